This design comes from an exercise in tuning for small area, a short achievable clock period and few clock cycles on the open sky130 flow, not from production work.
Only simulation tests tie the RTL to the original design; equivalence was not proved.
Order is by start time. A run may have started before the one above it ended, and the first run may already hold edits.
Not every run is shown, and edits may drop behaviour that the tests do not exercise.

$ cat flow/config.mk
export PLATFORM = sky130hd
export DESIGN_NAME = blade_blend
export DESIGN_NICKNAME = blade_blend
export VERILOG_FILES = /design/flow/design.v
export SDC_FILE = /design/flow/constraint.sdc
export NUM_CORES = 4
export LEC_CHECK = 0
export CAP_MARGIN = 20
export CORE_MARGIN = 2
export CORE_UTILIZATION = 40
export PLACE_DENSITY = 0.6
export SLEW_MARGIN = 20
$ cat flow/constraint.sdc
create_clock -name core_clock -period 26.0 [get_ports {clk}]
set_input_delay 5.2000 -clock core_clock [delete_from_list [all_inputs] [get_ports {clk}]]
set_output_delay 5.2000 -clock core_clock [all_outputs]
set_load 0.01 [all_outputs]
$ cat flow/design.v
module blade_blend (
    input  wire        clk,
    input  wire        rst,
    input  wire        in_valid,
    output wire        in_ready,
    input  wire [1:0]  in_kind,
    input  wire        in_last,
    input  wire [19:0] in_red,
    input  wire [19:0] in_grn,
    input  wire [19:0] in_blu,
    input  wire [19:0] in_alp,
    input  wire [2:0]  in_op,
    input  wire [19:0] in_gal,
    output reg         out_valid,
    output reg  [19:0] out_red,
    output reg  [19:0] out_grn,
    output reg  [19:0] out_blu,
    output reg  [1:0]  out_cls
);
    localparam [19:0] U1   = 20'h80000;
    localparam [19:0] MAXV = 20'hFFFFF;
    localparam [2:0] OP_OVER = 3'd0, OP_ADD = 3'd1, OP_MUL = 3'd2, OP_SCREEN = 3'd3,
                     OP_MIN  = 3'd4, OP_MAX = 3'd5, OP_ERASE = 3'd6;
    localparam [2:0] ST_IDLE = 3'd0, ST_ASCALE = 3'd1, ST_COLOUR = 3'd2, ST_ABLEND = 3'd3;
    reg [2:0]  state;
    reg [1:0]  chan;           
    reg [19:0] s_col [0:2];
    reg [19:0] s_alp;
    reg [19:0] s_gal;
    reg [2:0]  s_op;
    reg [1:0]  s_kind;
    reg        s_last;
    reg [19:0] sa;
    reg [19:0] d_col [0:2];
    reg [19:0] d_alp;
    reg        f_supplied;
    reg        f_safety;
    reg        f_sealed;
    assign in_ready = (state == ST_IDLE);
    function [19:0] round_sat;
        input signed [45:0] n;
        input [19:0] maxv;
        reg   [45:0] r;
        begin
            if (n < 0) begin
                round_sat = 20'd0;
            end else begin
                r = (n + 46'sd262144) >>> 19;
                if (r > {26'd0, maxv})
                    round_sat = maxv;
                else
                    round_sat = r[19:0];
            end
        end
    endfunction
    wire [19:0] isa = U1 - sa;
    wire [19:0] ida = U1 - d_alp;
    wire [19:0] m0_a = (state == ST_ASCALE) ? s_alp : s_col[chan];
    wire [39:0] m0_p = m0_a * s_gal;
    wire [19:0] sc = round_sat({6'd0, m0_p}, MAXV);
    wire [19:0] dc = (state == ST_ABLEND) ? d_alp : d_col[chan];
    wire [39:0] p_sd   = sc * dc;
    wire [39:0] p_sida = sc * ida;
    wire [39:0] p_disa = dc * isa;
    wire signed [45:0] sc_w   = {7'd0, sc, 19'd0};
    wire signed [45:0] dc_w   = {7'd0, dc, 19'd0};
    wire signed [45:0] sd_w   = {6'd0, p_sd};
    wire signed [45:0] sida_w = {6'd0, p_sida};
    wire signed [45:0] disa_w = {6'd0, p_disa};
    reg signed [45:0] col_n;
    always @(*) begin
        case (s_op)
            OP_OVER:   col_n = sc_w + disa_w;
            OP_ADD:    col_n = sc_w + dc_w;
            OP_MUL:    col_n = sd_w + sida_w + disa_w;
            OP_SCREEN: col_n = sc_w + dc_w - sd_w;
            OP_MIN:    col_n = (sc < dc) ? sc_w : dc_w;
            OP_MAX:    col_n = (sc > dc) ? sc_w : dc_w;
            default:   col_n = disa_w;              
        endcase
    end
    wire [19:0] col_new = round_sat(col_n, MAXV);
    wire signed [45:0] sa_w = {7'd0, sa, 19'd0};
    reg signed [45:0] alp_n;
    always @(*) begin
        case (s_op)
            OP_ADD:    alp_n = sa_w + dc_w;
            OP_MIN:    alp_n = (sa < d_alp) ? sa_w : dc_w;
            OP_MAX:    alp_n = (sa > d_alp) ? sa_w : dc_w;
            OP_ERASE:  alp_n = disa_w;
            default:   alp_n = sa_w + disa_w;       
        endcase
    end
    wire [19:0] alp_new = round_sat(alp_n, U1);
    wire [19:0] sa_new = round_sat({6'd0, m0_p}, U1);
    function [1:0] cls_of;
        input supplied, safety, sealed;
        begin
            if (sealed)
                cls_of = 2'd2;
            else if (safety)
                cls_of = 2'd1;
            else if (supplied)
                cls_of = 2'd0;
            else
                cls_of = 2'd3;
        end
    endfunction
    always @(posedge clk) begin
        if (rst) begin
            state      <= ST_IDLE;
            chan       <= 2'd0;
            out_valid  <= 1'b0;
            f_supplied <= 1'b0;
            f_safety   <= 1'b0;
            f_sealed   <= 1'b0;
        end else begin
            out_valid <= 1'b0;
            case (state)
                ST_IDLE: begin
                    if (in_valid) begin
                        if (in_kind == 2'd0) begin
                            d_col[0]   <= in_red;
                            d_col[1]   <= in_grn;
                            d_col[2]   <= in_blu;
                            d_alp      <= U1;
                            f_supplied <= 1'b0;
                            f_safety   <= 1'b0;
                            f_sealed   <= 1'b0;
                            if (in_last) begin
                                out_valid <= 1'b1;
                                out_red   <= in_red;
                                out_grn   <= in_grn;
                                out_blu   <= in_blu;
                                out_cls   <= 2'd3;
                            end
                        end else begin
                            s_col[0] <= in_red;
                            s_col[1] <= in_grn;
                            s_col[2] <= in_blu;
                            s_kind   <= in_kind;
                            s_last   <= in_last;
                            if (in_kind == 2'd3) begin
                                s_alp <= U1;
                                s_gal <= U1;
                                s_op  <= OP_OVER;
                            end else begin
                                s_alp <= in_alp;
                                s_gal <= in_gal;
                                s_op  <= in_op;
                            end
                            state <= ST_ASCALE;
                        end
                    end
                end
                ST_ASCALE: begin
                    sa    <= sa_new;
                    chan  <= 2'd0;
                    state <= ST_COLOUR;
                end
                ST_COLOUR: begin
                    d_col[chan] <= col_new;
                    if (chan == 2'd2) begin
                        state <= ST_ABLEND;
                    end else begin
                        chan <= chan + 2'd1;
                    end
                end
                ST_ABLEND: begin
                    d_alp <= alp_new;
                    chan  <= 2'd0;
                    if (s_kind == 2'd3)
                        f_sealed <= 1'b1;
                    else if (sa != 20'd0) begin
                        f_supplied <= 1'b1;
                        if (s_kind == 2'd2)
                            f_safety <= 1'b1;
                    end
                    if (s_last) begin
                        out_valid <= 1'b1;
                        out_red   <= d_col[0];
                        out_grn   <= d_col[1];
                        out_blu   <= d_col[2];
                        out_cls   <= cls_of(f_supplied | (s_kind != 2'd3 && sa != 20'd0),
                                            f_safety | (s_kind == 2'd2 && sa != 20'd0),
                                            f_sealed | (s_kind == 2'd3));
                    end
                    state <= ST_IDLE;
                end
                default: state <= ST_IDLE;
            endcase
        end
    end
endmodule
$ cat flow/run.sh
#!/bin/bash
# synth_recipe.tcl (not shown) runs the flow's synth.tcl, then flattens the netlist and writes it again
# the make line also repeats each setting of config.mk as NAME=value (left out here)
make -C /OpenROAD-flow-scripts/flow DESIGN_CONFIG=/design/flow/config.mk WORK_HOME=/design/flow/orfs CLKGATE_MAP_FILE= SYNTH_SCRIPT=/design/flow/synth_recipe.tcl finish
==> flow_summary.yaml, run 1 <==
run_status:
  status: "complete, no violations"
worst_setup_path:
  worstSetupPathType: "register to register"
  cp.arrival_ns: 25.06
  worstPathMaxFanout: 64
  cp-start-kind: "register"
  end_kind: "register"
  slowest_stage: "or4_4"
  r2r-start: "chan[1]"
  startpoint: "chan[1]"
  critPathMaxStageDelay_ns: 0.62
  worstPathRequired_ns: 26.28
route:
  drt_first_pass_iters: 8
  vias: 64674
  detail_route.wirelength_um: 286000
  wl_per_cell_um: 25.04
  ant_nets: 0
  avgViaCountPerCell: 5.662
  post-route-drc-count: 0
  drtIter0Drc: 6066
logic_synthesis:
  syn_area_per_cell_um2: 8.782
  synth_fp_nets: 11053
  synth_cell_types: 107
  ys.flop_type: "edfxtp_1"
  yosysSeqAreaShare_pct: 11.40
  synth_area_um2: 77590
  synth_edf_count: 288
  synthMuxAreaShare_pct: 1.846
  synth_top_cell_area_share_pct: 35.14
  synthCells: 8835
  synthXorXnorAreaFrac_pct: 2.743
  ys.warnings.count: 2
  synth_commonest_cells: "inv_1 (1754), fa_1 (1362), nand2_1 (1173), ha_1 (747), nor2_1 (619)"
  synth-compound-area-share_pct: 10.17
  netlist.top_cell.by_area: "fa_1"
  synthAdderAreaFrac_pct: 47.19
  ys_top_cells_by_area: "fa_1 (35%), ha_1 (12%), edfxtp_1 (11%)"
  synth_comb_area_leader: "adder cells"
  yosys.area_share.simple_pct: 15.90
  ys_ff_latch: 298
  synthArstFlopShare_pct: 0
  yosysMostFrequentCell: "inv_1"
timing:
  setup_viol: 0
  postLayoutSetupSlackWorst_ns: 1.219
  slew_viol_final: 0
  skew_ns: 0.05953
  period_share_pct: 95.31
  final_hold_viol_count: 0
  layout_min_cycle_time_ns: 24.78
  slew_headroom_pct: 18.63
  fmaxAchievable_mhz: 40.35
  worst_pin_slew_ns: 1.211
cts:
  clkLatencyLatePin_ns: 0.61
  cts-root-buf: "clkbuf_16"
  cts_buffer_depth: 3
  tritoncts: "built"
  path_clk_slew_ns: 0.06
  cts_sinks: 298
  cts_buffers: 30
  htreeDepth: 1
placed_design:
  dp_hpwl_um: 230000
  globalplace.congestion: 0.9940
  io_buffer_count: 172
  post-place-ws_ns: 0.4116
  dpl_cell_area_um2: 83280
global_routing:
  grt_pass1_vias: 66233
  antenna_found_initial: 22
  grt_max_degree: 65
  overflow: 0
  grt_pass1_wl_um: 426500
  grt_usage_pct: 28.81
cells_and_area:
  drive_above_1_share_pct: 6.268
  nFillCells: 19064
  fin_nets: 11082
  fin_area_um2: 84400
  area_delta_synth_final_pct: 8.782
die:
  die_w_um: 444.4
  start_util_pct: 40.29
  rows: 161
  chipHeight_um: 444.4
  pin_count: 173
  die_area_um2: 197500
  coreArea_um2: 192600
hold_path:
  min_path_type: "register to register"
  worstHoldStart: "f_safety"
job:
  drv_cap: 0
==> area by class of cell <==
| type | count | area, um2 | share of cell area (%) |
|---|---|---|---|
| well taps | 2526 | 3161 | 3.744 |
| multi-input cells | 6339 | 61090 | 72.38 |
| clock inverters | 11 | 135.1 | 0.1601 |
| flip-flops and latches | 298 | 8848 | 10.48 |
| clock buffers | 43 | 799.5 | 0.9472 |
| diodes | 10 | 25.02 | 0.02965 |
| inverters | 1765 | 6625 | 7.849 |
| repair buffers | 430 | 3716 | 4.403 |
==> sequential cells by signal, summed over array words and instances, names as in the netlist, named ones only <==
signal / cells
chan: 2
d_alp: 20
d_col: 80
f_safety: 1
f_sealed: 1
f_supplied: 1
out_blu: 20
out_cls: 2
out_grn: 20
out_red: 20
out_valid: 1
s_alp: 20
s_col: 60
s_gal: 20
s_kind: 2
s_last: 1
s_op: 3
sa: 20
state: 2
==> metrics by stage <==
stage | util (%) | std cells | hold WS (ns) | setup TNS [ns]
final | 43.83 | 11422 | 0.4750 | 0
after floorplan | - | 8835 | 0.4375 | 0
after global placement | 43.24 | 11353 | 0.4557 | 0
after CTS | 43.73 | 11408 | 0.4742 | 0
after detailed placement | 43.25 | 11354 | 0.4629 | 0
after global routing | 43.82 | 11413 | 0.4966 | -3.074
==> path summary, 6_finish.rpt <==
| path | cells past startpoint | to | slack [ns] |
|---|---|---|---|
| hold reg to reg | 2 | f_safety | 0.47 |
| setup / recovery | 90 | d_col[2][4] | 1.22 |
| hold / removal | 2 | f_safety | 0.47 |
| setup reg to reg | 90 | d_col[2][4] | 1.22 |
==> timing repair <==
item	4_1_cts	5_1_grt
gates resized for setup	0	22
setup endpoints to repair	0	80
setup buffers	0	4
hold buffers	0	0
==> per-layer routing <==
| metal | up-vias | global-route usage, % | share of wire (%) |
|---|---|---|---|
| met5 | - | 0 | 0.040 |
| met4 | 16 | 13.70 | 5.8 |
| met3 | 645 | 4.551 | 8.6 |
| met2 | 3053 | 46.49 | 46 |
| met1 | 32888 | 37.85 | 40 |
| li1 | 28072 | - | - |
==> kinds of logic after synthesis <==
logic type / Yosys count
AND/OR/NAND/NOR: 2686
buffers and inverters: 2198
adder cells (fa/ha/maj): 2109
AO/OA/AOI/OAI: 1191
flip-flops: 298
XOR/XNOR: 243
multiplexers: 110
==> layout by cell type, fill, tap and decap left out, types with 62 or more instances in the layout <==
master / count
inv_1: 1753
fa_1: 1362
nand2_1: 1172
ha_1: 743
nor2_1: 615
and2_1: 312
edfxtp_1: 288
a21oi_1: 267
buf_4: 252
o21ai_0: 245
clkdlybuf4s50_1: 172
xnor2_1: 141
a21o_1: 108
nand3_1: 95
a31oi_1: 94
nor3_1: 87
nor2b_1: 67
xor2_1: 65
mux2_2: 65
and3_1: 62
==> critical path, delay by kind of cell, from the launching register on <==
family,cells,cell delay (ns)
buf+inv,28,3.10
fa+ha+maj,26,12.07
mux,1,0.24
simple gates,14,3.78
flops,1,0.40
compound gates,19,4.46
xor+xnor,2,0.28
Testbench counts, summed over its fixed seeds: cycles 197,688.
Power of run 1 is left out: the tool's default activity adds up to more than one toggle a clock period on the data nets, which glitch-free logic cannot reach.
==> run 2: changes to the inputs <==
==> flow/design.v (replaced) <==
module blade_blend (
    input  wire        clk,
    input  wire        rst,
    input  wire        in_valid,
    output wire        in_ready,
    input  wire [1:0]  in_kind,
    input  wire        in_last,
    input  wire [19:0] in_red,
    input  wire [19:0] in_grn,
    input  wire [19:0] in_blu,
    input  wire [19:0] in_alp,
    input  wire [2:0]  in_op,
    input  wire [19:0] in_gal,
    output reg         out_valid,
    output wire [19:0] out_red,
    output wire [19:0] out_grn,
    output wire [19:0] out_blu,
    output wire [1:0]  out_cls
);
    localparam [19:0] U1   = 20'h80000;
    localparam [19:0] MAXV = 20'hFFFFF;
    localparam [18:0] HALF = 19'h40000;
    localparam [2:0] OP_OVER = 3'd0, OP_ADD = 3'd1, OP_MUL = 3'd2, OP_SCREEN = 3'd3,
                     OP_MIN  = 3'd4, OP_MAX = 3'd5, OP_ERASE = 3'd6;
    reg        pend;           
    reg        scaled;         
    reg        prepped;        
    reg [2:0]  s_op;
    reg [1:0]  s_kind;
    reg        s_last;
    reg [19:0] s_c [0:2];      
    reg [18:0] x_c [0:2];      
    reg [19:0] s_a;            
    reg [21:0] b_c [0:2];      
    reg [19:0] d_c [0:2];      
    reg [19:0] d_a;            
    reg        f_supplied, f_safety, f_sealed;
    wire st_scale = pend & ~scaled;
    wire is_mul   = (s_op == OP_MUL);
    wire st_prep  = pend & scaled & is_mul & ~prepped;
    wire st_blend = pend & scaled & ~(is_mul & ~prepped);
    assign in_ready = ~pend | st_blend;
    wire   take     = in_valid & in_ready;
    function [19:0] round_sat;
        input signed [43:0] y;       
        input [19:0] maxv;
        reg   signed [43:0] r;
        reg   signed [43:0] mx44;
        begin
            mx44 = {24'd0, maxv};
            r = y >>> 19;
            if (y < 0)
                round_sat = 20'd0;
            else if (r > mx44)
                round_sat = maxv;
            else
                round_sat = r[19:0];
        end
    endfunction
    wire op_add   = (s_op == OP_ADD);
    wire op_scr   = (s_op == OP_SCREEN);
    wire op_minmx = (s_op == OP_MIN) | (s_op == OP_MAX);
    wire op_era_c = (s_op == OP_ERASE) | (s_op == 3'd7);
    wire op_era_a = (s_op == OP_ERASE);
    wire signed [43:0] y_c [0:2];
    wire signed [43:0] y_a;
    genvar gi;
    generate
        for (gi = 0; gi < 3; gi = gi + 1) begin : lane
            wire [19:0] a = st_blend ? d_c[gi] : s_c[gi];
            reg  signed [21:0] b;
            always @(*) begin
                if (st_scale)       b = b_c[gi];
                else if (st_prep)   b = {2'd0, d_a};
                else if (is_mul)    b = b_c[gi];
                else if (op_add)    b = 22'd0;
                else if (op_scr)    b = {2'd0, s_c[gi]};
                else                b = {2'd0, s_a};
            end
            wire [19:0] zs = (st_blend & ~op_era_c) ? s_c[gi] : 20'd0;
            wire signed [43:0] z  = {5'd0, zs, x_c[gi]};
            wire signed [43:0] as = {24'd0, a};
            wire signed [43:0] bs = {{22{b[21]}}, b} - 44'sh80000;
            assign y_c[gi] = z - as * bs;
        end
    endgenerate
    wire [19:0] a_a = st_blend ? d_a : s_a;
    reg  signed [21:0] b_a;
    always @(*) begin
        if (st_scale)       b_a = b_c[0];
        else if (op_add)    b_a = 22'd0;
        else                b_a = {2'd0, s_a};
    end
    wire [19:0] zs_a = (st_blend & ~op_era_a) ? s_a : 20'd0;
    wire signed [43:0] z_a  = {5'd0, zs_a, HALF};
    wire signed [43:0] as_a = {24'd0, a_a};
    wire signed [43:0] bs_a = {{22{b_a[21]}}, b_a} - 44'sh80000;
    assign y_a = z_a - as_a * bs_a;
    wire [19:0] r_c0 = round_sat(y_c[0], MAXV);
    wire [19:0] r_c1 = round_sat(y_c[1], MAXV);
    wire [19:0] r_c2 = round_sat(y_c[2], MAXV);
    wire [19:0] r_a  = round_sat(y_a, U1);
    wire mx = (s_op == OP_MAX);
    wire sel_c0 = mx ? (s_c[0] > d_c[0]) : (s_c[0] < d_c[0]);
    wire sel_c1 = mx ? (s_c[1] > d_c[1]) : (s_c[1] < d_c[1]);
    wire sel_c2 = mx ? (s_c[2] > d_c[2]) : (s_c[2] < d_c[2]);
    wire sel_a  = mx ? (s_a > d_a) : (s_a < d_a);
    assign out_red = d_c[0];
    assign out_grn = d_c[1];
    assign out_blu = d_c[2];
    assign out_cls = f_sealed ? 2'd2 : f_safety ? 2'd1 : f_supplied ? 2'd0 : 2'd3;
    wire sa_nz = (s_a != 20'd0);
    always @(posedge clk) begin
        if (rst) begin
            pend      <= 1'b0;
            out_valid <= 1'b0;
        end else begin
            out_valid <= st_blend & s_last;
            if (take)
                pend <= 1'b1;
            else if (st_blend)
                pend <= 1'b0;
        end
        if (st_blend) begin
            if (op_minmx) begin
                if (sel_c0) d_c[0] <= s_c[0];
                if (sel_c1) d_c[1] <= s_c[1];
                if (sel_c2) d_c[2] <= s_c[2];
                if (sel_a)  d_a    <= s_a;
            end else begin
                d_c[0] <= r_c0;
                d_c[1] <= r_c1;
                d_c[2] <= r_c2;
                d_a    <= r_a;
            end
            if (s_kind == 2'd0) begin
                f_supplied <= 1'b0;
                f_safety   <= 1'b0;
                f_sealed   <= 1'b0;
            end else if (s_kind == 2'd3) begin
                f_sealed   <= 1'b1;
            end else if (sa_nz) begin
                f_supplied <= 1'b1;
                if (s_kind == 2'd2)
                    f_safety <= 1'b1;
            end
        end
        if (take) begin
            s_kind  <= in_kind;
            s_last  <= in_last;
            prepped <= 1'b0;
            x_c[0]  <= HALF;
            x_c[1]  <= HALF;
            x_c[2]  <= HALF;
            if (in_kind == 2'd0 || in_kind == 2'd3) begin
                s_c[0] <= in_red;
                s_c[1] <= in_grn;
                s_c[2] <= in_blu;
                s_a    <= U1;
                s_op   <= OP_OVER;
                scaled <= 1'b1;
            end else begin
                s_op   <= in_op;
                if (in_gal == 20'd0) begin
                    s_c[0] <= 20'd0;
                    s_c[1] <= 20'd0;
                    s_c[2] <= 20'd0;
                    s_a    <= 20'd0;
                    scaled <= 1'b1;
                end else begin
                    s_c[0] <= in_red;
                    s_c[1] <= in_grn;
                    s_c[2] <= in_blu;
                    s_a    <= in_alp;
                    scaled <= (in_gal == U1);
                end
                b_c[0] <= {2'd0, U1 - in_gal};
                b_c[1] <= {2'd0, U1 - in_gal};
                b_c[2] <= {2'd0, U1 - in_gal};
            end
        end else if (st_scale) begin
            s_c[0] <= r_c0;
            s_c[1] <= r_c1;
            s_c[2] <= r_c2;
            s_a    <= r_a;
            scaled <= 1'b1;
        end else if (st_prep) begin
            s_c[0] <= y_c[0][38:19];
            s_c[1] <= y_c[1][38:19];
            s_c[2] <= y_c[2][38:19];
            x_c[0] <= y_c[0][18:0];
            x_c[1] <= y_c[1][18:0];
            x_c[2] <= y_c[2][18:0];
            b_c[0] <= {2'd0, s_a} - {2'd0, s_c[0]};
            b_c[1] <= {2'd0, s_a} - {2'd0, s_c[1]};
            b_c[2] <= {2'd0, s_a} - {2'd0, s_c[2]};
            prepped <= 1'b1;
        end
    end
endmodule
==> run 2 against run 1 <==
Critical endpoint is now s_c[2][1]. Register-to-register slack improved by 11 ns. Worst hold slack got worse by 0.019 ns. Still clean. Highest routed layer unchanged. Critical path depth fell by 54.
==> flow_summary.yaml, run 2 <==
cells_and_area:
  seqCellArea_um2: 8198
  layout_common_cells: "inv_1 (2221), fa_1 (1947), nor2_1 (1211)"
  largest_reg_flops: 63
  layout_commonest_cell: "inv_1"
  nFillCells: 22090
  drive_above_1_share_pct: 4.250
  regMostFlops: "b_c"
  multi_input_area_um2: 71930
  area_delta_synth_final_pct: 7.970
  reg_top3: "b_c: 63 flops, d_c: 60 flops, s_c: 60 flops"
  fin_nets: 12845
timing:
  finalSetupTns_ns: 0
  fmaxAchievable_mhz: 73.07
  setup_viol: 0
  fin_hold_ws_ns: 0.4560
  final_hold_viol_count: 0
  worst_pin_slew_ns: 1.318
  layout_min_cycle_time_ns: 13.69
  period_share_pct: 52.64
  slew_viol_final: 0
  slew_headroom_pct: 11.57
  rsz0062_at_grt: "no"
  skew_ns: 0.06067
worst_setup_path:
  critPathMaxStageDelay_ns: 1.02
  cpMostUsedCell: "fa_1"
  cp.arrival_ns: 14.10
  rrSetupSlack_ns: 12.31
  worstSetupPathType: "register to register"
  end_kind: "register"
  worstPathRequired_ns: 26.41
  reg2regPathDepth: 36
  worstPathMaxFanout: 65
  slowest_stage: "o211ai_1"
  cp-start-kind: "register"
cts:
  cts_sinks: 293
  clkLatencyLatePin_ns: 0.69
  cts-root-buf: "clkbuf_16"
  path_clk_slew_ns: 0.07
  tritoncts: "built"
  cts_hold_buf: 0
  ctsResizeCount: 0
  postCtsSetupRepairBufs: 0
  cts_buffer_depth: 3
  cts_buffers: 43
  htreeDepth: 2
placed_design:
  io_buffer_count: 172
  dp_hpwl_um: 271000
  globalplace.congestion: 0.9996
die:
  rows: 173
  start_util_pct: 40.31
  coreArea_um2: 222500
  pin_count: 173
  chipHeight_um: 477.5
  die_area_um2: 228000
  die_w_um: 477.5
logic_synthesis:
  synth_edf_count: 233
  synthCells: 10131
  yosysSeqAreaShare_pct: 9.140
  synth_cell_types: 87
  synth_area_um2: 89690
  yosysMostFrequentCell: "inv_1"
  synthArstFlopShare_pct: 0
  syn_area_per_cell_um2: 8.853
  netlist.top_cell.by_area: "fa_1"
  ys.flop_type: "edfxtp_1"
  ys_top_cells_by_area: "fa_1 (43%), ha_1 (9.5%), inv_1 (9.3%)"
  ys_ff_latch: 293
  synth_top_cell_area_share_pct: 43.46
  synth_commonest_cells: "inv_1 (2221), fa_1 (1947), nor2_1 (1216), nand2_1 (1018), ha_1 (682)"
  synth_fp_nets: 12869
  ys.warnings.count: 5
run_status:
  status: "complete, no violations"
route:
  ant_nets: 0
  wl_per_cell_um: 25.22
  drtIter0Drc: 6701
  detail_route.wirelength_um: 330900
  drt_first_pass_iters: 6
  post-route-drc-count: 0
  avgViaCountPerCell: 5.532
  vias: 72595
global_routing:
  grt_pass1_wl_um: 498600
  grt_usage_pct: 29.35
  grt_max_degree: 74
  antenna_found_initial: 12
  overflow: 0
  grt_pass1_vias: 77327
hold_path:
  min_path_type: "register to register"
  whs_path_depth: 2
job:
  drv_cap: 0
-- run 2: cell count changes in the layout (fill, tap and decap cells not counted), moves of 61 or more --
cell and change:
mux2_2 -64, ha_1 -61, a31oi_1 -64, nor2_1 +596
a21oi_1 +80, a21o_1 +92, nand2_1 -158, inv_1 +468
fa_1 +585, and2_1 -226, nand2b_1 +75
-- run 2: stage by stage --
stage	area (um2)	std cells	util, %	setup WS, ns
2_1_floorplan	89690	10131	-	15.92
5_1_grt	96820	13117	43.51	11.63
3_5_place_dp	95330	13036	42.84	12.51
4_1_cts	96790	13116	43.50	12.53
6_report	96840	13122	43.52	12.31
3_3_place_gp	95300	13036	42.83	12.75
-- run 2: worst paths after layout --
check | startpoint | to
worst max-delay path | s_op[1] | s_c[2][1]
worst min-delay path | x_c[0][17] | x_c[0][17]
worst max register to register | s_op[1] | s_c[2][1]
worst min register to register | x_c[0][17] | x_c[0][17]
-- run 2: metal layers --
layer  part of all wire (%)  global-route usage (%)  vias to the layer above
met5                 0.0097                       0                        -
met4                    7.3                   17.41                        4
met3                    8.1                   4.896                      906
met2                     46                   46.92                     3410
met1                     39                   37.46                    37124
li1                       -                       -                    31151
-- run 2: worst max-delay path: cells and delay by family, from the launching register on --
family	cells	cell delay, ns
compound gates	11	3.38
xor+xnor	2	1.12
simple gates	6	1.85
fa+ha+maj	8	4.44
flops	1	0.34
buf+inv	9	2.28
-- run 2: kinds of logic (layout without fill, tap and decap cells) --
logic type                 Yosys count  after routing  synth area share, %
xor gates and xnor gates           244            244                2.383
muxes                               11             11               0.1242
DFF                                293            293                9.140
other                                0              5                    0
and+or+nand+nor                   2866           2866                13.69
adders and majority gates         2650           2650                53.21
AOI/OAI and AO/OA                 1411           1411                10.31
buffers and inverters             2656           2667                11.15
-- run 2: layout make-up --
| type | count | area share [%] |
|---|---|---|
| Multi-Input combinational cell | 7182 | 74.28 |
| Inverter | 2223 | 8.622 |
| Sequential cell | 293 | 8.466 |
| Tap cell | 2975 | 3.844 |
| Timing Repair Buffer | 364 | 3.266 |
| Clock buffer | 53 | 1.182 |
| Clock inverter | 27 | 0.3230 |
| Antenna cell | 5 | 0.01292 |
Testbench counts for the RTL of run 2, summed over its fixed seeds: cycles 48,888.
Power of run 2 is left out for the same reason.
==> run 3: changes to the inputs <==
--- a/flow/design.v
+++ b/flow/design.v
@@ -26,4 +26,5 @@
     reg        scaled;         
     reg        prepped;        
+    reg        pre_b;          
     reg [2:0]  s_op;
     reg [1:0]  s_kind;
@@ -36,26 +37,12 @@
     reg [19:0] d_a;            
     reg        f_supplied, f_safety, f_sealed;
-    wire st_scale = pend & ~scaled;
+    reg        da_full;        
     wire is_mul   = (s_op == OP_MUL);
-    wire st_prep  = pend & scaled & is_mul & ~prepped;
-    wire st_blend = pend & scaled & ~(is_mul & ~prepped);
+    wire mul_nop  = is_mul & ~prepped & da_full & pre_b;    
+    wire st_scale = pend & ~scaled;
+    wire st_prep  = pend & scaled & is_mul & ~prepped & ~(da_full & pre_b);
+    wire st_blend = pend & scaled & ~(is_mul & ~prepped & ~(da_full & pre_b));
     assign in_ready = ~pend | st_blend;
     wire   take     = in_valid & in_ready;
-    function [19:0] round_sat;
-        input signed [43:0] y;       
-        input [19:0] maxv;
-        reg   signed [43:0] r;
-        reg   signed [43:0] mx44;
-        begin
-            mx44 = {24'd0, maxv};
-            r = y >>> 19;
-            if (y < 0)
-                round_sat = 20'd0;
-            else if (r > mx44)
-                round_sat = maxv;
-            else
-                round_sat = r[19:0];
-        end
-    endfunction
     wire op_add   = (s_op == OP_ADD);
     wire op_scr   = (s_op == OP_SCREEN);
@@ -63,42 +50,55 @@
     wire op_era_c = (s_op == OP_ERASE) | (s_op == 3'd7);
     wire op_era_a = (s_op == OP_ERASE);
-    wire signed [43:0] y_c [0:2];
-    wire signed [43:0] y_a;
+    function [21:0] m1;
+        input [19:0] x;
+        begin
+            m1 = {~x[19], ~x[19], ~x[19], x[18:0]};
+        end
+    endfunction
+    localparam [21:0] M_ZERO = 22'h380000;    
+    wire [41:0] y_c [0:2];
+    wire [41:0] y_a;
     genvar gi;
     generate
         for (gi = 0; gi < 3; gi = gi + 1) begin : lane
             wire [19:0] a = st_blend ? d_c[gi] : s_c[gi];
-            reg  signed [21:0] b;
+            reg  [21:0] m;
             always @(*) begin
-                if (st_scale)       b = b_c[gi];
-                else if (st_prep)   b = {2'd0, d_a};
-                else if (is_mul)    b = b_c[gi];
-                else if (op_add)    b = 22'd0;
-                else if (op_scr)    b = {2'd0, s_c[gi]};
-                else                b = {2'd0, s_a};
+                if (st_scale)       m = b_c[gi];
+                else if (st_prep)   m = m1(d_a);
+                else if (is_mul)    m = b_c[gi];
+                else if (op_add)    m = M_ZERO;
+                else if (op_scr)    m = m1(s_c[gi]);
+                else                m = m1(s_a);
             end
-            wire [19:0] zs = (st_blend & ~op_era_c) ? s_c[gi] : 20'd0;
-            wire signed [43:0] z  = {5'd0, zs, x_c[gi]};
-            wire signed [43:0] as = {24'd0, a};
-            wire signed [43:0] bs = {{22{b[21]}}, b} - 44'sh80000;
-            assign y_c[gi] = z - as * bs;
+            wire [19:0] zs = (st_blend & ~op_era_c & ~mul_nop) ? s_c[gi] : 20'd0;
+            blade_blend_lane u_lane (.a(a), .m(m), .z({zs, x_c[gi]}), .y(y_c[gi]));
         end
     endgenerate
     wire [19:0] a_a = st_blend ? d_a : s_a;
-    reg  signed [21:0] b_a;
+    reg  [21:0] m_a;
     always @(*) begin
-        if (st_scale)       b_a = b_c[0];
-        else if (op_add)    b_a = 22'd0;
-        else                b_a = {2'd0, s_a};
+        if (st_scale)       m_a = b_c[0];
+        else if (op_add)    m_a = M_ZERO;
+        else                m_a = m1(s_a);
     end
     wire [19:0] zs_a = (st_blend & ~op_era_a) ? s_a : 20'd0;
-    wire signed [43:0] z_a  = {5'd0, zs_a, HALF};
-    wire signed [43:0] as_a = {24'd0, a_a};
-    wire signed [43:0] bs_a = {{22{b_a[21]}}, b_a} - 44'sh80000;
-    assign y_a = z_a - as_a * bs_a;
-    wire [19:0] r_c0 = round_sat(y_c[0], MAXV);
-    wire [19:0] r_c1 = round_sat(y_c[1], MAXV);
-    wire [19:0] r_c2 = round_sat(y_c[2], MAXV);
-    wire [19:0] r_a  = round_sat(y_a, U1);
+    blade_blend_lane u_lane_a (.a(a_a), .m(m_a), .z({zs_a, HALF}), .y(y_a));
+    function [19:0] sat_c;
+        input [41:0] y;
+        begin
+            if (y[41])
+                sat_c = 20'd0;
+            else if (y[40:39] != 2'd0)
+                sat_c = MAXV;
+            else
+                sat_c = y[38:19];
+        end
+    endfunction
+    wire [19:0] r_c0 = sat_c(y_c[0]);
+    wire [19:0] r_c1 = sat_c(y_c[1]);
+    wire [19:0] r_c2 = sat_c(y_c[2]);
+    wire        a_top = ~y_a[41] & (y_a[40:38] != 3'd0);       
+    wire [19:0] r_a  = y_a[41] ? 20'd0 : a_top ? U1 : {1'b0, y_a[37:19]};
     wire mx = (s_op == OP_MAX);
     wire sel_c0 = mx ? (s_c[0] > d_c[0]) : (s_c[0] < d_c[0]);
@@ -128,4 +128,5 @@
                 if (sel_c2) d_c[2] <= s_c[2];
                 if (sel_a)  d_a    <= s_a;
+                if (sel_a)  da_full <= (s_a == U1);
             end else begin
                 d_c[0] <= r_c0;
@@ -133,4 +134,5 @@
                 d_c[2] <= r_c2;
                 d_a    <= r_a;
+                da_full <= a_top;
             end
             if (s_kind == 2'd0) begin
@@ -160,4 +162,5 @@
                 s_op   <= OP_OVER;
                 scaled <= 1'b1;
+                pre_b  <= 1'b0;
             end else begin
                 s_op   <= in_op;
@@ -175,7 +178,14 @@
                     scaled <= (in_gal == U1);
                 end
-                b_c[0] <= {2'd0, U1 - in_gal};
-                b_c[1] <= {2'd0, U1 - in_gal};
-                b_c[2] <= {2'd0, U1 - in_gal};
+                if (in_gal == U1) begin
+                    b_c[0] <= {2'd0, in_alp} - {2'd0, in_red} - 22'h80000;
+                    b_c[1] <= {2'd0, in_alp} - {2'd0, in_grn} - 22'h80000;
+                    b_c[2] <= {2'd0, in_alp} - {2'd0, in_blu} - 22'h80000;
+                end else begin
+                    b_c[0] <= 22'd0 - {2'd0, in_gal};
+                    b_c[1] <= 22'd0 - {2'd0, in_gal};
+                    b_c[2] <= 22'd0 - {2'd0, in_gal};
+                end
+                pre_b <= (in_gal == U1);
             end
         end else if (st_scale) begin
@@ -192,9 +202,794 @@
             x_c[1] <= y_c[1][18:0];
             x_c[2] <= y_c[2][18:0];
-            b_c[0] <= {2'd0, s_a} - {2'd0, s_c[0]};
-            b_c[1] <= {2'd0, s_a} - {2'd0, s_c[1]};
-            b_c[2] <= {2'd0, s_a} - {2'd0, s_c[2]};
+            b_c[0] <= {2'd0, s_a} - {2'd0, s_c[0]} - 22'h80000;
+            b_c[1] <= {2'd0, s_a} - {2'd0, s_c[1]} - 22'h80000;
+            b_c[2] <= {2'd0, s_a} - {2'd0, s_c[2]} - 22'h80000;
             prepped <= 1'b1;
         end
     end
 endmodule
+module blade_blend_lane (
+    input  wire [19:0] a,
+    input  wire [21:0] m,
+    input  wire [38:0] z,
+    output wire [41:0] y
+);
+    wire one0 = m[0] ^ 1'b0;
+    wire two0 = (m[1] & ~m[0] & ~1'b0) | (~m[1] & m[0] & 1'b0);
+    wire neg0 = ~m[1];
+    wire p0_0 = ((one0 & a[0]) | (two0 & 1'b0)) ^ neg0;
+    wire p0_1 = ((one0 & a[1]) | (two0 & a[0])) ^ neg0;
+    wire p0_2 = ((one0 & a[2]) | (two0 & a[1])) ^ neg0;
+    wire p0_3 = ((one0 & a[3]) | (two0 & a[2])) ^ neg0;
+    wire p0_4 = ((one0 & a[4]) | (two0 & a[3])) ^ neg0;
+    wire p0_5 = ((one0 & a[5]) | (two0 & a[4])) ^ neg0;
+    wire p0_6 = ((one0 & a[6]) | (two0 & a[5])) ^ neg0;
+    wire p0_7 = ((one0 & a[7]) | (two0 & a[6])) ^ neg0;
+    wire p0_8 = ((one0 & a[8]) | (two0 & a[7])) ^ neg0;
+    wire p0_9 = ((one0 & a[9]) | (two0 & a[8])) ^ neg0;
+    wire p0_10 = ((one0 & a[10]) | (two0 & a[9])) ^ neg0;
+    wire p0_11 = ((one0 & a[11]) | (two0 & a[10])) ^ neg0;
+    wire p0_12 = ((one0 & a[12]) | (two0 & a[11])) ^ neg0;
+    wire p0_13 = ((one0 & a[13]) | (two0 & a[12])) ^ neg0;
+    wire p0_14 = ((one0 & a[14]) | (two0 & a[13])) ^ neg0;
+    wire p0_15 = ((one0 & a[15]) | (two0 & a[14])) ^ neg0;
+    wire p0_16 = ((one0 & a[16]) | (two0 & a[15])) ^ neg0;
+    wire p0_17 = ((one0 & a[17]) | (two0 & a[16])) ^ neg0;
+    wire p0_18 = ((one0 & a[18]) | (two0 & a[17])) ^ neg0;
+    wire p0_19 = ((one0 & a[19]) | (two0 & a[18])) ^ neg0;
+    wire p0_20 = ((one0 & 1'b0) | (two0 & a[19])) ^ neg0;
+    wire ns0 = ~neg0;
+    wire one1 = m[2] ^ m[1];
+    wire two1 = (m[3] & ~m[2] & ~m[1]) | (~m[3] & m[2] & m[1]);
+    wire neg1 = ~m[3];
+    wire p1_0 = ((one1 & a[0]) | (two1 & 1'b0)) ^ neg1;
+    wire p1_1 = ((one1 & a[1]) | (two1 & a[0])) ^ neg1;
+    wire p1_2 = ((one1 & a[2]) | (two1 & a[1])) ^ neg1;
+    wire p1_3 = ((one1 & a[3]) | (two1 & a[2])) ^ neg1;
+    wire p1_4 = ((one1 & a[4]) | (two1 & a[3])) ^ neg1;
+    wire p1_5 = ((one1 & a[5]) | (two1 & a[4])) ^ neg1;
+    wire p1_6 = ((one1 & a[6]) | (two1 & a[5])) ^ neg1;
+    wire p1_7 = ((one1 & a[7]) | (two1 & a[6])) ^ neg1;
+    wire p1_8 = ((one1 & a[8]) | (two1 & a[7])) ^ neg1;
+    wire p1_9 = ((one1 & a[9]) | (two1 & a[8])) ^ neg1;
+    wire p1_10 = ((one1 & a[10]) | (two1 & a[9])) ^ neg1;
+    wire p1_11 = ((one1 & a[11]) | (two1 & a[10])) ^ neg1;
+    wire p1_12 = ((one1 & a[12]) | (two1 & a[11])) ^ neg1;
+    wire p1_13 = ((one1 & a[13]) | (two1 & a[12])) ^ neg1;
+    wire p1_14 = ((one1 & a[14]) | (two1 & a[13])) ^ neg1;
+    wire p1_15 = ((one1 & a[15]) | (two1 & a[14])) ^ neg1;
+    wire p1_16 = ((one1 & a[16]) | (two1 & a[15])) ^ neg1;
+    wire p1_17 = ((one1 & a[17]) | (two1 & a[16])) ^ neg1;
+    wire p1_18 = ((one1 & a[18]) | (two1 & a[17])) ^ neg1;
+    wire p1_19 = ((one1 & a[19]) | (two1 & a[18])) ^ neg1;
+    wire p1_20 = ((one1 & 1'b0) | (two1 & a[19])) ^ neg1;
+    wire ns1 = ~neg1;
+    wire one2 = m[4] ^ m[3];
+    wire two2 = (m[5] & ~m[4] & ~m[3]) | (~m[5] & m[4] & m[3]);
+    wire neg2 = ~m[5];
+    wire p2_0 = ((one2 & a[0]) | (two2 & 1'b0)) ^ neg2;
+    wire p2_1 = ((one2 & a[1]) | (two2 & a[0])) ^ neg2;
+    wire p2_2 = ((one2 & a[2]) | (two2 & a[1])) ^ neg2;
+    wire p2_3 = ((one2 & a[3]) | (two2 & a[2])) ^ neg2;
+    wire p2_4 = ((one2 & a[4]) | (two2 & a[3])) ^ neg2;
+    wire p2_5 = ((one2 & a[5]) | (two2 & a[4])) ^ neg2;
+    wire p2_6 = ((one2 & a[6]) | (two2 & a[5])) ^ neg2;
+    wire p2_7 = ((one2 & a[7]) | (two2 & a[6])) ^ neg2;
+    wire p2_8 = ((one2 & a[8]) | (two2 & a[7])) ^ neg2;
+    wire p2_9 = ((one2 & a[9]) | (two2 & a[8])) ^ neg2;
+    wire p2_10 = ((one2 & a[10]) | (two2 & a[9])) ^ neg2;
+    wire p2_11 = ((one2 & a[11]) | (two2 & a[10])) ^ neg2;
+    wire p2_12 = ((one2 & a[12]) | (two2 & a[11])) ^ neg2;
+    wire p2_13 = ((one2 & a[13]) | (two2 & a[12])) ^ neg2;
+    wire p2_14 = ((one2 & a[14]) | (two2 & a[13])) ^ neg2;
+    wire p2_15 = ((one2 & a[15]) | (two2 & a[14])) ^ neg2;
+    wire p2_16 = ((one2 & a[16]) | (two2 & a[15])) ^ neg2;
+    wire p2_17 = ((one2 & a[17]) | (two2 & a[16])) ^ neg2;
+    wire p2_18 = ((one2 & a[18]) | (two2 & a[17])) ^ neg2;
+    wire p2_19 = ((one2 & a[19]) | (two2 & a[18])) ^ neg2;
+    wire p2_20 = ((one2 & 1'b0) | (two2 & a[19])) ^ neg2;
+    wire ns2 = ~neg2;
+    wire one3 = m[6] ^ m[5];
+    wire two3 = (m[7] & ~m[6] & ~m[5]) | (~m[7] & m[6] & m[5]);
+    wire neg3 = ~m[7];
+    wire p3_0 = ((one3 & a[0]) | (two3 & 1'b0)) ^ neg3;
+    wire p3_1 = ((one3 & a[1]) | (two3 & a[0])) ^ neg3;
+    wire p3_2 = ((one3 & a[2]) | (two3 & a[1])) ^ neg3;
+    wire p3_3 = ((one3 & a[3]) | (two3 & a[2])) ^ neg3;
+    wire p3_4 = ((one3 & a[4]) | (two3 & a[3])) ^ neg3;
+    wire p3_5 = ((one3 & a[5]) | (two3 & a[4])) ^ neg3;
+    wire p3_6 = ((one3 & a[6]) | (two3 & a[5])) ^ neg3;
+    wire p3_7 = ((one3 & a[7]) | (two3 & a[6])) ^ neg3;
+    wire p3_8 = ((one3 & a[8]) | (two3 & a[7])) ^ neg3;
+    wire p3_9 = ((one3 & a[9]) | (two3 & a[8])) ^ neg3;
+    wire p3_10 = ((one3 & a[10]) | (two3 & a[9])) ^ neg3;
+    wire p3_11 = ((one3 & a[11]) | (two3 & a[10])) ^ neg3;
+    wire p3_12 = ((one3 & a[12]) | (two3 & a[11])) ^ neg3;
+    wire p3_13 = ((one3 & a[13]) | (two3 & a[12])) ^ neg3;
+    wire p3_14 = ((one3 & a[14]) | (two3 & a[13])) ^ neg3;
+    wire p3_15 = ((one3 & a[15]) | (two3 & a[14])) ^ neg3;
+    wire p3_16 = ((one3 & a[16]) | (two3 & a[15])) ^ neg3;
+    wire p3_17 = ((one3 & a[17]) | (two3 & a[16])) ^ neg3;
+    wire p3_18 = ((one3 & a[18]) | (two3 & a[17])) ^ neg3;
+    wire p3_19 = ((one3 & a[19]) | (two3 & a[18])) ^ neg3;
+    wire p3_20 = ((one3 & 1'b0) | (two3 & a[19])) ^ neg3;
+    wire ns3 = ~neg3;
+    wire one4 = m[8] ^ m[7];
+    wire two4 = (m[9] & ~m[8] & ~m[7]) | (~m[9] & m[8] & m[7]);
+    wire neg4 = ~m[9];
+    wire p4_0 = ((one4 & a[0]) | (two4 & 1'b0)) ^ neg4;
+    wire p4_1 = ((one4 & a[1]) | (two4 & a[0])) ^ neg4;
+    wire p4_2 = ((one4 & a[2]) | (two4 & a[1])) ^ neg4;
+    wire p4_3 = ((one4 & a[3]) | (two4 & a[2])) ^ neg4;
+    wire p4_4 = ((one4 & a[4]) | (two4 & a[3])) ^ neg4;
+    wire p4_5 = ((one4 & a[5]) | (two4 & a[4])) ^ neg4;
+    wire p4_6 = ((one4 & a[6]) | (two4 & a[5])) ^ neg4;
+    wire p4_7 = ((one4 & a[7]) | (two4 & a[6])) ^ neg4;
+    wire p4_8 = ((one4 & a[8]) | (two4 & a[7])) ^ neg4;
+    wire p4_9 = ((one4 & a[9]) | (two4 & a[8])) ^ neg4;
+    wire p4_10 = ((one4 & a[10]) | (two4 & a[9])) ^ neg4;
+    wire p4_11 = ((one4 & a[11]) | (two4 & a[10])) ^ neg4;
+    wire p4_12 = ((one4 & a[12]) | (two4 & a[11])) ^ neg4;
+    wire p4_13 = ((one4 & a[13]) | (two4 & a[12])) ^ neg4;
+    wire p4_14 = ((one4 & a[14]) | (two4 & a[13])) ^ neg4;
+    wire p4_15 = ((one4 & a[15]) | (two4 & a[14])) ^ neg4;
+    wire p4_16 = ((one4 & a[16]) | (two4 & a[15])) ^ neg4;
+    wire p4_17 = ((one4 & a[17]) | (two4 & a[16])) ^ neg4;
+    wire p4_18 = ((one4 & a[18]) | (two4 & a[17])) ^ neg4;
+    wire p4_19 = ((one4 & a[19]) | (two4 & a[18])) ^ neg4;
+    wire p4_20 = ((one4 & 1'b0) | (two4 & a[19])) ^ neg4;
+    wire ns4 = ~neg4;
+    wire one5 = m[10] ^ m[9];
+    wire two5 = (m[11] & ~m[10] & ~m[9]) | (~m[11] & m[10] & m[9]);
+    wire neg5 = ~m[11];
+    wire p5_0 = ((one5 & a[0]) | (two5 & 1'b0)) ^ neg5;
+    wire p5_1 = ((one5 & a[1]) | (two5 & a[0])) ^ neg5;
+    wire p5_2 = ((one5 & a[2]) | (two5 & a[1])) ^ neg5;
+    wire p5_3 = ((one5 & a[3]) | (two5 & a[2])) ^ neg5;
+    wire p5_4 = ((one5 & a[4]) | (two5 & a[3])) ^ neg5;
+    wire p5_5 = ((one5 & a[5]) | (two5 & a[4])) ^ neg5;
+    wire p5_6 = ((one5 & a[6]) | (two5 & a[5])) ^ neg5;
+    wire p5_7 = ((one5 & a[7]) | (two5 & a[6])) ^ neg5;
+    wire p5_8 = ((one5 & a[8]) | (two5 & a[7])) ^ neg5;
+    wire p5_9 = ((one5 & a[9]) | (two5 & a[8])) ^ neg5;
+    wire p5_10 = ((one5 & a[10]) | (two5 & a[9])) ^ neg5;
+    wire p5_11 = ((one5 & a[11]) | (two5 & a[10])) ^ neg5;
+    wire p5_12 = ((one5 & a[12]) | (two5 & a[11])) ^ neg5;
+    wire p5_13 = ((one5 & a[13]) | (two5 & a[12])) ^ neg5;
+    wire p5_14 = ((one5 & a[14]) | (two5 & a[13])) ^ neg5;
+    wire p5_15 = ((one5 & a[15]) | (two5 & a[14])) ^ neg5;
+    wire p5_16 = ((one5 & a[16]) | (two5 & a[15])) ^ neg5;
+    wire p5_17 = ((one5 & a[17]) | (two5 & a[16])) ^ neg5;
+    wire p5_18 = ((one5 & a[18]) | (two5 & a[17])) ^ neg5;
+    wire p5_19 = ((one5 & a[19]) | (two5 & a[18])) ^ neg5;
+    wire p5_20 = ((one5 & 1'b0) | (two5 & a[19])) ^ neg5;
+    wire ns5 = ~neg5;
+    wire one6 = m[12] ^ m[11];
+    wire two6 = (m[13] & ~m[12] & ~m[11]) | (~m[13] & m[12] & m[11]);
+    wire neg6 = ~m[13];
+    wire p6_0 = ((one6 & a[0]) | (two6 & 1'b0)) ^ neg6;
+    wire p6_1 = ((one6 & a[1]) | (two6 & a[0])) ^ neg6;
+    wire p6_2 = ((one6 & a[2]) | (two6 & a[1])) ^ neg6;
+    wire p6_3 = ((one6 & a[3]) | (two6 & a[2])) ^ neg6;
+    wire p6_4 = ((one6 & a[4]) | (two6 & a[3])) ^ neg6;
+    wire p6_5 = ((one6 & a[5]) | (two6 & a[4])) ^ neg6;
+    wire p6_6 = ((one6 & a[6]) | (two6 & a[5])) ^ neg6;
+    wire p6_7 = ((one6 & a[7]) | (two6 & a[6])) ^ neg6;
+    wire p6_8 = ((one6 & a[8]) | (two6 & a[7])) ^ neg6;
+    wire p6_9 = ((one6 & a[9]) | (two6 & a[8])) ^ neg6;
+    wire p6_10 = ((one6 & a[10]) | (two6 & a[9])) ^ neg6;
+    wire p6_11 = ((one6 & a[11]) | (two6 & a[10])) ^ neg6;
+    wire p6_12 = ((one6 & a[12]) | (two6 & a[11])) ^ neg6;
+    wire p6_13 = ((one6 & a[13]) | (two6 & a[12])) ^ neg6;
+    wire p6_14 = ((one6 & a[14]) | (two6 & a[13])) ^ neg6;
+    wire p6_15 = ((one6 & a[15]) | (two6 & a[14])) ^ neg6;
+    wire p6_16 = ((one6 & a[16]) | (two6 & a[15])) ^ neg6;
+    wire p6_17 = ((one6 & a[17]) | (two6 & a[16])) ^ neg6;
+    wire p6_18 = ((one6 & a[18]) | (two6 & a[17])) ^ neg6;
+    wire p6_19 = ((one6 & a[19]) | (two6 & a[18])) ^ neg6;
+    wire p6_20 = ((one6 & 1'b0) | (two6 & a[19])) ^ neg6;
+    wire ns6 = ~neg6;
+    wire one7 = m[14] ^ m[13];
+    wire two7 = (m[15] & ~m[14] & ~m[13]) | (~m[15] & m[14] & m[13]);
+    wire neg7 = ~m[15];
+    wire p7_0 = ((one7 & a[0]) | (two7 & 1'b0)) ^ neg7;
+    wire p7_1 = ((one7 & a[1]) | (two7 & a[0])) ^ neg7;
+    wire p7_2 = ((one7 & a[2]) | (two7 & a[1])) ^ neg7;
+    wire p7_3 = ((one7 & a[3]) | (two7 & a[2])) ^ neg7;
+    wire p7_4 = ((one7 & a[4]) | (two7 & a[3])) ^ neg7;
+    wire p7_5 = ((one7 & a[5]) | (two7 & a[4])) ^ neg7;
+    wire p7_6 = ((one7 & a[6]) | (two7 & a[5])) ^ neg7;
+    wire p7_7 = ((one7 & a[7]) | (two7 & a[6])) ^ neg7;
+    wire p7_8 = ((one7 & a[8]) | (two7 & a[7])) ^ neg7;
+    wire p7_9 = ((one7 & a[9]) | (two7 & a[8])) ^ neg7;
+    wire p7_10 = ((one7 & a[10]) | (two7 & a[9])) ^ neg7;
+    wire p7_11 = ((one7 & a[11]) | (two7 & a[10])) ^ neg7;
+    wire p7_12 = ((one7 & a[12]) | (two7 & a[11])) ^ neg7;
+    wire p7_13 = ((one7 & a[13]) | (two7 & a[12])) ^ neg7;
+    wire p7_14 = ((one7 & a[14]) | (two7 & a[13])) ^ neg7;
+    wire p7_15 = ((one7 & a[15]) | (two7 & a[14])) ^ neg7;
+    wire p7_16 = ((one7 & a[16]) | (two7 & a[15])) ^ neg7;
+    wire p7_17 = ((one7 & a[17]) | (two7 & a[16])) ^ neg7;
+    wire p7_18 = ((one7 & a[18]) | (two7 & a[17])) ^ neg7;
+    wire p7_19 = ((one7 & a[19]) | (two7 & a[18])) ^ neg7;
+    wire p7_20 = ((one7 & 1'b0) | (two7 & a[19])) ^ neg7;
+    wire ns7 = ~neg7;
+    wire one8 = m[16] ^ m[15];
+    wire two8 = (m[17] & ~m[16] & ~m[15]) | (~m[17] & m[16] & m[15]);
+    wire neg8 = ~m[17];
+    wire p8_0 = ((one8 & a[0]) | (two8 & 1'b0)) ^ neg8;
+    wire p8_1 = ((one8 & a[1]) | (two8 & a[0])) ^ neg8;
+    wire p8_2 = ((one8 & a[2]) | (two8 & a[1])) ^ neg8;
+    wire p8_3 = ((one8 & a[3]) | (two8 & a[2])) ^ neg8;
+    wire p8_4 = ((one8 & a[4]) | (two8 & a[3])) ^ neg8;
+    wire p8_5 = ((one8 & a[5]) | (two8 & a[4])) ^ neg8;
+    wire p8_6 = ((one8 & a[6]) | (two8 & a[5])) ^ neg8;
+    wire p8_7 = ((one8 & a[7]) | (two8 & a[6])) ^ neg8;
+    wire p8_8 = ((one8 & a[8]) | (two8 & a[7])) ^ neg8;
+    wire p8_9 = ((one8 & a[9]) | (two8 & a[8])) ^ neg8;
+    wire p8_10 = ((one8 & a[10]) | (two8 & a[9])) ^ neg8;
+    wire p8_11 = ((one8 & a[11]) | (two8 & a[10])) ^ neg8;
+    wire p8_12 = ((one8 & a[12]) | (two8 & a[11])) ^ neg8;
+    wire p8_13 = ((one8 & a[13]) | (two8 & a[12])) ^ neg8;
+    wire p8_14 = ((one8 & a[14]) | (two8 & a[13])) ^ neg8;
+    wire p8_15 = ((one8 & a[15]) | (two8 & a[14])) ^ neg8;
+    wire p8_16 = ((one8 & a[16]) | (two8 & a[15])) ^ neg8;
+    wire p8_17 = ((one8 & a[17]) | (two8 & a[16])) ^ neg8;
+    wire p8_18 = ((one8 & a[18]) | (two8 & a[17])) ^ neg8;
+    wire p8_19 = ((one8 & a[19]) | (two8 & a[18])) ^ neg8;
+    wire p8_20 = ((one8 & 1'b0) | (two8 & a[19])) ^ neg8;
+    wire ns8 = ~neg8;
+    wire one9 = m[18] ^ m[17];
+    wire two9 = (m[19] & ~m[18] & ~m[17]) | (~m[19] & m[18] & m[17]);
+    wire neg9 = ~m[19];
+    wire p9_0 = ((one9 & a[0]) | (two9 & 1'b0)) ^ neg9;
+    wire p9_1 = ((one9 & a[1]) | (two9 & a[0])) ^ neg9;
+    wire p9_2 = ((one9 & a[2]) | (two9 & a[1])) ^ neg9;
+    wire p9_3 = ((one9 & a[3]) | (two9 & a[2])) ^ neg9;
+    wire p9_4 = ((one9 & a[4]) | (two9 & a[3])) ^ neg9;
+    wire p9_5 = ((one9 & a[5]) | (two9 & a[4])) ^ neg9;
+    wire p9_6 = ((one9 & a[6]) | (two9 & a[5])) ^ neg9;
+    wire p9_7 = ((one9 & a[7]) | (two9 & a[6])) ^ neg9;
+    wire p9_8 = ((one9 & a[8]) | (two9 & a[7])) ^ neg9;
+    wire p9_9 = ((one9 & a[9]) | (two9 & a[8])) ^ neg9;
+    wire p9_10 = ((one9 & a[10]) | (two9 & a[9])) ^ neg9;
+    wire p9_11 = ((one9 & a[11]) | (two9 & a[10])) ^ neg9;
+    wire p9_12 = ((one9 & a[12]) | (two9 & a[11])) ^ neg9;
+    wire p9_13 = ((one9 & a[13]) | (two9 & a[12])) ^ neg9;
+    wire p9_14 = ((one9 & a[14]) | (two9 & a[13])) ^ neg9;
+    wire p9_15 = ((one9 & a[15]) | (two9 & a[14])) ^ neg9;
+    wire p9_16 = ((one9 & a[16]) | (two9 & a[15])) ^ neg9;
+    wire p9_17 = ((one9 & a[17]) | (two9 & a[16])) ^ neg9;
+    wire p9_18 = ((one9 & a[18]) | (two9 & a[17])) ^ neg9;
+    wire p9_19 = ((one9 & a[19]) | (two9 & a[18])) ^ neg9;
+    wire p9_20 = ((one9 & 1'b0) | (two9 & a[19])) ^ neg9;
+    wire ns9 = ~neg9;
+    wire one10 = m[20] ^ m[19];
+    wire two10 = (m[21] & ~m[20] & ~m[19]) | (~m[21] & m[20] & m[19]);
+    wire neg10 = ~m[21];
+    wire p10_0 = ((one10 & a[0]) | (two10 & 1'b0)) ^ neg10;
+    wire p10_1 = ((one10 & a[1]) | (two10 & a[0])) ^ neg10;
+    wire p10_2 = ((one10 & a[2]) | (two10 & a[1])) ^ neg10;
+    wire p10_3 = ((one10 & a[3]) | (two10 & a[2])) ^ neg10;
+    wire p10_4 = ((one10 & a[4]) | (two10 & a[3])) ^ neg10;
+    wire p10_5 = ((one10 & a[5]) | (two10 & a[4])) ^ neg10;
+    wire p10_6 = ((one10 & a[6]) | (two10 & a[5])) ^ neg10;
+    wire p10_7 = ((one10 & a[7]) | (two10 & a[6])) ^ neg10;
+    wire p10_8 = ((one10 & a[8]) | (two10 & a[7])) ^ neg10;
+    wire p10_9 = ((one10 & a[9]) | (two10 & a[8])) ^ neg10;
+    wire p10_10 = ((one10 & a[10]) | (two10 & a[9])) ^ neg10;
+    wire p10_11 = ((one10 & a[11]) | (two10 & a[10])) ^ neg10;
+    wire p10_12 = ((one10 & a[12]) | (two10 & a[11])) ^ neg10;
+    wire p10_13 = ((one10 & a[13]) | (two10 & a[12])) ^ neg10;
+    wire p10_14 = ((one10 & a[14]) | (two10 & a[13])) ^ neg10;
+    wire p10_15 = ((one10 & a[15]) | (two10 & a[14])) ^ neg10;
+    wire p10_16 = ((one10 & a[16]) | (two10 & a[15])) ^ neg10;
+    wire p10_17 = ((one10 & a[17]) | (two10 & a[16])) ^ neg10;
+    wire p10_18 = ((one10 & a[18]) | (two10 & a[17])) ^ neg10;
+    wire p10_19 = ((one10 & a[19]) | (two10 & a[18])) ^ neg10;
+    wire p10_20 = ((one10 & 1'b0) | (two10 & a[19])) ^ neg10;
+    wire ns10 = ~neg10;
+    wire s1 = p0_14 ^ p1_12;
+    wire c2 = p0_14 & p1_12;
+    wire s3 = p0_15 ^ p1_13;
+    wire c4 = p0_15 & p1_13;
+    wire s5 = p0_16 ^ p1_14 ^ p2_12;
+    wire c6 = (p0_16 & p1_14) | (p0_16 & p2_12) | (p1_14 & p2_12);
+    wire s7 = p3_10 ^ p4_8;
+    wire c8 = p3_10 & p4_8;
+    wire s9 = p0_17 ^ p1_15 ^ p2_13;
+    wire c10 = (p0_17 & p1_15) | (p0_17 & p2_13) | (p1_15 & p2_13);
+    wire s11 = p3_11 ^ p4_9;
+    wire c12 = p3_11 & p4_9;
+    wire s13 = p0_18 ^ p1_16 ^ p2_14;
+    wire c14 = (p0_18 & p1_16) | (p0_18 & p2_14) | (p1_16 & p2_14);
+    wire s15 = p3_12 ^ p4_10 ^ p5_8;
+    wire c16 = (p3_12 & p4_10) | (p3_12 & p5_8) | (p4_10 & p5_8);
+    wire s17 = p6_6 ^ p7_4;
+    wire c18 = p6_6 & p7_4;
+    wire s19 = p0_19 ^ p1_17 ^ p2_15;
+    wire c20 = (p0_19 & p1_17) | (p0_19 & p2_15) | (p1_17 & p2_15);
+    wire s21 = p3_13 ^ p4_11 ^ p5_9;
+    wire c22 = (p3_13 & p4_11) | (p3_13 & p5_9) | (p4_11 & p5_9);
+    wire s23 = p6_7 ^ p7_5;
+    wire c24 = p6_7 & p7_5;
+    wire s25 = p0_20 ^ p1_18 ^ p2_16;
+    wire c26 = (p0_20 & p1_18) | (p0_20 & p2_16) | (p1_18 & p2_16);
+    wire s27 = p3_14 ^ p4_12 ^ p5_10;
+    wire c28 = (p3_14 & p4_12) | (p3_14 & p5_10) | (p4_12 & p5_10);
+    wire s29 = p6_8 ^ p7_6 ^ p8_4;
+    wire c30 = (p6_8 & p7_6) | (p6_8 & p8_4) | (p7_6 & p8_4);
+    wire s31 = p9_2 ^ p10_0;
+    wire c32 = p9_2 & p10_0;
+    wire s33 = ns0 ^ p1_19 ^ p2_17;
+    wire c34 = (ns0 & p1_19) | (ns0 & p2_17) | (p1_19 & p2_17);
+    wire s35 = p3_15 ^ p4_13 ^ p5_11;
+    wire c36 = (p3_15 & p4_13) | (p3_15 & p5_11) | (p4_13 & p5_11);
+    wire s37 = p6_9 ^ p7_7 ^ p8_5;
+    wire c38 = (p6_9 & p7_7) | (p6_9 & p8_5) | (p7_7 & p8_5);
+    wire s39 = p9_3 ^ p10_1 ^ z[21];
+    wire c40 = (p9_3 & p10_1) | (p9_3 & z[21]) | (p10_1 & z[21]);
+    wire s41 = p1_20 ^ p2_18 ^ p3_16;
+    wire c42 = (p1_20 & p2_18) | (p1_20 & p3_16) | (p2_18 & p3_16);
+    wire s43 = p4_14 ^ p5_12 ^ p6_10;
+    wire c44 = (p4_14 & p5_12) | (p4_14 & p6_10) | (p5_12 & p6_10);
+    wire s45 = p7_8 ^ p8_6 ^ p9_4;
+    wire c46 = (p7_8 & p8_6) | (p7_8 & p9_4) | (p8_6 & p9_4);
+    wire s47 = p10_2 ^ z[22];
+    wire c48 = p10_2 & z[22];
+    wire s49 = ns1 ^ p2_19 ^ p3_17;
+    wire c50 = (ns1 & p2_19) | (ns1 & p3_17) | (p2_19 & p3_17);
+    wire s51 = p4_15 ^ p5_13 ^ p6_11;
+    wire c52 = (p4_15 & p5_13) | (p4_15 & p6_11) | (p5_13 & p6_11);
+    wire s53 = p7_9 ^ p8_7 ^ p9_5;
+    wire c54 = (p7_9 & p8_7) | (p7_9 & p9_5) | (p8_7 & p9_5);
+    wire s55 = p2_20 ^ p3_18 ^ p4_16;
+    wire c56 = (p2_20 & p3_18) | (p2_20 & p4_16) | (p3_18 & p4_16);
+    wire s57 = p5_14 ^ p6_12 ^ p7_10;
+    wire c58 = (p5_14 & p6_12) | (p5_14 & p7_10) | (p6_12 & p7_10);
+    wire s59 = p8_8 ^ p9_6;
+    wire c60 = p8_8 & p9_6;
+    wire s61 = ns2 ^ p3_19 ^ p4_17;
+    wire c62 = (ns2 & p3_19) | (ns2 & p4_17) | (p3_19 & p4_17);
+    wire s63 = p5_15 ^ p6_13 ^ p7_11;
+    wire c64 = (p5_15 & p6_13) | (p5_15 & p7_11) | (p6_13 & p7_11);
+    wire s65 = p3_20 ^ p4_18 ^ p5_16;
+    wire c66 = (p3_20 & p4_18) | (p3_20 & p5_16) | (p4_18 & p5_16);
+    wire s67 = p6_14 ^ p7_12;
+    wire c68 = p6_14 & p7_12;
+    wire s69 = ns3 ^ p4_19 ^ p5_17;
+    wire c70 = (ns3 & p4_19) | (ns3 & p5_17) | (p4_19 & p5_17);
+    wire s71 = p4_20 ^ p5_18;
+    wire c72 = p4_20 & p5_18;
+    wire s73 = p0_8 ^ p1_6;
+    wire c74 = p0_8 & p1_6;
+    wire s75 = p0_9 ^ p1_7;
+    wire c76 = p0_9 & p1_7;
+    wire s77 = p0_10 ^ p1_8 ^ p2_6;
+    wire c78 = (p0_10 & p1_8) | (p0_10 & p2_6) | (p1_8 & p2_6);
+    wire s79 = p3_4 ^ p4_2;
+    wire c80 = p3_4 & p4_2;
+    wire s81 = p0_11 ^ p1_9 ^ p2_7;
+    wire c82 = (p0_11 & p1_9) | (p0_11 & p2_7) | (p1_9 & p2_7);
+    wire s83 = p3_5 ^ p4_3;
+    wire c84 = p3_5 & p4_3;
+    wire s85 = p0_12 ^ p1_10 ^ p2_8;
+    wire c86 = (p0_12 & p1_10) | (p0_12 & p2_8) | (p1_10 & p2_8);
+    wire s87 = p3_6 ^ p4_4 ^ p5_2;
+    wire c88 = (p3_6 & p4_4) | (p3_6 & p5_2) | (p4_4 & p5_2);
+    wire s89 = p6_0 ^ neg6;
+    wire c90 = p6_0 & neg6;
+    wire s91 = p0_13 ^ p1_11 ^ p2_9;
+    wire c92 = (p0_13 & p1_11) | (p0_13 & p2_9) | (p1_11 & p2_9);
+    wire s93 = p3_7 ^ p4_5 ^ p5_3;
+    wire c94 = (p3_7 & p4_5) | (p3_7 & p5_3) | (p4_5 & p5_3);
+    wire s95 = p6_1 ^ z[13];
+    wire c96 = p6_1 & z[13];
+    wire s97 = p2_10 ^ p3_8 ^ p4_6;
+    wire c98 = (p2_10 & p3_8) | (p2_10 & p4_6) | (p3_8 & p4_6);
+    wire s99 = p5_4 ^ p6_2 ^ p7_0;
+    wire c100 = (p5_4 & p6_2) | (p5_4 & p7_0) | (p6_2 & p7_0);
+    wire s101 = neg7 ^ z[14] ^ s1;
+    wire c102 = (neg7 & z[14]) | (neg7 & s1) | (z[14] & s1);
+    wire s103 = p2_11 ^ p3_9 ^ p4_7;
+    wire c104 = (p2_11 & p3_9) | (p2_11 & p4_7) | (p3_9 & p4_7);
+    wire s105 = p5_5 ^ p6_3 ^ p7_1;
+    wire c106 = (p5_5 & p6_3) | (p5_5 & p7_1) | (p6_3 & p7_1);
+    wire s107 = z[15] ^ s3 ^ c2;
+    wire c108 = (z[15] & s3) | (z[15] & c2) | (s3 & c2);
+    wire s109 = p5_6 ^ p6_4 ^ p7_2;
+    wire c110 = (p5_6 & p6_4) | (p5_6 & p7_2) | (p6_4 & p7_2);
+    wire s111 = p8_0 ^ neg8 ^ z[16];
+    wire c112 = (p8_0 & neg8) | (p8_0 & z[16]) | (neg8 & z[16]);
+    wire s113 = s5 ^ s7 ^ c4;
+    wire c114 = (s5 & s7) | (s5 & c4) | (s7 & c4);
+    wire s115 = p5_7 ^ p6_5 ^ p7_3;
+    wire c116 = (p5_7 & p6_5) | (p5_7 & p7_3) | (p6_5 & p7_3);
+    wire s117 = p8_1 ^ z[17] ^ s9;
+    wire c118 = (p8_1 & z[17]) | (p8_1 & s9) | (z[17] & s9);
+    wire s119 = s11 ^ c6 ^ c8;
+    wire c120 = (s11 & c6) | (s11 & c8) | (c6 & c8);
+    wire s121 = p8_2 ^ p9_0 ^ neg9;
+    wire c122 = (p8_2 & p9_0) | (p8_2 & neg9) | (p9_0 & neg9);
+    wire s123 = z[18] ^ s13 ^ s15;
+    wire c124 = (z[18] & s13) | (z[18] & s15) | (s13 & s15);
+    wire s125 = s17 ^ c10 ^ c12;
+    wire c126 = (s17 & c10) | (s17 & c12) | (c10 & c12);
+    wire s127 = p8_3 ^ p9_1 ^ z[19];
+    wire c128 = (p8_3 & p9_1) | (p8_3 & z[19]) | (p9_1 & z[19]);
+    wire s129 = s19 ^ s21 ^ s23;
+    wire c130 = (s19 & s21) | (s19 & s23) | (s21 & s23);
+    wire s131 = c14 ^ c16 ^ c18;
+    wire c132 = (c14 & c16) | (c14 & c18) | (c16 & c18);
+    wire s133 = neg10 ^ z[20] ^ s25;
+    wire c134 = (neg10 & z[20]) | (neg10 & s25) | (z[20] & s25);
+    wire s135 = s27 ^ s29 ^ s31;
+    wire c136 = (s27 & s29) | (s27 & s31) | (s29 & s31);
+    wire s137 = c20 ^ c22 ^ c24;
+    wire c138 = (c20 & c22) | (c20 & c24) | (c22 & c24);
+    wire s139 = 1'b1 ^ s33 ^ s35;
+    wire c140 = (1'b1 & s33) | (1'b1 & s35) | (s33 & s35);
+    wire s141 = s37 ^ s39 ^ c26;
+    wire c142 = (s37 & s39) | (s37 & c26) | (s39 & c26);
+    wire s143 = c28 ^ c30 ^ c32;
+    wire c144 = (c28 & c30) | (c28 & c32) | (c30 & c32);
+    wire s145 = 1'b1 ^ s41 ^ s43;
+    wire c146 = (1'b1 & s41) | (1'b1 & s43) | (s41 & s43);
+    wire s147 = s45 ^ s47 ^ c34;
+    wire c148 = (s45 & s47) | (s45 & c34) | (s47 & c34);
+    wire s149 = c36 ^ c38 ^ c40;
+    wire c150 = (c36 & c38) | (c36 & c40) | (c38 & c40);
+    wire s151 = p10_3 ^ z[23] ^ s49;
+    wire c152 = (p10_3 & z[23]) | (p10_3 & s49) | (z[23] & s49);
+    wire s153 = s51 ^ s53 ^ c42;
+    wire c154 = (s51 & s53) | (s51 & c42) | (s53 & c42);
+    wire s155 = c44 ^ c46 ^ c48;
+    wire c156 = (c44 & c46) | (c44 & c48) | (c46 & c48);
+    wire s157 = p10_4 ^ z[24] ^ 1'b1;
+    wire c158 = (p10_4 & z[24]) | (p10_4 & 1'b1) | (z[24] & 1'b1);
+    wire s159 = s55 ^ s57 ^ s59;
+    wire c160 = (s55 & s57) | (s55 & s59) | (s57 & s59);
+    wire s161 = c50 ^ c52 ^ c54;
+    wire c162 = (c50 & c52) | (c50 & c54) | (c52 & c54);
+    wire s163 = p8_9 ^ p9_7 ^ p10_5;
+    wire c164 = (p8_9 & p9_7) | (p8_9 & p10_5) | (p9_7 & p10_5);
+    wire s165 = z[25] ^ s61 ^ s63;
+    wire c166 = (z[25] & s61) | (z[25] & s63) | (s61 & s63);
+    wire s167 = c56 ^ c58 ^ c60;
+    wire c168 = (c56 & c58) | (c56 & c60) | (c58 & c60);
+    wire s169 = p8_10 ^ p9_8 ^ p10_6;
+    wire c170 = (p8_10 & p9_8) | (p8_10 & p10_6) | (p9_8 & p10_6);
+    wire s171 = z[26] ^ 1'b1 ^ s65;
+    wire c172 = (z[26] & 1'b1) | (z[26] & s65) | (1'b1 & s65);
+    wire s173 = s67 ^ c62 ^ c64;
+    wire c174 = (s67 & c62) | (s67 & c64) | (c62 & c64);
+    wire s175 = p6_15 ^ p7_13 ^ p8_11;
+    wire c176 = (p6_15 & p7_13) | (p6_15 & p8_11) | (p7_13 & p8_11);
+    wire s177 = p9_9 ^ p10_7 ^ z[27];
+    wire c178 = (p9_9 & p10_7) | (p9_9 & z[27]) | (p10_7 & z[27]);
+    wire s179 = s69 ^ c66 ^ c68;
+    wire c180 = (s69 & c66) | (s69 & c68) | (c66 & c68);
+    wire s181 = p6_16 ^ p7_14 ^ p8_12;
+    wire c182 = (p6_16 & p7_14) | (p6_16 & p8_12) | (p7_14 & p8_12);
+    wire s183 = p9_10 ^ p10_8 ^ z[28];
+    wire c184 = (p9_10 & p10_8) | (p9_10 & z[28]) | (p10_8 & z[28]);
+    wire s185 = 1'b1 ^ s71 ^ c70;
+    wire c186 = (1'b1 & s71) | (1'b1 & c70) | (s71 & c70);
+    wire s187 = ns4 ^ p5_19 ^ p6_17;
+    wire c188 = (ns4 & p5_19) | (ns4 & p6_17) | (p5_19 & p6_17);
+    wire s189 = p7_15 ^ p8_13 ^ p9_11;
+    wire c190 = (p7_15 & p8_13) | (p7_15 & p9_11) | (p8_13 & p9_11);
+    wire s191 = p10_9 ^ z[29] ^ c72;
+    wire c192 = (p10_9 & z[29]) | (p10_9 & c72) | (z[29] & c72);
+    wire s193 = p5_20 ^ p6_18 ^ p7_16;
+    wire c194 = (p5_20 & p6_18) | (p5_20 & p7_16) | (p6_18 & p7_16);
+    wire s195 = p8_14 ^ p9_12 ^ p10_10;
+    wire c196 = (p8_14 & p9_12) | (p8_14 & p10_10) | (p9_12 & p10_10);
+    wire s197 = z[30] ^ 1'b1;
+    wire c198 = z[30] & 1'b1;
+    wire s199 = ns5 ^ p6_19 ^ p7_17;
+    wire c200 = (ns5 & p6_19) | (ns5 & p7_17) | (p6_19 & p7_17);
+    wire s201 = p8_15 ^ p9_13 ^ p10_11;
+    wire c202 = (p8_15 & p9_13) | (p8_15 & p10_11) | (p9_13 & p10_11);
+    wire s203 = p6_20 ^ p7_18 ^ p8_16;
+    wire c204 = (p6_20 & p7_18) | (p6_20 & p8_16) | (p7_18 & p8_16);
+    wire s205 = p9_14 ^ p10_12;
+    wire c206 = p9_14 & p10_12;
+    wire s207 = ns6 ^ p7_19 ^ p8_17;
+    wire c208 = (ns6 & p7_19) | (ns6 & p8_17) | (p7_19 & p8_17);
+    wire s209 = p7_20 ^ p8_18;
+    wire c210 = p7_20 & p8_18;
+    wire s211 = p0_4 ^ p1_2;
+    wire c212 = p0_4 & p1_2;
+    wire s213 = p0_5 ^ p1_3;
+    wire c214 = p0_5 & p1_3;
+    wire s215 = p0_6 ^ p1_4 ^ p2_2;
+    wire c216 = (p0_6 & p1_4) | (p0_6 & p2_2) | (p1_4 & p2_2);
+    wire s217 = p3_0 ^ neg3;
+    wire c218 = p3_0 & neg3;
+    wire s219 = p0_7 ^ p1_5 ^ p2_3;
+    wire c220 = (p0_7 & p1_5) | (p0_7 & p2_3) | (p1_5 & p2_3);
+    wire s221 = p3_1 ^ z[7];
+    wire c222 = p3_1 & z[7];
+    wire s223 = p2_4 ^ p3_2 ^ p4_0;
+    wire c224 = (p2_4 & p3_2) | (p2_4 & p4_0) | (p3_2 & p4_0);
+    wire s225 = neg4 ^ z[8] ^ s73;
+    wire c226 = (neg4 & z[8]) | (neg4 & s73) | (z[8] & s73);
+    wire s227 = p2_5 ^ p3_3 ^ p4_1;
+    wire c228 = (p2_5 & p3_3) | (p2_5 & p4_1) | (p3_3 & p4_1);
+    wire s229 = z[9] ^ s75 ^ c74;
+    wire c230 = (z[9] & s75) | (z[9] & c74) | (s75 & c74);
+    wire s231 = p5_0 ^ neg5 ^ z[10];
+    wire c232 = (p5_0 & neg5) | (p5_0 & z[10]) | (neg5 & z[10]);
+    wire s233 = s77 ^ s79 ^ c76;
+    wire c234 = (s77 & s79) | (s77 & c76) | (s79 & c76);
+    wire s235 = p5_1 ^ z[11] ^ s81;
+    wire c236 = (p5_1 & z[11]) | (p5_1 & s81) | (z[11] & s81);
+    wire s237 = s83 ^ c78 ^ c80;
+    wire c238 = (s83 & c78) | (s83 & c80) | (c78 & c80);
+    wire s239 = z[12] ^ s85 ^ s87;
+    wire c240 = (z[12] & s85) | (z[12] & s87) | (s85 & s87);
+    wire s241 = s89 ^ c82 ^ c84;
+    wire c242 = (s89 & c82) | (s89 & c84) | (c82 & c84);
+    wire s243 = s91 ^ s93 ^ s95;
+    wire c244 = (s91 & s93) | (s91 & s95) | (s93 & s95);
+    wire s245 = c86 ^ c88 ^ c90;
+    wire c246 = (c86 & c88) | (c86 & c90) | (c88 & c90);
+    wire s247 = s97 ^ s99 ^ s101;
+    wire c248 = (s97 & s99) | (s97 & s101) | (s99 & s101);
+    wire s249 = c92 ^ c94 ^ c96;
+    wire c250 = (c92 & c94) | (c92 & c96) | (c94 & c96);
+    wire s251 = s103 ^ s105 ^ s107;
+    wire c252 = (s103 & s105) | (s103 & s107) | (s105 & s107);
+    wire s253 = c98 ^ c100 ^ c102;
+    wire c254 = (c98 & c100) | (c98 & c102) | (c100 & c102);
+    wire s255 = s109 ^ s111 ^ s113;
+    wire c256 = (s109 & s111) | (s109 & s113) | (s111 & s113);
+    wire s257 = c104 ^ c106 ^ c108;
+    wire c258 = (c104 & c106) | (c104 & c108) | (c106 & c108);
+    wire s259 = s115 ^ s117 ^ s119;
+    wire c260 = (s115 & s117) | (s115 & s119) | (s117 & s119);
+    wire s261 = c110 ^ c112 ^ c114;
+    wire c262 = (c110 & c112) | (c110 & c114) | (c112 & c114);
+    wire s263 = s121 ^ s123 ^ s125;
+    wire c264 = (s121 & s123) | (s121 & s125) | (s123 & s125);
+    wire s265 = c116 ^ c118 ^ c120;
+    wire c266 = (c116 & c118) | (c116 & c120) | (c118 & c120);
+    wire s267 = s127 ^ s129 ^ s131;
+    wire c268 = (s127 & s129) | (s127 & s131) | (s129 & s131);
+    wire s269 = c122 ^ c124 ^ c126;
+    wire c270 = (c122 & c124) | (c122 & c126) | (c124 & c126);
+    wire s271 = s133 ^ s135 ^ s137;
+    wire c272 = (s133 & s135) | (s133 & s137) | (s135 & s137);
+    wire s273 = c128 ^ c130 ^ c132;
+    wire c274 = (c128 & c130) | (c128 & c132) | (c130 & c132);
+    wire s275 = s139 ^ s141 ^ s143;
+    wire c276 = (s139 & s141) | (s139 & s143) | (s141 & s143);
+    wire s277 = c134 ^ c136 ^ c138;
+    wire c278 = (c134 & c136) | (c134 & c138) | (c136 & c138);
+    wire s279 = s145 ^ s147 ^ s149;
+    wire c280 = (s145 & s147) | (s145 & s149) | (s147 & s149);
+    wire s281 = c140 ^ c142 ^ c144;
+    wire c282 = (c140 & c142) | (c140 & c144) | (c142 & c144);
+    wire s283 = s151 ^ s153 ^ s155;
+    wire c284 = (s151 & s153) | (s151 & s155) | (s153 & s155);
+    wire s285 = c146 ^ c148 ^ c150;
+    wire c286 = (c146 & c148) | (c146 & c150) | (c148 & c150);
+    wire s287 = s157 ^ s159 ^ s161;
+    wire c288 = (s157 & s159) | (s157 & s161) | (s159 & s161);
+    wire s289 = c152 ^ c154 ^ c156;
+    wire c290 = (c152 & c154) | (c152 & c156) | (c154 & c156);
+    wire s291 = s163 ^ s165 ^ s167;
+    wire c292 = (s163 & s165) | (s163 & s167) | (s165 & s167);
+    wire s293 = c158 ^ c160 ^ c162;
+    wire c294 = (c158 & c160) | (c158 & c162) | (c160 & c162);
+    wire s295 = s169 ^ s171 ^ s173;
+    wire c296 = (s169 & s171) | (s169 & s173) | (s171 & s173);
+    wire s297 = c164 ^ c166 ^ c168;
+    wire c298 = (c164 & c166) | (c164 & c168) | (c166 & c168);
+    wire s299 = s175 ^ s177 ^ s179;
+    wire c300 = (s175 & s177) | (s175 & s179) | (s177 & s179);
+    wire s301 = c170 ^ c172 ^ c174;
+    wire c302 = (c170 & c172) | (c170 & c174) | (c172 & c174);
+    wire s303 = s181 ^ s183 ^ s185;
+    wire c304 = (s181 & s183) | (s181 & s185) | (s183 & s185);
+    wire s305 = c176 ^ c178 ^ c180;
+    wire c306 = (c176 & c178) | (c176 & c180) | (c178 & c180);
+    wire s307 = s187 ^ s189 ^ s191;
+    wire c308 = (s187 & s189) | (s187 & s191) | (s189 & s191);
+    wire s309 = c182 ^ c184 ^ c186;
+    wire c310 = (c182 & c184) | (c182 & c186) | (c184 & c186);
+    wire s311 = s193 ^ s195 ^ s197;
+    wire c312 = (s193 & s195) | (s193 & s197) | (s195 & s197);
+    wire s313 = c188 ^ c190 ^ c192;
+    wire c314 = (c188 & c190) | (c188 & c192) | (c190 & c192);
+    wire s315 = z[31] ^ s199 ^ s201;
+    wire c316 = (z[31] & s199) | (z[31] & s201) | (s199 & s201);
+    wire s317 = c194 ^ c196 ^ c198;
+    wire c318 = (c194 & c196) | (c194 & c198) | (c196 & c198);
+    wire s319 = z[32] ^ 1'b1 ^ s203;
+    wire c320 = (z[32] & 1'b1) | (z[32] & s203) | (1'b1 & s203);
+    wire s321 = s205 ^ c200 ^ c202;
+    wire c322 = (s205 & c200) | (s205 & c202) | (c200 & c202);
+    wire s323 = p9_15 ^ p10_13 ^ z[33];
+    wire c324 = (p9_15 & p10_13) | (p9_15 & z[33]) | (p10_13 & z[33]);
+    wire s325 = s207 ^ c204 ^ c206;
+    wire c326 = (s207 & c204) | (s207 & c206) | (c204 & c206);
+    wire s327 = p9_16 ^ p10_14 ^ z[34];
+    wire c328 = (p9_16 & p10_14) | (p9_16 & z[34]) | (p10_14 & z[34]);
+    wire s329 = 1'b1 ^ s209 ^ c208;
+    wire c330 = (1'b1 & s209) | (1'b1 & c208) | (s209 & c208);
+    wire s331 = ns7 ^ p8_19 ^ p9_17;
+    wire c332 = (ns7 & p8_19) | (ns7 & p9_17) | (p8_19 & p9_17);
+    wire s333 = p10_15 ^ z[35] ^ c210;
+    wire c334 = (p10_15 & z[35]) | (p10_15 & c210) | (z[35] & c210);
+    wire s335 = p8_20 ^ p9_18 ^ p10_16;
+    wire c336 = (p8_20 & p9_18) | (p8_20 & p10_16) | (p9_18 & p10_16);
+    wire s337 = z[36] ^ 1'b1;
+    wire c338 = z[36] & 1'b1;
+    wire s339 = ns8 ^ p9_19 ^ p10_17;
+    wire c340 = (ns8 & p9_19) | (ns8 & p10_17) | (p9_19 & p10_17);
+    wire s341 = p9_20 ^ p10_18;
+    wire c342 = p9_20 & p10_18;
+    wire s343 = p0_2 ^ p1_0;
+    wire c344 = p0_2 & p1_0;
+    wire s345 = p0_3 ^ p1_1;
+    wire c346 = p0_3 & p1_1;
+    wire s347 = p2_0 ^ neg2 ^ z[4];
+    wire c348 = (p2_0 & neg2) | (p2_0 & z[4]) | (neg2 & z[4]);
+    wire s349 = p2_1 ^ z[5] ^ s213;
+    wire c350 = (p2_1 & z[5]) | (p2_1 & s213) | (z[5] & s213);
+    wire s351 = z[6] ^ s215 ^ s217;
+    wire c352 = (z[6] & s215) | (z[6] & s217) | (s215 & s217);
+    wire s353 = s219 ^ s221 ^ c216;
+    wire c354 = (s219 & s221) | (s219 & c216) | (s221 & c216);
+    wire s355 = s223 ^ s225 ^ c220;
+    wire c356 = (s223 & s225) | (s223 & c220) | (s225 & c220);
+    wire s357 = s227 ^ s229 ^ c224;
+    wire c358 = (s227 & s229) | (s227 & c224) | (s229 & c224);
+    wire s359 = s231 ^ s233 ^ c228;
+    wire c360 = (s231 & s233) | (s231 & c228) | (s233 & c228);
+    wire s361 = s235 ^ s237 ^ c232;
+    wire c362 = (s235 & s237) | (s235 & c232) | (s237 & c232);
+    wire s363 = s239 ^ s241 ^ c236;
+    wire c364 = (s239 & s241) | (s239 & c236) | (s241 & c236);
+    wire s365 = s243 ^ s245 ^ c240;
+    wire c366 = (s243 & s245) | (s243 & c240) | (s245 & c240);
+    wire s367 = s247 ^ s249 ^ c244;
+    wire c368 = (s247 & s249) | (s247 & c244) | (s249 & c244);
+    wire s369 = s251 ^ s253 ^ c248;
+    wire c370 = (s251 & s253) | (s251 & c248) | (s253 & c248);
+    wire s371 = s255 ^ s257 ^ c252;
+    wire c372 = (s255 & s257) | (s255 & c252) | (s257 & c252);
+    wire s373 = s259 ^ s261 ^ c256;
+    wire c374 = (s259 & s261) | (s259 & c256) | (s261 & c256);
+    wire s375 = s263 ^ s265 ^ c260;
+    wire c376 = (s263 & s265) | (s263 & c260) | (s265 & c260);
+    wire s377 = s267 ^ s269 ^ c264;
+    wire c378 = (s267 & s269) | (s267 & c264) | (s269 & c264);
+    wire s379 = s271 ^ s273 ^ c268;
+    wire c380 = (s271 & s273) | (s271 & c268) | (s273 & c268);
+    wire s381 = s275 ^ s277 ^ c272;
+    wire c382 = (s275 & s277) | (s275 & c272) | (s277 & c272);
+    wire s383 = s279 ^ s281 ^ c276;
+    wire c384 = (s279 & s281) | (s279 & c276) | (s281 & c276);
+    wire s385 = s283 ^ s285 ^ c280;
+    wire c386 = (s283 & s285) | (s283 & c280) | (s285 & c280);
+    wire s387 = s287 ^ s289 ^ c284;
+    wire c388 = (s287 & s289) | (s287 & c284) | (s289 & c284);
+    wire s389 = s291 ^ s293 ^ c288;
+    wire c390 = (s291 & s293) | (s291 & c288) | (s293 & c288);
+    wire s391 = s295 ^ s297 ^ c292;
+    wire c392 = (s295 & s297) | (s295 & c292) | (s297 & c292);
+    wire s393 = s299 ^ s301 ^ c296;
+    wire c394 = (s299 & s301) | (s299 & c296) | (s301 & c296);
+    wire s395 = s303 ^ s305 ^ c300;
+    wire c396 = (s303 & s305) | (s303 & c300) | (s305 & c300);
+    wire s397 = s307 ^ s309 ^ c304;
+    wire c398 = (s307 & s309) | (s307 & c304) | (s309 & c304);
+    wire s399 = s311 ^ s313 ^ c308;
+    wire c400 = (s311 & s313) | (s311 & c308) | (s313 & c308);
+    wire s401 = s315 ^ s317 ^ c312;
+    wire c402 = (s315 & s317) | (s315 & c312) | (s317 & c312);
+    wire s403 = s319 ^ s321 ^ c316;
+    wire c404 = (s319 & s321) | (s319 & c316) | (s321 & c316);
+    wire s405 = s323 ^ s325 ^ c320;
+    wire c406 = (s323 & s325) | (s323 & c320) | (s325 & c320);
+    wire s407 = s327 ^ s329 ^ c324;
+    wire c408 = (s327 & s329) | (s327 & c324) | (s329 & c324);
+    wire s409 = s331 ^ s333 ^ c328;
+    wire c410 = (s331 & s333) | (s331 & c328) | (s333 & c328);
+    wire s411 = s335 ^ s337 ^ c332;
+    wire c412 = (s335 & s337) | (s335 & c332) | (s337 & c332);
+    wire s413 = z[37] ^ s339 ^ c336;
+    wire c414 = (z[37] & s339) | (z[37] & c336) | (s339 & c336);
+    wire s415 = z[38] ^ 1'b1 ^ s341;
+    wire c416 = (z[38] & 1'b1) | (z[38] & s341) | (1'b1 & s341);
+    wire s417 = ns9 ^ p10_19;
+    wire c418 = ns9 & p10_19;
+    wire s419 = p0_0 ^ neg0;
+    wire c420 = p0_0 & neg0;
+    wire s421 = p0_1 ^ z[1];
+    wire c422 = p0_1 & z[1];
+    wire s423 = neg1 ^ z[2] ^ s343;
+    wire c424 = (neg1 & z[2]) | (neg1 & s343) | (z[2] & s343);
+    wire s425 = z[3] ^ s345 ^ c344;
+    wire c426 = (z[3] & s345) | (z[3] & c344) | (s345 & c344);
+    wire s427 = s211 ^ s347 ^ c346;
+    wire c428 = (s211 & s347) | (s211 & c346) | (s347 & c346);
+    wire s429 = c212 ^ s349 ^ c348;
+    wire c430 = (c212 & s349) | (c212 & c348) | (s349 & c348);
+    wire s431 = c214 ^ s351 ^ c350;
+    wire c432 = (c214 & s351) | (c214 & c350) | (s351 & c350);
+    wire s433 = c218 ^ s353 ^ c352;
+    wire c434 = (c218 & s353) | (c218 & c352) | (s353 & c352);
+    wire s435 = c222 ^ s355 ^ c354;
+    wire c436 = (c222 & s355) | (c222 & c354) | (s355 & c354);
+    wire s437 = c226 ^ s357 ^ c356;
+    wire c438 = (c226 & s357) | (c226 & c356) | (s357 & c356);
+    wire s439 = c230 ^ s359 ^ c358;
+    wire c440 = (c230 & s359) | (c230 & c358) | (s359 & c358);
+    wire s441 = c234 ^ s361 ^ c360;
+    wire c442 = (c234 & s361) | (c234 & c360) | (s361 & c360);
+    wire s443 = c238 ^ s363 ^ c362;
+    wire c444 = (c238 & s363) | (c238 & c362) | (s363 & c362);
+    wire s445 = c242 ^ s365 ^ c364;
+    wire c446 = (c242 & s365) | (c242 & c364) | (s365 & c364);
+    wire s447 = c246 ^ s367 ^ c366;
+    wire c448 = (c246 & s367) | (c246 & c366) | (s367 & c366);
+    wire s449 = c250 ^ s369 ^ c368;
+    wire c450 = (c250 & s369) | (c250 & c368) | (s369 & c368);
+    wire s451 = c254 ^ s371 ^ c370;
+    wire c452 = (c254 & s371) | (c254 & c370) | (s371 & c370);
+    wire s453 = c258 ^ s373 ^ c372;
+    wire c454 = (c258 & s373) | (c258 & c372) | (s373 & c372);
+    wire s455 = c262 ^ s375 ^ c374;
+    wire c456 = (c262 & s375) | (c262 & c374) | (s375 & c374);
+    wire s457 = c266 ^ s377 ^ c376;
+    wire c458 = (c266 & s377) | (c266 & c376) | (s377 & c376);
+    wire s459 = c270 ^ s379 ^ c378;
+    wire c460 = (c270 & s379) | (c270 & c378) | (s379 & c378);
+    wire s461 = c274 ^ s381 ^ c380;
+    wire c462 = (c274 & s381) | (c274 & c380) | (s381 & c380);
+    wire s463 = c278 ^ s383 ^ c382;
+    wire c464 = (c278 & s383) | (c278 & c382) | (s383 & c382);
+    wire s465 = c282 ^ s385 ^ c384;
+    wire c466 = (c282 & s385) | (c282 & c384) | (s385 & c384);
+    wire s467 = c286 ^ s387 ^ c386;
+    wire c468 = (c286 & s387) | (c286 & c386) | (s387 & c386);
+    wire s469 = c290 ^ s389 ^ c388;
+    wire c470 = (c290 & s389) | (c290 & c388) | (s389 & c388);
+    wire s471 = c294 ^ s391 ^ c390;
+    wire c472 = (c294 & s391) | (c294 & c390) | (s391 & c390);
+    wire s473 = c298 ^ s393 ^ c392;
+    wire c474 = (c298 & s393) | (c298 & c392) | (s393 & c392);
+    wire s475 = c302 ^ s395 ^ c394;
+    wire c476 = (c302 & s395) | (c302 & c394) | (s395 & c394);
+    wire s477 = c306 ^ s397 ^ c396;
+    wire c478 = (c306 & s397) | (c306 & c396) | (s397 & c396);
+    wire s479 = c310 ^ s399 ^ c398;
+    wire c480 = (c310 & s399) | (c310 & c398) | (s399 & c398);
+    wire s481 = c314 ^ s401 ^ c400;
+    wire c482 = (c314 & s401) | (c314 & c400) | (s401 & c400);
+    wire s483 = c318 ^ s403 ^ c402;
+    wire c484 = (c318 & s403) | (c318 & c402) | (s403 & c402);
+    wire s485 = c322 ^ s405 ^ c404;
+    wire c486 = (c322 & s405) | (c322 & c404) | (s405 & c404);
+    wire s487 = c326 ^ s407 ^ c406;
+    wire c488 = (c326 & s407) | (c326 & c406) | (s407 & c406);
+    wire s489 = c330 ^ s409 ^ c408;
+    wire c490 = (c330 & s409) | (c330 & c408) | (s409 & c408);
+    wire s491 = c334 ^ s411 ^ c410;
+    wire c492 = (c334 & s411) | (c334 & c410) | (s411 & c410);
+    wire s493 = c338 ^ s413 ^ c412;
+    wire c494 = (c338 & s413) | (c338 & c412) | (s413 & c412);
+    wire s495 = c340 ^ s415 ^ c414;
+    wire c496 = (c340 & s415) | (c340 & c414) | (s415 & c414);
+    wire s497 = c342 ^ s417 ^ c416;
+    wire c498 = (c342 & s417) | (c342 & c416) | (s417 & c416);
+    wire s499 = p10_20 ^ 1'b1 ^ c418;
+    wire c500 = (p10_20 & 1'b1) | (p10_20 & c418) | (1'b1 & c418);
+    wire [41:0] r0 = {ns10, s499, s497, s495, s493, s491, s489, s487, s485, s483, s481, s479, s477, s475, s473, s471, s469, s467, s465, s463, s461, s459, s457, s455, s453, s451, s449, s447, s445, s443, s441, s439, s437, s435, s433, s431, s429, s427, s425, s423, s421, z[0]};
+    wire [41:0] r1 = {c500, c498, c496, c494, c492, c490, c488, c486, c484, c482, c480, c478, c476, c474, c472, c470, c468, c466, c464, c462, c460, c458, c456, c454, c452, c450, c448, c446, c444, c442, c440, c438, c436, c434, c432, c430, c428, c426, c424, c422, c420, s419};
+    assign y = r0 + r1;
+endmodule
--- a/flow/config.mk
+++ b/flow/config.mk
@@ -6,4 +6,5 @@
 export NUM_CORES = 4
 export LEC_CHECK = 0
+export ABC_AREA = 1
 export CAP_MARGIN = 20
 export CORE_MARGIN = 2
==> run 3 against run 2 <==
First-iteration DRC count up 37%. Wire length is 4.8% higher. Cell count is 3.4% lower. Worst hold slack improved by 0.046 ns. Register-to-register slack improved by 2.6 ns. Non-clock buffer count decreased by 28.
==> flow_summary.yaml, run 3 <==
worst_setup_path:
  worstPathRequired_ns: 26.39
  critPathMaxStageDelay_ns: 0.85
  rrSetupSlack_ns: 14.95
  cp.arrival_ns: 11.45
  cp-start-kind: "register"
  cp.buffers_inverters: 3
  slowest_stage: "nor2_2"
  worstSetupPathType: "register to register"
  r2r-start: "s_op[0]"
  worstPathMaxFanout: 38
  r2r-end: "s_c[1][11]"
  reg2regPathDepth: 33
  cpMostUsedCell: "nand2_1"
  path_delay_family: "simple AND/OR/NAND/NOR gates"
  end_kind: "register"
logic_synthesis:
  synthArstFlopShare_pct: 0
  ys.warnings.count: 9
  synth_area_um2: 76080
  ys.flop_type: "edfxtp_1"
  synth_fp_nets: 11714
  yosysSeqAreaShare_pct: 10.97
  netlist.top_cell.by_area: "fa_1"
  synth_edf_count: 238
  yosysMostFrequentCell: "inv_1"
  ys_top_cells_by_area: "fa_1 (21%), xor2_1 (11%), edfxtp_1 (9.4%)"
  syn_area_per_cell_um2: 7.407
  synthCells: 10271
  synth_commonest_cells: "inv_1 (1741), nand2_1 (1688), xor2_1 (928), fa_1 (802), o22ai_1 (758)"
  synth_top_cell_area_share_pct: 21.10
  synth_cell_types: 74
  ys_ff_latch: 298
cells_and_area:
  largest_reg_flops: 66
  regMostFlops: "b_c"
  layout_common_cells: "inv_1 (1739), nand2_1 (1685), xor2_1 (928)"
  area_delta_synth_final_pct: 7.070
  reg_top3: "b_c: 66 flops, d_c: 60 flops, s_c: 60 flops"
  nFillCells: 19474
  layout_commonest_cell: "inv_1"
  fin_nets: 11563
  drive_above_1_share_pct: 5.122
route:
  vias: 75966
  post-route-drc-count: 0
  detail_route.wirelength_um: 346900
  ant_nets: 0
  drt_first_pass_iters: 7
  avgViaCountPerCell: 5.991
  drtIter0Drc: 9160
  wl_per_cell_um: 27.36
timing:
  period_share_pct: 42.52
  worst_pin_slew_ns: 1.179
  finalSetupTns_ns: 0
  fin_hold_ws_ns: 0.5016
  final_hold_viol_count: 0
  skew_ns: 0.02499
  rsz0062_at_grt: "no"
  setup_viol: 0
  slew_viol_final: 0
  slew_headroom_pct: 20.84
  layout_min_cycle_time_ns: 11.05
  postLayoutSetupSlackWorst_ns: 14.95
  fmaxAchievable_mhz: 90.46
job:
  drv_cap: 0
placed_design:
  post-place-ws_ns: 15.39
  io_buffer_count: 172
  globalplace.congestion: 1.048
  dp_hpwl_um: 270600
global_routing:
  grt_pass1_wl_um: 504200
  grtUsageMet1_pct: 43.11
  grt_pass1_vias: 74642
  antenna_found_initial: 24
  global_route.usage.met3_pct: 6.705
  grt-busiest-layer: "met2"
  overflow: 0
  grt_util_met2_pct: 54.37
  grt_usage_pct: 35.04
  grt_max_degree: 93
hold_path:
  worstHoldEndpoint: "out_valid"
  worstHoldStart: "s_last"
  min_path_type: "register to register"
  whs_path_depth: 2
run_status:
  status: "complete, no violations"
cts:
  ctsResizeCount: 0
  clkLatencyLatePin_ns: 0.64
  cts_buffers: 42
  path_clk_slew_ns: 0.06
  cts_hold_buf: 0
  tritoncts: "built"
  cts_buffer_depth: 3
  cts_sinks: 298
  htreeDepth: 2
  cts-root-buf: "clkbuf_16"
  postCtsSetupRepairBufs: 0
die:
  pin_count: 173
  chipHeight_um: 440.1
  die_area_um2: 193700
  start_util_pct: 40.13
  rows: 160
  coreArea_um2: 189600
  die_w_um: 440.1
[run 3: changes by cell type after synthesis, moves of 84 or more]
cell      before   now
buf_2          3   155
a21o_1       200    40
fa_1        1947   802
inv_1       2221  1741
xor2_1        91   928
and2_1        86     2
nand3_1       58   370
clkbuf_1     387   292
o22ai_1       27   758
ha_1         682   532
o21ai_0      248   503
nand2b_1     121     0
nand2_1     1018  1688
nor2_1      1216   534
[run 3: worst max-delay path by stage]
stage,start,endpoint,slack [ns],cells past startpoint
floorplan,in_gal[0],s_c[0][18],18.46,16
global placement,s_op[0],s_c[1][6],15.52,35
detailed placement,s_op[0],d_c[1][13],15.39,33
CTS,s_op[0],s_c[1][6],15.34,33
global route,s_op[0],d_c[1][18],14.62,33
finish,s_op[0],s_c[1][11],14.95,33
[run 3: worst reg2reg max path: cells and delay by family (launching register included)]
| kind | cells | cell delay, ns |
|---|---|---|
| DFF | 1 | 0.48 |
| buffers and inverters | 3 | 1.07 |
| and+or+nand+nor | 19 | 5.39 |
| xor gates and xnor gates | 2 | 0.38 |
| AOI/OAI and AO/OA | 3 | 0.58 |
| adders and majority gates | 6 | 2.89 |
[run 3: cell type report]
type | instances | area, um2 | area share (%)
clock buffers | 51 | 1085 | 1.332
clock inverters | 25 | 304.0 | 0.3733
multi-input cells | 7623 | 58730 | 72.09
inverters | 1819 | 6837 | 8.393
well taps | 2511 | 3142 | 3.857
flip-flops and latches | 298 | 8348 | 10.25
repair buffers | 336 | 2973 | 3.650
diodes | 17 | 42.54 | 0.05223
[run 3: metal layers]
metal	vias to the layer above	share of wire, %
met2	4518	44
met3	1264	9.4
met4	26	9.2
met1	36719	38
met5	-	0.049
li1	33439	-
[run 3: kinds of logic after synthesis]
kind of cell / synth area share, %
fa+ha+maj: 29.85
flops: 10.97
xor+xnor: 11.87
buf+inv: 12.14
simple gates: 16.33
compound gates: 18.73
mux: 0.1053
[run 3: per-stage QoR]
step / util (%) / instances / instance area [um2]
after floorplan: - / 10271 / 76080
after global placement: 42.20 / 12586 / 80000
after detailed placement: 42.20 / 12586 / 80000
after CTS: 42.93 / 12662 / 81390
after global routing: 42.95 / 12668 / 81430
final: 42.97 / 12680 / 81460
Testbench counts for the RTL of run 3, summed over its fixed seeds: cycles 47,741.
Power of run 3 is left out for the same reason.
==> run 4: changes to the inputs <==
==> flow/flow/run.sh (new file) <==
#!/bin/bash
# Standard layout, with repair_timing aiming below the clock period so that
# the achieved period (period less setup slack) comes out short.
set -euo pipefail
MARGIN=17
bash standard.sh SETUP_SLACK_MARGIN=$MARGIN finish > make_finish.log 2>&1
==> flow/standard.sh (new file) <==
#!/bin/bash
# synth_recipe.tcl (not shown) runs the flow's synth.tcl, then flattens the netlist and writes it again
# the make line also repeats each setting of config.mk as NAME=value (left out here)
make -C /OpenROAD-flow-scripts/flow DESIGN_CONFIG=/design/flow/config.mk WORK_HOME=/design/flow/orfs CLKGATE_MAP_FILE= SYNTH_SCRIPT=/design/flow/synth_recipe.tcl "${@:-finish}"
removed: flow/run.sh
==> run 4 against run 3 <==
Still clean. Area after synthesis unchanged. Synthesized cell count unchanged. Die area did not move. Wire length is 1.7% higher. First-iteration DRC count decreased by 1.9%. Sequential share of layout area decreased by 0.19 points. Global-route usage increased by 0.56 points. Flip-flop and latch count did not move. Critical path type unchanged. Critical endpoint is now d_a[6]. Largest cell class unchanged. Highest routed layer unchanged.
==> flow_summary.yaml, run 4 <==
run_status:
  status: "complete, no violations"
route:
  drtIter0Drc: 8985
  top_layer: "met5"
  met1Wirelength_um: 130600
  vias: 76727
  wl_per_cell_um: 27.66
  wl_met2_um: 153700
  post-route-drc-count: 0
  drt_first_pass_iters: 8
  avgViaCountPerCell: 6.015
  detail_route.wirelength_um: 352800
  route.met3.wl_um: 35460
  ant_nets: 0
logic_synthesis:
  ys.warnings.count: 9
  netlist.top_cell.by_area: "fa_1"
  yosysMostFrequentCell: "inv_1"
  synth_area_um2: 76080
  synth_fp_nets: 11714
  synth_commonest_cells: "inv_1 (1741), nand2_1 (1688), xor2_1 (928), fa_1 (802), o22ai_1 (758)"
  syn_area_per_cell_um2: 7.407
  synthCells: 10271
  synth_cell_types: 74
  synth_edf_count: 238
  ys_ff_latch: 298
  ys_top_cells_by_area: "fa_1 (21%), xor2_1 (11%), edfxtp_1 (9.4%)"
  synth_top_cell_area_share_pct: 21.10
  synthArstFlopShare_pct: 0
  ys.flop_type: "edfxtp_1"
  yosysSeqAreaShare_pct: 10.97
cells_and_area:
  area_delta_synth_final_pct: 9.125
  drive_above_1_share_pct: 6.923
  largest_reg_flops: 66
  layout_commonest_cell: "inv_1"
  fin_area_um2: 83020
  nFillCells: 19344
  reg_top3: "b_c: 66 flops, d_c: 60 flops, s_c: 60 flops"
  multi_input_area_um2: 59460
  layout_common_cells: "inv_1 (1726), nand2_1 (1644), xor2_1 (921)"
  fin_cells: 12755
  seqCellArea_um2: 8348
  regMostFlops: "b_c"
  fin_nets: 11638
cts:
  cts-root-buf: "clkbuf_16"
  tritoncts: "built"
  cts_buffer_depth: 3
  cts_buffers: 42
  cts_hold_buf: 0
  htreeDepth: 2
  path_clk_slew_ns: 0.06
  cts_sinks: 298
  clkLatencyLatePin_ns: 0.65
job:
  drv_cap: 0
worst_setup_path:
  cp.arrival_ns: 9.25
  end_kind: "register"
  slowest_stage: "o21ai_0"
  worstPathRequired_ns: 26.50
  cp.buffers_inverters: 8
  path_delay_family: "adder cells"
  worstSetupPathType: "register to register"
  critPathMaxStageDelay_ns: 0.93
  cp-start-kind: "register"
  worstPathMaxFanout: 46
timing:
  rsz0062_at_grt: "no"
  layout_min_cycle_time_ns: 8.750
  finalSetupTns_ns: 0
  slew_viol_final: 0
  period_share_pct: 33.65
  slew_headroom_pct: 13.52
  fmaxAchievable_mhz: 114.3
  final_hold_viol_count: 0
  setup_viol: 0
  worst_pin_slew_ns: 1.292
  skew_ns: 0.02891
placed_design:
  io_buffer_count: 172
  dp_hpwl_um: 270600
  globalplace.congestion: 1.048
  placed_cells: 12586
  dpl_cell_area_um2: 80000
global_routing:
  antenna_found_initial: 20
  grt_pass1_wl_um: 510900
  grt_max_degree: 80
  overflow: 0
  grt_pass1_vias: 75307
  grt_usage_pct: 35.61
die:
  start_util_pct: 40.13
  die_area_um2: 193700
  pin_count: 173
  chipHeight_um: 440.1
  rows: 160
  coreArea_um2: 189600
  die_w_um: 440.1
hold_path:
  min_path_type: "register to register"
[run 4: cell counts after synthesis]
Identical to the previous run, type by type.
[run 4: worst min-delay path, cell delays in order (launching register included)]
cell	delay, ns
edfxtp_1	0.32
nand2_1	0.05
nor2_1	0.10
[run 4: timing repair]
| action | CTS | global route |
|---|---|---|
| setup endpoints to repair | 168 | 161 |
| setup buffers | 37 | 24 |
| pin swaps | 13 | 6 |
| gates resized for setup | 106 | 162 |
| cloned | 11 | 4 |
[run 4: final cells by class]
cell class,instances,area share (%)
flip-flops and latches,298,10.06
diodes,17,0.05124
clock inverters,25,0.3662
clock buffers,51,1.307
well taps,2511,3.784
repair inverters,8,0.05727
multi-input cells,7630,71.62
inverters,1819,8.383
repair buffers,396,4.378
[run 4: stage by stage]
stage                     setup WS (ns)  util [%]  hold slack, ns
after floorplan                   18.46         -          0.4551
final                             17.25     43.79          0.5021
after global placement            15.52     42.20          0.4655
after CTS                         17.00     43.33          0.5003
after detailed placement          15.39     42.20          0.4857
after global routing              16.98     43.77          0.5085
[run 4: worst paths after layout]
kind | from | to | slack (ns) | depth (start not counted)
max | scaled | d_a[6] | 17.25 | 32
max reg2reg | scaled | d_a[6] | 17.25 | 32
min reg2reg | s_last | out_valid | 0.50 | 2
min | s_last | out_valid | 0.50 | 2
[run 4: cells by family after synthesis]
family                     after synthesis  synth area share (%)
muxes                                    8                0.1053
DFF                                    298                 10.97
xor gates and xnor gates              1031                 11.87
and+or+nand+nor                       2943                 16.33
adders and majority gates             1334                 29.85
buffers and inverters                 2350                 12.14
AOI/OAI and AO/OA                     2307                 18.73
[run 4: metal layers]
layer,up-vias,track usage (%)
met5,-,0
met4,22,27.36
met3,1285,7.333
met2,4792,54.96
met1,37003,43.51
li1,33625,-
Power of run 4 is left out for the same reason.
==> run 5: changes to the inputs <==
--- a/flow/design.v
+++ b/flow/design.v
@@ -34,20 +34,15 @@
     reg [19:0] s_a;            
     reg [21:0] b_c [0:2];      
+    reg [19:0] b_a;            
     reg [19:0] d_c [0:2];      
     reg [19:0] d_a;            
     reg        f_supplied, f_safety, f_sealed;
     reg        da_full;        
-    wire is_mul   = (s_op == OP_MUL);
-    wire mul_nop  = is_mul & ~prepped & da_full & pre_b;    
-    wire st_scale = pend & ~scaled;
-    wire st_prep  = pend & scaled & is_mul & ~prepped & ~(da_full & pre_b);
-    wire st_blend = pend & scaled & ~(is_mul & ~prepped & ~(da_full & pre_b));
-    assign in_ready = ~pend | st_blend;
-    wire   take     = in_valid & in_ready;
-    wire op_add   = (s_op == OP_ADD);
-    wire op_scr   = (s_op == OP_SCREEN);
+    reg        r_scale, r_prep, r_blend;
+    reg        r_zs, r_zs_a;   
+    reg        r_ready;        
+    wire load = ~pend | r_blend;
+    assign in_ready = r_ready;
     wire op_minmx = (s_op == OP_MIN) | (s_op == OP_MAX);
-    wire op_era_c = (s_op == OP_ERASE) | (s_op == 3'd7);
-    wire op_era_a = (s_op == OP_ERASE);
     function [21:0] m1;
         input [19:0] x;
@@ -56,33 +51,20 @@
         end
     endfunction
-    localparam [21:0] M_ZERO = 22'h380000;    
     wire [41:0] y_c [0:2];
-    wire [41:0] y_a;
+    wire [39:0] y_a;
     genvar gi;
     generate
         for (gi = 0; gi < 3; gi = gi + 1) begin : lane
-            wire [19:0] a = st_blend ? d_c[gi] : s_c[gi];
-            reg  [21:0] m;
-            always @(*) begin
-                if (st_scale)       m = b_c[gi];
-                else if (st_prep)   m = m1(d_a);
-                else if (is_mul)    m = b_c[gi];
-                else if (op_add)    m = M_ZERO;
-                else if (op_scr)    m = m1(s_c[gi]);
-                else                m = m1(s_a);
-            end
-            wire [19:0] zs = (st_blend & ~op_era_c & ~mul_nop) ? s_c[gi] : 20'd0;
-            blade_blend_lane u_lane (.a(a), .m(m), .z({zs, x_c[gi]}), .y(y_c[gi]));
+            wire [19:0] a  = r_blend ? d_c[gi] : s_c[gi];
+            wire [21:0] m  = r_prep ? m1(d_a) : b_c[gi];
+            wire [19:0] zs = r_zs ? s_c[gi] : 20'd0;
+            blade_blend_lane u_lane (.a(a), .m(m), .z({zs, x_c[gi]}), .flip(r_scale),
+                                     .y(y_c[gi]));
         end
     endgenerate
-    wire [19:0] a_a = st_blend ? d_a : s_a;
-    reg  [21:0] m_a;
-    always @(*) begin
-        if (st_scale)       m_a = b_c[0];
-        else if (op_add)    m_a = M_ZERO;
-        else                m_a = m1(s_a);
-    end
-    wire [19:0] zs_a = (st_blend & ~op_era_a) ? s_a : 20'd0;
-    blade_blend_lane u_lane_a (.a(a_a), .m(m_a), .z({zs_a, HALF}), .y(y_a));
+    wire [19:0] a_a  = r_blend ? d_a : s_a;
+    wire [19:0] zs_a = r_zs_a ? s_a : 20'd0;
+    blade_blend_lane_a u_lane_a (.a(a_a), .m(b_a), .z({zs_a, HALF}), .flip(r_scale),
+                                 .y(y_a));
     function [19:0] sat_c;
         input [41:0] y;
@@ -99,6 +81,6 @@
     wire [19:0] r_c1 = sat_c(y_c[1]);
     wire [19:0] r_c2 = sat_c(y_c[2]);
-    wire        a_top = ~y_a[41] & (y_a[40:38] != 3'd0);       
-    wire [19:0] r_a  = y_a[41] ? 20'd0 : a_top ? U1 : {1'b0, y_a[37:19]};
+    wire        a_top = y_a[39] | y_a[38];                    
+    wire [19:0] r_a  = a_top ? U1 : {1'b0, y_a[37:19]};
     wire mx = (s_op == OP_MAX);
     wire sel_c0 = mx ? (s_c[0] > d_c[0]) : (s_c[0] < d_c[0]);
@@ -106,4 +88,51 @@
     wire sel_c2 = mx ? (s_c[2] > d_c[2]) : (s_c[2] < d_c[2]);
     wire sel_a  = mx ? (s_a > d_a) : (s_a < d_a);
+    wire        l_bgs = (in_kind == 2'd0) | (in_kind == 2'd3);
+    wire        l_g1  = (in_gal == U1);
+    wire        l_g0  = (in_gal == 20'd0);
+    wire        l_sc  = l_bgs | l_g1 | l_g0;      
+    wire [2:0]  l_op  = l_bgs ? OP_OVER : in_op;
+    wire        l_z   = ~l_bgs & l_g0;            
+    wire [19:0] l_a   = l_bgs ? U1 : l_z ? 20'd0 : in_alp;
+    wire [19:0] l_r   = l_z ? 20'd0 : in_red;
+    wire [19:0] l_gr  = l_z ? 20'd0 : in_grn;
+    wire [19:0] l_bl  = l_z ? 20'd0 : in_blu;
+    function [21:0] blend_m;
+        input [2:0]  op;
+        input [19:0] c;
+        input [19:0] sa;
+        begin
+            case (op)
+                OP_ADD:    blend_m = 22'h380000;                            
+                OP_SCREEN: blend_m = m1(c);
+                OP_MUL:    blend_m = {2'd0, sa} - {2'd0, c} - 22'h80000;
+                default:   blend_m = m1(sa);
+            endcase
+        end
+    endfunction
+    function [21:0] scaled_m;
+        input [2:0]  op;
+        input [19:0] c;
+        input [19:0] sa;
+        begin
+            case (op)
+                OP_ADD:    scaled_m = 22'h380000;
+                OP_SCREEN: scaled_m = m1(c);
+                default:   scaled_m = m1(sa);
+            endcase
+        end
+    endfunction
+    wire       n_pend    = ~rst & (load ? in_valid : pend);
+    wire       n_scaled  = load ? l_sc : (scaled | r_scale);
+    wire       n_prepped = ~load & (prepped | r_prep);
+    wire       n_pre_b   = load ? (l_sc & ~l_bgs) : pre_b;
+    wire [2:0] n_op      = load ? l_op : s_op;
+    wire       n_da_full = ~r_blend ? da_full :
+                           op_minmx ? (sel_a ? (s_a == U1) : da_full) : a_top;
+    wire n_mul      = (n_op == OP_MUL);
+    wire n_need     = n_mul & ~n_prepped & ~(n_da_full & n_pre_b);
+    wire n_st_scale = n_pend & ~n_scaled;
+    wire n_st_prep  = n_pend & n_scaled & n_need;
+    wire n_st_blend = n_pend & n_scaled & ~n_need;
     assign out_red = d_c[0];
     assign out_grn = d_c[1];
@@ -112,15 +141,22 @@
     wire sa_nz = (s_a != 20'd0);
     always @(posedge clk) begin
-        if (rst) begin
-            pend      <= 1'b0;
+        pend      <= n_pend;
+        scaled    <= n_scaled;
+        prepped   <= n_prepped;
+        pre_b     <= n_pre_b;
+        s_op      <= n_op;
+        da_full   <= n_da_full;
+        r_scale   <= n_st_scale;
+        r_prep    <= n_st_prep;
+        r_blend   <= n_st_blend;
+        r_ready   <= ~n_pend | n_st_blend;
+        r_zs      <= n_st_blend & (n_op != OP_ERASE) & (n_op != 3'd7) &
+                     ~(n_mul & ~n_prepped);
+        r_zs_a    <= n_st_blend & (n_op != OP_ERASE);
+        if (rst)
             out_valid <= 1'b0;
-        end else begin
-            out_valid <= st_blend & s_last;
-            if (take)
-                pend <= 1'b1;
-            else if (st_blend)
-                pend <= 1'b0;
-        end
-        if (st_blend) begin
+        else
+            out_valid <= r_blend & s_last;
+        if (r_blend) begin
             if (op_minmx) begin
                 if (sel_c0) d_c[0] <= s_c[0];
@@ -128,5 +164,4 @@
                 if (sel_c2) d_c[2] <= s_c[2];
                 if (sel_a)  d_a    <= s_a;
-                if (sel_a)  da_full <= (s_a == U1);
             end else begin
                 d_c[0] <= r_c0;
@@ -134,5 +169,4 @@
                 d_c[2] <= r_c2;
                 d_a    <= r_a;
-                da_full <= a_top;
             end
             if (s_kind == 2'd0) begin
@@ -148,52 +182,45 @@
             end
         end
-        if (take) begin
+        if (load) begin
             s_kind  <= in_kind;
             s_last  <= in_last;
-            prepped <= 1'b0;
             x_c[0]  <= HALF;
             x_c[1]  <= HALF;
             x_c[2]  <= HALF;
-            if (in_kind == 2'd0 || in_kind == 2'd3) begin
-                s_c[0] <= in_red;
-                s_c[1] <= in_grn;
-                s_c[2] <= in_blu;
-                s_a    <= U1;
-                s_op   <= OP_OVER;
-                scaled <= 1'b1;
-                pre_b  <= 1'b0;
+            s_c[0]  <= l_r;
+            s_c[1]  <= l_gr;
+            s_c[2]  <= l_bl;
+            s_a     <= l_a;
+            if (l_bgs) begin
+                b_c[0] <= 22'd0;
+                b_c[1] <= 22'd0;
+                b_c[2] <= 22'd0;
+                b_a    <= 20'd0;
+            end else if (l_g0) begin
+                b_c[0] <= 22'h380000;
+                b_c[1] <= 22'h380000;
+                b_c[2] <= 22'h380000;
+                b_a    <= 20'h80000;
+            end else if (l_g1) begin
+                b_c[0] <= blend_m(in_op, in_red, in_alp);
+                b_c[1] <= blend_m(in_op, in_grn, in_alp);
+                b_c[2] <= blend_m(in_op, in_blu, in_alp);
+                b_a    <= (in_op == OP_ADD) ? 20'h80000 : {~in_alp[19], in_alp[18:0]};
             end else begin
-                s_op   <= in_op;
-                if (in_gal == 20'd0) begin
-                    s_c[0] <= 20'd0;
-                    s_c[1] <= 20'd0;
-                    s_c[2] <= 20'd0;
-                    s_a    <= 20'd0;
-                    scaled <= 1'b1;
-                end else begin
-                    s_c[0] <= in_red;
-                    s_c[1] <= in_grn;
-                    s_c[2] <= in_blu;
-                    s_a    <= in_alp;
-                    scaled <= (in_gal == U1);
-                end
-                if (in_gal == U1) begin
-                    b_c[0] <= {2'd0, in_alp} - {2'd0, in_red} - 22'h80000;
-                    b_c[1] <= {2'd0, in_alp} - {2'd0, in_grn} - 22'h80000;
-                    b_c[2] <= {2'd0, in_alp} - {2'd0, in_blu} - 22'h80000;
-                end else begin
-                    b_c[0] <= 22'd0 - {2'd0, in_gal};
-                    b_c[1] <= 22'd0 - {2'd0, in_gal};
-                    b_c[2] <= 22'd0 - {2'd0, in_gal};
-                end
-                pre_b <= (in_gal == U1);
+                b_c[0] <= {2'd0, in_gal};
+                b_c[1] <= {2'd0, in_gal};
+                b_c[2] <= {2'd0, in_gal};
+                b_a    <= in_gal;
             end
-        end else if (st_scale) begin
+        end else if (r_scale) begin
             s_c[0] <= r_c0;
             s_c[1] <= r_c1;
             s_c[2] <= r_c2;
             s_a    <= r_a;
-            scaled <= 1'b1;
-        end else if (st_prep) begin
+            b_c[0] <= scaled_m(s_op, r_c0, r_a);
+            b_c[1] <= scaled_m(s_op, r_c1, r_a);
+            b_c[2] <= scaled_m(s_op, r_c2, r_a);
+            b_a    <= (s_op == OP_ADD) ? 20'h80000 : {~r_a[19], r_a[18:0]};
+        end else if (r_prep) begin
             s_c[0] <= y_c[0][38:19];
             s_c[1] <= y_c[1][38:19];
@@ -205,5 +232,4 @@
             b_c[1] <= {2'd0, s_a} - {2'd0, s_c[1]} - 22'h80000;
             b_c[2] <= {2'd0, s_a} - {2'd0, s_c[2]} - 22'h80000;
-            prepped <= 1'b1;
         end
     end
@@ -213,9 +239,10 @@
     input  wire [21:0] m,
     input  wire [38:0] z,
+    input  wire        flip,
     output wire [41:0] y
 );
     wire one0 = m[0] ^ 1'b0;
     wire two0 = (m[1] & ~m[0] & ~1'b0) | (~m[1] & m[0] & 1'b0);
-    wire neg0 = ~m[1];
+    wire neg0 = ~(m[1] ^ flip);
     wire p0_0 = ((one0 & a[0]) | (two0 & 1'b0)) ^ neg0;
     wire p0_1 = ((one0 & a[1]) | (two0 & a[0])) ^ neg0;
@@ -242,5 +269,5 @@
     wire one1 = m[2] ^ m[1];
     wire two1 = (m[3] & ~m[2] & ~m[1]) | (~m[3] & m[2] & m[1]);
-    wire neg1 = ~m[3];
+    wire neg1 = ~(m[3] ^ flip);
     wire p1_0 = ((one1 & a[0]) | (two1 & 1'b0)) ^ neg1;
     wire p1_1 = ((one1 & a[1]) | (two1 & a[0])) ^ neg1;
@@ -267,5 +294,5 @@
     wire one2 = m[4] ^ m[3];
     wire two2 = (m[5] & ~m[4] & ~m[3]) | (~m[5] & m[4] & m[3]);
-    wire neg2 = ~m[5];
+    wire neg2 = ~(m[5] ^ flip);
     wire p2_0 = ((one2 & a[0]) | (two2 & 1'b0)) ^ neg2;
     wire p2_1 = ((one2 & a[1]) | (two2 & a[0])) ^ neg2;
@@ -292,5 +319,5 @@
     wire one3 = m[6] ^ m[5];
     wire two3 = (m[7] & ~m[6] & ~m[5]) | (~m[7] & m[6] & m[5]);
-    wire neg3 = ~m[7];
+    wire neg3 = ~(m[7] ^ flip);
     wire p3_0 = ((one3 & a[0]) | (two3 & 1'b0)) ^ neg3;
     wire p3_1 = ((one3 & a[1]) | (two3 & a[0])) ^ neg3;
@@ -317,5 +344,5 @@
     wire one4 = m[8] ^ m[7];
     wire two4 = (m[9] & ~m[8] & ~m[7]) | (~m[9] & m[8] & m[7]);
-    wire neg4 = ~m[9];
+    wire neg4 = ~(m[9] ^ flip);
     wire p4_0 = ((one4 & a[0]) | (two4 & 1'b0)) ^ neg4;
     wire p4_1 = ((one4 & a[1]) | (two4 & a[0])) ^ neg4;
@@ -342,5 +369,5 @@
     wire one5 = m[10] ^ m[9];
     wire two5 = (m[11] & ~m[10] & ~m[9]) | (~m[11] & m[10] & m[9]);
-    wire neg5 = ~m[11];
+    wire neg5 = ~(m[11] ^ flip);
     wire p5_0 = ((one5 & a[0]) | (two5 & 1'b0)) ^ neg5;
     wire p5_1 = ((one5 & a[1]) | (two5 & a[0])) ^ neg5;
@@ -367,5 +394,5 @@
     wire one6 = m[12] ^ m[11];
     wire two6 = (m[13] & ~m[12] & ~m[11]) | (~m[13] & m[12] & m[11]);
-    wire neg6 = ~m[13];
+    wire neg6 = ~(m[13] ^ flip);
     wire p6_0 = ((one6 & a[0]) | (two6 & 1'b0)) ^ neg6;
     wire p6_1 = ((one6 & a[1]) | (two6 & a[0])) ^ neg6;
@@ -392,5 +419,5 @@
     wire one7 = m[14] ^ m[13];
     wire two7 = (m[15] & ~m[14] & ~m[13]) | (~m[15] & m[14] & m[13]);
-    wire neg7 = ~m[15];
+    wire neg7 = ~(m[15] ^ flip);
     wire p7_0 = ((one7 & a[0]) | (two7 & 1'b0)) ^ neg7;
     wire p7_1 = ((one7 & a[1]) | (two7 & a[0])) ^ neg7;
@@ -417,5 +444,5 @@
     wire one8 = m[16] ^ m[15];
     wire two8 = (m[17] & ~m[16] & ~m[15]) | (~m[17] & m[16] & m[15]);
-    wire neg8 = ~m[17];
+    wire neg8 = ~(m[17] ^ flip);
     wire p8_0 = ((one8 & a[0]) | (two8 & 1'b0)) ^ neg8;
     wire p8_1 = ((one8 & a[1]) | (two8 & a[0])) ^ neg8;
@@ -442,5 +469,5 @@
     wire one9 = m[18] ^ m[17];
     wire two9 = (m[19] & ~m[18] & ~m[17]) | (~m[19] & m[18] & m[17]);
-    wire neg9 = ~m[19];
+    wire neg9 = ~(m[19] ^ flip);
     wire p9_0 = ((one9 & a[0]) | (two9 & 1'b0)) ^ neg9;
     wire p9_1 = ((one9 & a[1]) | (two9 & a[0])) ^ neg9;
@@ -467,5 +494,5 @@
     wire one10 = m[20] ^ m[19];
     wire two10 = (m[21] & ~m[20] & ~m[19]) | (~m[21] & m[20] & m[19]);
-    wire neg10 = ~m[21];
+    wire neg10 = ~(m[21] ^ flip);
     wire p10_0 = ((one10 & a[0]) | (two10 & 1'b0)) ^ neg10;
     wire p10_1 = ((one10 & a[1]) | (two10 & a[0])) ^ neg10;
@@ -994,2 +1021,721 @@
     assign y = r0 + r1;
 endmodule
+module blade_blend_lane_a (
+    input  wire [19:0] a,
+    input  wire [19:0] m,
+    input  wire [38:0] z,
+    input  wire        flip,
+    output wire [39:0] y
+);
+    wire one0 = m[0] ^ 1'b0;
+    wire two0 = (m[1] & ~m[0] & ~1'b0) | (~m[1] & m[0] & 1'b0);
+    wire neg0 = ~(m[1] ^ flip);
+    wire p0_0 = ((one0 & a[0]) | (two0 & 1'b0)) ^ neg0;
+    wire p0_1 = ((one0 & a[1]) | (two0 & a[0])) ^ neg0;
+    wire p0_2 = ((one0 & a[2]) | (two0 & a[1])) ^ neg0;
+    wire p0_3 = ((one0 & a[3]) | (two0 & a[2])) ^ neg0;
+    wire p0_4 = ((one0 & a[4]) | (two0 & a[3])) ^ neg0;
+    wire p0_5 = ((one0 & a[5]) | (two0 & a[4])) ^ neg0;
+    wire p0_6 = ((one0 & a[6]) | (two0 & a[5])) ^ neg0;
+    wire p0_7 = ((one0 & a[7]) | (two0 & a[6])) ^ neg0;
+    wire p0_8 = ((one0 & a[8]) | (two0 & a[7])) ^ neg0;
+    wire p0_9 = ((one0 & a[9]) | (two0 & a[8])) ^ neg0;
+    wire p0_10 = ((one0 & a[10]) | (two0 & a[9])) ^ neg0;
+    wire p0_11 = ((one0 & a[11]) | (two0 & a[10])) ^ neg0;
+    wire p0_12 = ((one0 & a[12]) | (two0 & a[11])) ^ neg0;
+    wire p0_13 = ((one0 & a[13]) | (two0 & a[12])) ^ neg0;
+    wire p0_14 = ((one0 & a[14]) | (two0 & a[13])) ^ neg0;
+    wire p0_15 = ((one0 & a[15]) | (two0 & a[14])) ^ neg0;
+    wire p0_16 = ((one0 & a[16]) | (two0 & a[15])) ^ neg0;
+    wire p0_17 = ((one0 & a[17]) | (two0 & a[16])) ^ neg0;
+    wire p0_18 = ((one0 & a[18]) | (two0 & a[17])) ^ neg0;
+    wire p0_19 = ((one0 & a[19]) | (two0 & a[18])) ^ neg0;
+    wire p0_20 = ((one0 & 1'b0) | (two0 & a[19])) ^ neg0;
+    wire ns0 = ~neg0;
+    wire one1 = m[2] ^ m[1];
+    wire two1 = (m[3] & ~m[2] & ~m[1]) | (~m[3] & m[2] & m[1]);
+    wire neg1 = ~(m[3] ^ flip);
+    wire p1_0 = ((one1 & a[0]) | (two1 & 1'b0)) ^ neg1;
+    wire p1_1 = ((one1 & a[1]) | (two1 & a[0])) ^ neg1;
+    wire p1_2 = ((one1 & a[2]) | (two1 & a[1])) ^ neg1;
+    wire p1_3 = ((one1 & a[3]) | (two1 & a[2])) ^ neg1;
+    wire p1_4 = ((one1 & a[4]) | (two1 & a[3])) ^ neg1;
+    wire p1_5 = ((one1 & a[5]) | (two1 & a[4])) ^ neg1;
+    wire p1_6 = ((one1 & a[6]) | (two1 & a[5])) ^ neg1;
+    wire p1_7 = ((one1 & a[7]) | (two1 & a[6])) ^ neg1;
+    wire p1_8 = ((one1 & a[8]) | (two1 & a[7])) ^ neg1;
+    wire p1_9 = ((one1 & a[9]) | (two1 & a[8])) ^ neg1;
+    wire p1_10 = ((one1 & a[10]) | (two1 & a[9])) ^ neg1;
+    wire p1_11 = ((one1 & a[11]) | (two1 & a[10])) ^ neg1;
+    wire p1_12 = ((one1 & a[12]) | (two1 & a[11])) ^ neg1;
+    wire p1_13 = ((one1 & a[13]) | (two1 & a[12])) ^ neg1;
+    wire p1_14 = ((one1 & a[14]) | (two1 & a[13])) ^ neg1;
+    wire p1_15 = ((one1 & a[15]) | (two1 & a[14])) ^ neg1;
+    wire p1_16 = ((one1 & a[16]) | (two1 & a[15])) ^ neg1;
+    wire p1_17 = ((one1 & a[17]) | (two1 & a[16])) ^ neg1;
+    wire p1_18 = ((one1 & a[18]) | (two1 & a[17])) ^ neg1;
+    wire p1_19 = ((one1 & a[19]) | (two1 & a[18])) ^ neg1;
+    wire p1_20 = ((one1 & 1'b0) | (two1 & a[19])) ^ neg1;
+    wire ns1 = ~neg1;
+    wire one2 = m[4] ^ m[3];
+    wire two2 = (m[5] & ~m[4] & ~m[3]) | (~m[5] & m[4] & m[3]);
+    wire neg2 = ~(m[5] ^ flip);
+    wire p2_0 = ((one2 & a[0]) | (two2 & 1'b0)) ^ neg2;
+    wire p2_1 = ((one2 & a[1]) | (two2 & a[0])) ^ neg2;
+    wire p2_2 = ((one2 & a[2]) | (two2 & a[1])) ^ neg2;
+    wire p2_3 = ((one2 & a[3]) | (two2 & a[2])) ^ neg2;
+    wire p2_4 = ((one2 & a[4]) | (two2 & a[3])) ^ neg2;
+    wire p2_5 = ((one2 & a[5]) | (two2 & a[4])) ^ neg2;
+    wire p2_6 = ((one2 & a[6]) | (two2 & a[5])) ^ neg2;
+    wire p2_7 = ((one2 & a[7]) | (two2 & a[6])) ^ neg2;
+    wire p2_8 = ((one2 & a[8]) | (two2 & a[7])) ^ neg2;
+    wire p2_9 = ((one2 & a[9]) | (two2 & a[8])) ^ neg2;
+    wire p2_10 = ((one2 & a[10]) | (two2 & a[9])) ^ neg2;
+    wire p2_11 = ((one2 & a[11]) | (two2 & a[10])) ^ neg2;
+    wire p2_12 = ((one2 & a[12]) | (two2 & a[11])) ^ neg2;
+    wire p2_13 = ((one2 & a[13]) | (two2 & a[12])) ^ neg2;
+    wire p2_14 = ((one2 & a[14]) | (two2 & a[13])) ^ neg2;
+    wire p2_15 = ((one2 & a[15]) | (two2 & a[14])) ^ neg2;
+    wire p2_16 = ((one2 & a[16]) | (two2 & a[15])) ^ neg2;
+    wire p2_17 = ((one2 & a[17]) | (two2 & a[16])) ^ neg2;
+    wire p2_18 = ((one2 & a[18]) | (two2 & a[17])) ^ neg2;
+    wire p2_19 = ((one2 & a[19]) | (two2 & a[18])) ^ neg2;
+    wire p2_20 = ((one2 & 1'b0) | (two2 & a[19])) ^ neg2;
+    wire ns2 = ~neg2;
+    wire one3 = m[6] ^ m[5];
+    wire two3 = (m[7] & ~m[6] & ~m[5]) | (~m[7] & m[6] & m[5]);
+    wire neg3 = ~(m[7] ^ flip);
+    wire p3_0 = ((one3 & a[0]) | (two3 & 1'b0)) ^ neg3;
+    wire p3_1 = ((one3 & a[1]) | (two3 & a[0])) ^ neg3;
+    wire p3_2 = ((one3 & a[2]) | (two3 & a[1])) ^ neg3;
+    wire p3_3 = ((one3 & a[3]) | (two3 & a[2])) ^ neg3;
+    wire p3_4 = ((one3 & a[4]) | (two3 & a[3])) ^ neg3;
+    wire p3_5 = ((one3 & a[5]) | (two3 & a[4])) ^ neg3;
+    wire p3_6 = ((one3 & a[6]) | (two3 & a[5])) ^ neg3;
+    wire p3_7 = ((one3 & a[7]) | (two3 & a[6])) ^ neg3;
+    wire p3_8 = ((one3 & a[8]) | (two3 & a[7])) ^ neg3;
+    wire p3_9 = ((one3 & a[9]) | (two3 & a[8])) ^ neg3;
+    wire p3_10 = ((one3 & a[10]) | (two3 & a[9])) ^ neg3;
+    wire p3_11 = ((one3 & a[11]) | (two3 & a[10])) ^ neg3;
+    wire p3_12 = ((one3 & a[12]) | (two3 & a[11])) ^ neg3;
+    wire p3_13 = ((one3 & a[13]) | (two3 & a[12])) ^ neg3;
+    wire p3_14 = ((one3 & a[14]) | (two3 & a[13])) ^ neg3;
+    wire p3_15 = ((one3 & a[15]) | (two3 & a[14])) ^ neg3;
+    wire p3_16 = ((one3 & a[16]) | (two3 & a[15])) ^ neg3;
+    wire p3_17 = ((one3 & a[17]) | (two3 & a[16])) ^ neg3;
+    wire p3_18 = ((one3 & a[18]) | (two3 & a[17])) ^ neg3;
+    wire p3_19 = ((one3 & a[19]) | (two3 & a[18])) ^ neg3;
+    wire p3_20 = ((one3 & 1'b0) | (two3 & a[19])) ^ neg3;
+    wire ns3 = ~neg3;
+    wire one4 = m[8] ^ m[7];
+    wire two4 = (m[9] & ~m[8] & ~m[7]) | (~m[9] & m[8] & m[7]);
+    wire neg4 = ~(m[9] ^ flip);
+    wire p4_0 = ((one4 & a[0]) | (two4 & 1'b0)) ^ neg4;
+    wire p4_1 = ((one4 & a[1]) | (two4 & a[0])) ^ neg4;
+    wire p4_2 = ((one4 & a[2]) | (two4 & a[1])) ^ neg4;
+    wire p4_3 = ((one4 & a[3]) | (two4 & a[2])) ^ neg4;
+    wire p4_4 = ((one4 & a[4]) | (two4 & a[3])) ^ neg4;
+    wire p4_5 = ((one4 & a[5]) | (two4 & a[4])) ^ neg4;
+    wire p4_6 = ((one4 & a[6]) | (two4 & a[5])) ^ neg4;
+    wire p4_7 = ((one4 & a[7]) | (two4 & a[6])) ^ neg4;
+    wire p4_8 = ((one4 & a[8]) | (two4 & a[7])) ^ neg4;
+    wire p4_9 = ((one4 & a[9]) | (two4 & a[8])) ^ neg4;
+    wire p4_10 = ((one4 & a[10]) | (two4 & a[9])) ^ neg4;
+    wire p4_11 = ((one4 & a[11]) | (two4 & a[10])) ^ neg4;
+    wire p4_12 = ((one4 & a[12]) | (two4 & a[11])) ^ neg4;
+    wire p4_13 = ((one4 & a[13]) | (two4 & a[12])) ^ neg4;
+    wire p4_14 = ((one4 & a[14]) | (two4 & a[13])) ^ neg4;
+    wire p4_15 = ((one4 & a[15]) | (two4 & a[14])) ^ neg4;
+    wire p4_16 = ((one4 & a[16]) | (two4 & a[15])) ^ neg4;
+    wire p4_17 = ((one4 & a[17]) | (two4 & a[16])) ^ neg4;
+    wire p4_18 = ((one4 & a[18]) | (two4 & a[17])) ^ neg4;
+    wire p4_19 = ((one4 & a[19]) | (two4 & a[18])) ^ neg4;
+    wire p4_20 = ((one4 & 1'b0) | (two4 & a[19])) ^ neg4;
+    wire ns4 = ~neg4;
+    wire one5 = m[10] ^ m[9];
+    wire two5 = (m[11] & ~m[10] & ~m[9]) | (~m[11] & m[10] & m[9]);
+    wire neg5 = ~(m[11] ^ flip);
+    wire p5_0 = ((one5 & a[0]) | (two5 & 1'b0)) ^ neg5;
+    wire p5_1 = ((one5 & a[1]) | (two5 & a[0])) ^ neg5;
+    wire p5_2 = ((one5 & a[2]) | (two5 & a[1])) ^ neg5;
+    wire p5_3 = ((one5 & a[3]) | (two5 & a[2])) ^ neg5;
+    wire p5_4 = ((one5 & a[4]) | (two5 & a[3])) ^ neg5;
+    wire p5_5 = ((one5 & a[5]) | (two5 & a[4])) ^ neg5;
+    wire p5_6 = ((one5 & a[6]) | (two5 & a[5])) ^ neg5;
+    wire p5_7 = ((one5 & a[7]) | (two5 & a[6])) ^ neg5;
+    wire p5_8 = ((one5 & a[8]) | (two5 & a[7])) ^ neg5;
+    wire p5_9 = ((one5 & a[9]) | (two5 & a[8])) ^ neg5;
+    wire p5_10 = ((one5 & a[10]) | (two5 & a[9])) ^ neg5;
+    wire p5_11 = ((one5 & a[11]) | (two5 & a[10])) ^ neg5;
+    wire p5_12 = ((one5 & a[12]) | (two5 & a[11])) ^ neg5;
+    wire p5_13 = ((one5 & a[13]) | (two5 & a[12])) ^ neg5;
+    wire p5_14 = ((one5 & a[14]) | (two5 & a[13])) ^ neg5;
+    wire p5_15 = ((one5 & a[15]) | (two5 & a[14])) ^ neg5;
+    wire p5_16 = ((one5 & a[16]) | (two5 & a[15])) ^ neg5;
+    wire p5_17 = ((one5 & a[17]) | (two5 & a[16])) ^ neg5;
+    wire p5_18 = ((one5 & a[18]) | (two5 & a[17])) ^ neg5;
+    wire p5_19 = ((one5 & a[19]) | (two5 & a[18])) ^ neg5;
+    wire p5_20 = ((one5 & 1'b0) | (two5 & a[19])) ^ neg5;
+    wire ns5 = ~neg5;
+    wire one6 = m[12] ^ m[11];
+    wire two6 = (m[13] & ~m[12] & ~m[11]) | (~m[13] & m[12] & m[11]);
+    wire neg6 = ~(m[13] ^ flip);
+    wire p6_0 = ((one6 & a[0]) | (two6 & 1'b0)) ^ neg6;
+    wire p6_1 = ((one6 & a[1]) | (two6 & a[0])) ^ neg6;
+    wire p6_2 = ((one6 & a[2]) | (two6 & a[1])) ^ neg6;
+    wire p6_3 = ((one6 & a[3]) | (two6 & a[2])) ^ neg6;
+    wire p6_4 = ((one6 & a[4]) | (two6 & a[3])) ^ neg6;
+    wire p6_5 = ((one6 & a[5]) | (two6 & a[4])) ^ neg6;
+    wire p6_6 = ((one6 & a[6]) | (two6 & a[5])) ^ neg6;
+    wire p6_7 = ((one6 & a[7]) | (two6 & a[6])) ^ neg6;
+    wire p6_8 = ((one6 & a[8]) | (two6 & a[7])) ^ neg6;
+    wire p6_9 = ((one6 & a[9]) | (two6 & a[8])) ^ neg6;
+    wire p6_10 = ((one6 & a[10]) | (two6 & a[9])) ^ neg6;
+    wire p6_11 = ((one6 & a[11]) | (two6 & a[10])) ^ neg6;
+    wire p6_12 = ((one6 & a[12]) | (two6 & a[11])) ^ neg6;
+    wire p6_13 = ((one6 & a[13]) | (two6 & a[12])) ^ neg6;
+    wire p6_14 = ((one6 & a[14]) | (two6 & a[13])) ^ neg6;
+    wire p6_15 = ((one6 & a[15]) | (two6 & a[14])) ^ neg6;
+    wire p6_16 = ((one6 & a[16]) | (two6 & a[15])) ^ neg6;
+    wire p6_17 = ((one6 & a[17]) | (two6 & a[16])) ^ neg6;
+    wire p6_18 = ((one6 & a[18]) | (two6 & a[17])) ^ neg6;
+    wire p6_19 = ((one6 & a[19]) | (two6 & a[18])) ^ neg6;
+    wire p6_20 = ((one6 & 1'b0) | (two6 & a[19])) ^ neg6;
+    wire ns6 = ~neg6;
+    wire one7 = m[14] ^ m[13];
+    wire two7 = (m[15] & ~m[14] & ~m[13]) | (~m[15] & m[14] & m[13]);
+    wire neg7 = ~(m[15] ^ flip);
+    wire p7_0 = ((one7 & a[0]) | (two7 & 1'b0)) ^ neg7;
+    wire p7_1 = ((one7 & a[1]) | (two7 & a[0])) ^ neg7;
+    wire p7_2 = ((one7 & a[2]) | (two7 & a[1])) ^ neg7;
+    wire p7_3 = ((one7 & a[3]) | (two7 & a[2])) ^ neg7;
+    wire p7_4 = ((one7 & a[4]) | (two7 & a[3])) ^ neg7;
+    wire p7_5 = ((one7 & a[5]) | (two7 & a[4])) ^ neg7;
+    wire p7_6 = ((one7 & a[6]) | (two7 & a[5])) ^ neg7;
+    wire p7_7 = ((one7 & a[7]) | (two7 & a[6])) ^ neg7;
+    wire p7_8 = ((one7 & a[8]) | (two7 & a[7])) ^ neg7;
+    wire p7_9 = ((one7 & a[9]) | (two7 & a[8])) ^ neg7;
+    wire p7_10 = ((one7 & a[10]) | (two7 & a[9])) ^ neg7;
+    wire p7_11 = ((one7 & a[11]) | (two7 & a[10])) ^ neg7;
+    wire p7_12 = ((one7 & a[12]) | (two7 & a[11])) ^ neg7;
+    wire p7_13 = ((one7 & a[13]) | (two7 & a[12])) ^ neg7;
+    wire p7_14 = ((one7 & a[14]) | (two7 & a[13])) ^ neg7;
+    wire p7_15 = ((one7 & a[15]) | (two7 & a[14])) ^ neg7;
+    wire p7_16 = ((one7 & a[16]) | (two7 & a[15])) ^ neg7;
+    wire p7_17 = ((one7 & a[17]) | (two7 & a[16])) ^ neg7;
+    wire p7_18 = ((one7 & a[18]) | (two7 & a[17])) ^ neg7;
+    wire p7_19 = ((one7 & a[19]) | (two7 & a[18])) ^ neg7;
+    wire p7_20 = ((one7 & 1'b0) | (two7 & a[19])) ^ neg7;
+    wire ns7 = ~neg7;
+    wire one8 = m[16] ^ m[15];
+    wire two8 = (m[17] & ~m[16] & ~m[15]) | (~m[17] & m[16] & m[15]);
+    wire neg8 = ~(m[17] ^ flip);
+    wire p8_0 = ((one8 & a[0]) | (two8 & 1'b0)) ^ neg8;
+    wire p8_1 = ((one8 & a[1]) | (two8 & a[0])) ^ neg8;
+    wire p8_2 = ((one8 & a[2]) | (two8 & a[1])) ^ neg8;
+    wire p8_3 = ((one8 & a[3]) | (two8 & a[2])) ^ neg8;
+    wire p8_4 = ((one8 & a[4]) | (two8 & a[3])) ^ neg8;
+    wire p8_5 = ((one8 & a[5]) | (two8 & a[4])) ^ neg8;
+    wire p8_6 = ((one8 & a[6]) | (two8 & a[5])) ^ neg8;
+    wire p8_7 = ((one8 & a[7]) | (two8 & a[6])) ^ neg8;
+    wire p8_8 = ((one8 & a[8]) | (two8 & a[7])) ^ neg8;
+    wire p8_9 = ((one8 & a[9]) | (two8 & a[8])) ^ neg8;
+    wire p8_10 = ((one8 & a[10]) | (two8 & a[9])) ^ neg8;
+    wire p8_11 = ((one8 & a[11]) | (two8 & a[10])) ^ neg8;
+    wire p8_12 = ((one8 & a[12]) | (two8 & a[11])) ^ neg8;
+    wire p8_13 = ((one8 & a[13]) | (two8 & a[12])) ^ neg8;
+    wire p8_14 = ((one8 & a[14]) | (two8 & a[13])) ^ neg8;
+    wire p8_15 = ((one8 & a[15]) | (two8 & a[14])) ^ neg8;
+    wire p8_16 = ((one8 & a[16]) | (two8 & a[15])) ^ neg8;
+    wire p8_17 = ((one8 & a[17]) | (two8 & a[16])) ^ neg8;
+    wire p8_18 = ((one8 & a[18]) | (two8 & a[17])) ^ neg8;
+    wire p8_19 = ((one8 & a[19]) | (two8 & a[18])) ^ neg8;
+    wire p8_20 = ((one8 & 1'b0) | (two8 & a[19])) ^ neg8;
+    wire ns8 = ~neg8;
+    wire one9 = m[18] ^ m[17];
+    wire two9 = (m[19] & ~m[18] & ~m[17]) | (~m[19] & m[18] & m[17]);
+    wire neg9 = ~(m[19] ^ flip);
+    wire p9_0 = ((one9 & a[0]) | (two9 & 1'b0)) ^ neg9;
+    wire p9_1 = ((one9 & a[1]) | (two9 & a[0])) ^ neg9;
+    wire p9_2 = ((one9 & a[2]) | (two9 & a[1])) ^ neg9;
+    wire p9_3 = ((one9 & a[3]) | (two9 & a[2])) ^ neg9;
+    wire p9_4 = ((one9 & a[4]) | (two9 & a[3])) ^ neg9;
+    wire p9_5 = ((one9 & a[5]) | (two9 & a[4])) ^ neg9;
+    wire p9_6 = ((one9 & a[6]) | (two9 & a[5])) ^ neg9;
+    wire p9_7 = ((one9 & a[7]) | (two9 & a[6])) ^ neg9;
+    wire p9_8 = ((one9 & a[8]) | (two9 & a[7])) ^ neg9;
+    wire p9_9 = ((one9 & a[9]) | (two9 & a[8])) ^ neg9;
+    wire p9_10 = ((one9 & a[10]) | (two9 & a[9])) ^ neg9;
+    wire p9_11 = ((one9 & a[11]) | (two9 & a[10])) ^ neg9;
+    wire p9_12 = ((one9 & a[12]) | (two9 & a[11])) ^ neg9;
+    wire p9_13 = ((one9 & a[13]) | (two9 & a[12])) ^ neg9;
+    wire p9_14 = ((one9 & a[14]) | (two9 & a[13])) ^ neg9;
+    wire p9_15 = ((one9 & a[15]) | (two9 & a[14])) ^ neg9;
+    wire p9_16 = ((one9 & a[16]) | (two9 & a[15])) ^ neg9;
+    wire p9_17 = ((one9 & a[17]) | (two9 & a[16])) ^ neg9;
+    wire p9_18 = ((one9 & a[18]) | (two9 & a[17])) ^ neg9;
+    wire p9_19 = ((one9 & a[19]) | (two9 & a[18])) ^ neg9;
+    wire p9_20 = ((one9 & 1'b0) | (two9 & a[19])) ^ neg9;
+    wire ns9 = ~neg9;
+    wire s1 = p0_14 ^ p1_12;
+    wire c2 = p0_14 & p1_12;
+    wire s3 = p0_15 ^ p1_13;
+    wire c4 = p0_15 & p1_13;
+    wire s5 = p0_16 ^ p1_14 ^ p2_12;
+    wire c6 = (p0_16 & p1_14) | (p0_16 & p2_12) | (p1_14 & p2_12);
+    wire s7 = p3_10 ^ p4_8;
+    wire c8 = p3_10 & p4_8;
+    wire s9 = p0_17 ^ p1_15 ^ p2_13;
+    wire c10 = (p0_17 & p1_15) | (p0_17 & p2_13) | (p1_15 & p2_13);
+    wire s11 = p3_11 ^ p4_9;
+    wire c12 = p3_11 & p4_9;
+    wire s13 = p0_18 ^ p1_16 ^ p2_14;
+    wire c14 = (p0_18 & p1_16) | (p0_18 & p2_14) | (p1_16 & p2_14);
+    wire s15 = p3_12 ^ p4_10 ^ p5_8;
+    wire c16 = (p3_12 & p4_10) | (p3_12 & p5_8) | (p4_10 & p5_8);
+    wire s17 = p6_6 ^ p7_4;
+    wire c18 = p6_6 & p7_4;
+    wire s19 = p0_19 ^ p1_17 ^ p2_15;
+    wire c20 = (p0_19 & p1_17) | (p0_19 & p2_15) | (p1_17 & p2_15);
+    wire s21 = p3_13 ^ p4_11 ^ p5_9;
+    wire c22 = (p3_13 & p4_11) | (p3_13 & p5_9) | (p4_11 & p5_9);
+    wire s23 = p6_7 ^ p7_5;
+    wire c24 = p6_7 & p7_5;
+    wire s25 = p0_20 ^ p1_18 ^ p2_16;
+    wire c26 = (p0_20 & p1_18) | (p0_20 & p2_16) | (p1_18 & p2_16);
+    wire s27 = p3_14 ^ p4_12 ^ p5_10;
+    wire c28 = (p3_14 & p4_12) | (p3_14 & p5_10) | (p4_12 & p5_10);
+    wire s29 = p6_8 ^ p7_6;
+    wire c30 = p6_8 & p7_6;
+    wire s31 = ns0 ^ p1_19 ^ p2_17;
+    wire c32 = (ns0 & p1_19) | (ns0 & p2_17) | (p1_19 & p2_17);
+    wire s33 = p3_15 ^ p4_13 ^ p5_11;
+    wire c34 = (p3_15 & p4_13) | (p3_15 & p5_11) | (p4_13 & p5_11);
+    wire s35 = p6_9 ^ p7_7 ^ p8_5;
+    wire c36 = (p6_9 & p7_7) | (p6_9 & p8_5) | (p7_7 & p8_5);
+    wire s37 = p1_20 ^ p2_18 ^ p3_16;
+    wire c38 = (p1_20 & p2_18) | (p1_20 & p3_16) | (p2_18 & p3_16);
+    wire s39 = p4_14 ^ p5_12 ^ p6_10;
+    wire c40 = (p4_14 & p5_12) | (p4_14 & p6_10) | (p5_12 & p6_10);
+    wire s41 = p7_8 ^ p8_6;
+    wire c42 = p7_8 & p8_6;
+    wire s43 = ns1 ^ p2_19 ^ p3_17;
+    wire c44 = (ns1 & p2_19) | (ns1 & p3_17) | (p2_19 & p3_17);
+    wire s45 = p4_15 ^ p5_13 ^ p6_11;
+    wire c46 = (p4_15 & p5_13) | (p4_15 & p6_11) | (p5_13 & p6_11);
+    wire s47 = p2_20 ^ p3_18 ^ p4_16;
+    wire c48 = (p2_20 & p3_18) | (p2_20 & p4_16) | (p3_18 & p4_16);
+    wire s49 = p5_14 ^ p6_12;
+    wire c50 = p5_14 & p6_12;
+    wire s51 = ns2 ^ p3_19 ^ p4_17;
+    wire c52 = (ns2 & p3_19) | (ns2 & p4_17) | (p3_19 & p4_17);
+    wire s53 = p3_20 ^ p4_18;
+    wire c54 = p3_20 & p4_18;
+    wire s55 = p0_8 ^ p1_6;
+    wire c56 = p0_8 & p1_6;
+    wire s57 = p0_9 ^ p1_7;
+    wire c58 = p0_9 & p1_7;
+    wire s59 = p0_10 ^ p1_8 ^ p2_6;
+    wire c60 = (p0_10 & p1_8) | (p0_10 & p2_6) | (p1_8 & p2_6);
+    wire s61 = p3_4 ^ p4_2;
+    wire c62 = p3_4 & p4_2;
+    wire s63 = p0_11 ^ p1_9 ^ p2_7;
+    wire c64 = (p0_11 & p1_9) | (p0_11 & p2_7) | (p1_9 & p2_7);
+    wire s65 = p3_5 ^ p4_3;
+    wire c66 = p3_5 & p4_3;
+    wire s67 = p0_12 ^ p1_10 ^ p2_8;
+    wire c68 = (p0_12 & p1_10) | (p0_12 & p2_8) | (p1_10 & p2_8);
+    wire s69 = p3_6 ^ p4_4 ^ p5_2;
+    wire c70 = (p3_6 & p4_4) | (p3_6 & p5_2) | (p4_4 & p5_2);
+    wire s71 = p6_0 ^ neg6;
+    wire c72 = p6_0 & neg6;
+    wire s73 = p0_13 ^ p1_11 ^ p2_9;
+    wire c74 = (p0_13 & p1_11) | (p0_13 & p2_9) | (p1_11 & p2_9);
+    wire s75 = p3_7 ^ p4_5 ^ p5_3;
+    wire c76 = (p3_7 & p4_5) | (p3_7 & p5_3) | (p4_5 & p5_3);
+    wire s77 = p6_1 ^ z[13];
+    wire c78 = p6_1 & z[13];
+    wire s79 = p2_10 ^ p3_8 ^ p4_6;
+    wire c80 = (p2_10 & p3_8) | (p2_10 & p4_6) | (p3_8 & p4_6);
+    wire s81 = p5_4 ^ p6_2 ^ p7_0;
+    wire c82 = (p5_4 & p6_2) | (p5_4 & p7_0) | (p6_2 & p7_0);
+    wire s83 = neg7 ^ z[14] ^ s1;
+    wire c84 = (neg7 & z[14]) | (neg7 & s1) | (z[14] & s1);
+    wire s85 = p2_11 ^ p3_9 ^ p4_7;
+    wire c86 = (p2_11 & p3_9) | (p2_11 & p4_7) | (p3_9 & p4_7);
+    wire s87 = p5_5 ^ p6_3 ^ p7_1;
+    wire c88 = (p5_5 & p6_3) | (p5_5 & p7_1) | (p6_3 & p7_1);
+    wire s89 = z[15] ^ s3 ^ c2;
+    wire c90 = (z[15] & s3) | (z[15] & c2) | (s3 & c2);
+    wire s91 = p5_6 ^ p6_4 ^ p7_2;
+    wire c92 = (p5_6 & p6_4) | (p5_6 & p7_2) | (p6_4 & p7_2);
+    wire s93 = p8_0 ^ neg8 ^ z[16];
+    wire c94 = (p8_0 & neg8) | (p8_0 & z[16]) | (neg8 & z[16]);
+    wire s95 = s5 ^ s7 ^ c4;
+    wire c96 = (s5 & s7) | (s5 & c4) | (s7 & c4);
+    wire s97 = p5_7 ^ p6_5 ^ p7_3;
+    wire c98 = (p5_7 & p6_5) | (p5_7 & p7_3) | (p6_5 & p7_3);
+    wire s99 = p8_1 ^ z[17] ^ s9;
+    wire c100 = (p8_1 & z[17]) | (p8_1 & s9) | (z[17] & s9);
+    wire s101 = s11 ^ c6 ^ c8;
+    wire c102 = (s11 & c6) | (s11 & c8) | (c6 & c8);
+    wire s103 = p8_2 ^ p9_0 ^ neg9;
+    wire c104 = (p8_2 & p9_0) | (p8_2 & neg9) | (p9_0 & neg9);
+    wire s105 = z[18] ^ s13 ^ s15;
+    wire c106 = (z[18] & s13) | (z[18] & s15) | (s13 & s15);
+    wire s107 = s17 ^ c10 ^ c12;
+    wire c108 = (s17 & c10) | (s17 & c12) | (c10 & c12);
+    wire s109 = p8_3 ^ p9_1 ^ z[19];
+    wire c110 = (p8_3 & p9_1) | (p8_3 & z[19]) | (p9_1 & z[19]);
+    wire s111 = s19 ^ s21 ^ s23;
+    wire c112 = (s19 & s21) | (s19 & s23) | (s21 & s23);
+    wire s113 = c14 ^ c16 ^ c18;
+    wire c114 = (c14 & c16) | (c14 & c18) | (c16 & c18);
+    wire s115 = p8_4 ^ p9_2 ^ z[20];
+    wire c116 = (p8_4 & p9_2) | (p8_4 & z[20]) | (p9_2 & z[20]);
+    wire s117 = s25 ^ s27 ^ s29;
+    wire c118 = (s25 & s27) | (s25 & s29) | (s27 & s29);
+    wire s119 = c20 ^ c22 ^ c24;
+    wire c120 = (c20 & c22) | (c20 & c24) | (c22 & c24);
+    wire s121 = p9_3 ^ z[21] ^ 1'b1;
+    wire c122 = (p9_3 & z[21]) | (p9_3 & 1'b1) | (z[21] & 1'b1);
+    wire s123 = s31 ^ s33 ^ s35;
+    wire c124 = (s31 & s33) | (s31 & s35) | (s33 & s35);
+    wire s125 = c26 ^ c28 ^ c30;
+    wire c126 = (c26 & c28) | (c26 & c30) | (c28 & c30);
+    wire s127 = p9_4 ^ z[22] ^ 1'b1;
+    wire c128 = (p9_4 & z[22]) | (p9_4 & 1'b1) | (z[22] & 1'b1);
+    wire s129 = s37 ^ s39 ^ s41;
+    wire c130 = (s37 & s39) | (s37 & s41) | (s39 & s41);
+    wire s131 = c32 ^ c34 ^ c36;
+    wire c132 = (c32 & c34) | (c32 & c36) | (c34 & c36);
+    wire s133 = p7_9 ^ p8_7 ^ p9_5;
+    wire c134 = (p7_9 & p8_7) | (p7_9 & p9_5) | (p8_7 & p9_5);
+    wire s135 = z[23] ^ s43 ^ s45;
+    wire c136 = (z[23] & s43) | (z[23] & s45) | (s43 & s45);
+    wire s137 = c38 ^ c40 ^ c42;
+    wire c138 = (c38 & c40) | (c38 & c42) | (c40 & c42);
+    wire s139 = p7_10 ^ p8_8 ^ p9_6;
+    wire c140 = (p7_10 & p8_8) | (p7_10 & p9_6) | (p8_8 & p9_6);
+    wire s141 = z[24] ^ 1'b1 ^ s47;
+    wire c142 = (z[24] & 1'b1) | (z[24] & s47) | (1'b1 & s47);
+    wire s143 = s49 ^ c44 ^ c46;
+    wire c144 = (s49 & c44) | (s49 & c46) | (c44 & c46);
+    wire s145 = p5_15 ^ p6_13 ^ p7_11;
+    wire c146 = (p5_15 & p6_13) | (p5_15 & p7_11) | (p6_13 & p7_11);
+    wire s147 = p8_9 ^ p9_7 ^ z[25];
+    wire c148 = (p8_9 & p9_7) | (p8_9 & z[25]) | (p9_7 & z[25]);
+    wire s149 = s51 ^ c48 ^ c50;
+    wire c150 = (s51 & c48) | (s51 & c50) | (c48 & c50);
+    wire s151 = p5_16 ^ p6_14 ^ p7_12;
+    wire c152 = (p5_16 & p6_14) | (p5_16 & p7_12) | (p6_14 & p7_12);
+    wire s153 = p8_10 ^ p9_8 ^ z[26];
+    wire c154 = (p8_10 & p9_8) | (p8_10 & z[26]) | (p9_8 & z[26]);
+    wire s155 = 1'b1 ^ s53 ^ c52;
+    wire c156 = (1'b1 & s53) | (1'b1 & c52) | (s53 & c52);
+    wire s157 = ns3 ^ p4_19 ^ p5_17;
+    wire c158 = (ns3 & p4_19) | (ns3 & p5_17) | (p4_19 & p5_17);
+    wire s159 = p6_15 ^ p7_13 ^ p8_11;
+    wire c160 = (p6_15 & p7_13) | (p6_15 & p8_11) | (p7_13 & p8_11);
+    wire s161 = p9_9 ^ z[27] ^ c54;
+    wire c162 = (p9_9 & z[27]) | (p9_9 & c54) | (z[27] & c54);
+    wire s163 = p4_20 ^ p5_18 ^ p6_16;
+    wire c164 = (p4_20 & p5_18) | (p4_20 & p6_16) | (p5_18 & p6_16);
+    wire s165 = p7_14 ^ p8_12 ^ p9_10;
+    wire c166 = (p7_14 & p8_12) | (p7_14 & p9_10) | (p8_12 & p9_10);
+    wire s167 = z[28] ^ 1'b1;
+    wire c168 = z[28] & 1'b1;
+    wire s169 = ns4 ^ p5_19 ^ p6_17;
+    wire c170 = (ns4 & p5_19) | (ns4 & p6_17) | (p5_19 & p6_17);
+    wire s171 = p7_15 ^ p8_13 ^ p9_11;
+    wire c172 = (p7_15 & p8_13) | (p7_15 & p9_11) | (p8_13 & p9_11);
+    wire s173 = p5_20 ^ p6_18 ^ p7_16;
+    wire c174 = (p5_20 & p6_18) | (p5_20 & p7_16) | (p6_18 & p7_16);
+    wire s175 = p8_14 ^ p9_12;
+    wire c176 = p8_14 & p9_12;
+    wire s177 = ns5 ^ p6_19 ^ p7_17;
+    wire c178 = (ns5 & p6_19) | (ns5 & p7_17) | (p6_19 & p7_17);
+    wire s179 = p6_20 ^ p7_18;
+    wire c180 = p6_20 & p7_18;
+    wire s181 = p0_4 ^ p1_2;
+    wire c182 = p0_4 & p1_2;
+    wire s183 = p0_5 ^ p1_3;
+    wire c184 = p0_5 & p1_3;
+    wire s185 = p0_6 ^ p1_4 ^ p2_2;
+    wire c186 = (p0_6 & p1_4) | (p0_6 & p2_2) | (p1_4 & p2_2);
+    wire s187 = p3_0 ^ neg3;
+    wire c188 = p3_0 & neg3;
+    wire s189 = p0_7 ^ p1_5 ^ p2_3;
+    wire c190 = (p0_7 & p1_5) | (p0_7 & p2_3) | (p1_5 & p2_3);
+    wire s191 = p3_1 ^ z[7];
+    wire c192 = p3_1 & z[7];
+    wire s193 = p2_4 ^ p3_2 ^ p4_0;
+    wire c194 = (p2_4 & p3_2) | (p2_4 & p4_0) | (p3_2 & p4_0);
+    wire s195 = neg4 ^ z[8] ^ s55;
+    wire c196 = (neg4 & z[8]) | (neg4 & s55) | (z[8] & s55);
+    wire s197 = p2_5 ^ p3_3 ^ p4_1;
+    wire c198 = (p2_5 & p3_3) | (p2_5 & p4_1) | (p3_3 & p4_1);
+    wire s199 = z[9] ^ s57 ^ c56;
+    wire c200 = (z[9] & s57) | (z[9] & c56) | (s57 & c56);
+    wire s201 = p5_0 ^ neg5 ^ z[10];
+    wire c202 = (p5_0 & neg5) | (p5_0 & z[10]) | (neg5 & z[10]);
+    wire s203 = s59 ^ s61 ^ c58;
+    wire c204 = (s59 & s61) | (s59 & c58) | (s61 & c58);
+    wire s205 = p5_1 ^ z[11] ^ s63;
+    wire c206 = (p5_1 & z[11]) | (p5_1 & s63) | (z[11] & s63);
+    wire s207 = s65 ^ c60 ^ c62;
+    wire c208 = (s65 & c60) | (s65 & c62) | (c60 & c62);
+    wire s209 = z[12] ^ s67 ^ s69;
+    wire c210 = (z[12] & s67) | (z[12] & s69) | (s67 & s69);
+    wire s211 = s71 ^ c64 ^ c66;
+    wire c212 = (s71 & c64) | (s71 & c66) | (c64 & c66);
+    wire s213 = s73 ^ s75 ^ s77;
+    wire c214 = (s73 & s75) | (s73 & s77) | (s75 & s77);
+    wire s215 = c68 ^ c70 ^ c72;
+    wire c216 = (c68 & c70) | (c68 & c72) | (c70 & c72);
+    wire s217 = s79 ^ s81 ^ s83;
+    wire c218 = (s79 & s81) | (s79 & s83) | (s81 & s83);
+    wire s219 = c74 ^ c76 ^ c78;
+    wire c220 = (c74 & c76) | (c74 & c78) | (c76 & c78);
+    wire s221 = s85 ^ s87 ^ s89;
+    wire c222 = (s85 & s87) | (s85 & s89) | (s87 & s89);
+    wire s223 = c80 ^ c82 ^ c84;
+    wire c224 = (c80 & c82) | (c80 & c84) | (c82 & c84);
+    wire s225 = s91 ^ s93 ^ s95;
+    wire c226 = (s91 & s93) | (s91 & s95) | (s93 & s95);
+    wire s227 = c86 ^ c88 ^ c90;
+    wire c228 = (c86 & c88) | (c86 & c90) | (c88 & c90);
+    wire s229 = s97 ^ s99 ^ s101;
+    wire c230 = (s97 & s99) | (s97 & s101) | (s99 & s101);
+    wire s231 = c92 ^ c94 ^ c96;
+    wire c232 = (c92 & c94) | (c92 & c96) | (c94 & c96);
+    wire s233 = s103 ^ s105 ^ s107;
+    wire c234 = (s103 & s105) | (s103 & s107) | (s105 & s107);
+    wire s235 = c98 ^ c100 ^ c102;
+    wire c236 = (c98 & c100) | (c98 & c102) | (c100 & c102);
+    wire s237 = s109 ^ s111 ^ s113;
+    wire c238 = (s109 & s111) | (s109 & s113) | (s111 & s113);
+    wire s239 = c104 ^ c106 ^ c108;
+    wire c240 = (c104 & c106) | (c104 & c108) | (c106 & c108);
+    wire s241 = s115 ^ s117 ^ s119;
+    wire c242 = (s115 & s117) | (s115 & s119) | (s117 & s119);
+    wire s243 = c110 ^ c112 ^ c114;
+    wire c244 = (c110 & c112) | (c110 & c114) | (c112 & c114);
+    wire s245 = s121 ^ s123 ^ s125;
+    wire c246 = (s121 & s123) | (s121 & s125) | (s123 & s125);
+    wire s247 = c116 ^ c118 ^ c120;
+    wire c248 = (c116 & c118) | (c116 & c120) | (c118 & c120);
+    wire s249 = s127 ^ s129 ^ s131;
+    wire c250 = (s127 & s129) | (s127 & s131) | (s129 & s131);
+    wire s251 = c122 ^ c124 ^ c126;
+    wire c252 = (c122 & c124) | (c122 & c126) | (c124 & c126);
+    wire s253 = s133 ^ s135 ^ s137;
+    wire c254 = (s133 & s135) | (s133 & s137) | (s135 & s137);
+    wire s255 = c128 ^ c130 ^ c132;
+    wire c256 = (c128 & c130) | (c128 & c132) | (c130 & c132);
+    wire s257 = s139 ^ s141 ^ s143;
+    wire c258 = (s139 & s141) | (s139 & s143) | (s141 & s143);
+    wire s259 = c134 ^ c136 ^ c138;
+    wire c260 = (c134 & c136) | (c134 & c138) | (c136 & c138);
+    wire s261 = s145 ^ s147 ^ s149;
+    wire c262 = (s145 & s147) | (s145 & s149) | (s147 & s149);
+    wire s263 = c140 ^ c142 ^ c144;
+    wire c264 = (c140 & c142) | (c140 & c144) | (c142 & c144);
+    wire s265 = s151 ^ s153 ^ s155;
+    wire c266 = (s151 & s153) | (s151 & s155) | (s153 & s155);
+    wire s267 = c146 ^ c148 ^ c150;
+    wire c268 = (c146 & c148) | (c146 & c150) | (c148 & c150);
+    wire s269 = s157 ^ s159 ^ s161;
+    wire c270 = (s157 & s159) | (s157 & s161) | (s159 & s161);
+    wire s271 = c152 ^ c154 ^ c156;
+    wire c272 = (c152 & c154) | (c152 & c156) | (c154 & c156);
+    wire s273 = s163 ^ s165 ^ s167;
+    wire c274 = (s163 & s165) | (s163 & s167) | (s165 & s167);
+    wire s275 = c158 ^ c160 ^ c162;
+    wire c276 = (c158 & c160) | (c158 & c162) | (c160 & c162);
+    wire s277 = z[29] ^ s169 ^ s171;
+    wire c278 = (z[29] & s169) | (z[29] & s171) | (s169 & s171);
+    wire s279 = c164 ^ c166 ^ c168;
+    wire c280 = (c164 & c166) | (c164 & c168) | (c166 & c168);
+    wire s281 = z[30] ^ 1'b1 ^ s173;
+    wire c282 = (z[30] & 1'b1) | (z[30] & s173) | (1'b1 & s173);
+    wire s283 = s175 ^ c170 ^ c172;
+    wire c284 = (s175 & c170) | (s175 & c172) | (c170 & c172);
+    wire s285 = p8_15 ^ p9_13 ^ z[31];
+    wire c286 = (p8_15 & p9_13) | (p8_15 & z[31]) | (p9_13 & z[31]);
+    wire s287 = s177 ^ c174 ^ c176;
+    wire c288 = (s177 & c174) | (s177 & c176) | (c174 & c176);
+    wire s289 = p8_16 ^ p9_14 ^ z[32];
+    wire c290 = (p8_16 & p9_14) | (p8_16 & z[32]) | (p9_14 & z[32]);
+    wire s291 = 1'b1 ^ s179 ^ c178;
+    wire c292 = (1'b1 & s179) | (1'b1 & c178) | (s179 & c178);
+    wire s293 = ns6 ^ p7_19 ^ p8_17;
+    wire c294 = (ns6 & p7_19) | (ns6 & p8_17) | (p7_19 & p8_17);
+    wire s295 = p9_15 ^ z[33] ^ c180;
+    wire c296 = (p9_15 & z[33]) | (p9_15 & c180) | (z[33] & c180);
+    wire s297 = p7_20 ^ p8_18 ^ p9_16;
+    wire c298 = (p7_20 & p8_18) | (p7_20 & p9_16) | (p8_18 & p9_16);
+    wire s299 = z[34] ^ 1'b1;
+    wire c300 = z[34] & 1'b1;
+    wire s301 = ns7 ^ p8_19 ^ p9_17;
+    wire c302 = (ns7 & p8_19) | (ns7 & p9_17) | (p8_19 & p9_17);
+    wire s303 = p8_20 ^ p9_18;
+    wire c304 = p8_20 & p9_18;
+    wire s305 = p0_2 ^ p1_0;
+    wire c306 = p0_2 & p1_0;
+    wire s307 = p0_3 ^ p1_1;
+    wire c308 = p0_3 & p1_1;
+    wire s309 = p2_0 ^ neg2 ^ z[4];
+    wire c310 = (p2_0 & neg2) | (p2_0 & z[4]) | (neg2 & z[4]);
+    wire s311 = p2_1 ^ z[5] ^ s183;
+    wire c312 = (p2_1 & z[5]) | (p2_1 & s183) | (z[5] & s183);
+    wire s313 = z[6] ^ s185 ^ s187;
+    wire c314 = (z[6] & s185) | (z[6] & s187) | (s185 & s187);
+    wire s315 = s189 ^ s191 ^ c186;
+    wire c316 = (s189 & s191) | (s189 & c186) | (s191 & c186);
+    wire s317 = s193 ^ s195 ^ c190;
+    wire c318 = (s193 & s195) | (s193 & c190) | (s195 & c190);
+    wire s319 = s197 ^ s199 ^ c194;
+    wire c320 = (s197 & s199) | (s197 & c194) | (s199 & c194);
+    wire s321 = s201 ^ s203 ^ c198;
+    wire c322 = (s201 & s203) | (s201 & c198) | (s203 & c198);
+    wire s323 = s205 ^ s207 ^ c202;
+    wire c324 = (s205 & s207) | (s205 & c202) | (s207 & c202);
+    wire s325 = s209 ^ s211 ^ c206;
+    wire c326 = (s209 & s211) | (s209 & c206) | (s211 & c206);
+    wire s327 = s213 ^ s215 ^ c210;
+    wire c328 = (s213 & s215) | (s213 & c210) | (s215 & c210);
+    wire s329 = s217 ^ s219 ^ c214;
+    wire c330 = (s217 & s219) | (s217 & c214) | (s219 & c214);
+    wire s331 = s221 ^ s223 ^ c218;
+    wire c332 = (s221 & s223) | (s221 & c218) | (s223 & c218);
+    wire s333 = s225 ^ s227 ^ c222;
+    wire c334 = (s225 & s227) | (s225 & c222) | (s227 & c222);
+    wire s335 = s229 ^ s231 ^ c226;
+    wire c336 = (s229 & s231) | (s229 & c226) | (s231 & c226);
+    wire s337 = s233 ^ s235 ^ c230;
+    wire c338 = (s233 & s235) | (s233 & c230) | (s235 & c230);
+    wire s339 = s237 ^ s239 ^ c234;
+    wire c340 = (s237 & s239) | (s237 & c234) | (s239 & c234);
+    wire s341 = s241 ^ s243 ^ c238;
+    wire c342 = (s241 & s243) | (s241 & c238) | (s243 & c238);
+    wire s343 = s245 ^ s247 ^ c242;
+    wire c344 = (s245 & s247) | (s245 & c242) | (s247 & c242);
+    wire s345 = s249 ^ s251 ^ c246;
+    wire c346 = (s249 & s251) | (s249 & c246) | (s251 & c246);
+    wire s347 = s253 ^ s255 ^ c250;
+    wire c348 = (s253 & s255) | (s253 & c250) | (s255 & c250);
+    wire s349 = s257 ^ s259 ^ c254;
+    wire c350 = (s257 & s259) | (s257 & c254) | (s259 & c254);
+    wire s351 = s261 ^ s263 ^ c258;
+    wire c352 = (s261 & s263) | (s261 & c258) | (s263 & c258);
+    wire s353 = s265 ^ s267 ^ c262;
+    wire c354 = (s265 & s267) | (s265 & c262) | (s267 & c262);
+    wire s355 = s269 ^ s271 ^ c266;
+    wire c356 = (s269 & s271) | (s269 & c266) | (s271 & c266);
+    wire s357 = s273 ^ s275 ^ c270;
+    wire c358 = (s273 & s275) | (s273 & c270) | (s275 & c270);
+    wire s359 = s277 ^ s279 ^ c274;
+    wire c360 = (s277 & s279) | (s277 & c274) | (s279 & c274);
+    wire s361 = s281 ^ s283 ^ c278;
+    wire c362 = (s281 & s283) | (s281 & c278) | (s283 & c278);
+    wire s363 = s285 ^ s287 ^ c282;
+    wire c364 = (s285 & s287) | (s285 & c282) | (s287 & c282);
+    wire s365 = s289 ^ s291 ^ c286;
+    wire c366 = (s289 & s291) | (s289 & c286) | (s291 & c286);
+    wire s367 = s293 ^ s295 ^ c290;
+    wire c368 = (s293 & s295) | (s293 & c290) | (s295 & c290);
+    wire s369 = s297 ^ s299 ^ c294;
+    wire c370 = (s297 & s299) | (s297 & c294) | (s299 & c294);
+    wire s371 = z[35] ^ s301 ^ c298;
+    wire c372 = (z[35] & s301) | (z[35] & c298) | (s301 & c298);
+    wire s373 = z[36] ^ 1'b1 ^ s303;
+    wire c374 = (z[36] & 1'b1) | (z[36] & s303) | (1'b1 & s303);
+    wire s375 = ns8 ^ p9_19 ^ z[37];
+    wire c376 = (ns8 & p9_19) | (ns8 & z[37]) | (p9_19 & z[37]);
+    wire s377 = p9_20 ^ z[38];
+    wire c378 = p9_20 & z[38];
+    wire s379 = p0_0 ^ neg0;
+    wire c380 = p0_0 & neg0;
+    wire s381 = p0_1 ^ z[1];
+    wire c382 = p0_1 & z[1];
+    wire s383 = neg1 ^ z[2] ^ s305;
+    wire c384 = (neg1 & z[2]) | (neg1 & s305) | (z[2] & s305);
+    wire s385 = z[3] ^ s307 ^ c306;
+    wire c386 = (z[3] & s307) | (z[3] & c306) | (s307 & c306);
+    wire s387 = s181 ^ s309 ^ c308;
+    wire c388 = (s181 & s309) | (s181 & c308) | (s309 & c308);
+    wire s389 = c182 ^ s311 ^ c310;
+    wire c390 = (c182 & s311) | (c182 & c310) | (s311 & c310);
+    wire s391 = c184 ^ s313 ^ c312;
+    wire c392 = (c184 & s313) | (c184 & c312) | (s313 & c312);
+    wire s393 = c188 ^ s315 ^ c314;
+    wire c394 = (c188 & s315) | (c188 & c314) | (s315 & c314);
+    wire s395 = c192 ^ s317 ^ c316;
+    wire c396 = (c192 & s317) | (c192 & c316) | (s317 & c316);
+    wire s397 = c196 ^ s319 ^ c318;
+    wire c398 = (c196 & s319) | (c196 & c318) | (s319 & c318);
+    wire s399 = c200 ^ s321 ^ c320;
+    wire c400 = (c200 & s321) | (c200 & c320) | (s321 & c320);
+    wire s401 = c204 ^ s323 ^ c322;
+    wire c402 = (c204 & s323) | (c204 & c322) | (s323 & c322);
+    wire s403 = c208 ^ s325 ^ c324;
+    wire c404 = (c208 & s325) | (c208 & c324) | (s325 & c324);
+    wire s405 = c212 ^ s327 ^ c326;
+    wire c406 = (c212 & s327) | (c212 & c326) | (s327 & c326);
+    wire s407 = c216 ^ s329 ^ c328;
+    wire c408 = (c216 & s329) | (c216 & c328) | (s329 & c328);
+    wire s409 = c220 ^ s331 ^ c330;
+    wire c410 = (c220 & s331) | (c220 & c330) | (s331 & c330);
+    wire s411 = c224 ^ s333 ^ c332;
+    wire c412 = (c224 & s333) | (c224 & c332) | (s333 & c332);
+    wire s413 = c228 ^ s335 ^ c334;
+    wire c414 = (c228 & s335) | (c228 & c334) | (s335 & c334);
+    wire s415 = c232 ^ s337 ^ c336;
+    wire c416 = (c232 & s337) | (c232 & c336) | (s337 & c336);
+    wire s417 = c236 ^ s339 ^ c338;
+    wire c418 = (c236 & s339) | (c236 & c338) | (s339 & c338);
+    wire s419 = c240 ^ s341 ^ c340;
+    wire c420 = (c240 & s341) | (c240 & c340) | (s341 & c340);
+    wire s421 = c244 ^ s343 ^ c342;
+    wire c422 = (c244 & s343) | (c244 & c342) | (s343 & c342);
+    wire s423 = c248 ^ s345 ^ c344;
+    wire c424 = (c248 & s345) | (c248 & c344) | (s345 & c344);
+    wire s425 = c252 ^ s347 ^ c346;
+    wire c426 = (c252 & s347) | (c252 & c346) | (s347 & c346);
+    wire s427 = c256 ^ s349 ^ c348;
+    wire c428 = (c256 & s349) | (c256 & c348) | (s349 & c348);
+    wire s429 = c260 ^ s351 ^ c350;
+    wire c430 = (c260 & s351) | (c260 & c350) | (s351 & c350);
+    wire s431 = c264 ^ s353 ^ c352;
+    wire c432 = (c264 & s353) | (c264 & c352) | (s353 & c352);
+    wire s433 = c268 ^ s355 ^ c354;
+    wire c434 = (c268 & s355) | (c268 & c354) | (s355 & c354);
+    wire s435 = c272 ^ s357 ^ c356;
+    wire c436 = (c272 & s357) | (c272 & c356) | (s357 & c356);
+    wire s437 = c276 ^ s359 ^ c358;
+    wire c438 = (c276 & s359) | (c276 & c358) | (s359 & c358);
+    wire s439 = c280 ^ s361 ^ c360;
+    wire c440 = (c280 & s361) | (c280 & c360) | (s361 & c360);
+    wire s441 = c284 ^ s363 ^ c362;
+    wire c442 = (c284 & s363) | (c284 & c362) | (s363 & c362);
+    wire s443 = c288 ^ s365 ^ c364;
+    wire c444 = (c288 & s365) | (c288 & c364) | (s365 & c364);
+    wire s445 = c292 ^ s367 ^ c366;
+    wire c446 = (c292 & s367) | (c292 & c366) | (s367 & c366);
+    wire s447 = c296 ^ s369 ^ c368;
+    wire c448 = (c296 & s369) | (c296 & c368) | (s369 & c368);
+    wire s449 = c300 ^ s371 ^ c370;
+    wire c450 = (c300 & s371) | (c300 & c370) | (s371 & c370);
+    wire s451 = c302 ^ s373 ^ c372;
+    wire c452 = (c302 & s373) | (c302 & c372) | (s373 & c372);
+    wire s453 = c304 ^ s375 ^ c374;
+    wire c454 = (c304 & s375) | (c304 & c374) | (s375 & c374);
+    wire s455 = 1'b1 ^ s377 ^ c376;
+    wire c456 = (1'b1 & s377) | (1'b1 & c376) | (s377 & c376);
+    wire s457 = ns9 ^ c378;
+    wire c458 = ns9 & c378;
+    wire [39:0] r0 = {s457, s455, s453, s451, s449, s447, s445, s443, s441, s439, s437, s435, s433, s431, s429, s427, s425, s423, s421, s419, s417, s415, s413, s411, s409, s407, s405, s403, s401, s399, s397, s395, s393, s391, s389, s387, s385, s383, s381, z[0]};
+    wire [39:0] r1 = {c456, c454, c452, c450, c448, c446, c444, c442, c440, c438, c436, c434, c432, c430, c428, c426, c424, c422, c420, c418, c416, c414, c412, c410, c408, c406, c404, c402, c400, c398, c396, c394, c392, c390, c388, c386, c384, c382, c380, s379};
+    assign y = r0 + r1;
+endmodule
==> flow/flow/run.sh (replaced) <==
#!/bin/bash
# The standard layout (standard.sh: the standard flow's own ORFS flow, standard synthesis
# unchanged), with repair_timing aiming at a setup slack margin well above 0
# so that the layout is optimised for a short achieved period (clock period
# less setup slack). The clock, the I/O delays and the SDC are unchanged.
# Each ORFS step writes its full log under orfs/logs/; make's output goes to
# make_finish.log in this folder.
set -euo pipefail
MARGIN=19
bash standard.sh SETUP_SLACK_MARGIN=$MARGIN finish > make_finish.log 2>&1
==> run 5 against run 4 <==
Still clean. Global-route usage up 2.1 points. Worst setup slack gained 1.6 ns. Sequential share of layout area fell by 0.82 points. Non-clock buffer count grew 660. Clock-buffer cell count is 6 higher.
==> flow_summary.yaml, run 5 <==
logic_synthesis:
  ys_ff_latch: 324
  synthCells: 10309
  synth_top_cell_area_share_pct: 21.03
  synthArstFlopShare_pct: 0
  synth_commonest_cells: "inv_1 (1713), nand2_1 (1704), xor2_1 (982), o22ai_1 (838), fa_1 (799)"
  yosysSeqAreaShare_pct: 11.85
  ys.flop_type: "edfxtp_1"
  netlist.top_cell.by_area: "fa_1"
  synth_edf_count: 252
  syn_area_per_cell_um2: 7.376
  yosysMostFrequentCell: "inv_1"
  ys.warnings.count: 9
  ys_top_cells_by_area: "fa_1 (21%), xor2_1 (11%), edfxtp_1 (10%)"
  synth_fp_nets: 11738
  synth_cell_types: 58
  synth_area_um2: 76040
worst_setup_path:
  path_depth: 15
  cp-endpoint: "b_c[2][16]"
  r2r-start: "r_prep"
  end_kind: "register"
  critPathMaxStageDelay_ns: 0.44
  cp_cell_sequence: "buf_4 > inv_6 > ha_4 > fa_1 > inv_2 > nand3_1 > nand2_2 > a21oi_2 > o21ai_2 > nand3_1 > nand2_2 > xnor2_4 > o21ai_2 > a21oi_2 > nand2_1"
  cp.arrival_ns: 7.55
  reg2regPathDepth: 31
  worstPathRequired_ns: 26.40
  startpoint: "in_alp[0]"
  r2r-end: "b_c[2][4]"
  slowest_stage: "fa_1"
  cp.buffers_inverters: 3
  path_delay_family: "compound AO/OA/AOI/OAI gates"
  worstSetupPathType: "primary input to register"
  cp-start-kind: "primary input"
  worstPathMaxFanout: 6
  rrSetupSlack_ns: 18.86
global_routing:
  overflow: 0
  grt_pass1_wl_um: 537800
  antenna_found_initial: 20
  grt_max_degree: 96
  grt_usage_pct: 37.72
  grt_pass1_vias: 77515
route:
  drtIter0Drc: 11379
  post-route-drc-count: 0
  avgViaCountPerCell: 6.146
  vias: 82694
  ant_nets: 0
  drt_first_pass_iters: 10
  wl_per_cell_um: 29.09
  detail_route.wirelength_um: 391400
cells_and_area:
  reg_top3: "b_c: 66 flops, d_c: 60 flops, s_c: 60 flops"
  fin_cells: 13456
  layout_common_cells: "inv_1 (1580), nand2_1 (1417), xor2_1 (945)"
  drive_above_1_share_pct: 22.94
  area_delta_synth_final_pct: 28.49
  fin_nets: 12320
  layout_commonest_cell: "inv_1"
  regMostFlops: "b_c"
  largest_reg_flops: 66
placed_design:
  post-place-ws_ns: 16.64
  dp_hpwl_um: 272000
  io_buffer_count: 172
  globalplace.congestion: 1.060
  placed_cells: 12649
timing:
  period_share_pct: 27.49
  postLayoutSetupSlackWorst_ns: 18.85
  slew_viol_final: 0
  worst_pin_slew_ns: 1.019
  rsz0062_at_grt: "yes"
  fmaxAchievable_mhz: 139.9
  finalSetupTns_ns: 0
  layout_min_cycle_time_ns: 7.148
  final_hold_viol_count: 0
  slew_headroom_pct: 32.04
  setup_viol: 0
  skew_ns: 0.08646
run_status:
  status: "complete, no violations"
die:
  chipHeight_um: 440.0
  start_util_pct: 40.11
  rows: 160
  die_w_um: 440.0
  coreArea_um2: 189600
  die_area_um2: 193600
  pin_count: 173
cts:
  cts_hold_buf: 0
  tritoncts: "built"
  cts_buffer_depth: 3
  cts-root-buf: "clkbuf_16"
  clkLatencyLatePin_ns: 0.71
  cts_sinks: 324
  cts_buffers: 46
  htreeDepth: 2
  path_clk_slew_ns: 0.06
job:
  drv_cap: 0
hold_path:
  worstHoldStart: "s_last"
  whs_path_depth: 2
  min_path_type: "register to register"
-- run 5: changes by cell type after synthesis, moves of 43 or more --
cell	change
nor2_1	+125
clkbuf_1	+85
a21oi_1	+136
nand4_1	-48
xor2_1	+54
o221ai_1	+43
o22ai_2	-59
a31oi_1	-50
o22ai_1	+80
-- run 5: worst min path at each step --
stage	endpoint	slack, ns
5_1_grt	out_valid	0.54
4_1_cts	out_valid	0.48
3_3_place_gp	out_valid	0.46
3_5_place_dp	out_valid	0.46
2_1_floorplan	pre_b	0.44
6_report	out_valid	0.47
-- run 5: repair_timing --
item	CTS	global route
pin swaps	211	371
resized for setup	1466	1203
endpoints found under the setup margin	300	235
cloned	49	44
setup buffers	277	335
-- run 5: cell type report --
cell class / instances / area (um2)
repair inverters: 11 / 116.4
inverters: 1789 / 7154
diodes: 16 / 40.04
flip-flops and latches: 324 / 9021
clock inverters: 29 / 464.2
repair buffers: 1056 / 10810
well taps: 2511 / 3142
clock buffers: 57 / 1202
fillers: 18119 / 91880
multi-input cells: 7663 / 65750
-- run 5: logic make-up after synthesis --
logic type | Yosys count | share of synthesized area [%]
DFF | 324 | 11.85
and+or+nand+nor | 2968 | 15.96
adders and majority gates | 1320 | 29.61
AOI/OAI and AO/OA | 2279 | 17.65
xor gates and xnor gates | 1086 | 13.03
buffers and inverters | 2332 | 11.91
-- run 5: worst min-delay path, delay by kind of cell, from the launching register on --
kind / cells / cell delay [ns]
and+or+nand+nor: 2 / 0.12
DFF: 1 / 0.31
-- run 5: stage by stage --
stage,utilization (%),hold slack (ns),area [um2]
final,51.54,0.4659,97700
after global routing,51.52,0.5368,97670
after CTS,47.26,0.4766,89600
after detailed placement,42.55,0.4641,80660
after global placement,42.53,0.4580,80620
after floorplan,-,0.4383,76430
-- run 5: routing by layer --
metal  GRT usage (%)  part of all wire, %
met5          0.2233                0.054
met4           22.48                  8.1
met3           10.06                   13
met2           55.07                   41
met1           49.78                   37
Testbench counts for the RTL of run 5, summed over its fixed seeds: cycles 47,627.
Power of run 5 is left out for the same reason.
==> run 6: changes to the inputs <==
--- a/flow/design.v
+++ b/flow/design.v
@@ -26,5 +26,4 @@
     reg        scaled;         
     reg        prepped;        
-    reg        pre_b;          
     reg [2:0]  s_op;
     reg [1:0]  s_kind;
@@ -38,5 +37,4 @@
     reg [19:0] d_a;            
     reg        f_supplied, f_safety, f_sealed;
-    reg        da_full;        
     reg        r_scale, r_prep, r_blend;
     reg        r_zs, r_zs_a;   
@@ -98,17 +96,23 @@
     wire [19:0] l_gr  = l_z ? 20'd0 : in_grn;
     wire [19:0] l_bl  = l_z ? 20'd0 : in_blu;
-    function [21:0] blend_m;
-        input [2:0]  op;
-        input [19:0] c;
-        input [19:0] sa;
-        begin
-            case (op)
-                OP_ADD:    blend_m = 22'h380000;                            
-                OP_SCREEN: blend_m = m1(c);
-                OP_MUL:    blend_m = {2'd0, sa} - {2'd0, c} - 22'h80000;
-                default:   blend_m = m1(sa);
-            endcase
-        end
-    endfunction
+    wire        k_g0  = ~l_bgs & l_g0;
+    wire        k_g1  = ~l_bgs & l_g1;
+    wire        k_sc  = ~l_sc;                           
+    wire        s_add = k_g1 & (in_op == OP_ADD);
+    wire        s_scr = k_g1 & (in_op == OP_SCREEN);
+    wire        s_def = k_g1 & ~(in_op == OP_ADD) & ~(in_op == OP_SCREEN);
+    wire        s_m1  = k_g0 | s_add;                    
+    wire [21:0] lb_c0 = ({22{s_m1}} & 22'h380000) | ({22{s_scr}} & m1(in_red)) |
+                        ({22{s_def}} & m1(in_alp)) |
+                        ({22{k_sc}} & {2'd0, in_gal});
+    wire [21:0] lb_c1 = ({22{s_m1}} & 22'h380000) | ({22{s_scr}} & m1(in_grn)) |
+                        ({22{s_def}} & m1(in_alp)) |
+                        ({22{k_sc}} & {2'd0, in_gal});
+    wire [21:0] lb_c2 = ({22{s_m1}} & 22'h380000) | ({22{s_scr}} & m1(in_blu)) |
+                        ({22{s_def}} & m1(in_alp)) |
+                        ({22{k_sc}} & {2'd0, in_gal});
+    wire [19:0] lb_a  = ({20{s_m1}} & 20'h80000) |
+                        ({20{s_scr | s_def}} & {~in_alp[19], in_alp[18:0]}) |
+                        ({20{k_sc}} & in_gal);
     function [21:0] scaled_m;
         input [2:0]  op;
@@ -126,10 +130,7 @@
     wire       n_scaled  = load ? l_sc : (scaled | r_scale);
     wire       n_prepped = ~load & (prepped | r_prep);
-    wire       n_pre_b   = load ? (l_sc & ~l_bgs) : pre_b;
     wire [2:0] n_op      = load ? l_op : s_op;
-    wire       n_da_full = ~r_blend ? da_full :
-                           op_minmx ? (sel_a ? (s_a == U1) : da_full) : a_top;
     wire n_mul      = (n_op == OP_MUL);
-    wire n_need     = n_mul & ~n_prepped & ~(n_da_full & n_pre_b);
+    wire n_need     = n_mul & ~n_prepped;
     wire n_st_scale = n_pend & ~n_scaled;
     wire n_st_prep  = n_pend & n_scaled & n_need;
@@ -144,7 +145,5 @@
         scaled    <= n_scaled;
         prepped   <= n_prepped;
-        pre_b     <= n_pre_b;
         s_op      <= n_op;
-        da_full   <= n_da_full;
         r_scale   <= n_st_scale;
         r_prep    <= n_st_prep;
@@ -192,25 +191,8 @@
             s_c[2]  <= l_bl;
             s_a     <= l_a;
-            if (l_bgs) begin
-                b_c[0] <= 22'd0;
-                b_c[1] <= 22'd0;
-                b_c[2] <= 22'd0;
-                b_a    <= 20'd0;
-            end else if (l_g0) begin
-                b_c[0] <= 22'h380000;
-                b_c[1] <= 22'h380000;
-                b_c[2] <= 22'h380000;
-                b_a    <= 20'h80000;
-            end else if (l_g1) begin
-                b_c[0] <= blend_m(in_op, in_red, in_alp);
-                b_c[1] <= blend_m(in_op, in_grn, in_alp);
-                b_c[2] <= blend_m(in_op, in_blu, in_alp);
-                b_a    <= (in_op == OP_ADD) ? 20'h80000 : {~in_alp[19], in_alp[18:0]};
-            end else begin
-                b_c[0] <= {2'd0, in_gal};
-                b_c[1] <= {2'd0, in_gal};
-                b_c[2] <= {2'd0, in_gal};
-                b_a    <= in_gal;
-            end
+            b_c[0] <= lb_c0;
+            b_c[1] <= lb_c1;
+            b_c[2] <= lb_c2;
+            b_a    <= lb_a;
         end else if (r_scale) begin
             s_c[0] <= r_c0;
==> run 6 against run 5 <==
Non-clock buffer count decreased by 208. Cell area decreased by 10%. Synthesized cell count decreased by 7.8%. Clock skew decreased by 0.072 ns. Largest cell class unchanged. Utilization decreased by 2.5 points. Clock-buffer cell count decreased by 1. Highest routed layer unchanged. Worst setup slack improved by 0.034 ns.
==> flow_summary.yaml, run 6 <==
route:
  drt_first_pass_iters: 7
  avgViaCountPerCell: 6.058
  post-route-drc-count: 0
  ant_nets: 0
  wl_per_cell_um: 28.76
  drtIter0Drc: 8851
  vias: 74459
  detail_route.wirelength_um: 353500
logic_synthesis:
  synth_top_cell_area_share_pct: 22.20
  syn_area_per_cell_um2: 7.551
  netlist.top_cell.by_area: "fa_1"
  synthCells: 9506
  ys.warnings.count: 9
  yosysMostFrequentCell: "inv_1"
  synthArstFlopShare_pct: 0
  synth_commonest_cells: "inv_1 (1595), nand2_1 (1585), xor2_1 (937), o22ai_1 (825), fa_1 (796)"
  ys_top_cells_by_area: "fa_1 (22%), xor2_1 (11%), edfxtp_1 (11%)"
  yosysSeqAreaShare_pct: 12.49
  ys.flop_type: "edfxtp_1"
  synth_area_um2: 71780
  ys_ff_latch: 322
  synth_cell_types: 66
  synth_fp_nets: 10870
  synth_edf_count: 252
worst_setup_path:
  end_kind: "register"
  worstPathMaxFanout: 18
  worstPathRequired_ns: 26.51
  cp.arrival_ns: 7.62
  r2r-start: "r_prep"
  critPathMaxStageDelay_ns: 0.59
  cp.buffers_inverters: 7
  worstSetupPathType: "register to register"
  cp-start-kind: "register"
  startpoint: "r_prep"
  path_delay_family: "adder cells"
  slowest_stage: "fa_1"
cells_and_area:
  largest_reg_flops: 66
  nFillCells: 17528
  reg_top3: "b_c: 66 flops, d_c: 60 flops, s_c: 60 flops"
  area_delta_synth_final_pct: 21.96
  multi_input_area_um2: 58610
  layout_commonest_cell: "inv_1"
  fin_nets: 11258
  drive_above_1_share_pct: 16.96
  layout_common_cells: "inv_1 (1536), nand2_1 (1410), xor2_1 (909)"
  seqCellArea_um2: 8982
  regMostFlops: "b_c"
cts:
  tritoncts: "built"
  cts_buffer_depth: 3
  cts_sinks: 322
  htreeDepth: 2
  cts_hold_buf: 0
  cts-root-buf: "clkbuf_16"
  path_clk_slew_ns: 0.06
  cts_buffers: 46
  clkLatencyLatePin_ns: 0.67
timing:
  skew_ns: 0.01404
  layout_min_cycle_time_ns: 7.115
  worst_pin_slew_ns: 1.274
  final_hold_viol_count: 0
  fmaxAchievable_mhz: 140.6
  slew_viol_final: 0
  period_share_pct: 27.36
  setup_viol: 0
  rsz0062_at_grt: "yes"
  slew_headroom_pct: 14.72
  finalSetupTns_ns: 0
global_routing:
  overflow: 0
  grt_pass1_vias: 72726
  grt_max_degree: 82
  antenna_found_initial: 12
  grt_usage_pct: 36.98
  grt_pass1_wl_um: 496600
die:
  rows: 155
  chipHeight_um: 427.6
  pin_count: 173
  die_area_um2: 182900
  coreArea_um2: 178400
  start_util_pct: 40.23
  die_w_um: 427.6
job:
  drv_cap: 0
placed_design:
  dp_hpwl_um: 245600
  io_buffer_count: 172
  globalplace.congestion: 1.019
hold_path:
  min_path_type: "register to register"
  worstHoldStart: "s_last"
run_status:
  status: "complete, no violations"
## run 6: worst min-delay path, cell delays in order, from the launching register on
cell	delay [ns]
edfxtp_1	0.31
nand2_1	0.05
nor2_1	0.07
## run 6: timing repair
item / 4_1_cts / 5_1_grt
setup buffers: 198 / 202
endpoints found under the hold margin: 0 / 0
gates cloned: 44 / 34
gates resized for setup: 689 / 726
pin swaps: 76 / 140
endpoints found under the setup margin: 273 / 257
## run 6: cell type report
class	count	share of cell area, %
clock inverters	28	0.2673
repair buffers	848	10.12
flip-flops and latches	322	10.26
repair inverters	6	0.06145
diodes	6	0.01715
clock buffers	56	1.416
well taps	2355	3.366
inverters	1671	7.542
multi-input cells	6999	66.95
## run 6: cells by family (layout without fill, tap and decap cells)
logic type / Yosys count / after routing / synth area share, %
flip-flops: 322 / 322 / 12.49
adder cells (fa/ha/maj): 1255 / 1255 / 30.20
AND/OR/NAND/NOR: 2616 / 2623 / 14.86
XOR/XNOR: 1067 / 1067 / 13.45
AO/OA/AOI/OAI: 2054 / 2054 / 16.88
buffers and inverters: 2192 / 2609 / 12.12
other: 0 / 6 / 0
## run 6: path summary, 6_finish.rpt
path / to / slack [ns] / depth (start not counted)
setup / recovery: d_c[0][15] / 18.89 / 30
hold / removal: out_valid / 0.46 / 2
setup reg to reg: d_c[0][15] / 18.89 / 30
hold reg to reg: out_valid / 0.46 / 2
## run 6: metrics by stage
stage,instances,worst slack [ns],hold slack [ns],utilization (%),cell area [um2]
floorplan,9506,19.17,0.4373,-,71780
global placement,11723,16.65,0.4705,42.46,75770
detailed placement,11723,16.93,0.4604,42.48,75790
CTS,12049,18.95,0.4714,46.19,82410
global route,12285,18.66,0.4844,49.06,87530
finish,12291,18.89,0.4625,49.07,87550
## run 6: per-layer routing
layer	share of wire, %	global-route usage [%]	wire length [um]
met1	36	45.94	128400
met2	42	55.41	148700
met3	12	9.624	42100
met4	9.7	27.06	34220
met5	0.017	0	59
Testbench counts for the RTL of run 6, summed over its fixed seeds: cycles 48,888.
Power of run 6 is left out for the same reason.
==> run 7: changes to the inputs <==
==> flow/flow/run.sh (replaced) <==
#!/bin/bash
# The standard layout (standard.sh: the standard flow's own ORFS flow, standard synthesis
# unchanged), with repair_timing aiming at a setup slack margin well above 0
# so that the layout is optimised for a short achieved period (clock period
# less setup slack). The clock, the I/O delays and the SDC are unchanged.
# The margin is higher up to clock tree synthesis than after global routing,
# where a high margin mostly grows the area. Each ORFS step writes its full
# log under orfs/logs/; make's output goes to make_*.log in this folder.
set -euo pipefail
bash standard.sh SETUP_SLACK_MARGIN=19 cts > make_cts.log 2>&1
bash standard.sh SETUP_SLACK_MARGIN=18 finish > make_finish.log 2>&1
==> run 7 against run 6 <==
Still clean on timing, DRC and antenna. Cell area is 5.8% lower. Cell count is 1.9% lower. Non-clock buffer count is 231 lower. Maximum frequency is 6.0% lower. Wire length is 2.8% lower. Utilization is 2.9 points lower. First-iteration DRC count is 0.34% higher. Sequential share of layout area is 0.63 points higher.
==> flow_summary.yaml, run 7 <==
run_status:
  status: "complete, no violations"
worst_setup_path:
  cp.arrival_ns: 7.98
  worstPathRequired_ns: 26.41
  worstPathMaxFanout: 13
  critPathMaxStageDelay_ns: 0.66
  slowest_stage: "fa_1"
  startpoint: "b_a[13]"
  r2r-end: "b_c[2][19]"
  r2r-start: "b_a[13]"
  cp-endpoint: "b_c[2][19]"
  cp-start-kind: "register"
  cpMostUsedCell: "nand2_1"
  worstSetupPathType: "register to register"
  reg2regPathDepth: 31
  end_kind: "register"
  rrSetupSlack_ns: 18.43
timing:
  worst_pin_slew_ns: 1.217
  period_share_pct: 29.12
  layout_min_cycle_time_ns: 7.570
  setup_viol: 0
  slew_headroom_pct: 18.58
  final_hold_viol_count: 0
  finalSetupTns_ns: 0
  skew_ns: 0.01844
  fin_hold_ws_ns: 0.4626
  slew_viol_final: 0
  fmaxAchievable_mhz: 132.1
  rsz0062_at_grt: "no"
logic_synthesis:
  synth_fp_nets: 10870
  synth_area_um2: 71780
  ys_ff_latch: 322
  synth_cell_types: 66
  synth_commonest_cells: "inv_1 (1595), nand2_1 (1585), xor2_1 (937), o22ai_1 (825), fa_1 (796)"
  yosysSeqAreaShare_pct: 12.49
  synth_top_cell_area_share_pct: 22.20
  ys.warnings.count: 9
  synthArstFlopShare_pct: 0
  ys.flop_type: "edfxtp_1"
  ys_top_cells_by_area: "fa_1 (22%), xor2_1 (11%), edfxtp_1 (11%)"
  syn_area_per_cell_um2: 7.551
  netlist.top_cell.by_area: "fa_1"
  synthCells: 9506
  yosysMostFrequentCell: "inv_1"
  synth_edf_count: 252
cts:
  path_clk_slew_ns: 0.06
  cts_buffers: 46
  cts_hold_buf: 0
  cts_buffer_depth: 3
  cts-root-buf: "clkbuf_16"
  tritoncts: "built"
  htreeDepth: 2
  clkLatencyLatePin_ns: 0.67
  cts_sinks: 322
die:
  chipHeight_um: 427.6
  die_area_um2: 182900
  pin_count: 173
  die_w_um: 427.6
  start_util_pct: 40.23
  coreArea_um2: 178400
  rows: 155
route:
  ant_nets: 0
  detail_route.wirelength_um: 343500
  drtIter0Drc: 8881
  post-route-drc-count: 0
  vias: 72710
  wl_per_cell_um: 28.50
  drt_first_pass_iters: 6
  avgViaCountPerCell: 6.032
cells_and_area:
  regMostFlops: "b_c"
  drive_above_1_share_pct: 10.75
  layout_common_cells: "inv_1 (1566), nand2_1 (1517), xor2_1 (924)"
  nFillCells: 17953
  area_delta_synth_final_pct: 14.84
  fin_nets: 11022
  fin_area_um2: 82440
  largest_reg_flops: 66
  reg_top3: "b_c: 66 flops, d_c: 60 flops, s_c: 60 flops"
  layout_commonest_cell: "inv_1"
global_routing:
  global_route.usage.met3_pct: 9.624
  grt-busiest-layer: "met2"
  antenna_found_initial: 14
  grt_pass1_wl_um: 496600
  overflow: 0
  grtUsageMet1_pct: 45.94
  grt_pass1_vias: 72726
  grt_util_met2_pct: 55.41
  grt_usage_pct: 36.98
  grt_max_degree: 82
placed_design:
  globalplace.congestion: 1.019
  io_buffer_count: 172
  dp_hpwl_um: 245600
  dpl_cell_area_um2: 75790
hold_path:
  min_path_type: "register to register"
  worstHoldStart: "s_last"
job:
  drv_cap: 0
## run 7: worst min path at each step
stage / end / cells past startpoint
2_1_floorplan: prepped / 2
3_3_place_gp: prepped / 2
3_5_place_dp: out_valid / 2
4_1_cts: out_valid / 2
5_1_grt: out_valid / 2
6_report: out_valid / 2
## run 7: kinds of logic after synthesis
kind of cell,synth area share [%]
buf+inv,12.12
flops,12.49
xor+xnor,13.45
compound gates,16.88
simple gates,14.86
fa+ha+maj,30.20
## run 7: layer usage
metal  up-vias  share of wire (%)
li1      31186                  -
met1     35176                 37
met2      4957                 42
met3      1375                 11
met4        16                9.2
met5         -              0.031
## run 7: through the flow
stage                     std cells  worst slack, ns  util (%)
after CTS                     12049            18.95     46.19
after global routing          12049            18.22     46.19
after detailed placement      11723            16.93     42.48
final                         12055            18.43     46.20
after global placement        11723            16.65     42.46
after floorplan                9506            19.17         -
## run 7: timing repair
item	in CTS	in global routing
setup buffers	198	0
resized for setup	689	0
endpoints found under the setup margin	273	0
## run 7: final cells by class
class	instances	area, um2	share of cell area [%]
diodes	6	15.01	0.01821
clock buffers	56	1240	1.504
multi-input cells	6995	56200	68.17
inverters	1671	6529	7.920
repair inverters	5	38.79	0.04705
well taps	2355	2947	3.574
clock inverters	28	234.0	0.2838
repair buffers	617	6252	7.584
flip-flops and latches	322	8981	10.89
## run 7: critical path: cells and delay by family (launching register included)
kind / cells / cell delay, ns
fa+ha+maj: 6 / 3.09
buf+inv: 8 / 1.24
flops: 1 / 0.44
compound gates: 2 / 0.27
simple gates: 13 / 1.46
xor+xnor: 2 / 0.78
Power of run 7 is left out for the same reason.
==> run 8: changes to the inputs <==
--- a/flow/flow/run.sh
+++ b/flow/flow/run.sh
@@ -8,4 +8,4 @@
 # log under orfs/logs/; make's output goes to make_*.log in this folder.
 set -euo pipefail
-bash standard.sh SETUP_SLACK_MARGIN=19 cts > make_cts.log 2>&1
-bash standard.sh SETUP_SLACK_MARGIN=18 finish > make_finish.log 2>&1
+bash standard.sh SETUP_SLACK_MARGIN=18.5 cts > make_cts.log 2>&1
+bash standard.sh SETUP_SLACK_MARGIN=17 finish > make_finish.log 2>&1
==> run 8 against run 7 <==
Still clean. Maximum frequency is 2.8% lower. Wire length is 4.4% lower. Sequential share of layout area is 0.57 points higher. Flip-flop and latch count stayed put. Synthesized cell count stayed put. Cell count is 1.6% lower. Critical endpoint is now b_c[2][18].
==> flow_summary.yaml, run 8 <==
run_status:
  status: "complete, no violations"
logic_synthesis:
  synth_cell_types: 66
  synth_area_um2: 71780
  ys.flop_type: "edfxtp_1"
  synthArstFlopShare_pct: 0
  ys_top_cells_by_area: "fa_1 (22%), xor2_1 (11%), edfxtp_1 (11%)"
  yosysMostFrequentCell: "inv_1"
  syn_area_per_cell_um2: 7.551
  ys_ff_latch: 322
  synth_fp_nets: 10870
  netlist.top_cell.by_area: "fa_1"
  yosysSeqAreaShare_pct: 12.49
  synth_top_cell_area_share_pct: 22.20
  synth_edf_count: 252
  synthCells: 9506
  synth_commonest_cells: "inv_1 (1595), nand2_1 (1585), xor2_1 (937), o22ai_1 (825), fa_1 (796)"
  ys.warnings.count: 9
cells_and_area:
  regMostFlops: "b_c"
  post-route-util_pct: 43.92
  largest_reg_flops: 66
  drive_above_1_share_pct: 6.451
  fin_nets: 10830
  nFillCells: 18310
  layout_common_cells: "inv_1 (1577), nand2_1 (1574), xor2_1 (931)"
  layout_commonest_cell: "inv_1"
  area_delta_synth_final_pct: 9.169
  reg_top3: "b_c: 66 flops, d_c: 60 flops, s_c: 60 flops"
cts:
  cts_hold_buf: 0
  htreeDepth: 2
  cts_buffer_depth: 3
  cts-root-buf: "clkbuf_16"
  cts_sinks: 322
  tritoncts: "built"
  cts_buffers: 46
  path_clk_slew_ns: 0.06
  clkLatencyLatePin_ns: 0.66
timing:
  layout_min_cycle_time_ns: 7.790
  setup_viol: 0
  worst_pin_slew_ns: 1.243
  slew_viol_final: 0
  period_share_pct: 29.96
  slew_headroom_pct: 16.85
  skew_ns: 0.01980
  rsz0062_at_grt: "no"
  final_hold_viol_count: 0
  finalSetupTns_ns: 0
  fmaxAchievable_mhz: 128.4
route:
  ant_nets: 0
  wl_per_cell_um: 27.69
  detail_route.wirelength_um: 328400
  drt_first_pass_iters: 6
  post-route-drc-count: 0
  avgViaCountPerCell: 5.980
  vias: 70918
  drtIter0Drc: 8651
global_routing:
  grt_pass1_wl_um: 477600
  grt_usage_pct: 35.35
  antenna_found_initial: 5
  overflow: 0
  grt_pass1_vias: 70555
  grt_max_degree: 82
die:
  coreArea_um2: 178400
  start_util_pct: 40.23
  pin_count: 173
  die_area_um2: 182900
  die_w_um: 427.6
  chipHeight_um: 427.6
  rows: 155
placed_design:
  io_buffer_count: 172
  globalplace.congestion: 1.019
  dp_hpwl_um: 245600
worst_setup_path:
  slowest_stage: "fa_1"
  worstPathMaxFanout: 35
  cpMostUsedCell: "nand2_1"
  critPathMaxStageDelay_ns: 0.65
  worstPathRequired_ns: 26.52
  worstSetupPathType: "register to register"
  cp.arrival_ns: 8.31
  cp-start-kind: "register"
  end_kind: "register"
hold_path:
  min_path_type: "register to register"
job:
  drv_cap: 0
==> run 8: cell counts after synthesis <==
No cell type changed its count.
==> run 8: final cells by class <==
type	instances	area, um2	area share (%)
Inverter	1671	6420	8.193
Clock inverter	28	234.0	0.2986
Timing Repair Buffer	430	3865	4.932
Multi-Input combinational cell	6994	54660	69.75
Antenna cell	3	7.507	0.009580
Timing Repair inverter	1	8.758	0.01118
Sequential cell	322	8981	11.46
Clock buffer	56	1240	1.582
Tap cell	2355	2947	3.760
==> run 8: metal layers <==
layer | share of wire, % | up-vias | GRT usage, % | wire length, um
li1 | - | 30775 | - | -
met4 | 8.4 | 4 | 23.81 | 27440
met3 | 10 | 1143 | 7.585 | 34080
met1 | 38 | 34442 | 44.75 | 124600
met2 | 43 | 4554 | 54.15 | 142300
met5 | 0.0067 | - | 0 | 22
==> run 8: worst max-delay path, delay by kind of cell, from the launching register on <==
family | cells | cell delay (ns)
AO/OA/AOI/OAI | 3 | 0.69
XOR/XNOR | 2 | 0.38
adder cells (fa/ha/maj) | 6 | 2.99
buffers and inverters | 6 | 1.12
flip-flops | 1 | 0.51
AND/OR/NAND/NOR | 12 | 1.88
==> run 8: final timing paths <==
path	cells past startpoint	from	end	slack, ns
min	2	s_last	out_valid	0.46
max reg2reg	29	r_scale	b_c[2][18]	18.21
max	29	r_scale	b_c[2][18]	18.21
min reg2reg	2	s_last	out_valid	0.46
==> run 8: logic make-up after synthesis <==
group,after synthesis,share of synthesized area [%]
AOI/OAI and AO/OA,2054,16.88
xor gates and xnor gates,1067,13.45
DFF,322,12.49
buffers and inverters,2192,12.12
adders and majority gates,1255,30.20
and+or+nand+nor,2616,14.86
==> run 8: timing repair <==
action                                  CTS  global route
endpoints found under the hold margin     0             0
endpoints found under the setup margin  248             0
gates resized for setup                 179             0
setup buffers                            47             0
==> run 8: metrics by stage <==
stage	instance area [um2]	hold slack [ns]	std cells	setup WS [ns]
2_1_floorplan	71780	0.4373	9506	19.17
3_3_place_gp	75770	0.4705	11723	16.65
3_5_place_dp	75790	0.4604	11723	16.93
4_1_cts	78350	0.4714	11857	18.49
5_1_grt	78360	0.4844	11857	17.95
6_report	78360	0.4629	11860	18.21
Power of run 8 is left out for the same reason.
==> run 9: changes to the inputs <==
--- a/flow/flow/run.sh
+++ b/flow/flow/run.sh
@@ -8,4 +8,4 @@
 # log under orfs/logs/; make's output goes to make_*.log in this folder.
 set -euo pipefail
-bash standard.sh SETUP_SLACK_MARGIN=18.5 cts > make_cts.log 2>&1
+bash standard.sh SETUP_SLACK_MARGIN=18 cts > make_cts.log 2>&1
 bash standard.sh SETUP_SLACK_MARGIN=17 finish > make_finish.log 2>&1
==> run 9 against run 8 <==
Still clean. Flip-flop and latch count stayed put. Cell count down 0.27%. Global-route usage decreased by 0.20 points. Critical path depth decreased by 3. Non-clock buffer count is 28 lower. Register-to-register slack got worse by 0.49 ns. Worst setup slack worse by 0.49 ns. Sequential share of layout area is 0.12 points higher. Maximum frequency decreased by 5.9%. Die area stayed put. Cell area shrank 1.0%. Area after synthesis unchanged. Critical endpoint is now b_c[2][6].
==> flow_summary.yaml, run 9 <==
cells_and_area:
  fin_area_um2: 77550
  multi_input_area_um2: 54340
  area_delta_synth_final_pct: 8.032
  layout_commonest_cell: "inv_1"
  largest_reg_flops: 66
  seqCellArea_um2: 8977
  regMostFlops: "b_c"
  layout_common_cells: "inv_1 (1586), nand2_1 (1579), xor2_1 (934)"
  reg_top3: "b_c: 66 flops, d_c: 60 flops, s_c: 60 flops"
  drive_above_1_share_pct: 5.458
  fin_nets: 10800
  nFillCells: 18381
timing:
  fmaxAchievable_mhz: 120.8
  period_share_pct: 31.85
  final_hold_viol_count: 0
  fin_hold_ws_ns: 0.4627
  rsz0062_at_grt: "no"
  setup_viol: 0
  finalSetupTns_ns: 0
  slew_viol_final: 0
  worst_pin_slew_ns: 1.253
  skew_ns: 0.01631
  layout_min_cycle_time_ns: 8.281
  slew_headroom_pct: 16.14
die:
  chipHeight_um: 427.6
  die_w_um: 427.6
  die_area_um2: 182900
  start_util_pct: 40.23
  rows: 155
  pin_count: 173
  coreArea_um2: 178400
cts:
  clkLatencyLatePin_ns: 0.66
  cts_buffer_depth: 3
  cts_buffers: 46
  cts_sinks: 322
  tritoncts: "built"
  htreeDepth: 2
  path_clk_slew_ns: 0.06
  cts-root-buf: "clkbuf_16"
logic_synthesis:
  synth_edf_count: 252
  ys.warnings.count: 9
  synth_area_um2: 71780
  yosysSeqAreaShare_pct: 12.49
  netlist.top_cell.by_area: "fa_1"
  synthArstFlopShare_pct: 0
  syn_area_per_cell_um2: 7.551
  synth_fp_nets: 10870
  synth_commonest_cells: "inv_1 (1595), nand2_1 (1585), xor2_1 (937), o22ai_1 (825), fa_1 (796)"
  synth_top_cell_area_share_pct: 22.20
  ys_top_cells_by_area: "fa_1 (22%), xor2_1 (11%), edfxtp_1 (11%)"
  ys.flop_type: "edfxtp_1"
  synthCells: 9506
  ys_ff_latch: 322
  synth_cell_types: 66
  yosysMostFrequentCell: "inv_1"
job:
  drv_cap: 0
global_routing:
  antenna_found_initial: 7
  overflow: 0
  grt_pass1_vias: 70233
  grt_pass1_wl_um: 475100
  grt_max_degree: 82
  grt_usage_pct: 35.15
hold_path:
  worstHoldStart: "s_last"
  min_path_type: "register to register"
worst_setup_path:
  worstPathMaxFanout: 42
  cp.arrival_ns: 8.68
  startpoint: "r_blend"
  cp-start-kind: "register"
  rrSetupSlack_ns: 17.72
  worstPathRequired_ns: 26.40
  worstSetupPathType: "register to register"
  r2r-start: "r_blend"
  end_kind: "register"
placed_design:
  dpl_cell_area_um2: 75790
  io_buffer_count: 172
  dp_hpwl_um: 245600
  globalplace.congestion: 1.019
route:
  avgViaCountPerCell: 5.952
  detail_route.wirelength_um: 326600
  vias: 70396
  drt_first_pass_iters: 7
  ant_nets: 0
  post-route-drc-count: 0
  drtIter0Drc: 8685
  wl_per_cell_um: 27.61
run_status:
  status: "complete, no violations"
-- run 9: layout make-up --
type / count / area share, %
Timing Repair Buffer: 402 / 4.487
Tap cell: 2355 / 3.800
Sequential cell: 322 / 11.58
Clock buffer: 56 / 1.599
Inverter: 1671 / 8.163
Clock inverter: 28 / 0.3017
Multi-Input combinational cell: 6993 / 70.07
Antenna cell: 1 / 0.003227
-- run 9: per-stage QoR --
stage	setup WS, ns	instances	utilization [%]
after CTS	17.90	11827	43.46
after global routing	17.45	11827	43.46
final	17.72	11828	43.46
after detailed placement	16.93	11723	42.48
after global placement	16.65	11723	42.46
after floorplan	19.17	9506	-
-- run 9: final timing paths --
path	depth (start not counted)	end
worst max register to register	26	b_c[2][6]
worst min-delay path	2	out_valid
worst max-delay path	26	b_c[2][6]
worst min register to register	2	out_valid
-- run 9: cells by family (layout without fill, tap and decap cells) --
kind of cell | count (synthesis) | after routing | share of synthesized area (%)
AOI/OAI and AO/OA | 2054 | 2054 | 16.88
xor gates and xnor gates | 1067 | 1067 | 13.45
adders and majority gates | 1255 | 1255 | 30.20
buffers and inverters | 2192 | 2157 | 12.12
DFF | 322 | 322 | 12.49
other | 0 | 1 | 0
and+or+nand+nor | 2616 | 2617 | 14.86
-- run 9: per-layer routing --
layer	GRT usage [%]	up-vias	wire, um
met5	0	-	67
met4	23.49	10	27400
met3	7.475	1161	34450
met2	54.03	4652	141700
met1	44.44	33872	123000
li1	-	30701	-
-- run 9: worst max-delay path: stages (launching register included) --
cell	delay, ns
dfxtp_4	0.72
o21a_1	0.54
inv_1	0.46
o22ai_1	0.27
xor2_1	0.23
fa_1	0.46
inv_1	0.08
fa_1	0.44
fa_1	0.46
fa_1	0.55
inv_1	0.08
fa_1	0.69
ha_1	0.35
a21oi_1	0.33
o21ai_0	0.25
nand2_1	0.11
nand2_1	0.06
a21oi_1	0.20
nand3_1	0.11
nand2_1	0.10
nand2_1	0.09
nand2_4	0.26
nor2_4	0.09
a21oi_2	0.69
o21ai_0	0.19
nand2_1	0.10
nand2_1	0.05
-- run 9: repair_timing --
item                                    in CTS  in global routing
setup buffers                               19                  0
hold buffers                                 0                  0
gates resized for setup                     38                  0
endpoints found under the setup margin     196                  0
Power of run 9 is left out for the same reason.
==> run 10: changes to the inputs <==
--- a/flow/flow/run.sh
+++ b/flow/flow/run.sh
@@ -8,4 +8,4 @@
 # log under orfs/logs/; make's output goes to make_*.log in this folder.
 set -euo pipefail
-bash standard.sh SETUP_SLACK_MARGIN=18 cts > make_cts.log 2>&1
+bash standard.sh SETUP_SLACK_MARGIN=17.5 cts > make_cts.log 2>&1
 bash standard.sh SETUP_SLACK_MARGIN=17 finish > make_finish.log 2>&1
==> run 10 against run 9 <==
Sequential share of layout area about the same. Global-route usage decreased by 0.14 points. Critical path type is now primary input to register. Still clean. Clock skew increased by 0.00086 ns. Area after synthesis unchanged. Cell count decreased by 0.16%. Highest routed layer unchanged.
==> flow_summary.yaml, run 10 <==
run_status:
  status: "complete, no violations"
logic_synthesis:
  synth_commonest_cells: "inv_1 (1595), nand2_1 (1585), xor2_1 (937), o22ai_1 (825), fa_1 (796)"
  synth_edf_count: 252
  synth_fp_nets: 10870
  syn_area_per_cell_um2: 7.551
  netlist.top_cell.by_area: "fa_1"
  synthArstFlopShare_pct: 0
  ys.warnings.count: 9
  synth_area_um2: 71780
  synth_top_cell_area_share_pct: 22.20
  ys_ff_latch: 322
  ys_top_cells_by_area: "fa_1 (22%), xor2_1 (11%), edfxtp_1 (11%)"
  synth_cell_types: 66
  yosysSeqAreaShare_pct: 12.49
  synthCells: 9506
  ys.flop_type: "edfxtp_1"
  yosysMostFrequentCell: "inv_1"
placed_design:
  dp_hpwl_um: 245600
  globalplace.congestion: 1.019
  placed_cells: 11723
  io_buffer_count: 172
global_routing:
  grt_pass1_vias: 70256
  grt_pass1_wl_um: 473400
  overflow: 0
  grt_usage_pct: 35.01
  grt_max_degree: 83
  antenna_found_initial: 6
cells_and_area:
  n_antenna_cell: 0
  largest_reg_flops: 66
  area_delta_synth_final_pct: 7.706
  drive_above_1_share_pct: 5.088
  fin_nets: 10782
  reg_top3: "b_c: 66 flops, d_c: 60 flops, s_c: 60 flops"
  regMostFlops: "b_c"
  nFillCells: 18403
  layout_commonest_cell: "inv_1"
  layout_common_cells: "inv_1 (1592), nand2_1 (1582), xor2_1 (934)"
  fin_cells: 11809
  post-route-util_pct: 43.33
cts:
  tritoncts: "built"
  cts_sinks: 322
  cts_buffers: 46
  clkLatencyLatePin_ns: 0.66
  htreeDepth: 2
  cts_buffer_depth: 3
  path_clk_slew_ns: 0.06
  cts-root-buf: "clkbuf_16"
route:
  drt_first_pass_iters: 9
  vias: 70344
  drtIter0Drc: 8251
  avgViaCountPerCell: 5.957
  ant_nets: 0
  wl_per_cell_um: 27.58
  detail_route.wirelength_um: 325700
  post-route-drc-count: 0
timing:
  slew_headroom_pct: 17.04
  fmaxAchievable_mhz: 115.3
  worst_pin_slew_ns: 1.240
  slew_viol_final: 0
  layout_min_cycle_time_ns: 8.673
  finalSetupTns_ns: 0
  period_share_pct: 33.36
  final_hold_viol_count: 0
  setup_viol: 0
  skew_ns: 0.01717
  rsz0062_at_grt: "no"
die:
  coreArea_um2: 178400
  pin_count: 173
  rows: 155
  die_w_um: 427.6
  die_area_um2: 182900
  chipHeight_um: 427.6
  start_util_pct: 40.23
worst_setup_path:
  worstPathRequired_ns: 26.51
  worstSetupPathType: "primary input to register"
  end_kind: "register"
  cp-start-kind: "primary input"
  cp.arrival_ns: 9.19
  worstPathMaxFanout: 20
  rrSetupSlack_ns: 17.34
job:
  drv_cap: 0
hold_path:
  min_path_type: "register to register"
-- run 10: cell counts after synthesis --
Identical to the previous run, type by type.
-- run 10: cells by family after synthesis --
logic type      after synthesis  share of synthesized area, %
fa+ha+maj                  1255                         30.20
xor+xnor                   1067                         13.45
buf+inv                    2192                         12.12
flops                       322                         12.49
compound gates             2054                         16.88
simple gates               2616                         14.86
-- run 10: critical path, stage by stage --
cell and delay [ns]:
clkdlybuf4s50_1 0.42, nor2_1 0.52, nand2_1 0.13, nor2_1 0.18, nand2_1 0.08, nor2_1 0.35
nand2_1 0.18, nor2_2 0.75, nand2_1 0.10, a21oi_1 0.97, a21oi_1 0.15, nand2_1 0.13
-- run 10: what timing repair did --
item	4_1_cts	5_1_grt
setup buffers	2	0
gates resized for setup	8	0
hold buffers	0	0
setup endpoints to repair	56	0
-- run 10: per-layer routing --
metal	track usage, %	vias to the layer above	wire [um]
met5	0.2865	-	95
met2	53.72	4546	140600
li1	-	30657	-
met4	23.54	6	27230
met3	7.759	1111	34380
met1	44.07	34024	123300
-- run 10: path summary, 6_finish.rpt --
| path | startpoint | to | depth (start not counted) |
|---|---|---|---|
| worst max-delay path | in_gal[12] | b_c[2][11] | 12 |
| worst min-delay path | s_last | out_valid | 2 |
| worst max register to register | r_scale | d_c[2][5] | 24 |
| worst min register to register | s_last | out_valid | 2 |
-- run 10: area by class of cell --
type                    instances  area [um2]  area share [%]
inverters                    1671        6292           8.139
flip-flops and latches        322        8977           11.61
repair buffers                385        3328           4.305
clock inverters                28       234.0          0.3026
clock buffers                  56        1240           1.604
multi-input cells            6992       54290           70.23
well taps                    2355        2947           3.811
-- run 10: metrics by stage --
| stage | area, um2 | hold slack [ns] | setup WS, ns |
|---|---|---|---|
| final | 77310 | 0.4627 | 17.33 |
| after global routing | 77310 | 0.4844 | 17.12 |
| after CTS | 77300 | 0.4714 | 17.57 |
| after detailed placement | 75790 | 0.4604 | 16.93 |
| after global placement | 75770 | 0.4705 | 16.65 |
| after floorplan | 71780 | 0.4373 | 19.17 |
Power of run 10 is left out for the same reason.
==> run 11: changes to the inputs <==
--- a/flow/flow/run.sh
+++ b/flow/flow/run.sh
@@ -8,4 +8,4 @@
 # log under orfs/logs/; make's output goes to make_*.log in this folder.
 set -euo pipefail
-bash standard.sh SETUP_SLACK_MARGIN=17.5 cts > make_cts.log 2>&1
+bash standard.sh SETUP_SLACK_MARGIN=18.5 cts > make_cts.log 2>&1
 bash standard.sh SETUP_SLACK_MARGIN=17 finish > make_finish.log 2>&1
--- a/flow/config.mk
+++ b/flow/config.mk
@@ -9,5 +9,5 @@
 export CAP_MARGIN = 20
 export CORE_MARGIN = 2
-export CORE_UTILIZATION = 40
-export PLACE_DENSITY = 0.6
+export CORE_UTILIZATION = 55
+export PLACE_DENSITY = 0.7
 export SLEW_MARGIN = 20
==> run 11 against run 10 <==
Worst hold slack better by 0.028 ns. Critical path depth is 13 higher. Synthesized cell count stayed put. Register-to-register slack better by 0.61 ns. Area after synthesis stayed put. Flip-flop and latch count stayed put. Largest cell class unchanged.
==> flow_summary.yaml, run 11 <==
run_status:
  status: "complete, no violations"
route:
  vias: 72184
  ant_nets: 0
  drtIter0Drc: 9883
  post-route-drc-count: 0
  detail_route.wirelength_um: 315800
  drt_first_pass_iters: 11
  wl_per_cell_um: 28.06
  avgViaCountPerCell: 6.415
cts:
  htreeDepth: 2
  path_clk_slew_ns: 0.07
  cts_buffers: 45
  cts-root-buf: "clkbuf_16"
  tritoncts: "built"
  cts_buffer_depth: 3
  clkLatencyLatePin_ns: 0.64
  cts_sinks: 322
  cts_hold_buf: 0
cells_and_area:
  fin_nets: 10834
  drive_above_1_share_pct: 6.280
  nFillCells: 12190
  regMostFlops: "b_c"
  reg_top3: "b_c: 66 flops, d_c: 60 flops, s_c: 60 flops"
  fin_cells: 11253
  area_delta_synth_final_pct: 8.055
  multi_input_area_um2: 54550
  largest_reg_flops: 66
  fin_area_um2: 77560
  layout_commonest_cell: "inv_1"
  seqCellArea_um2: 8977
  layout_common_cells: "inv_1 (1581), nand2_1 (1572), xor2_1 (933)"
global_routing:
  antenna_found_initial: 8
  grt_pass1_wl_um: 460100
  overflow: 0
  grt_max_degree: 82
  grt_usage_pct: 46.60
  grt_pass1_vias: 70580
logic_synthesis:
  ys_ff_latch: 322
  synthMuxAreaShare_pct: 0
  yosysMostFrequentCell: "inv_1"
  ys.warnings.count: 9
  synth_area_um2: 71780
  synth_fp_nets: 10870
  synthXorXnorAreaFrac_pct: 13.45
  netlist.top_cell.by_area: "fa_1"
  yosys.area_share.simple_pct: 14.86
  synth_comb_area_leader: "adder cells"
  syn_area_per_cell_um2: 7.551
  ys.flop_type: "edfxtp_1"
  synth-compound-area-share_pct: 16.88
  synthAdderAreaFrac_pct: 30.20
  synthCells: 9506
  ys_top_cells_by_area: "fa_1 (22%), xor2_1 (11%), edfxtp_1 (11%)"
  synth_top_cell_area_share_pct: 22.20
  yosysSeqAreaShare_pct: 12.49
  synth_commonest_cells: "inv_1 (1595), nand2_1 (1585), xor2_1 (937), o22ai_1 (825), fa_1 (796)"
  synth_cell_types: 66
  synthArstFlopShare_pct: 0
  synth_edf_count: 252
timing:
  final_hold_viol_count: 0
  slew_headroom_pct: 24.51
  skew_ns: 0.03335
  rsz0062_at_grt: "no"
  layout_min_cycle_time_ns: 8.046
  worst_pin_slew_ns: 1.132
  slew_viol_final: 0
  period_share_pct: 30.94
  setup_viol: 0
  finalSetupTns_ns: 0
  fmaxAchievable_mhz: 124.3
die:
  die_w_um: 365.3
  die_area_um2: 133400
  coreArea_um2: 129500
  rows: 132
  chipHeight_um: 365.3
  start_util_pct: 55.44
  pin_count: 173
hold_path:
  min_path_type: "register to register"
worst_setup_path:
  cp.arrival_ns: 8.51
  end_kind: "register"
  cp-start-kind: "register"
  worstPathMaxFanout: 79
  worstPathRequired_ns: 26.47
  worstSetupPathType: "register to register"
job:
  drv_cap: 0
placed_design:
  globalplace.congestion: 1.052
  io_buffer_count: 172
  dpl_cell_area_um2: 75090
  placed_cells: 11118
  dp_hpwl_um: 231200
==> run 11: cell counts after synthesis <==
No cell type changed its count.
==> run 11: worst paths after layout <==
check	startpoint	slack (ns)	cells after the start	to
max reg2reg	r_blend	17.95	25	b_c[1][13]
min reg2reg	s_last	0.49	2	out_valid
max	r_blend	17.95	25	b_c[1][13]
min	s_last	0.49	2	out_valid
==> run 11: per-layer routing <==
layer / global-route usage [%] / share of wire, % / up-vias
li1: - / - / 30772
met1: 60.21 / 37 / 34253
met3: 14.98 / 14 / 1399
met2: 67.57 / 41 / 5744
met5: 0.2542 / 0.036 / -
met4: 28.62 / 7.6 / 16
==> run 11: stage by stage <==
stage          worst slack (ns)  hold slack [ns]  utilization, %
2_1_floorplan             19.17           0.4373               -
3_3_place_gp              16.77           0.4678           57.96
3_5_place_dp              16.92           0.4814           58.00
4_1_cts                   18.38           0.4995           59.89
5_1_grt                   17.74           0.5443           59.89
6_report                  17.95           0.4905           59.90
==> run 11: logic make-up after synthesis <==
group	count (synthesis)
adders and majority gates	1255
DFF	322
xor gates and xnor gates	1067
buffers and inverters	2192
AOI/OAI and AO/OA	2054
and+or+nand+nor	2616
==> run 11: worst max-delay path, stage by stage (launching register included) <==
cell	delay, ns
dfxtp_4	0.54
buf_16	0.32
o21a_2	0.38
clkinvlp_4	0.13
buf_4	0.19
o22ai_1	0.15
xor2_1	0.23
fa_1	0.46
inv_1	0.09
fa_1	0.44
fa_1	0.46
fa_1	0.54
inv_1	0.05
fa_1	0.70
ha_1	0.36
a21oi_1	0.35
o21ai_0	0.23
nand2_1	0.10
nand2_1	0.07
a21oi_1	0.19
nand4_1	0.18
a21oi_2	0.55
nand2_2	0.29
o21ai_2	0.59
nor2_1	0.11
o21ai_1	0.13
==> run 11: layout make-up <==
cell class | count | share of cell area, %
multi-input combinational | 6993 | 70.33
antenna | 4 | 0.01291
timing repair buffer | 437 | 5.043
clock inverter | 25 | 0.4097
sequential | 322 | 11.57
tap | 1742 | 2.810
inverter | 1671 | 8.217
clock buffer | 59 | 1.600
==> run 11: timing repair <==
action                                  CTS  global route
setup buffers                            46             0
endpoints found under the setup margin  256             0
hold endpoints to repair                  0             0
gates resized for setup                 122             0
Power of run 11 is left out for the same reason.
==> run 12: changes to the inputs <==
--- a/flow/flow/run.sh
+++ b/flow/flow/run.sh
@@ -8,4 +8,4 @@
 # log under orfs/logs/; make's output goes to make_*.log in this folder.
 set -euo pipefail
-bash standard.sh SETUP_SLACK_MARGIN=18.5 cts > make_cts.log 2>&1
+bash standard.sh SETUP_SLACK_MARGIN=18.75 cts > make_cts.log 2>&1
 bash standard.sh SETUP_SLACK_MARGIN=17 finish > make_finish.log 2>&1
--- a/flow/config.mk
+++ b/flow/config.mk
@@ -9,5 +9,5 @@
 export CAP_MARGIN = 20
 export CORE_MARGIN = 2
-export CORE_UTILIZATION = 55
-export PLACE_DENSITY = 0.7
+export CORE_UTILIZATION = 40
+export PLACE_DENSITY = 0.6
 export SLEW_MARGIN = 20
==> run 12 against run 11 <==
Still clean. Cell count up 5.8%. Flip-flop and latch count unchanged. Die area up 37%. Clock-buffer cell count down 3. Via count down 1.5%. Global-route usage down 11 points. Worst hold slack worse by 0.028 ns. Register-to-register slack better by 0.50 ns. Cell area up 2.4%. Wire length up 5.0%.
==> flow_summary.yaml, run 12 <==
cells_and_area:
  fin_nets: 10876
  reg_top3: "b_c: 66 flops, d_c: 60 flops, s_c: 60 flops"
  seqCellArea_um2: 8981
  layout_commonest_cell: "inv_1"
  drive_above_1_share_pct: 7.750
  area_delta_synth_final_pct: 10.62
  largest_reg_flops: 66
  regMostFlops: "b_c"
  layout_common_cells: "inv_1 (1572), nand2_1 (1550), xor2_1 (926)"
  nFillCells: 18227
  multi_input_area_um2: 55080
worst_setup_path:
  cp-start-kind: "register"
  slowest_stage: "fa_1"
  cp.arrival_ns: 7.93
  worstSetupPathType: "register to register"
  end_kind: "register"
  critPathMaxStageDelay_ns: 0.64
  worstPathMaxFanout: 13
  worstPathRequired_ns: 26.38
  cpMostUsedCell: "nand2_1"
logic_synthesis:
  ys.flop_type: "edfxtp_1"
  synthArstFlopShare_pct: 0
  synth_edf_count: 252
  synthCells: 9506
  ys.warnings.count: 9
  synth_area_um2: 71780
  synth_cell_types: 66
  synth_commonest_cells: "inv_1 (1595), nand2_1 (1585), xor2_1 (937), o22ai_1 (825), fa_1 (796)"
  synth_fp_nets: 10870
  yosysSeqAreaShare_pct: 12.49
  ys_ff_latch: 322
  synth_top_cell_area_share_pct: 22.20
  netlist.top_cell.by_area: "fa_1"
  ys_top_cells_by_area: "fa_1 (22%), xor2_1 (11%), edfxtp_1 (11%)"
  syn_area_per_cell_um2: 7.551
  yosysMostFrequentCell: "inv_1"
die:
  rows: 155
  start_util_pct: 40.23
  coreArea_um2: 178400
  pin_count: 173
  die_w_um: 427.6
  die_area_um2: 182900
  chipHeight_um: 427.6
timing:
  final_hold_viol_count: 0
  setup_viol: 0
  skew_ns: 0.01514
  finalSetupTns_ns: 0
  worst_pin_slew_ns: 1.244
  slew_headroom_pct: 16.78
  slew_viol_final: 0
  rsz0062_at_grt: "no"
  fmaxAchievable_mhz: 132.5
  layout_min_cycle_time_ns: 7.545
  period_share_pct: 29.02
route:
  post-route-drc-count: 0
  drtIter0Drc: 8390
  avgViaCountPerCell: 5.971
  ant_nets: 0
  vias: 71088
  detail_route.wirelength_um: 331700
  wl_per_cell_um: 27.86
  drt_first_pass_iters: 7
placed_design:
  io_buffer_count: 172
  dp_hpwl_um: 245600
  globalplace.congestion: 1.019
run_status:
  status: "complete, no violations"
cts:
  cts_sinks: 322
  cts_buffers: 46
  path_clk_slew_ns: 0.06
  cts_buffer_depth: 3
  cts-root-buf: "clkbuf_16"
  htreeDepth: 2
  clkLatencyLatePin_ns: 0.66
  tritoncts: "built"
global_routing:
  grt_usage_pct: 35.72
  grt_pass1_vias: 71000
  grt_max_degree: 82
  grt_pass1_wl_um: 482100
  overflow: 0
  antenna_found_initial: 11
job:
  drv_cap: 0
hold_path:
  min_path_type: "register to register"
## run 12: cell counts after synthesis
No cell type changed its count.
## run 12: worst paths after layout
path                    end  slack, ns  cells past startpoint    start
hold / removal    out_valid       0.46                      2   s_last
setup reg to reg  b_c[0][5]      18.46                     29  b_a[13]
setup / recovery  b_c[0][5]      18.46                     29  b_a[13]
hold reg to reg   out_valid       0.46                      2   s_last
## run 12: through the flow
step           utilization, %  hold WS [ns]  instances  area [um2]  setup slack (ns)
2_1_floorplan               -        0.4373       9506       71780             19.17
3_3_place_gp            42.46        0.4705      11723       75770             16.65
5_1_grt                 44.50        0.4844      11903       79400             18.06
4_1_cts                 44.50        0.4714      11903       79400             18.72
6_report                44.51        0.4629      11905       79410             18.46
3_5_place_dp            42.48        0.4604      11723       75790             16.93
## run 12: final cells by class
class                   count  area share [%]
well taps                2355           3.711
inverters                1671           8.137
multi-input cells        6995           69.36
diodes                      2        0.006303
clock inverters            28          0.2947
repair inverters            3         0.02994
repair buffers            473           5.589
clock buffers              56           1.561
flip-flops and latches    322           11.31
## run 12: logic make-up after synthesis
kind of cell    count (synthesis)  synth area share (%)
flops                         322                 12.49
simple gates                 2616                 14.86
compound gates               2054                 16.88
xor+xnor                     1067                 13.45
buf+inv                      2192                 12.12
fa+ha+maj                    1255                 30.20
## run 12: critical path, delay by kind of cell, from the launching register on
family,cells,cell delay [ns]
compound gates,1,0.07
xor+xnor,2,0.70
fa+ha+maj,6,3.05
buf+inv,7,0.95
flops,1,0.56
simple gates,13,1.89
## run 12: layer usage
| metal | vias to the layer above | share of wire [%] | wire length [um] | GRT usage (%) |
|---|---|---|---|---|
| met5 | - | 0.027 | 91 | 0 |
| met4 | 14 | 8.7 | 28910 | 24.84 |
| met3 | 1176 | 11 | 35320 | 8.284 |
| met2 | 4550 | 43 | 142400 | 54.36 |
| met1 | 34479 | 38 | 124900 | 44.81 |
| li1 | 30869 | - | - | - |
## run 12: timing repair
action,CTS,global route
gates resized for setup,342,0
setup buffers,83,0
hold buffers,0,0
endpoints found under the setup margin,254,0
Power of run 12 is left out for the same reason.

-- static timing again, ports no longer ideal --
Ports are ideal in the flow. The routed layouts listed here were re-timed in OpenROAD.
Step 1: set_driving_cell puts a clkbuf_16 on clk and a buf_2 on each other input, an assumption about the parent block.
Step 2 also shifts input and output timing later by t, the mid clock arrival at the registers, as if the neighbouring blocks saw the same clock.
Three values: ideal, step 1, step 2; two values: the first two.
| run | t (ns) | slack for setup (ns) | worst setup path after step 2 | worst register clock-pin slew, ns |
|---|---|---|---|---|
| run 1 | 0.650 | 1.219 / 1.219 / 1.219 | register to register | 0.07 / 0.07 |
| run 2 | 0.738 | 12.314 / 12.314 / 12.314 | register to register | 0.07 / 0.07 |
| run 3 | 0.718 | 14.945 / 14.945 / 14.945 | register to register | 0.07 / 0.07 |
| run 4 | 0.724 | 17.250 / 17.250 / 16.595 | input to register | 0.07 / 0.07 |
| run 5 | 0.740 | 18.852 / 18.862 / 18.167 | input to register | 0.07 / 0.07 |
| run 6 | 0.739 | 18.885 / 18.885 / 18.228 | input to register | 0.07 / 0.07 |
| run 7 | 0.740 | 18.430 / 18.430 / 18.065 | input to register | 0.07 / 0.07 |
| run 8 | 0.734 | 18.210 / 18.210 / 17.612 | input to register | 0.07 / 0.07 |
| run 9 | 0.728 | 17.719 / 17.719 / 17.072 | input to register | 0.07 / 0.07 |
| run 10 | 0.730 | 17.327 / 17.340 / 16.657 | input to register | 0.07 / 0.07 |
| run 11 | 0.704 | 17.954 / 17.954 / 17.485 | input to register | 0.07 / 0.07 |
| run 12 | 0.734 | 18.455 / 18.455 / 17.919 | input to register | 0.07 / 0.07 |
After both steps every run listed still meets setup and hold. For run 5, which loses most, drivers alone change the setup slack by +0.010 ns; drivers and shift together by -0.685 ns.
